Context: an optimization exercise on an open-source flow, tuned for small area, a short achievable clock period and few clock cycles per item. The choices shown serve that exercise and are no tape-out recipe.
At most, simulation tests tie the RTL to the original design; equivalence was not proved.
Order is by start time. A run may have started before the one above it ended, and the first run may already hold edits.
The series may have gaps, and a smaller design here may also do less where the tests do not look.
Only the layout flow was run in runs 1, 3 to 5, 8 and 19; the RTL was not checked for function there.
Power and IR drop assume default switching activity.

**run.sh**
```bash
#!/bin/bash
# synth_recipe.tcl (not shown) runs the flow's synth.tcl, then flattens the netlist and writes it again
# the make line also repeats each setting of config.mk as NAME=value (left out here)
make -C /OpenROAD-flow-scripts/flow DESIGN_CONFIG=/design/flow/config.mk WORK_HOME=/design/flow/orfs CLKGATE_MAP_FILE= SYNTH_SCRIPT=/design/flow/synth_recipe.tcl finish
```
**config.mk**
```make
export PLATFORM = sky130hd
export DESIGN_NAME = dvn_sha256
export DESIGN_NICKNAME = dvn_sha256
export VERILOG_FILES = /design/flow/design.v
export SDC_FILE = /design/flow/constraint.sdc
export NUM_CORES = 4
export LEC_CHECK = 0
export CAP_MARGIN = 20
export CORE_MARGIN = 2
export CORE_UTILIZATION = 35
export SLEW_MARGIN = 20
```
**constraint.sdc**
```tcl
create_clock -name core_clock -period 20.0 [get_ports {clk}]
set_input_delay 4.0000 -clock core_clock [delete_from_list [all_inputs] [get_ports {clk}]]
set_output_delay 4.0000 -clock core_clock [all_outputs]
set_load 0.01 [all_outputs]
```
**design.v**
```verilog
module dvn_sha256 (
    input  wire         clk,
    input  wire         rst,         
    input  wire         in_valid,
    output wire         in_ready,
    input  wire [31:0]  in_data,
    input  wire         in_first,    
    output wire         out_valid,
    output wire [255:0] digest
);
    localparam [1:0] S_LOAD  = 2'd0,
                     S_ROUND = 2'd1,
                     S_ADD   = 2'd2;
    reg  [1:0]  state;
    reg  [5:0]  cnt;
    reg         first_q;
    reg         done_q;
    reg  [31:0] w [0:15];
    reg  [31:0] a, b, c, d, e, f, g, h;
    reg  [31:0] h0, h1, h2, h3, h4, h5, h6, h7;
    wire [5:0]  k_idx = cnt;
    reg  [31:0] k_t;
    always @(*) begin
        case (k_idx)
            6'd0:  k_t = 32'h428a2f98;  6'd1:  k_t = 32'h71374491;
            6'd2:  k_t = 32'hb5c0fbcf;  6'd3:  k_t = 32'he9b5dba5;
            6'd4:  k_t = 32'h3956c25b;  6'd5:  k_t = 32'h59f111f1;
            6'd6:  k_t = 32'h923f82a4;  6'd7:  k_t = 32'hab1c5ed5;
            6'd8:  k_t = 32'hd807aa98;  6'd9:  k_t = 32'h12835b01;
            6'd10: k_t = 32'h243185be;  6'd11: k_t = 32'h550c7dc3;
            6'd12: k_t = 32'h72be5d74;  6'd13: k_t = 32'h80deb1fe;
            6'd14: k_t = 32'h9bdc06a7;  6'd15: k_t = 32'hc19bf174;
            6'd16: k_t = 32'he49b69c1;  6'd17: k_t = 32'hefbe4786;
            6'd18: k_t = 32'h0fc19dc6;  6'd19: k_t = 32'h240ca1cc;
            6'd20: k_t = 32'h2de92c6f;  6'd21: k_t = 32'h4a7484aa;
            6'd22: k_t = 32'h5cb0a9dc;  6'd23: k_t = 32'h76f988da;
            6'd24: k_t = 32'h983e5152;  6'd25: k_t = 32'ha831c66d;
            6'd26: k_t = 32'hb00327c8;  6'd27: k_t = 32'hbf597fc7;
            6'd28: k_t = 32'hc6e00bf3;  6'd29: k_t = 32'hd5a79147;
            6'd30: k_t = 32'h06ca6351;  6'd31: k_t = 32'h14292967;
            6'd32: k_t = 32'h27b70a85;  6'd33: k_t = 32'h2e1b2138;
            6'd34: k_t = 32'h4d2c6dfc;  6'd35: k_t = 32'h53380d13;
            6'd36: k_t = 32'h650a7354;  6'd37: k_t = 32'h766a0abb;
            6'd38: k_t = 32'h81c2c92e;  6'd39: k_t = 32'h92722c85;
            6'd40: k_t = 32'ha2bfe8a1;  6'd41: k_t = 32'ha81a664b;
            6'd42: k_t = 32'hc24b8b70;  6'd43: k_t = 32'hc76c51a3;
            6'd44: k_t = 32'hd192e819;  6'd45: k_t = 32'hd6990624;
            6'd46: k_t = 32'hf40e3585;  6'd47: k_t = 32'h106aa070;
            6'd48: k_t = 32'h19a4c116;  6'd49: k_t = 32'h1e376c08;
            6'd50: k_t = 32'h2748774c;  6'd51: k_t = 32'h34b0bcb5;
            6'd52: k_t = 32'h391c0cb3;  6'd53: k_t = 32'h4ed8aa4a;
            6'd54: k_t = 32'h5b9cca4f;  6'd55: k_t = 32'h682e6ff3;
            6'd56: k_t = 32'h748f82ee;  6'd57: k_t = 32'h78a5636f;
            6'd58: k_t = 32'h84c87814;  6'd59: k_t = 32'h8cc70208;
            6'd60: k_t = 32'h90befffa;  6'd61: k_t = 32'ha4506ceb;
            6'd62: k_t = 32'hbef9a3f7;  default: k_t = 32'hc67178f2;
        endcase
    end
    localparam [31:0] IV0 = 32'h6a09e667, IV1 = 32'hbb67ae85,
                      IV2 = 32'h3c6ef372, IV3 = 32'ha54ff53a,
                      IV4 = 32'h510e527f, IV5 = 32'h9b05688c,
                      IV6 = 32'h1f83d9ab, IV7 = 32'h5be0cd19;
    wire [31:0] big_s0 = {a[1:0], a[31:2]} ^ {a[12:0], a[31:13]} ^ {a[21:0], a[31:22]};
    wire [31:0] big_s1 = {e[5:0], e[31:6]} ^ {e[10:0], e[31:11]} ^ {e[24:0], e[31:25]};
    wire [31:0] ch     = (e & f) ^ (~e & g);
    wire [31:0] maj    = (a & b) ^ (a & c) ^ (b & c);
    wire [31:0] t1     = h + big_s1 + ch + k_t + w[0];
    wire [31:0] t2     = big_s0 + maj;
    wire [31:0] sml_s0 = {w[1][6:0], w[1][31:7]} ^ {w[1][17:0], w[1][31:18]} ^ {3'b0, w[1][31:3]};
    wire [31:0] sml_s1 = {w[14][16:0], w[14][31:17]} ^ {w[14][18:0], w[14][31:19]} ^ {10'b0, w[14][31:10]};
    wire [31:0] w_next = sml_s1 + w[9] + sml_s0 + w[0];
    wire accept = in_valid && in_ready;
    wire [31:0] in_word = {in_data[7:0], in_data[15:8], in_data[23:16], in_data[31:24]};
    integer i;
    assign in_ready  = (state == S_LOAD);
    assign out_valid = done_q;
    wire [31:0] dg0 = {h0[7:0], h0[15:8], h0[23:16], h0[31:24]};
    wire [31:0] dg1 = {h1[7:0], h1[15:8], h1[23:16], h1[31:24]};
    wire [31:0] dg2 = {h2[7:0], h2[15:8], h2[23:16], h2[31:24]};
    wire [31:0] dg3 = {h3[7:0], h3[15:8], h3[23:16], h3[31:24]};
    wire [31:0] dg4 = {h4[7:0], h4[15:8], h4[23:16], h4[31:24]};
    wire [31:0] dg5 = {h5[7:0], h5[15:8], h5[23:16], h5[31:24]};
    wire [31:0] dg6 = {h6[7:0], h6[15:8], h6[23:16], h6[31:24]};
    wire [31:0] dg7 = {h7[7:0], h7[15:8], h7[23:16], h7[31:24]};
    assign digest = {dg7, dg6, dg5, dg4, dg3, dg2, dg1, dg0};
    always @(posedge clk) begin
        if (rst) begin
            state  <= S_LOAD;
            cnt    <= 6'd0;
            done_q <= 1'b0;
        end else begin
            done_q <= 1'b0;
            case (state)
                S_LOAD: begin
                    if (accept) begin
                        for (i = 0; i < 15; i = i + 1)
                            w[i] <= w[i + 1];
                        w[15] <= in_word;
                        if (cnt == 6'd0)
                            first_q <= in_first;
                        if (cnt == 6'd15) begin
                            cnt   <= 6'd0;
                            state <= S_ROUND;
                            if (first_q) begin
                                h0 <= IV0; h1 <= IV1; h2 <= IV2; h3 <= IV3;
                                h4 <= IV4; h5 <= IV5; h6 <= IV6; h7 <= IV7;
                                a  <= IV0; b  <= IV1; c  <= IV2; d  <= IV3;
                                e  <= IV4; f  <= IV5; g  <= IV6; h  <= IV7;
                            end else begin
                                a <= h0; b <= h1; c <= h2; d <= h3;
                                e <= h4; f <= h5; g <= h6; h <= h7;
                            end
                        end else begin
                            cnt <= cnt + 6'd1;
                        end
                    end
                end
                S_ROUND: begin
                    h <= g;
                    g <= f;
                    f <= e;
                    e <= d + t1;
                    d <= c;
                    c <= b;
                    b <= a;
                    a <= t1 + t2;
                    for (i = 0; i < 15; i = i + 1)
                        w[i] <= w[i + 1];
                    w[15] <= w_next;
                    cnt <= cnt + 6'd1;
                    if (cnt == 6'd63)
                        state <= S_ADD;
                end
                default: begin   
                    h0 <= h0 + a; h1 <= h1 + b; h2 <= h2 + c; h3 <= h3 + d;
                    h4 <= h4 + e; h5 <= h5 + f; h6 <= h6 + g; h7 <= h7 + h;
                    done_q <= 1'b1;
                    state  <= S_LOAD;
                end
            endcase
        end
    end
endmodule
```
==> impl_metrics.ini, run 1 <==
[run_status]
status = complete, no violations

[yosys]
synth_ff_type = edfxtp_1
ys_seq_elements = 1066
syn_inst = 6231
synth_enable_flop_cells = 1025
synth_top_area_cell = edfxtp_1
synth.net_count = 6853
synth_seq_area_share_pct = 47.93
synth_top_area_share_pct = 46.68
synth_area_leaders = edfxtp_1 47%, ha_1 7.4%, fa_1 5.9%
yosysUniqueCellTypes = 90
syn_avg_cell_area_um2 = 10.58
synth_warnings = 2
syn_area_um2 = 65930
postSynth.asyncResetShare_pct = 0

[critical_path]
cp_slowest_cell = xnor2_1
critPathCaptureType = flip-flop
critPathBufInv = 2
path_delay_family = adder cells
r2r_start = e[12]
criticalPathCategory = flip-flop to flip-flop
cp.arrival_ps = 8770
crit_top_cell = fa_1
start_kind = flip-flop
required_ps = 20530
startpoint = e[12]
worstPathMaxFanout = 6
max_stage_delay_ps = 640

[finish]
drive_above_1_share_pct = 4.945
area_growth_syn_to_layout_pct = 14.17
final_cell_mix = 1025 x edfxtp_1, 606 x a21oi_1, 515 x nor2_1
nets = 7018
final_common_cell = edfxtp_1
postLayoutCoreUtil_pct = 40.17

[min_path]
hold_start = w[4][23]
worst_hold_path_type = flip-flop to flip-flop

[global_routing]
grt_pass1_vias = 47190
busiest_layer = met2
grt_max_degree = 150
grt_pass1_wl_mm = 331.5
gr-total-overflow = 0
antenna_found_initial = 5
use_met1_pct = 33.43
use_met3_pct = 3.001
track_usage_pct = 23.44
grtUsageMet2_pct = 36.71

[floorplanning]
io_pins = 294
die_w_um = 438.0
core-area_um2 = 187400
die_area_um2 = 191900
start_util_pct = 35.18
rows = 159
die_h_um = 438.0

[sta]
finalSetupViolations = 0
worst_slew_margin_rel_pct = 18.58
fin_crit_ps = 8242
tightest_slew_ps = 1221
fmax_mhz = 121.3
fin_crit_sh_pct = 41.21
slew_viol_final = 0
finalSetupTns_ps = 0
rsz0062_at_grt = no
hold_viol_final = 0
clock_skew_ps = 71.04

[routing]
antenna_left = 0
post-route-drc-count = 0
avgRoutedWirePerCell_um = 25.65
first_iter_violations = 5834
first_pass_iters = 6
avgViaCountPerCell = 5.559
routed_wirelength_mm = 230.6
vias = 49960

[power]
p_leak_nw = 27.79
ir_worst_vdd_mv = 0.07184
total_power_mw = 6.574
power_density_nw_per_um2 = 87.33

[clock_tree]
cts.sinks = 1066
htree_levels = 3
clk_latency_ps = 820
cts_hold_buf = 0
ctsResizeCount = 0
post_cts_buffers = 0
clock-root-buffer = clkbuf_16
cts_tree = built
cts_max_path_buffers = 3
clk_pin_slew_worst_paths_ps = 70
cts_buffers = 118

[placed_design]
dp_hpwl_mm = 169.7
portBuffers = 293
gp_congestion = 0.9533

[run]
cap_violations = 0
-- area by class of cell --
| cell class | instances | area (um^2) |
|---|---|---|
| Sequential cell | 1066 | 31600 |
| Clock inverter | 84 | 915.9 |
| Fill cell | 18150 | 112100 |
| Tap cell | 2495 | 3122 |
| Inverter | 365 | 1383 |
| Multi-Input combinational cell | 4499 | 31860 |
| Antenna cell | 1 | 2.502 |
| Clock buffer | 132 | 3005 |
| Timing Repair Buffer | 346 | 3392 |
-- worst reg2reg max path, delay by kind of cell, from the launching register on --
family	cells	cell delay [ps]
simple gates	4	500
buf+inv	2	130
compound gates	10	2650
xor+xnor	4	1230
flops	1	540
fa+ha+maj	7	2900
-- worst paths after layout --
check	end	slack, ps	cells past startpoint
hold / removal	w[3][23]	380	0
hold reg to reg	w[3][23]	380	0
setup reg to reg	a[31]	11760	27
setup / recovery	a[31]	11760	27
-- layer usage --
layer  vias up  part of all wire (%)
li1      22780                     -
met1     24780                    44
met2      2107                    45
met3       292                   7.2
met4         4                   3.3
met5         -                0.0091
-- kinds of logic (layout without fill, tap and decap cells) --
group / after synthesis / in the layout / synth area share (%)
AO/OA/AOI/OAI: 1755 / 1755 / 16.12
AND/OR/NAND/NOR: 1530 / 1530 / 10.27
flip-flops: 1066 / 1066 / 47.93
buffers and inverters: 666 / 927 / 3.816
adder cells (fa/ha/maj): 609 / 609 / 13.69
XOR/XNOR: 559 / 559 / 7.426
multiplexers: 46 / 46 / 0.7515
other: 0 / 1 / 0
-- state kept, by name, indices dropped and copies added, names as in the netlist, 2 cells and up --
name,count
b,32
state,2
c,32
k_t,32
cnt,6
a,32
h2,32
h3,32
d,32
h5,32
e,32
h6,32
f,32
h,32
h4,32
h1,32
h0,32
w,512
g,32
h7,32
-- report_power, final --
group / switching, mW / leakage [nW] / internal [mW]
Sequential: 0.0349 / 9.66 / 2.49
Combinational: 1.14 / 16.2 / 0.658
Clock: 0.984 / 1.89 / 1.27
-- cell usage after synthesis, drive strengths merged, types with 46 or more instances --
master	count
nand3	109
edfxtp	1025
fa	195
inv	363
a21oi	611
ha	391
o21a	61
a211oi	47
xor2	183
a21o	167
o21bai	46
a31oi	46
nand2b	68
nor2	518
nor3	112
o211ai	46
o21ai	520
nor2b	52
nand2	513
clkbuf	264
xnor2	376
-- stage by stage --
step                      hold slack, ps  instances  worst slack, ps  area, um^2
after floorplan                    400.3       6231             1590       65940
after global placement             400.5       8770            11510       71320
after detailed placement           404.5       8770            11430       71320
after CTS                          388.7       8986            11780       75240
after global routing               400.6       8987            11070       75270
final                              381.3       8988            11760       75280
==> run 2, diff against run 1 <==
==> design.v (replaced) <==
module dvn_sha256 (
    input  wire         clk,
    input  wire         rst,         
    input  wire         in_valid,
    output wire         in_ready,
    input  wire [31:0]  in_data,
    input  wire         in_first,    
    output wire         out_valid,
    output wire [255:0] digest
);
    localparam [31:0] IV0 = 32'h6a09e667, IV1 = 32'hbb67ae85,
                      IV2 = 32'h3c6ef372, IV3 = 32'ha54ff53a,
                      IV4 = 32'h510e527f, IV5 = 32'h9b05688c,
                      IV6 = 32'h1f83d9ab, IV7 = 32'h5be0cd19;
    reg  [3:0]  ph;           
    reg  [1:0]  q;            
    reg         run;          
    reg         fresh;        
    reg  [3:0]  wcnt;         
    reg         pend_first;   
    reg         cur_first;    
    reg         rdy_q;
    reg         done_q;
    reg  [31:0] w [0:15];
    reg  [31:0] a, b, c, d, e, f, g, h;
    reg  [31:0] ha0, ha1, ha2, ha3;    
    reg  [31:0] he0, he1, he2, he3;    
    wire accept  = in_valid & rdy_q;
    wire q3      = (q == 2'd3);
    wire ph15    = (ph == 4'd15);
    reg  last;        
    reg  add_en;      
    reg  ld_iv;       
    reg  fold_h;      
    reg  fold_iv;     
    wire slot_ok = ~run | q3;                      
    wire start_if = (wcnt == 4'd15);
    wire start   = accept & start_if;
    wire       run_na = run & ~last;
    wire       run_a  = start_if | run_na;
    wire       run_n  = accept ? run_a : run_na;
    wire [1:0] q_n    = (run & ph15) ? q + 2'd1 : q;    
    wire [3:0] ph_inc = ph + 4'd1;
    wire [3:0] ph_n   = fresh ? {3'd0, accept} : ph_inc;
    wire [3:0] wcnt_a = wcnt + 4'd1;                    
    wire [3:0] wcnt_n = accept ? wcnt_a : wcnt;
    wire       fresh_n = fresh & ~accept;
    wire       rdy_a  = ~start_if & (wcnt_a == ph_inc) & (~run_na | (q_n == 2'd3));
    wire       rdy_na = fresh | ((wcnt == ph_inc) & (~run_na | (q_n == 2'd3)));
    wire       rdy_n  = accept ? rdy_a : rdy_na;
    always @(posedge clk) begin
        if (rst) begin
            ph     <= 4'd0;
            q      <= 2'd0;
            run    <= 1'b0;
            fresh  <= 1'b1;
            wcnt   <= 4'd0;
            rdy_q  <= 1'b1;
            done_q <= 1'b0;
            last   <= 1'b0;
            add_en <= 1'b0;
            ld_iv  <= 1'b0;
            fold_h <= 1'b0;
            fold_iv <= 1'b0;
        end else begin
            ph     <= ph_n;
            q      <= q_n;
            run    <= run_n;
            fresh  <= fresh_n;
            wcnt   <= wcnt_n;
            rdy_q  <= rdy_n;
            done_q <= last;
            last   <= run & q3 & (ph == 4'd14);
            add_en <= run & q3 & ((ph == 4'd12) | (ph == 4'd13) | (ph == 4'd14));
            ld_iv  <= (ph == 4'd14) & slot_ok & (wcnt != 4'd0) & pend_first;
            fold_h <= run & q3 & (ph == 4'd14) & ~cur_first;
            fold_iv <= run & q3 & (ph == 4'd14) & cur_first;
        end
    end
    always @(posedge clk) begin
        if (accept && wcnt == 4'd0)
            pend_first <= in_first;
        if (start)
            cur_first <= pend_first;
    end
    assign in_ready  = rdy_q;
    assign out_valid = done_q;
    reg  [31:0] k_t;
    always @(*) begin
        case ({q_n, ph_inc})
            6'd0:  k_t = 32'h428a2f98;  6'd1:  k_t = 32'h71374491;
            6'd2:  k_t = 32'hb5c0fbcf;  6'd3:  k_t = 32'he9b5dba5;
            6'd4:  k_t = 32'h3956c25b;  6'd5:  k_t = 32'h59f111f1;
            6'd6:  k_t = 32'h923f82a4;  6'd7:  k_t = 32'hab1c5ed5;
            6'd8:  k_t = 32'hd807aa98;  6'd9:  k_t = 32'h12835b01;
            6'd10: k_t = 32'h243185be;  6'd11: k_t = 32'h550c7dc3;
            6'd12: k_t = 32'h72be5d74;  6'd13: k_t = 32'h80deb1fe;
            6'd14: k_t = 32'h9bdc06a7;  6'd15: k_t = 32'hc19bf174;
            6'd16: k_t = 32'he49b69c1;  6'd17: k_t = 32'hefbe4786;
            6'd18: k_t = 32'h0fc19dc6;  6'd19: k_t = 32'h240ca1cc;
            6'd20: k_t = 32'h2de92c6f;  6'd21: k_t = 32'h4a7484aa;
            6'd22: k_t = 32'h5cb0a9dc;  6'd23: k_t = 32'h76f988da;
            6'd24: k_t = 32'h983e5152;  6'd25: k_t = 32'ha831c66d;
            6'd26: k_t = 32'hb00327c8;  6'd27: k_t = 32'hbf597fc7;
            6'd28: k_t = 32'hc6e00bf3;  6'd29: k_t = 32'hd5a79147;
            6'd30: k_t = 32'h06ca6351;  6'd31: k_t = 32'h14292967;
            6'd32: k_t = 32'h27b70a85;  6'd33: k_t = 32'h2e1b2138;
            6'd34: k_t = 32'h4d2c6dfc;  6'd35: k_t = 32'h53380d13;
            6'd36: k_t = 32'h650a7354;  6'd37: k_t = 32'h766a0abb;
            6'd38: k_t = 32'h81c2c92e;  6'd39: k_t = 32'h92722c85;
            6'd40: k_t = 32'ha2bfe8a1;  6'd41: k_t = 32'ha81a664b;
            6'd42: k_t = 32'hc24b8b70;  6'd43: k_t = 32'hc76c51a3;
            6'd44: k_t = 32'hd192e819;  6'd45: k_t = 32'hd6990624;
            6'd46: k_t = 32'hf40e3585;  6'd47: k_t = 32'h106aa070;
            6'd48: k_t = 32'h19a4c116;  6'd49: k_t = 32'h1e376c08;
            6'd50: k_t = 32'h2748774c;  6'd51: k_t = 32'h34b0bcb5;
            6'd52: k_t = 32'h391c0cb3;  6'd53: k_t = 32'h4ed8aa4a;
            6'd54: k_t = 32'h5b9cca4f;  6'd55: k_t = 32'h682e6ff3;
            6'd56: k_t = 32'h748f82ee;  6'd57: k_t = 32'h78a5636f;
            6'd58: k_t = 32'h84c87814;  6'd59: k_t = 32'h8cc70208;
            6'd60: k_t = 32'h90befffa;  6'd61: k_t = 32'ha4506ceb;
            6'd62: k_t = 32'hbef9a3f7;  default: k_t = 32'hc67178f2;
        endcase
    end
    wire [31:0] big_s0 = {a[1:0], a[31:2]} ^ {a[12:0], a[31:13]} ^ {a[21:0], a[31:22]};
    wire [31:0] big_s1 = {e[5:0], e[31:6]} ^ {e[10:0], e[31:11]} ^ {e[24:0], e[31:25]};
    wire [31:0] ch     = (e & f) ^ (~e & g);
    wire [31:0] maj    = (a & b) | (c & (a | b));
    wire [31:0] fold_a = ({32{fold_h}} & ha1) | ({32{fold_iv}} & IV0);
    wire [31:0] fold_e = ({32{fold_h}} & he1) | ({32{fold_iv}} & IV4);
    reg  [31:0] hkw;
    wire [31:0] r1s = hkw ^ big_s1 ^ ch;
    wire [31:0] r1c = {((hkw & big_s1) | (ch & (hkw | big_s1))), 1'b0};
    wire [31:0] p1s = big_s0 ^ maj ^ fold_a;
    wire [31:0] p1c = {((big_s0 & maj) | (fold_a & (big_s0 | maj))), 1'b0};
    wire [31:0] a2s = r1s ^ r1c ^ p1s;
    wire [31:0] a2c = {((r1s & r1c) | (p1s & (r1s | r1c))), 1'b0};
    wire [31:0] a3s = a2s ^ a2c ^ p1c;
    wire [31:0] a3c = {((a2s & a2c) | (p1c & (a2s | a2c))), 1'b0};
    wire [31:0] a_rnd = a3s + a3c;
    wire [31:0] e2s = r1s ^ r1c ^ d;
    wire [31:0] e2c = {((r1s & r1c) | (d & (r1s | r1c))), 1'b0};
    wire [31:0] e3s = e2s ^ e2c ^ fold_e;
    wire [31:0] e3c = {((e2s & e2c) | (fold_e & (e2s | e2c))), 1'b0};
    wire [31:0] e_rnd = e3s + e3c;
    wire [31:0] sml_s0 = {w[1][6:0], w[1][31:7]} ^ {w[1][17:0], w[1][31:18]} ^ {3'b0, w[1][31:3]};
    wire [31:0] sml_s1 = {w[14][16:0], w[14][31:17]} ^ {w[14][18:0], w[14][31:19]} ^ {10'b0, w[14][31:10]};
    wire [31:0] w_next = sml_s1 + w[9] + sml_s0 + w[0];
    wire [31:0] in_word = {in_data[7:0], in_data[15:8], in_data[23:16], in_data[31:24]};
    integer i;
    always @(posedge clk) begin
        for (i = 0; i < 15; i = i + 1)
            w[i] <= w[i + 1];
        if (run & ~q3)
            w[15] <= w_next;
        else if (accept)
            w[15] <= in_word;
        else
            w[15] <= w[0];
    end
    wire [31:0] iv_a = ph[1] ? (ph[0] ? IV1 : IV2) : IV3;    
    wire [31:0] iv_e = ph[1] ? (ph[0] ? IV5 : IV6) : IV7;
    wire [31:0] opa1 = (add_en & cur_first) ? iv_a : ha0;
    wire [31:0] ope1 = (add_en & cur_first) ? iv_e : he0;
    wire [31:0] sum_a = opa1 + ({32{add_en}} & a);
    wire [31:0] sum_e = ope1 + ({32{add_en}} & e);
    always @(posedge clk) begin
        ha0 <= last ? a_rnd : ha1;
        ha1 <= ha2;
        ha2 <= ha3;
        ha3 <= sum_a;
        he0 <= last ? e_rnd : he1;
        he1 <= he2;
        he2 <= he3;
        he3 <= sum_e;
    end
    wire [31:0] h_nx = ld_iv ? IV7 : (last ? he2 : g);
    always @(posedge clk) begin
        if (ld_iv) begin
            a <= IV0; b <= IV1; c <= IV2; d <= IV3;
            e <= IV4; f <= IV5; g <= IV6;
        end else begin
            a <= run ? a_rnd : h;
            e <= run ? e_rnd : d;
            if (last) begin
                b <= sum_a; c <= ha3; d <= ha2;
                f <= sum_e; g <= he3;
            end else begin
                b <= a; c <= b; d <= c;
                f <= e; g <= f;
            end
        end
        h   <= h_nx;
        hkw <= h_nx + k_t + w[1];
    end
    wire [31:0] hw0 = ha0, hw1 = ha3, hw2 = ha2, hw3 = ha1;
    wire [31:0] hw4 = he0, hw5 = he3, hw6 = he2, hw7 = he1;
    assign digest = {
        hw7[7:0], hw7[15:8], hw7[23:16], hw7[31:24],
        hw6[7:0], hw6[15:8], hw6[23:16], hw6[31:24],
        hw5[7:0], hw5[15:8], hw5[23:16], hw5[31:24],
        hw4[7:0], hw4[15:8], hw4[23:16], hw4[31:24],
        hw3[7:0], hw3[15:8], hw3[23:16], hw3[31:24],
        hw2[7:0], hw2[15:8], hw2[23:16], hw2[31:24],
        hw1[7:0], hw1[15:8], hw1[23:16], hw1[31:24],
        hw0[7:0], hw0[15:8], hw0[23:16], hw0[31:24]};
endmodule
==> impl_metrics.ini, run 2 <==
[clock_tree]
cts_hold_buf = 0
clock-root-buffer = clkbuf_16
cts_max_path_buffers = 3
cts_buffers = 112
cts.sinks = 1077
ctsResizeCount = 0
clk_pin_slew_worst_paths_ps = 70
clk_latency_ps = 780
cts_tree = built
post_cts_buffers = 0
htree_levels = 3

[min_path]
worst_hold_path_type = flip-flop to flip-flop

[critical_path]
r2r_start = ph[1]
reg2reg_to = hkw[31]
worstPathMaxFanout = 48
cp_slowest_cell = ha_2
required_ps = 20630
startpoint = ph[1]
r2r_cells = 24
reg2reg_slack_ps = 12230
start_kind = flip-flop
max_stage_delay_ps = 1070
worstPathCellList = buf_4, ha_1, clkinv_1, ha_2, inv_1, buf_4, ha_1, o21ai_0, o21ai_0, a221oi_1, o21ai_0, fa_1, inv_1, ha_1, fa_1, a21oi_1, nand4b_1, a31oi_1, nand3_1, a311o_1, a21oi_1, a211o_1, a21oi_1, xnor2_1
setup.worst_path.end = hkw[31]
critPathCaptureType = flip-flop
criticalPathCategory = flip-flop to flip-flop
cp.arrival_ps = 8410

[floorplanning]
io_pins = 294
die_area_um2 = 149600
core-area_um2 = 145600
die_h_um = 386.8
die_w_um = 386.8
rows = 140
start_util_pct = 35.22

[sta]
fin_crit_sh_pct = 38.87
tightest_slew_ps = 1072
finalSetupTns_ps = 0
hold_viol_final = 0
finalSetupViolations = 0
rsz0062_at_grt = no
slew_viol_final = 0
worst_slew_margin_rel_pct = 28.50
fmax_mhz = 128.6
fin_crit_ps = 7774
clock_skew_ps = 64.09

[global_routing]
track_usage_pct = 24.39
grt_max_degree = 100
antenna_found_initial = 8
gr-total-overflow = 0
grt_pass1_wl_mm = 265.2
grt_pass1_vias = 37530

[yosys]
synth_comb_area_leader = adder cells
synth_warnings = 2
synth_top_area_share_pct = 41.97
synth_area_leaders = dfxtp_1 42%, fa_1 11%, xnor2_1 5.7%
synth_common_cells = 1075 x dfxtp_1, 555 x inv_1, 375 x nand2_1, 336 x xnor2_1, 292 x nor2_1
synth_enable_flop_cells = 2
synth_top_area_cell = dfxtp_1
syn_area_um2 = 51270
syn_avg_cell_area_um2 = 9.923
muxShareOfSynthArea_pct = 6.176
synth-simple-area-share_pct = 9.634
synth_ff_type = dfxtp_1
yosysUniqueCellTypes = 86
ys_seq_elements = 1077
postSynth.asyncResetShare_pct = 0
synth_compound_area_share_pct = 12.14
yosysMostFrequentCell = dfxtp_1
syn_inst = 5167
synthAdderAreaFrac_pct = 16.62
synth_seq_area_share_pct = 42.09
synth.net_count = 5693
yosys.area_share.xor_xnor_pct = 7.260

[routing]
avgViaCountPerCell = 5.147
first_pass_iters = 6
first_iter_violations = 3279
post-route-drc-count = 0
antenna_left = 0
routed_wirelength_mm = 186.1
avgRoutedWirePerCell_um = 25.21
vias = 37990

[finish]
largest_register = w
final_cell_mix = 1069 x dfxtp_1, 554 x inv_1, 374 x nand2_1
final_common_cell = dfxtp_1
largest_register_ffs = 512
area_growth_syn_to_layout_pct = 17.26
drive_above_1_share_pct = 7.089
nets = 5889
stdcell_count = 7380

[run_status]
status = complete, no violations

[placed_design]
dp.cells = 7166
dp_hpwl_mm = 145.8
portBuffers = 293
gp_congestion = 0.9660

[run]
cap_violations = 0
## run 2: changes by cell type after synthesis, moves of 138 or more
cell and delta:
dfxtp_1 +1034, inv_1 +193, nor2_1 -226, o21ai_0 -330, ha_1 -181, nand2_1 -138
edfxtp_1 -1023, a21oi_1 -327, mux2i_1 +205
## run 2: critical path, delay by kind of cell (launching register included)
| family | cells | cell delay [ps] |
|---|---|---|
| and+or+nand+nor | 2 | 420 |
| AOI/OAI and AO/OA | 10 | 2480 |
| adders and majority gates | 6 | 2510 |
| DFF | 1 | 310 |
| buffers and inverters | 5 | 1780 |
| xor gates and xnor gates | 1 | 120 |
## run 2: worst min-delay path by stage
stage | slack, ps | cells after the start | start | endpoint
2_1_floorplan | 310 | 0 | w[11][0] | w[10][0]
3_3_place_gp | 310 | 0 | w[12][8] | w[11][8]
3_5_place_dp | 310 | 0 | w[15][30] | w[14][30]
4_1_cts | 300 | 0 | w[15][23] | w[14][23]
5_1_grt | 320 | 0 | w[2][2] | w[1][2]
6_report | 300 | 0 | w[2][2] | w[1][2]
## run 2: cells by family after synthesis
kind of cell / Yosys count
and+or+nand+nor: 1074
DFF: 1077
buffers and inverters: 814
xor gates and xnor gates: 425
adders and majority gates: 519
muxes: 304
AOI/OAI and AO/OA: 954
## run 2: per-layer routing
metal	global-route usage, %	share of wire, %	wire length, um	up-vias
met5	0	0.0064	12	-
met4	9.939	4.4	8253	2
met3	4.215	5.9	11050	315
met2	42.36	49	91640	1293
met1	29.81	40	75100	18840
li1	-	-	-	17540
## run 2: layout make-up
cell class | instances | area (um^2)
sequential | 1077 | 21600
fill | 14180 | 85440
clock buffer | 139 | 3064
clock inverter | 71 | 994.7
tap | 1917 | 2399
multi-input combinational | 3276 | 26680
inverter | 557 | 2093
timing repair buffer | 339 | 3291
antenna | 4 | 10.01
## run 2: through the flow
step	setup slack, ps	util [%]	hold slack (ps)	instance area, um^2
after floorplan	14370	-	309.6	51270
after global placement	12440	38.51	309.6	56060
after detailed placement	12400	38.51	312.1	56060
after CTS	12400	41.30	303.8	60120
after global routing	11790	41.30	315.1	60120
final	12230	41.31	302.5	60130
Testbench counts for the RTL of run 2, summed over its fixed seeds: cycles 24,712, blocks 384.
Power of run 2 is not shown: default switching activity piles up to over one toggle a cycle in this logic, so the estimate is an artifact.
==> run 3, diff against run 2 <==
--- a/design.v
+++ b/design.v
@@ -23,2 +23,3 @@
     reg         done_q;
+    reg  [5:0]  kidx;         
     reg  [31:0] w [0:15];
@@ -84,2 +85,3 @@
             cur_first <= pend_first;
+        kidx <= {((run & (ph == 4'd14)) ? q + 2'd1 : q_n), ph + 4'd2};
     end
@@ -89,3 +91,3 @@
     always @(*) begin
-        case ({q_n, ph_inc})
+        case (kidx)
             6'd0:  k_t = 32'h428a2f98;  6'd1:  k_t = 32'h71374491;
==> flow/run.sh (new file) <==
#!/bin/bash
set -euo pipefail
bash standard.sh SETUP_SLACK_MARGIN=${MARGIN:-14} finish > flow.log 2>&1
==> standard.sh (new file) <==
#!/bin/bash
# synth_recipe.tcl (not shown) runs the flow's synth.tcl, then flattens the netlist and writes it again
# the make line also repeats each setting of config.mk as NAME=value (left out here)
make -C /OpenROAD-flow-scripts/flow DESIGN_CONFIG=/design/flow/config.mk WORK_HOME=/design/flow/orfs CLKGATE_MAP_FILE= SYNTH_SCRIPT=/design/flow/synth_recipe.tcl "${@:-finish}"
removed: run.sh
==> impl_metrics.ini, run 3 <==
[critical_path]
criticalPathCategory = flip-flop to output port
start_kind = flip-flop
worstPathCellList = clkdlybuf4s50_1
max_stage_delay_ps = 630
path_delay_family = buffers and inverters
reg2reg_slack_ps = 14310
required_ps = 16000
cp_slowest_cell = clkdlybuf4s50_1
cp.arrival_ps = 1980
critPathCaptureType = output port
worstPathMaxFanout = 3
critPathBufInv = 1

[floorplanning]
rows = 141
core-area_um2 = 147300
die_w_um = 388.5
io_pins = 294
start_util_pct = 35.12
die_area_um2 = 150900
die_h_um = 388.5

[global_routing]
grt_pass1_wl_mm = 263.3
grtUsageMet2_pct = 40.54
antenna_found_initial = 7
busiest_layer = met2
grt_pass1_vias = 37470
gr-total-overflow = 0
use_met1_pct = 30.29
use_met3_pct = 3.479
grt_max_degree = 96
track_usage_pct = 24.00

[yosys]
ys_seq_elements = 1109
synth.net_count = 5691
yosysMostFrequentCell = dfxtp_1
synth_top_area_share_pct = 42.84
synth_seq_area_share_pct = 42.95
syn_area_um2 = 51730
synth_enable_flop_cells = 2
yosysUniqueCellTypes = 89
synth_top_area_cell = dfxtp_1
syn_inst = 5163
synth_ff_type = dfxtp_1
synth_common_cells = 1107 x dfxtp_1, 493 x inv_1, 379 x nand2_1, 334 x xnor2_1, 317 x nor2_1
synth_warnings = 2
postSynth.asyncResetShare_pct = 0
synth_area_leaders = dfxtp_1 43%, fa_1 11%, xnor2_1 5.7%
syn_avg_cell_area_um2 = 10.02

[sta]
finalSetupViolations = 0
clock_skew_ps = 62.31
worst_slew_margin_rel_pct = 29.05
slew_viol_final = 0
tightest_slew_ps = 1037
fmax_mhz = 167.3
rsz0062_at_grt = no
fin_crit_ps = 5978
finalSetupTns_ps = 0
hold_viol_final = 0
fin_crit_sh_pct = 29.89

[finish]
final_common_cell = dfxtp_1
nets = 5876
final_cell_mix = 1089 x dfxtp_1, 493 x inv_1, 378 x nand2_1
largest_register_ffs = 512
area_growth_syn_to_layout_pct = 17.23
largest_register = w
fill_cells = 14270
drive_above_1_share_pct = 7.176

[clock_tree]
cts_tree = built
htree_levels = 3
clock-root-buffer = clkbuf_16
ctsResizeCount = 9
post_cts_buffers = 0
cts_buffers = 116
cts.sinks = 1109
clk_pin_slew_worst_paths_ps = 60
clk_latency_ps = 770
cts_max_path_buffers = 3
cts_hold_buf = 0

[placed_design]
portBuffers = 293
gp_congestion = 0.9639
dp_hpwl_mm = 143.0

[min_path]
worst_hold_path_type = flip-flop to flip-flop

[routing]
antenna_left = 0
avgRoutedWirePerCell_um = 25.07
routed_wirelength_mm = 185.1
first_iter_violations = 3371
avgViaCountPerCell = 5.169
vias = 38170
post-route-drc-count = 0
first_pass_iters = 8

[run_status]
status = complete, no violations

[run]
cap_violations = 0
==> run 3: changes by cell type in the layout (fill, tap and decap cells not counted), sizes merged, moves of 14 or more <==
cell / before / now
and3: 16 / 37
dfxtp: 1075 / 1107
clkbuf: 139 / 161
nor2: 292 / 317
o211ai: 43 / 27
xor2: 89 / 103
a21oi: 281 / 264
a31oi: 39 / 66
inv: 560 / 503
mux2i: 223 / 193
==> run 3: area by class of cell <==
cell class                      count  area (um^2)  area share (%)
Multi-Input combinational cell   3287        26720           44.05
Inverter                          497         1868           3.080
Timing Repair Buffer              337         3279           5.407
Tap cell                         1930         2415           3.982
Sequential cell                  1109        22250           36.69
Antenna cell                        6        15.01         0.02476
Clock buffer                      161         3312           5.461
Clock inverter                     58        788.3           1.300
==> run 3: path summary, 6_finish.rpt <==
kind                 from     endpoint  cells after the start
setup / recovery  he1[25]  digest[225]                      1
setup reg to reg    e[29]        e[30]                     16
hold reg to reg   w[2][7]      w[1][7]                      0
hold / removal    w[2][7]      w[1][7]                      0
==> run 3: metal layers <==
| metal | vias to the layer above | share of wire (%) |
|---|---|---|
| li1 | 17480 | - |
| met1 | 18850 | 41 |
| met2 | 1498 | 48 |
| met3 | 348 | 6.2 |
| met4 | 6 | 5.0 |
| met5 | - | 0.020 |
==> run 3: per-stage QoR <==
step           util (%)  hold WS, ps  instances  worst slack [ps]  area (um^2)
5_1_grt           41.16        286.0       7379             14010        60630
3_5_place_dp      38.36        312.1       7160             14280        56500
3_3_place_gp      38.36        309.8       7160             14260        56500
2_1_floorplan         -        309.6       5163             14720        51730
6_report          41.17        293.7       7385             14020        60650
4_1_cts           41.15        288.1       7379             14000        60620
==> run 3: kinds of logic (layout without fill, tap and decap cells) <==
kind of cell	Yosys count	after routing	synth area share, %
muxes	279	279	5.780
buffers and inverters	767	1053	5.572
xor gates and xnor gates	437	437	7.399
AOI/OAI and AO/OA	939	939	11.87
adders and majority gates	521	521	16.54
DFF	1109	1109	42.95
other	0	6	0
and+or+nand+nor	1111	1111	9.885
Power of run 3 is not shown: the default activity estimate is doubtful for this run.
==> run 4, diff against run 3 <==
==> flow/run.sh (replaced) <==
#!/bin/bash
set -euo pipefail
bash standard.sh SETUP_SLACK_MARGIN=${MARGIN:-14} \
  "BUFFER_PORTS_ARGS=-buffer_cell sky130_fd_sc_hd__buf_2" finish > flow.log 2>&1
--- a/config.mk
+++ b/config.mk
@@ -10,2 +10,4 @@
 export CORE_UTILIZATION = 35
+export CTS_BUF_LIST = sky130_fd_sc_hd__clkbuf_8
+export CTS_CLUSTER_SIZE = 20
 export SLEW_MARGIN = 20
==> impl_metrics.ini, run 4 <==
[run_status]
status = complete, no violations

[critical_path]
crit_top_cell = fa_1
required_ps = 20800
worstPathCellList = xnor2_1, xnor2_1, fa_1, inv_1, fa_1, fa_1, inv_1, ha_1, o21ai_0, or4_1, a311oi_2, o31ai_2, o21ai_1, a21oi_1, o21ai_1, xor2_1, a211o_1
cp.arrival_ps = 6700
criticalPathCategory = flip-flop to flip-flop
cp_slowest_cell = dfxtp_1
reg2reg_slack_ps = 14100
worstPathMaxFanout = 6
reg2reg_to = e[30]
start_kind = flip-flop
critPathCaptureType = flip-flop
r2r_cells = 17
max_stage_delay_ps = 670
r2r_start = e[9]

[yosys]
synth_ff_type = dfxtp_1
synth_seq_area_share_pct = 42.95
synth_area_leaders = dfxtp_1 43%, fa_1 11%, xnor2_1 5.7%
syn_inst = 5163
synth_top_area_share_pct = 42.84
postSynth.asyncResetShare_pct = 0
syn_avg_cell_area_um2 = 10.02
synth.net_count = 5691
ys_seq_elements = 1109
yosysMostFrequentCell = dfxtp_1
synth_top_area_cell = dfxtp_1
yosysUniqueCellTypes = 89
synth_common_cells = 1107 x dfxtp_1, 493 x inv_1, 379 x nand2_1, 334 x xnor2_1, 317 x nor2_1
synth_enable_flop_cells = 2
syn_area_um2 = 51730
synth_warnings = 2

[sta]
worst_slew_margin_rel_pct = 27.80
slew_viol_final = 0
fmax_mhz = 169.5
tightest_slew_ps = 1083
finalSetupTns_ps = 0
finalSetupViolations = 0
rsz0062_at_grt = no
fin_crit_ps = 5898
clock_skew_ps = 63.24
hold_viol_final = 0
fin_crit_sh_pct = 29.49

[floorplanning]
die_w_um = 388.5
rows = 141
start_util_pct = 35.12
core-area_um2 = 147300
die_area_um2 = 150900
io_pins = 294
die_h_um = 388.5

[routing]
avgRoutedWirePerCell_um = 24.92
avgViaCountPerCell = 5.169
routed_wirelength_mm = 187.0
first_pass_iters = 8
post-route-drc-count = 0
antenna_left = 0
first_iter_violations = 3327
vias = 38790

[global_routing]
grt_max_degree = 91
track_usage_pct = 24.30
grt_pass1_vias = 38200
gr-total-overflow = 0
antenna_found_initial = 14
grt_pass1_wl_mm = 265.1

[placed_design]
portBuffers = 293
gp_congestion = 0.9830
dp_hpwl_mm = 143.7

[finish]
largest_register = w
area_growth_syn_to_layout_pct = 15.01
fill_cells = 14540
largest_register_ffs = 512
multiInputGateArea_um2 = 26720
nets = 5944
drive_above_1_share_pct = 13.92
final_cell_mix = 1101 x dfxtp_1, 530 x inv_1, 378 x nand2_1
seqCellArea_um2 = 22240
final_common_cell = dfxtp_1

[clock_tree]
clock-root-buffer = clkbuf_8
cts_buffers = 186
ctsResizeCount = 0
cts_tree = built
cts_hold_buf = 0
cts.sinks = 1109
cts_max_path_buffers = 3
clk_latency_ps = 950
htree_levels = 4
clk_pin_slew_worst_paths_ps = 70
post_cts_buffers = 0

[run]
cap_violations = 0

[min_path]
worstHoldEndpoint = w[6][14]
worst_hold_path_type = flip-flop to flip-flop
hold_start = w[7][14]
whs_path_depth = 0
run 4: cell counts after synthesis:
No cell type changed its count.
run 4: worst max-delay path: cells and delay by family (launching register included):
| kind | cells | cell delay (ps) |
|---|---|---|
| compound gates | 7 | 1800 |
| xor+xnor | 3 | 700 |
| fa+ha+maj | 4 | 1810 |
| buf+inv | 2 | 150 |
| flops | 1 | 670 |
| simple gates | 1 | 640 |
run 4: cells by family (layout without fill, tap and decap cells):
group | count (synthesis) | in the layout | synth area share, %
other | 0 | 6 | 0
muxes | 279 | 279 | 5.780
xor gates and xnor gates | 437 | 437 | 7.399
DFF | 1109 | 1109 | 42.95
and+or+nand+nor | 1111 | 1111 | 9.885
AOI/OAI and AO/OA | 939 | 939 | 11.87
adders and majority gates | 521 | 521 | 16.54
buffers and inverters | 767 | 1172 | 5.572
run 4: final cells by class:
class,instances,area share [%]
Antenna cell,6,0.02524
Clock buffer,228,5.274
Clock inverter,112,2.172
Inverter,497,3.140
Multi-Input combinational cell,3287,44.91
Sequential cell,1109,37.38
Tap cell,1930,4.059
Timing Repair Buffer,335,3.043
run 4: routing by layer:
layer  share of wire, %  vias to the layer above  GRT usage [%]  wire, um
met3                6.5                      468          3.923     12150
li1                   -                    17670              -         -
met2                 46                     1672          39.31     86620
met5              0.021                        -              0        40
met4                6.4                        6          14.59     11880
met1                 41                    18980          30.48     76340
run 4: metrics by stage:
stage | setup slack [ps] | hold slack [ps] | util [%] | std cells | instance area (um^2)
finish | 14100 | 291.3 | 40.39 | 7504 | 59490
global route | 14010 | 297.1 | 40.38 | 7500 | 59480
CTS | 14070 | 284.3 | 40.37 | 7498 | 59460
detailed placement | 14110 | 312.1 | 37.36 | 7158 | 55030
global placement | 14140 | 309.5 | 37.36 | 7158 | 55030
floorplan | 14720 | 309.6 | - | 5163 | 51730
run 4: worst max-delay path by stage:
stage          startpoint          to  slack, ps
2_1_floorplan    in_valid  pend_first      14720
3_3_place_gp      fold_iv       a[30]      14140
3_5_place_dp      fold_iv       a[30]      14110
4_1_cts           fold_iv       a[30]      14070
5_1_grt              e[9]       e[30]      14010
6_report             e[9]       e[30]      14100
Power of run 4 is not shown: the default activity estimate is doubtful for this run.
==> run 5, diff against run 4 <==
==> flow/run.sh (replaced) <==
#!/bin/bash
set -euo pipefail
bash standard.sh SETUP_SLACK_MARGIN=${MARGIN:-15.5} \
  "BUFFER_PORTS_ARGS=-buffer_cell sky130_fd_sc_hd__buf_2" finish > flow.log 2>&1
--- a/config.mk
+++ b/config.mk
@@ -10,4 +10,2 @@
 export CORE_UTILIZATION = 35
-export CTS_BUF_LIST = sky130_fd_sc_hd__clkbuf_8
-export CTS_CLUSTER_SIZE = 20
 export SLEW_MARGIN = 20
==> impl_metrics.ini, run 5 <==
[yosys]
postSynth.asyncResetShare_pct = 0
synthAdderAreaFrac_pct = 16.54
synth_compound_area_share_pct = 11.87
synth_area_leaders = dfxtp_1 43%, fa_1 11%, xnor2_1 5.7%
muxShareOfSynthArea_pct = 5.780
ys_seq_elements = 1109
synth_top_area_cell = dfxtp_1
syn_inst = 5163
synth_top_area_share_pct = 42.84
synth-simple-area-share_pct = 9.885
synth_comb_area_leader = adder cells
synth_warnings = 2
yosysUniqueCellTypes = 89
synth_enable_flop_cells = 2
yosys.area_share.xor_xnor_pct = 7.399
yosysMostFrequentCell = dfxtp_1
synth_seq_area_share_pct = 42.95
synth_common_cells = 1107 x dfxtp_1, 493 x inv_1, 379 x nand2_1, 334 x xnor2_1, 317 x nor2_1
syn_area_um2 = 51730
synth_ff_type = dfxtp_1
syn_avg_cell_area_um2 = 10.02
synth.net_count = 5691

[clock_tree]
clk_latency_ps = 770
cts.sinks = 1109
clk_pin_slew_worst_paths_ps = 70
clock-root-buffer = clkbuf_16
cts_hold_buf = 0
htree_levels = 3
cts_tree = built
cts_max_path_buffers = 3
cts_buffers = 116

[critical_path]
worstPathCellList = buf_6
start_kind = flip-flop
cp.arrival_ps = 1320
worstPathMaxFanout = 3
critPathCaptureType = output port
r2r_start = e[6]
r2r_cells = 18
reg2reg_to = e[30]
path_delay_family = flip-flops
required_ps = 16000
criticalPathCategory = flip-flop to output port
cp_slowest_cell = dfxtp_4
critPathBufInv = 1
max_stage_delay_ps = 440
reg2reg_slack_ps = 14940

[global_routing]
grt_max_degree = 81
grt_pass1_vias = 40270
grt_pass1_wl_mm = 278.4
gr-total-overflow = 0
track_usage_pct = 25.46
antenna_found_initial = 20

[sta]
clock_skew_ps = 44.74
tightest_slew_ps = 985.9
hold_viol_final = 0
fin_crit_sh_pct = 26.61
fin_crit_ps = 5323
fmax_mhz = 187.9
finalSetupViolations = 0
worst_slew_margin_rel_pct = 32.57
slew_viol_final = 0
rsz0062_at_grt = yes
finalSetupTns_ps = 0

[finish]
largest_register_ffs = 512
multiInputGateArea_um2 = 28800
seqCellArea_um2 = 23120
nets = 6236
stdcell_count = 7748
final_common_cell = dfxtp_1
drive_above_1_share_pct = 28.82
fill_cells = 13740
final_cell_mix = 756 x dfxtp_1, 481 x inv_1, 369 x nand2_1
largest_register = w
area_growth_syn_to_layout_pct = 29.49

[run]
cap_violations = 0

[min_path]
worstHoldEndpoint = w[1][21]
worst_hold_path_type = flip-flop to flip-flop
whs_path_depth = 0
hold_start = w[2][21]

[floorplanning]
core-area_um2 = 147300
io_pins = 294
die_area_um2 = 150900
die_w_um = 388.5
die_h_um = 388.5
start_util_pct = 35.12
rows = 141

[run_status]
status = complete, no violations

[placed_design]
portBuffers = 293
gp_congestion = 0.9668
dp_hpwl_mm = 144.8
dp.cells = 7158

[routing]
antenna_left = 0
vias = 40430
post-route-drc-count = 0
first_iter_violations = 3474
routed_wirelength_mm = 197.7
avgViaCountPerCell = 5.218
avgRoutedWirePerCell_um = 25.52
first_pass_iters = 6
-- run 5: cell counts after synthesis --
No cell type changed its count.
-- run 5: through the flow --
stage                     setup WS, ps  util, %  instance area, um^2  hold slack (ps)
after CTS                        14650    44.47                65510            322.7
after floorplan                  15070        -                52210            309.6
after detailed placement         14390    37.54                55300            312.1
after global routing             14640    45.46                66960            325.9
final                            14680    45.47                66990            318.0
after global placement           14400    37.53                55280            309.9
-- run 5: how the worst max path moves through the flow --
stage,slack (ps),cells past startpoint,to,start
after global placement,14400,17,f[29],ph[0]
after detailed placement,14390,17,f[29],ph[0]
final,14680,1,digest[164],he3[28]
after CTS,14650,1,digest[163],he3[27]
after floorplan,15070,5,pend_first,in_valid
after global routing,14640,1,digest[163],he3[27]
-- run 5: final cells by class --
class                      count  area share, %
antenna                       10        0.03736
clock buffer                 147          4.793
clock inverter                71          1.453
inverter                     497          2.828
multi-input combinational   3288          42.99
sequential                  1109          34.51
tap                         1930          3.605
timing repair buffer         696          9.780
-- run 5: layer usage --
metal,track usage (%),share of wire (%)
met3,6.174,8.4
met5,0,0.052
met1,30.72,39
met2,41.93,47
met4,13.45,6.2
-- run 5: logic make-up after synthesis --
| kind of cell | count (synthesis) |
|---|---|
| adders and majority gates | 521 |
| buffers and inverters | 767 |
| DFF | 1109 |
| and+or+nand+nor | 1111 |
| muxes | 279 |
| xor gates and xnor gates | 437 |
| AOI/OAI and AO/OA | 939 |
-- run 5: repair_timing --
| item | CTS | global route |
|---|---|---|
| setup endpoints to repair | 487 | 392 |
| setup buffers | 298 | 60 |
| gates cloned | 2 | 2 |
| pin swaps | 111 | 111 |
| resized for setup | 1022 | 212 |
Power of run 5 is not shown: the default activity estimate is doubtful for this run.
==> run 6, diff against run 5 <==
--- a/design.v
+++ b/design.v
@@ -89,39 +89,20 @@
     assign out_valid = done_q;
-    reg  [31:0] k_t;
-    always @(*) begin
-        case (kidx)
-            6'd0:  k_t = 32'h428a2f98;  6'd1:  k_t = 32'h71374491;
-            6'd2:  k_t = 32'hb5c0fbcf;  6'd3:  k_t = 32'he9b5dba5;
-            6'd4:  k_t = 32'h3956c25b;  6'd5:  k_t = 32'h59f111f1;
-            6'd6:  k_t = 32'h923f82a4;  6'd7:  k_t = 32'hab1c5ed5;
-            6'd8:  k_t = 32'hd807aa98;  6'd9:  k_t = 32'h12835b01;
-            6'd10: k_t = 32'h243185be;  6'd11: k_t = 32'h550c7dc3;
-            6'd12: k_t = 32'h72be5d74;  6'd13: k_t = 32'h80deb1fe;
-            6'd14: k_t = 32'h9bdc06a7;  6'd15: k_t = 32'hc19bf174;
-            6'd16: k_t = 32'he49b69c1;  6'd17: k_t = 32'hefbe4786;
-            6'd18: k_t = 32'h0fc19dc6;  6'd19: k_t = 32'h240ca1cc;
-            6'd20: k_t = 32'h2de92c6f;  6'd21: k_t = 32'h4a7484aa;
-            6'd22: k_t = 32'h5cb0a9dc;  6'd23: k_t = 32'h76f988da;
-            6'd24: k_t = 32'h983e5152;  6'd25: k_t = 32'ha831c66d;
-            6'd26: k_t = 32'hb00327c8;  6'd27: k_t = 32'hbf597fc7;
-            6'd28: k_t = 32'hc6e00bf3;  6'd29: k_t = 32'hd5a79147;
-            6'd30: k_t = 32'h06ca6351;  6'd31: k_t = 32'h14292967;
-            6'd32: k_t = 32'h27b70a85;  6'd33: k_t = 32'h2e1b2138;
-            6'd34: k_t = 32'h4d2c6dfc;  6'd35: k_t = 32'h53380d13;
-            6'd36: k_t = 32'h650a7354;  6'd37: k_t = 32'h766a0abb;
-            6'd38: k_t = 32'h81c2c92e;  6'd39: k_t = 32'h92722c85;
-            6'd40: k_t = 32'ha2bfe8a1;  6'd41: k_t = 32'ha81a664b;
-            6'd42: k_t = 32'hc24b8b70;  6'd43: k_t = 32'hc76c51a3;
-            6'd44: k_t = 32'hd192e819;  6'd45: k_t = 32'hd6990624;
-            6'd46: k_t = 32'hf40e3585;  6'd47: k_t = 32'h106aa070;
-            6'd48: k_t = 32'h19a4c116;  6'd49: k_t = 32'h1e376c08;
-            6'd50: k_t = 32'h2748774c;  6'd51: k_t = 32'h34b0bcb5;
-            6'd52: k_t = 32'h391c0cb3;  6'd53: k_t = 32'h4ed8aa4a;
-            6'd54: k_t = 32'h5b9cca4f;  6'd55: k_t = 32'h682e6ff3;
-            6'd56: k_t = 32'h748f82ee;  6'd57: k_t = 32'h78a5636f;
-            6'd58: k_t = 32'h84c87814;  6'd59: k_t = 32'h8cc70208;
-            6'd60: k_t = 32'h90befffa;  6'd61: k_t = 32'ha4506ceb;
-            6'd62: k_t = 32'hbef9a3f7;  default: k_t = 32'hc67178f2;
-        endcase
-    end
+    localparam [2047:0] KTAB = {
+        32'hc67178f2, 32'hbef9a3f7, 32'ha4506ceb, 32'h90befffa,
+        32'h8cc70208, 32'h84c87814, 32'h78a5636f, 32'h748f82ee,
+        32'h682e6ff3, 32'h5b9cca4f, 32'h4ed8aa4a, 32'h391c0cb3,
+        32'h34b0bcb5, 32'h2748774c, 32'h1e376c08, 32'h19a4c116,
+        32'h106aa070, 32'hf40e3585, 32'hd6990624, 32'hd192e819,
+        32'hc76c51a3, 32'hc24b8b70, 32'ha81a664b, 32'ha2bfe8a1,
+        32'h92722c85, 32'h81c2c92e, 32'h766a0abb, 32'h650a7354,
+        32'h53380d13, 32'h4d2c6dfc, 32'h2e1b2138, 32'h27b70a85,
+        32'h14292967, 32'h06ca6351, 32'hd5a79147, 32'hc6e00bf3,
+        32'hbf597fc7, 32'hb00327c8, 32'ha831c66d, 32'h983e5152,
+        32'h76f988da, 32'h5cb0a9dc, 32'h4a7484aa, 32'h2de92c6f,
+        32'h240ca1cc, 32'h0fc19dc6, 32'hefbe4786, 32'he49b69c1,
+        32'hc19bf174, 32'h9bdc06a7, 32'h80deb1fe, 32'h72be5d74,
+        32'h550c7dc3, 32'h243185be, 32'h12835b01, 32'hd807aa98,
+        32'hab1c5ed5, 32'h923f82a4, 32'h59f111f1, 32'h3956c25b,
+        32'he9b5dba5, 32'hb5c0fbcf, 32'h71374491, 32'h428a2f98};
+    wire [31:0] k_t = KTAB[{kidx, 5'd0} +: 32];
     wire [31:0] big_s0 = {a[1:0], a[31:2]} ^ {a[12:0], a[31:13]} ^ {a[21:0], a[31:22]};
==> flow/run.sh (replaced) <==
#!/bin/bash
set -euo pipefail
bash standard.sh SETUP_SLACK_MARGIN=${MARGIN:-14.5} \
  "BUFFER_PORTS_ARGS=-buffer_cell sky130_fd_sc_hd__buf_2" finish > flow.log 2>&1
--- a/config.mk
+++ b/config.mk
@@ -9,3 +9,3 @@
 export CORE_MARGIN = 2
-export CORE_UTILIZATION = 35
+export CORE_UTILIZATION = 60
 export SLEW_MARGIN = 20
==> impl_metrics.ini, run 6 <==
[clock_tree]
htree_levels = 3
cts_hold_buf = 0
cts_max_path_buffers = 3
cts_tree = built
cts.sinks = 1083
clk_latency_ps = 730
clock-root-buffer = clkbuf_16
cts_buffers = 105
clk_pin_slew_worst_paths_ps = 60

[floorplanning]
rows = 106
core-area_um2 = 83950
die_area_um2 = 87340
die_w_um = 295.5
io_pins = 294
start_util_pct = 60.74
die_h_um = 295.5

[critical_path]
crit_top_cell = fa_1
worstPathMaxFanout = 6
r2r_cells = 16
required_ps = 20570
cp_slowest_cell = fa_1
critPathCaptureType = flip-flop
worstPathCellList = mux2_2, fa_1, inv_1, fa_1, fa_1, inv_1, ha_1, o211ai_1, a21oi_2, o2111ai_1, a31oi_4, a21oi_4, a31oi_1, or3_1, and4bb_2, a2111oi_2
r2r_start = e[3]
start_kind = flip-flop
reg2reg_slack_ps = 14540
cp.arrival_ps = 6020
criticalPathCategory = flip-flop to flip-flop
max_stage_delay_ps = 640
reg2reg_to = e[31]

[sta]
fmax_mhz = 183.3
slew_viol_final = 0
hold_viol_final = 0
setup_slack_ps = 14540
fin_crit_ps = 5457
finalSetupTns_ps = 0
fin_crit_sh_pct = 27.28
finalSetupViolations = 0
rsz0062_at_grt = yes
worst_slew_margin_rel_pct = 17.66
tightest_slew_ps = 1231
clock_skew_ps = 44.12

[run]
cap_violations = 0

[global_routing]
gr-total-overflow = 0
grt_pass1_vias = 36990
track_usage_pct = 38.63
grt_pass1_wl_mm = 242.3
antenna_found_initial = 12
grt_max_degree = 144

[yosys]
postSynth.asyncResetShare_pct = 0
yosysMostFrequentCell = dfxtp_1
synth_area_leaders = dfxtp_1 42%, fa_1 11%, xnor2_1 5.9%
syn_inst = 5058
synth_warnings = 2
synth.net_count = 5581
syn_area_um2 = 51000
synth_ff_type = dfxtp_1
synth_top_area_share_pct = 42.44
yosysUniqueCellTypes = 101
synth_common_cells = 1081 x dfxtp_1, 498 x inv_1, 364 x nand2_1, 342 x xnor2_1, 300 x nor2_1
synth_enable_flop_cells = 2
synth_seq_area_share_pct = 42.55
synth_top_area_cell = dfxtp_1
syn_avg_cell_area_um2 = 10.08
ys_seq_elements = 1083

[routing]
first_iter_violations = 3413
routed_wirelength_mm = 169.8
post-route-drc-count = 0
avgRoutedWirePerCell_um = 26.22
vias = 38000
first_pass_iters = 8
avgViaCountPerCell = 5.869
antenna_left = 0

[placed_design]
place_ws_ps = 13700
dp_hpwl_mm = 129.3
gp_congestion = 1.044
portBuffers = 293

[run_status]
status = complete, no violations

[finish]
nets = 5768
area_growth_syn_to_layout_pct = 12.05
drive_above_1_share_pct = 13.36
postLayoutCoreUtil_pct = 68.06
final_common_cell = dfxtp_1
final_cell_mix = 1051 x dfxtp_1, 497 x inv_1, 362 x nand2_1
largest_register_ffs = 512
largest_register = w

[min_path]
worst_hold_path_type = flip-flop to flip-flop
worstHoldEndpoint = w[9][17]
hold_start = w[10][17]
whs_path_depth = 0
==> run 6: cell types whose count changed in the layout (fill, tap and decap cells not counted), moves of 35 or more <==
cell	change
dfxtp_4	-175
buf_2	+257
mux2_4	-36
dfxtp_2	-146
xnor2_2	-57
mux2_2	+39
buf_6	-303
dfxtp_1	+295
o21ai_0	+35
buf_4	-302
xnor2_1	+75
==> run 6: critical path: cells and delay by family (launching register included) <==
kind | cells | cell delay [ps]
AND/OR/NAND/NOR | 2 | 780
multiplexers | 1 | 410
buffers and inverters | 2 | 140
adder cells (fa/ha/maj) | 4 | 1950
AO/OA/AOI/OAI | 7 | 1420
flip-flops | 1 | 580
==> run 6: layer usage <==
layer | up-vias | wire length, um | share of wire [%] | GRT usage [%]
met5 | - | 72 | 0.042 | 0
met1 | 18430 | 63570 | 37 | 46.23
met2 | 1846 | 79110 | 47 | 62.60
li1 | 17160 | - | - | -
met4 | 6 | 14190 | 8.4 | 27.76
met3 | 564 | 12830 | 7.6 | 7.330
==> run 6: logic make-up after synthesis <==
family | synth area share, %
muxes | 6.092
xor gates and xnor gates | 7.402
buffers and inverters | 5.594
DFF | 42.55
AOI/OAI and AO/OA | 12.16
and+or+nand+nor | 9.552
adders and majority gates | 16.64
==> run 6: repair_timing <==
action	CTS	global route
endpoints found under the setup margin	27	46
cloned	1	0
gates resized for setup	15	33
pin swaps	0	4
setup buffers	3	3
==> run 6: worst max path at each step <==
stage	start	to	slack, ps	cells past startpoint
floorplan	kidx[1]	hkw[31]	14570	23
global placement	kidx[1]	hkw[31]	13830	21
detailed placement	kidx[1]	hkw[31]	13700	21
CTS	he3[31]	digest[167]	14530	1
global route	kidx[0]	hkw[31]	14300	21
finish	e[3]	e[31]	14540	16
==> run 6: final cells by class <==
class	instances	area [um^2]
clock inverter	52	780.7
tap	1134	1419
clock buffer	139	2925
timing repair inverter	1	7.507
fill	6667	26810
multi-input combinational	3222	26530
antenna	12	30.03
sequential	1083	21760
inverter	500	1888
timing repair buffer	332	1802
==> run 6: per-stage QoR <==
step	instances	hold slack [ps]	instance area, um^2
global route	6463	312.7	57110
floorplan	5058	309.6	51000
global placement	6265	309.7	53210
CTS	6460	314.9	57010
detailed placement	6265	312.1	53220
finish	6475	311.5	57140
Testbench counts for the RTL of run 6, summed over its fixed seeds: cycles 24,712, blocks 384.
Power of run 6 is not shown: the default activity estimate is doubtful for this run.
==> run 7, diff against run 6 <==
--- a/config.mk
+++ b/config.mk
@@ -9,3 +9,3 @@
 export CORE_MARGIN = 2
-export CORE_UTILIZATION = 60
+export CORE_UTILIZATION = 50
 export SLEW_MARGIN = 20
==> impl_metrics.ini, run 7 <==
[run_status]
status = complete, no violations

[yosys]
synth_ff_type = dfxtp_1
syn_inst = 5058
ys_seq_elements = 1083
synth_top_area_cell = dfxtp_1
postSynth.asyncResetShare_pct = 0
synth_top_area_share_pct = 42.44
syn_avg_cell_area_um2 = 10.08
syn_area_um2 = 51000
synth_enable_flop_cells = 2
synth_common_cells = 1081 x dfxtp_1, 498 x inv_1, 364 x nand2_1, 342 x xnor2_1, 300 x nor2_1
synth_area_leaders = dfxtp_1 42%, fa_1 11%, xnor2_1 5.9%
synth_seq_area_share_pct = 42.55
synth.net_count = 5581
synth_warnings = 2
yosysMostFrequentCell = dfxtp_1
yosysUniqueCellTypes = 101

[clock_tree]
cts_max_path_buffers = 3
clk_latency_ps = 760
cts_buffers = 110
htree_levels = 3
cts_tree = built
clk_pin_slew_worst_paths_ps = 60
cts_hold_buf = 0
clock-root-buffer = clkbuf_16
cts.sinks = 1083

[global_routing]
grt_pass1_wl_mm = 247.4
antenna_found_initial = 12
track_usage_pct = 33.13
gr-total-overflow = 0
grt_max_degree = 110
grt_pass1_vias = 36140

[floorplanning]
io_pins = 294
die_w_um = 323.4
core-area_um2 = 101400
start_util_pct = 50.27
die_h_um = 323.4
rows = 117
die_area_um2 = 104600

[sta]
setup_slack_ps = 14500
fin_crit_ps = 5498
tightest_slew_ps = 1123
finalSetupViolations = 0
finalSetupTns_ps = 0
rsz0062_at_grt = yes
hold_viol_final = 0
fmax_mhz = 181.9
fin_crit_sh_pct = 27.49
clock_skew_ps = 64.36
worst_slew_margin_rel_pct = 24.87
slew_viol_final = 0

[run]
cap_violations = 0

[finish]
final_cell_mix = 1042 x dfxtp_1, 496 x inv_1, 358 x nand2_1
nets = 5778
fill_cells = 9085
area_growth_syn_to_layout_pct = 13.32
seqCellArea_um2 = 21770
largest_register = w
drive_above_1_share_pct = 13.87
final_common_cell = dfxtp_1
largest_register_ffs = 512
multiInputGateArea_um2 = 26560

[routing]
first_iter_violations = 2979
first_pass_iters = 6
vias = 37070
post-route-drc-count = 0
avgRoutedWirePerCell_um = 25.97
routed_wirelength_mm = 174.6
antenna_left = 0
avgViaCountPerCell = 5.515

[critical_path]
start_kind = flip-flop
critPathBufInv = 1
cp.arrival_ps = 1500
max_stage_delay_ps = 560
critPathCaptureType = output port
worstPathMaxFanout = 3
cp_slowest_cell = dfxtp_1
required_ps = 16000
criticalPathCategory = flip-flop to output port
path_delay_family = flip-flops
worstPathCellList = buf_2
path_depth = 1
r2r_cells = 16

[placed_design]
dp_hpwl_mm = 135.4
place_ws_ps = 13550
gp_congestion = 0.9838
portBuffers = 293

[min_path]
whs_path_depth = 0
worst_hold_path_type = flip-flop to flip-flop
[run 7: cell families after synthesis]
logic type | Yosys count | share of synthesized area, %
AO/OA/AOI/OAI | 931 | 12.16
XOR/XNOR | 431 | 7.402
adder cells (fa/ha/maj) | 516 | 16.64
buffers and inverters | 753 | 5.594
flip-flops | 1083 | 42.55
multiplexers | 289 | 6.092
AND/OR/NAND/NOR | 1055 | 9.552
[run 7: repair_timing]
item | 4_1_cts | 5_1_grt
setup buffers | 0 | 4
gates cloned | 0 | 1
resized for setup | 20 | 48
endpoints found under the setup margin | 42 | 42
pin swaps | 0 | 1
[run 7: final timing paths]
check	slack, ps	from	end
setup / recovery	14500	he3[31]	digest[167]
hold reg to reg	310	w[11][11]	w[10][11]
setup reg to reg	14640	e[24]	e[30]
hold / removal	310	w[11][11]	w[10][11]
[run 7: layout make-up]
cell class | count | area share [%]
Antenna cell | 10 | 0.04330
Clock buffer | 147 | 5.387
Clock inverter | 53 | 1.481
Inverter | 500 | 3.274
Multi-Input combinational cell | 3222 | 45.97
Sequential cell | 1083 | 37.67
Tap cell | 1368 | 2.962
Timing Repair Buffer | 337 | 3.211
Timing Repair inverter | 1 | 0.008661
[run 7: per-stage QoR]
step / hold slack (ps) / utilization [%] / instances / instance area (um^2)
after floorplan: 309.6 / - / 5058 / 51000
after global placement: 309.7 / 52.79 / 6506 / 53550
after detailed placement: 312.1 / 52.79 / 6506 / 53550
after CTS: 301.7 / 56.76 / 6706 / 57580
after global routing: 316.2 / 56.94 / 6711 / 57760
final: 306.2 / 56.96 / 6721 / 57790
[run 7: routing by layer]
| metal | global-route usage (%) | up-vias | wire (um) |
|---|---|---|---|
| li1 | - | 17190 | - |
| met1 | 40.41 | 18150 | 68490 |
| met2 | 56.20 | 1309 | 84440 |
| met3 | 4.783 | 410 | 10580 |
| met4 | 18.51 | 2 | 11030 |
| met5 | 0 | - | 16 |
Power of run 7 is not shown: the default activity estimate is doubtful for this run.
==> run 8, diff against run 7 <==
--- a/design.v
+++ b/design.v
@@ -33,2 +33,3 @@
     reg  add_en;      
+    reg  add_iv;      
     reg  ld_iv;       
@@ -62,2 +63,3 @@
             add_en <= 1'b0;
+            add_iv <= 1'b0;
             ld_iv  <= 1'b0;
@@ -75,2 +77,3 @@
             add_en <= run & q3 & ((ph == 4'd12) | (ph == 4'd13) | (ph == 4'd14));
+            add_iv <= run & q3 & ((ph == 4'd12) | (ph == 4'd13) | (ph == 4'd14)) & cur_first;
             ld_iv  <= (ph == 4'd14) & slot_ok & (wcnt != 4'd0) & pend_first;
@@ -145,6 +148,6 @@
     wire [31:0] iv_e = ph[1] ? (ph[0] ? IV5 : IV6) : IV7;
-    wire [31:0] opa1 = (add_en & cur_first) ? iv_a : ha0;
-    wire [31:0] ope1 = (add_en & cur_first) ? iv_e : he0;
-    wire [31:0] sum_a = opa1 + ({32{add_en}} & a);
-    wire [31:0] sum_e = ope1 + ({32{add_en}} & e);
+    wire [31:0] opa1 = add_iv ? iv_a : ha0;
+    wire [31:0] ope1 = add_iv ? iv_e : he0;
+    wire [31:0] sum_a = opa1 + a;
+    wire [31:0] sum_e = ope1 + e;
     always @(posedge clk) begin
@@ -153,3 +156,3 @@
         ha2 <= ha3;
-        ha3 <= sum_a;
+        ha3 <= add_en ? sum_a : ha0;
         he0 <= last ? e_rnd : he1;
@@ -157,3 +160,3 @@
         he2 <= he3;
-        he3 <= sum_e;
+        he3 <= add_en ? sum_e : he0;
     end
==> impl_metrics.ini, run 8 <==
[run_status]
status = complete, no violations

[placed_design]
post_dp_cell_area_um2 = 53920
portBuffers = 293
dp_hpwl_mm = 125.9
gp_congestion = 0.9577

[routing]
avgViaCountPerCell = 5.507
post-route-drc-count = 0
vias = 37530
antenna_left = 0
first_pass_iters = 6
first_iter_violations = 3228
avgRoutedWirePerCell_um = 24.34
routed_wirelength_mm = 165.9

[yosys]
ys_seq_elements = 1084
yosysUniqueCellTypes = 79
synth_common_cells = 1082 x dfxtp_1, 538 x inv_1, 349 x xnor2_1, 316 x nor2_1, 280 x fa_1
synth_top_area_share_pct = 42.18
syn_inst = 5141
syn_avg_cell_area_um2 = 9.988
synth_area_leaders = dfxtp_1 42%, fa_1 11%, xnor2_1 6.0%
yosysMostFrequentCell = dfxtp_1
synth_top_area_cell = dfxtp_1
synth_warnings = 2
postSynth.asyncResetShare_pct = 0
synth_ff_type = dfxtp_1
synth.net_count = 5666
synth_enable_flop_cells = 2
syn_area_um2 = 51350
synth_seq_area_share_pct = 42.30

[global_routing]
grt_max_degree = 132
track_usage_pct = 30.93
antenna_found_initial = 8
grt_pass1_vias = 36670
gr-total-overflow = 0
grt_pass1_wl_mm = 242.4

[clock_tree]
clk_latency_ps = 740
cts_max_path_buffers = 3
clock-root-buffer = clkbuf_16
htree_levels = 3
cts_hold_buf = 0
cts_buffers = 109
cts.sinks = 1084
clk_pin_slew_worst_paths_ps = 60
cts_tree = built

[floorplanning]
rows = 117
core-area_um2 = 101900
die_area_um2 = 105300
die_h_um = 324.5
die_w_um = 324.5
io_pins = 294
start_util_pct = 50.40

[sta]
fmax_mhz = 179.5
rsz0062_at_grt = yes
tightest_slew_ps = 1173
worst_slew_margin_rel_pct = 21.33
fin_crit_ps = 5572
hold_viol_final = 0
finalSetupTns_ps = 0
finalSetupViolations = 0
slew_viol_final = 0
clock_skew_ps = 80.44
fin_crit_sh_pct = 27.86

[finish]
fin_area_um2 = 58650
area_growth_syn_to_layout_pct = 14.21
nets = 5883
drive_above_1_share_pct = 15.50
final_common_cell = dfxtp_1
largest_register_ffs = 512
fill_cells = 9023
final_cell_mix = 1022 x dfxtp_1, 533 x inv_1, 330 x xnor2_1
largest_register = w

[critical_path]
cp.arrival_ps = 6190
required_ps = 20610
start_kind = flip-flop
criticalPathCategory = flip-flop to flip-flop
critPathCaptureType = flip-flop
worstPathMaxFanout = 26

[min_path]
worst_hold_path_type = flip-flop to flip-flop

[run]
cap_violations = 0
run 8: critical path, stage by stage (launching register included):
cell and delay, ps:
dfxtp_1 370, buf_12 200, clkinvlp_4 180, buf_4 190, ha_1 300, nor2_1 530, nor2_1 80, a32o_1 210
o21ai_0 400, a21oi_1 270, fa_1 540, inv_1 40, ha_1 330, a21o_1 180, a21o_1 170, a21o_1 170
a21o_1 210, a2bb2oi_2 190, a31oi_1 180, a221o_1 410, mux2i_1 170, o2111ai_1 120
run 8: layer usage:
metal | track usage, % | vias to the layer above | wire length, um
li1 | - | 17580 | -
met1 | 42.05 | 18240 | 72130
met2 | 49.17 | 1397 | 75050
met3 | 5.362 | 322 | 11210
met4 | 11.99 | 2 | 7515
met5 | 0 | - | 7
run 8: layout make-up:
class                      count  area [um^2]  area share (%)
antenna                        2        5.005        0.008534
timing repair buffer         364         2131           3.633
inverter                     540         2034           3.469
multi-input combinational   3259        27080           46.18
sequential                  1084        21860           37.28
clock inverter                49        676.9           1.154
tap                         1368         1712           2.919
clock buffer                 150         3142           5.357
run 8: cells by family (layout without fill, tap and decap cells):
| group | after synthesis | in the layout | share of synthesized area, % |
|---|---|---|---|
| compound gates | 1068 | 1068 | 13.58 |
| xor+xnor | 427 | 427 | 7.310 |
| mux | 246 | 246 | 5.161 |
| fa+ha+maj | 518 | 518 | 16.57 |
| buf+inv | 798 | 1103 | 5.833 |
| flops | 1084 | 1084 | 42.30 |
| simple gates | 1000 | 1000 | 9.240 |
| other cells | 0 | 2 | 0 |
run 8: metrics by stage:
stage | setup WS [ps] | hold slack, ps | utilization [%] | instances
global route | 14290 | 294.2 | 57.55 | 6814
finish | 14430 | 295.7 | 57.56 | 6816
floorplan | 14640 | 309.6 | - | 5141
global placement | 13640 | 309.8 | 52.92 | 6585
CTS | 14500 | 297.6 | 57.07 | 6788
detailed placement | 13610 | 312.1 | 52.92 | 6585
run 8: final timing paths:
path	from	cells past startpoint	slack, ps	to
setup / recovery	kidx[1]	21	14430	hkw[30]
hold / removal	w[3][15]	0	300	w[2][15]
setup reg to reg	kidx[1]	21	14430	hkw[30]
hold reg to reg	w[3][15]	0	300	w[2][15]
run 8: what timing repair did:
action                     CTS  global route
gates cloned                 0             2
setup endpoints to repair   60            44
pin swaps                    3            28
setup buffers                4            24
gates resized for setup    108            74
Power of run 8 is not shown: the default activity estimate is doubtful for this run.
==> run 9, diff against run 8 <==
--- a/design.v
+++ b/design.v
@@ -33,3 +33,2 @@
     reg  add_en;      
-    reg  add_iv;      
     reg  ld_iv;       
@@ -63,3 +62,2 @@
             add_en <= 1'b0;
-            add_iv <= 1'b0;
             ld_iv  <= 1'b0;
@@ -77,3 +75,2 @@
             add_en <= run & q3 & ((ph == 4'd12) | (ph == 4'd13) | (ph == 4'd14));
-            add_iv <= run & q3 & ((ph == 4'd12) | (ph == 4'd13) | (ph == 4'd14)) & cur_first;
             ld_iv  <= (ph == 4'd14) & slot_ok & (wcnt != 4'd0) & pend_first;
@@ -148,6 +145,6 @@
     wire [31:0] iv_e = ph[1] ? (ph[0] ? IV5 : IV6) : IV7;
-    wire [31:0] opa1 = add_iv ? iv_a : ha0;
-    wire [31:0] ope1 = add_iv ? iv_e : he0;
-    wire [31:0] sum_a = opa1 + a;
-    wire [31:0] sum_e = ope1 + e;
+    wire [31:0] opa1 = (add_en & cur_first) ? iv_a : ha0;
+    wire [31:0] ope1 = (add_en & cur_first) ? iv_e : he0;
+    wire [31:0] sum_a = opa1 + ({32{add_en}} & a);
+    wire [31:0] sum_e = ope1 + ({32{add_en}} & e);
     always @(posedge clk) begin
@@ -156,3 +153,3 @@
         ha2 <= ha3;
-        ha3 <= add_en ? sum_a : ha0;
+        ha3 <= sum_a;
         he0 <= last ? e_rnd : he1;
@@ -160,3 +157,3 @@
         he2 <= he3;
-        he3 <= add_en ? sum_e : he0;
+        he3 <= sum_e;
     end
==> flow/run.sh (replaced) <==
#!/bin/bash
set -euo pipefail
bash standard.sh SETUP_SLACK_MARGIN=${MARGIN:-14.8} \
  "BUFFER_PORTS_ARGS=-buffer_cell sky130_fd_sc_hd__buf_2" finish > flow.log 2>&1
==> impl_metrics.ini, run 9 <==
[run_status]
status = complete, no violations

[yosys]
synth_warnings = 2
synth_enable_flop_cells = 2
ys_seq_elements = 1083
yosysMostFrequentCell = dfxtp_1
syn_area_um2 = 51000
synth_area_leaders = dfxtp_1 42%, fa_1 11%, xnor2_1 5.9%
syn_inst = 5058
syn_avg_cell_area_um2 = 10.08
synth.net_count = 5581
synth_ff_type = dfxtp_1
yosysUniqueCellTypes = 101
synth_common_cells = 1081 x dfxtp_1, 498 x inv_1, 364 x nand2_1, 342 x xnor2_1, 300 x nor2_1
postSynth.asyncResetShare_pct = 0
synth_top_area_cell = dfxtp_1
synth_seq_area_share_pct = 42.55
synth_top_area_share_pct = 42.44

[placed_design]
post_dp_cell_area_um2 = 53580
dp.cells = 6509
portBuffers = 293
gp_congestion = 1.009
dp_hpwl_mm = 134.8

[critical_path]
critPathCaptureType = output port
cp_slowest_cell = dfxtp_4
critPathBufInv = 1
cp.arrival_ps = 1250
start_kind = flip-flop
max_stage_delay_ps = 400
reg2reg_to = hkw[31]
worstPathCellList = buf_6
required_ps = 16000
r2r_cells = 20
criticalPathCategory = flip-flop to output port
r2r_start = kidx[1]
reg2reg_slack_ps = 14880
path_delay_family = flip-flops
worstPathMaxFanout = 3

[floorplanning]
die_w_um = 323.4
rows = 117
io_pins = 294
start_util_pct = 50.27
core-area_um2 = 101400
die_area_um2 = 104600
die_h_um = 323.4

[finish]
diodes = 0
stdcell_count = 6884
seqCellArea_um2 = 22390
fill_cells = 8688
final_common_cell = dfxtp_1
fin_area_um2 = 61070
drive_above_1_share_pct = 22.08
largest_register_ffs = 512
largest_register = w
nets = 5948
final_cell_mix = 767 x dfxtp_1, 496 x inv_1, 357 x nand2_1
area_growth_syn_to_layout_pct = 19.75
multiInputGateArea_um2 = 26730

[clock_tree]
clk_pin_slew_worst_paths_ps = 60
clock-root-buffer = clkbuf_16
cts_max_path_buffers = 3
cts.sinks = 1083
cts_tree = built
htree_levels = 3
cts_buffers = 108
clk_latency_ps = 740

[routing]
routed_wirelength_mm = 177.4
avgViaCountPerCell = 5.527
vias = 38050
first_iter_violations = 3455
antenna_left = 0
first_pass_iters = 6
avgRoutedWirePerCell_um = 25.76
post-route-drc-count = 0

[min_path]
worst_hold_path_type = flip-flop to flip-flop
whs_path_depth = 0
worstHoldEndpoint = w[11][2]
hold_start = w[12][2]

[global_routing]
gr-total-overflow = 0
antenna_found_initial = 6
track_usage_pct = 33.42
grt_pass1_vias = 36690
grt_pass1_wl_mm = 249.7
grt_max_degree = 106

[sta]
rsz0062_at_grt = yes
tightest_slew_ps = 1073
fin_crit_sh_pct = 26.26
finalSetupViolations = 0
finalSetupTns_ps = 0
worst_slew_margin_rel_pct = 28.23
fmax_mhz = 190.4
slew_viol_final = 0
fin_crit_ps = 5252
clock_skew_ps = 56.24
hold_viol_final = 0

[run]
cap_violations = 0
[run 9: metrics by stage]
step           util [%]  hold slack [ps]  setup slack (ps)
2_1_floorplan         -            309.6             14800
3_3_place_gp      52.81            309.7             13970
3_5_place_dp      52.81            312.1             13950
4_1_cts           59.52            282.5             14710
5_1_grt           60.19            292.7             14630
6_report          60.19            286.8             14750
[run 9: area by class of cell]
| cell class | instances | share of cell area (%) |
|---|---|---|
| timing repair inverter | 2 | 0.01639 |
| clock buffer | 150 | 5.131 |
| multi-input combinational | 3222 | 43.77 |
| tap | 1368 | 2.803 |
| inverter | 500 | 3.102 |
| clock inverter | 51 | 1.289 |
| sequential | 1083 | 36.67 |
| timing repair buffer | 508 | 7.220 |
[run 9: timing repair]
action | 4_1_cts | 5_1_grt
cloned | 0 | 2
setup endpoints to repair | 315 | 241
resized for setup | 588 | 113
setup buffers | 140 | 32
pin swaps | 2 | 8
hold buffers | 0 | 0
[run 9: kinds of logic (layout without fill, tap and decap cells)]
kind of cell / Yosys count / count (layout) / synth area share [%]
flip-flops: 1083 / 1083 / 42.55
AO/OA/AOI/OAI: 931 / 931 / 12.16
XOR/XNOR: 431 / 431 / 7.402
buffers and inverters: 753 / 1211 / 5.594
multiplexers: 289 / 289 / 6.092
adder cells (fa/ha/maj): 516 / 516 / 16.64
AND/OR/NAND/NOR: 1055 / 1055 / 9.552
[run 9: per-layer routing]
metal	global-route usage, %	vias to the layer above	wire length [um]
met5	0	-	31
met4	19.94	4	12470
met3	5.297	446	11550
met2	57.07	1524	85990
met1	39.64	18570	67330
li1	-	17510	-
[run 9: worst max-delay path by stage]
stage               startpoint    endpoint  slack (ps)  cells past startpoint
finish                 ha3[31]  digest[39]       14750                      1
global route           kidx[1]     hkw[31]       14630                     20
CTS                    ha3[31]  digest[39]       14710                      1
detailed placement     kidx[1]     hkw[31]       13950                     21
global placement       kidx[1]     hkw[31]       13970                     21
floorplan              kidx[0]     hkw[31]       14800                     23
Testbench counts for the RTL of run 9, summed over its fixed seeds: cycles 24,712, blocks 384.
Power of run 9 is not shown: the default activity estimate is doubtful for this run.
==> run 10, diff against run 9 <==
==> flow/run.sh (replaced) <==
#!/bin/bash
set -euo pipefail
bash standard.sh SETUP_SLACK_MARGIN=${MARGIN:-14.5} \
  "BUFFER_PORTS_ARGS=-buffer_cell sky130_fd_sc_hd__buf_2" finish > flow.log 2>&1
--- a/config.mk
+++ b/config.mk
@@ -10,2 +10,4 @@
 export CORE_UTILIZATION = 50
+export CTS_CLUSTER_DIAMETER = 70
+export CTS_CLUSTER_SIZE = 24
 export SLEW_MARGIN = 20
==> impl_metrics.ini, run 10 <==
[finish]
seqCellArea_um2 = 21770
largest_register = w
multiInputGateArea_um2 = 26560
drive_above_1_share_pct = 12.76
final_cell_mix = 1047 x dfxtp_1, 496 x inv_1, 358 x nand2_1
fill_cells = 9198
fin_area_um2 = 56400
area_growth_syn_to_layout_pct = 10.61
nets = 5741
largest_register_ffs = 512
final_common_cell = dfxtp_1

[yosys]
ys_seq_elements = 1083
synth_warnings = 2
yosysUniqueCellTypes = 101
synth_common_cells = 1081 x dfxtp_1, 498 x inv_1, 364 x nand2_1, 342 x xnor2_1, 300 x nor2_1
synth.net_count = 5581
synth_enable_flop_cells = 2
synth_area_leaders = dfxtp_1 42%, fa_1 11%, xnor2_1 5.9%
yosysMostFrequentCell = dfxtp_1
synth_top_area_share_pct = 42.44
syn_avg_cell_area_um2 = 10.08
postSynth.asyncResetShare_pct = 0
syn_inst = 5058
syn_area_um2 = 51000
synth_ff_type = dfxtp_1
synth_seq_area_share_pct = 42.55
synth_top_area_cell = dfxtp_1

[sta]
slew_viol_final = 0
fin_crit_ps = 5513
hold_ws_ps = 312.2
finalSetupViolations = 0
setup_slack_ps = 14490
worst_slew_margin_rel_pct = 22.97
fmax_mhz = 181.4
hold_viol_final = 0
clock_skew_ps = 40.20
rsz0062_at_grt = yes
finalSetupTns_ps = 0
tightest_slew_ps = 1153
fin_crit_sh_pct = 27.57

[placed_design]
portBuffers = 293
place_ws_ps = 13550
post_dp_cell_area_um2 = 53550
gp_congestion = 0.9838
dp_hpwl_mm = 135.4

[routing]
vias = 36770
first_pass_iters = 5
routed_wirelength_mm = 173.4
post-route-drc-count = 0
avgViaCountPerCell = 5.540
antenna_left = 0
avgRoutedWirePerCell_um = 26.13
first_iter_violations = 2751

[global_routing]
antenna_found_initial = 13
grt_pass1_wl_mm = 245.2
gr-total-overflow = 0
track_usage_pct = 32.88
grt_pass1_vias = 35650
grt_max_degree = 110

[critical_path]
start_kind = flip-flop
critPathCaptureType = output port
worstPathCellList = buf_2
path_delay_family = flip-flops
critPathBufInv = 1
max_stage_delay_ps = 600
required_ps = 16000
criticalPathCategory = flip-flop to output port
worstPathMaxFanout = 4
cp.arrival_ps = 1510
cp_slowest_cell = dfxtp_1

[run]
cap_violations = 0

[clock_tree]
cts.sinks = 1083
cts_buffers = 73
cts_hold_buf = 0
cts_max_path_buffers = 3
clock-root-buffer = clkbuf_16
htree_levels = 3
clk_pin_slew_worst_paths_ps = 90
cts_tree = built
clk_latency_ps = 700

[min_path]
worst_hold_path_type = flip-flop to flip-flop

[floorplanning]
die_h_um = 323.4
die_area_um2 = 104600
start_util_pct = 50.27
io_pins = 294
die_w_um = 323.4
core-area_um2 = 101400
rows = 117

[run_status]
status = complete, no violations
## run 10: cell counts after synthesis
No cell type changed its count.
## run 10: final cells by class
class | count | area share (%)
Antenna cell | 3 | 0.01331
Timing Repair Buffer | 337 | 3.305
Clock buffer | 77 | 3.321
Multi-Input combinational cell | 3222 | 47.09
Sequential cell | 1083 | 38.60
Inverter | 500 | 3.350
Clock inverter | 45 | 1.278
Timing Repair inverter | 1 | 0.008873
Tap cell | 1368 | 3.035
## run 10: path summary, 6_finish.rpt
path	from	to	slack, ps	cells after the start
setup / recovery	he1[22]	digest[238]	14490	1
hold / removal	w[13][15]	w[12][15]	310	0
hold reg to reg	w[13][15]	w[12][15]	310	0
setup reg to reg	e[25]	e[30]	14590	17
## run 10: through the flow
stage | utilization, % | instances
finish | 55.60 | 6636
global route | 55.59 | 6633
CTS | 55.41 | 6628
detailed placement | 52.79 | 6506
global placement | 52.79 | 6506
floorplan | - | 5058
## run 10: timing repair
item / CTS / global route
setup buffers: 0 / 4
resized for setup: 19 / 51
pin swaps: 0 / 3
cloned: 0 / 1
setup endpoints to repair: 39 / 39
## run 10: routing by layer
metal	global-route usage, %	routed length [um]
met2	55.53	83310
met1	39.92	68100
met4	18.87	11690
met5	0	61
met3	5.046	10250
## run 10: cell families after synthesis
family,after synthesis,synth area share [%]
AND/OR/NAND/NOR,1055,9.552
buffers and inverters,753,5.594
adder cells (fa/ha/maj),516,16.64
multiplexers,289,6.092
flip-flops,1083,42.55
AO/OA/AOI/OAI,931,12.16
XOR/XNOR,431,7.402
Power of run 10 is not shown: the default activity estimate is doubtful for this run.
==> run 11, diff against run 10 <==
==> flow/run.sh (replaced) <==
#!/bin/bash
set -euo pipefail
bash standard.sh SETUP_SLACK_MARGIN=${MARGIN:-14.2} \
  "BUFFER_PORTS_ARGS=-buffer_cell sky130_fd_sc_hd__buf_2" finish > flow.log 2>&1
--- a/config.mk
+++ b/config.mk
@@ -10,4 +10,4 @@
 export CORE_UTILIZATION = 50
-export CTS_CLUSTER_DIAMETER = 70
-export CTS_CLUSTER_SIZE = 24
+export CTS_CLUSTER_DIAMETER = 80
+export CTS_CLUSTER_SIZE = 30
 export SLEW_MARGIN = 20
==> impl_metrics.ini, run 11 <==
[yosys]
syn_area_um2 = 51000
synth_compound_area_share_pct = 12.16
yosysMostFrequentCell = dfxtp_1
synth-simple-area-share_pct = 9.552
synth_comb_area_leader = adder cells
yosysUniqueCellTypes = 101
synth_top_area_share_pct = 42.44
synth_seq_area_share_pct = 42.55
synth_warnings = 2
synth.net_count = 5581
synthAdderAreaFrac_pct = 16.64
synth_enable_flop_cells = 2
synth_common_cells = 1081 x dfxtp_1, 498 x inv_1, 364 x nand2_1, 342 x xnor2_1, 300 x nor2_1
synth_top_area_cell = dfxtp_1
muxShareOfSynthArea_pct = 6.092
syn_inst = 5058
postSynth.asyncResetShare_pct = 0
ys_seq_elements = 1083
yosys.area_share.xor_xnor_pct = 7.402
syn_avg_cell_area_um2 = 10.08
synth_area_leaders = dfxtp_1 42%, fa_1 11%, xnor2_1 5.9%
synth_ff_type = dfxtp_1

[clock_tree]
htree_levels = 2
cts_max_path_buffers = 3
clk_pin_slew_worst_paths_ps = 110
cts.sinks = 1083
cts_tree = built
clock-root-buffer = clkbuf_16
cts_buffers = 53
clk_latency_ps = 720

[routing]
avgViaCountPerCell = 5.556
post-route-drc-count = 0
routed_wirelength_mm = 172.1
vias = 36660
first_pass_iters = 8
antenna_left = 0
avgRoutedWirePerCell_um = 26.09
first_iter_violations = 3065

[finish]
area_growth_syn_to_layout_pct = 8.880
largest_register = w
final_common_cell = dfxtp_1
final_cell_mix = 1065 x dfxtp_1, 497 x inv_1, 363 x nand2_1
multiInputGateArea_um2 = 26500
seqCellArea_um2 = 21730
drive_above_1_share_pct = 11.44
largest_register_ffs = 512
nets = 5716
fill_cells = 9260
fin_area_um2 = 55520

[min_path]
worst_hold_path_type = flip-flop to flip-flop

[placed_design]
dp_hpwl_mm = 135.4
gp_congestion = 0.9838
post_dp_cell_area_um2 = 53550
portBuffers = 293

[floorplanning]
start_util_pct = 50.27
core-area_um2 = 101400
die_h_um = 323.4
die_area_um2 = 104600
io_pins = 294
die_w_um = 323.4
rows = 117

[sta]
fin_crit_ps = 5677
hold_ws_ps = 310.4
fin_crit_sh_pct = 28.38
finalSetupTns_ps = 0
finalSetupViolations = 0
clock_skew_ps = 40.60
hold_viol_final = 0
slew_viol_final = 0
rsz0062_at_grt = yes
fmax_mhz = 176.2
worst_slew_margin_rel_pct = 24.53
tightest_slew_ps = 1130

[critical_path]
cp.arrival_ps = 6260
crit_top_cell = fa_1
start_kind = flip-flop
required_ps = 20580
max_stage_delay_ps = 660
worstPathCellList = xnor2_1, xnor2_1, fa_1, inv_1, fa_1, fa_1, inv_1, ha_1, o211ai_1, a21oi_1, o2111ai_1, a31oi_4, a21oi_4, a31oi_1, or3_1, and4bb_2, a2111oi_2
criticalPathCategory = flip-flop to flip-flop
critPathCaptureType = flip-flop
critPathBufInv = 2
cp_slowest_cell = dfxtp_1
worstPathMaxFanout = 6
path_delay_family = adder cells

[global_routing]
grt_pass1_wl_mm = 244.3
grt_pass1_vias = 35440
grt_max_degree = 110
gr-total-overflow = 0
track_usage_pct = 32.71
antenna_found_initial = 12

[run_status]
status = complete, no violations

[run]
cap_violations = 0
run 11: cell counts after synthesis:
No cell type changed its count.
run 11: timing repair:
item	in CTS	in global routing
resized for setup	4	14
hold buffers	0	0
endpoints found under the setup margin	13	17
setup buffers	0	0
run 11: layout make-up:
cell class | instances | share of cell area, %
Antenna cell | 3 | 0.01352
Tap cell | 1368 | 3.083
Clock buffer | 58 | 2.461
Clock inverter | 30 | 0.9600
Timing Repair Buffer | 333 | 3.218
Sequential cell | 1083 | 39.14
Multi-Input combinational cell | 3222 | 47.73
Inverter | 500 | 3.396
run 11: metrics by stage:
stage	std cells	util [%]	worst slack [ps]
2_1_floorplan	5058	-	14570
3_3_place_gp	6506	52.79	13680
3_5_place_dp	6506	52.79	13550
4_1_cts	6594	54.67	14240
5_1_grt	6594	54.72	14100
6_report	6597	54.73	14320
run 11: final timing paths:
check / start / endpoint / slack [ps] / cells past startpoint
worst max-delay path: e[10] / e[31] / 14320 / 17
worst min-delay path: w[11][9] / w[10][9] / 310 / 0
worst max register to register: e[10] / e[31] / 14320 / 17
worst min register to register: w[11][9] / w[10][9] / 310 / 0
run 11: cell families after synthesis:
| family | count (synthesis) |
|---|---|
| compound gates | 931 |
| xor+xnor | 431 |
| mux | 289 |
| flops | 1083 |
| simple gates | 1055 |
| fa+ha+maj | 516 |
| buf+inv | 753 |
run 11: layer usage:
metal	vias to the layer above	wire, um	track usage (%)
met5	-	48	0
met4	6	11270	18.61
met3	374	10540	4.270
met2	1291	82820	55.37
met1	17990	67400	40.14
li1	17000	-	-
Power of run 11 is not shown: the default activity estimate is doubtful for this run.
==> run 12, diff against run 11 <==
==> flow/run.sh (replaced) <==
#!/bin/bash
set -euo pipefail
bash standard.sh SETUP_SLACK_MARGIN=${MARGIN:-14.5} \
  "BUFFER_PORTS_ARGS=-buffer_cell sky130_fd_sc_hd__buf_2" finish > flow.log 2>&1
==> impl_metrics.ini, run 12 <==
[floorplanning]
rows = 117
core-area_um2 = 101400
start_util_pct = 50.27
die_h_um = 323.4
die_w_um = 323.4
io_pins = 294
die_area_um2 = 104600

[routing]
first_iter_violations = 2962
avgViaCountPerCell = 5.547
routed_wirelength_mm = 172.4
avgRoutedWirePerCell_um = 26.12
vias = 36620
antenna_left = 0
first_pass_iters = 7
post-route-drc-count = 0

[sta]
fin_crit_ps = 5517
setup_slack_ps = 14480
fin_crit_sh_pct = 27.58
clock_skew_ps = 39.41
rsz0062_at_grt = yes
worst_slew_margin_rel_pct = 23.87
fmax_mhz = 181.3
finalSetupTns_ps = 0
hold_viol_final = 0
finalSetupViolations = 0
tightest_slew_ps = 1138
slew_viol_final = 0

[yosys]
synth_seq_area_share_pct = 42.55
syn_inst = 5058
synth_top_area_cell = dfxtp_1
yosysMostFrequentCell = dfxtp_1
synth_ff_type = dfxtp_1
synth_common_cells = 1081 x dfxtp_1, 498 x inv_1, 364 x nand2_1, 342 x xnor2_1, 300 x nor2_1
postSynth.asyncResetShare_pct = 0
yosysUniqueCellTypes = 101
ys_seq_elements = 1083
synth_area_leaders = dfxtp_1 42%, fa_1 11%, xnor2_1 5.9%
syn_area_um2 = 51000
synth.net_count = 5581
synth_enable_flop_cells = 2
synth_warnings = 2
syn_avg_cell_area_um2 = 10.08
synth_top_area_share_pct = 42.44

[finish]
nets = 5721
final_cell_mix = 1042 x dfxtp_1, 496 x inv_1, 359 x nand2_1
multiInputGateArea_um2 = 26550
area_growth_syn_to_layout_pct = 9.213
fill_cells = 9252
largest_register_ffs = 512
drive_above_1_share_pct = 12.22
seqCellArea_um2 = 21770
final_common_cell = dfxtp_1
largest_register = w
fin_area_um2 = 55690

[global_routing]
grt_pass1_vias = 35470
track_usage_pct = 32.70
antenna_found_initial = 13
gr-total-overflow = 0
grt_max_degree = 110
grt_pass1_wl_mm = 244.3

[run]
cap_violations = 0

[clock_tree]
clock-root-buffer = clkbuf_16
cts_tree = built
cts_hold_buf = 0
clk_pin_slew_worst_paths_ps = 110
cts_max_path_buffers = 3
cts.sinks = 1083
htree_levels = 2
cts_buffers = 53
clk_latency_ps = 730

[placed_design]
dp_hpwl_mm = 135.4
post_dp_cell_area_um2 = 53550
portBuffers = 293
gp_congestion = 0.9838
place_ws_ps = 13550

[min_path]
whs_path_depth = 0
worstHoldEndpoint = w[10][9]
hold_start = w[11][9]
worst_hold_path_type = flip-flop to flip-flop

[critical_path]
cp.arrival_ps = 1520
worstPathMaxFanout = 3
max_stage_delay_ps = 580
r2r_cells = 19
worstPathCellList = buf_2
criticalPathCategory = flip-flop to output port
reg2reg_slack_ps = 14590
required_ps = 16000
critPathCaptureType = output port
critPathBufInv = 1
start_kind = flip-flop
r2r_start = kidx[0]
reg2reg_to = hkw[31]
cp_slowest_cell = dfxtp_1
path_delay_family = flip-flops

[run_status]
status = complete, no violations
==> run 12: metal layers <==
layer  routed length [um]  GRT usage, %  share of wire [%]
met2                82340         55.00                 48
met5                   34             0              0.020
met3                10270         3.976                6.0
met1                67670         40.28                 39
met4                12090         19.47                7.0
==> run 12: metrics by stage <==
stage / hold slack (ps) / util (%) / instances
finish: 307.6 / 54.90 / 6601
CTS: 306.8 / 54.72 / 6594
global route: 309.8 / 54.89 / 6599
global placement: 309.7 / 52.79 / 6506
floorplan: 309.6 / - / 5058
detailed placement: 312.1 / 52.79 / 6506
==> run 12: cell type report <==
cell class	count	area share [%]
tap	1368	3.073
multi-input combinational	3222	47.67
clock buffer	58	2.453
sequential	1083	39.09
clock inverter	30	0.9570
timing repair inverter	1	0.008986
inverter	500	3.392
timing repair buffer	337	3.338
antenna	2	0.008986
==> run 12: kinds of logic (layout without fill, tap and decap cells) <==
| group | count (synthesis) | count (layout) | synth area share, % |
|---|---|---|---|
| multiplexers | 289 | 289 | 6.092 |
| other | 0 | 2 | 0 |
| XOR/XNOR | 431 | 431 | 7.402 |
| AO/OA/AOI/OAI | 931 | 931 | 12.16 |
| AND/OR/NAND/NOR | 1055 | 1055 | 9.552 |
| buffers and inverters | 753 | 926 | 5.594 |
| adder cells (fa/ha/maj) | 516 | 516 | 16.64 |
| flip-flops | 1083 | 1083 | 42.55 |
==> run 12: repair_timing <==
action                                  4_1_cts  5_1_grt
setup buffers                                 0        4
pin swaps                                     0        1
resized for setup                            23       47
endpoints found under the setup margin       46       38
gates cloned                                  0        1
==> run 12: how the worst max path moves through the flow <==
| stage | startpoint | end | slack [ps] | depth (start not counted) |
|---|---|---|---|---|
| 2_1_floorplan | kidx[1] | hkw[31] | 14570 | 23 |
| 3_3_place_gp | kidx[1] | hkw[31] | 13680 | 21 |
| 3_5_place_dp | kidx[1] | hkw[31] | 13550 | 21 |
| 4_1_cts | kidx[2] | hkw[31] | 14400 | 17 |
| 5_1_grt | kidx[0] | hkw[31] | 14400 | 19 |
| 6_report | he3[31] | digest[167] | 14480 | 1 |
Power of run 12 is not shown: the default activity estimate is doubtful for this run.
==> run 13, diff against run 12 <==
--- a/config.mk
+++ b/config.mk
@@ -7,2 +7,3 @@
 export LEC_CHECK = 0
+export ABC_AREA = 1
 export CAP_MARGIN = 20
==> impl_metrics.ini, run 13 <==
[yosys]
syn_area_um2 = 53840
postSynth.asyncResetShare_pct = 0
syn_avg_cell_area_um2 = 8.040
synth_top_area_share_pct = 40.20
synth_top_area_cell = dfxtp_1
synth_warnings = 2
synth_enable_flop_cells = 2
synth_seq_area_share_pct = 40.31
yosysMostFrequentCell = nand2_1
ys_seq_elements = 1083
synth_area_leaders = dfxtp_1 40%, fa_1 10%, nand2_1 9.6%
synth_ff_type = dfxtp_1
synth.net_count = 7219
synth_common_cells = 1382 x nand2_1, 1097 x inv_1, 1081 x dfxtp_1, 540 x nor2_1, 363 x nand3_1
syn_inst = 6696
yosysUniqueCellTypes = 65

[routing]
avgViaCountPerCell = 5.516
dr.max_layer_used = met5
routed-wl-met3_mm = 17.39
first_pass_iters = 6
avgRoutedWirePerCell_um = 25.50
wl_met1_mm = 83.85
vias = 45750
first_iter_violations = 5193
routed_wirelength_mm = 211.5
wl_met2_mm = 94.95
antenna_left = 0
post-route-drc-count = 0

[placed_design]
gp_congestion = 1.028
dp_hpwl_mm = 169.7
portBuffers = 293

[clock_tree]
clk_pin_slew_worst_paths_ps = 120
clock-root-buffer = clkbuf_16
cts_buffers = 56
cts_hold_buf = 0
clk_latency_ps = 750
htree_levels = 2
cts_tree = built
cts_max_path_buffers = 3
cts.sinks = 1083

[critical_path]
start_kind = flip-flop
max_stage_delay_ps = 560
critPathCaptureType = output port
cp_slowest_cell = dfxtp_1
criticalPathCategory = flip-flop to output port
worstPathCellList = buf_2
required_ps = 16000
cp.arrival_ps = 1490
critPathBufInv = 1
worstPathMaxFanout = 2
path_delay_family = flip-flops

[sta]
rsz0062_at_grt = no
slew_viol_final = 0
fin_crit_sh_pct = 27.43
fmax_mhz = 182.3
clock_skew_ps = 50.78
finalSetupTns_ps = 0
worst_slew_margin_rel_pct = 16.19
fin_crit_ps = 5485
tightest_slew_ps = 1248
hold_viol_final = 0
finalSetupViolations = 0

[global_routing]
grt_pass1_vias = 43520
gr-total-overflow = 0
track_usage_pct = 37.38
grt_pass1_wl_mm = 299.2
antenna_found_initial = 13
grt_max_degree = 134

[run]
cap_violations = 0

[finish]
drive_above_1_share_pct = 7.490
largest_register_ffs = 512
nets = 7379
largest_register = w
fill_cells = 10300
seqCellArea_um2 = 21720
final_cell_mix = 1381 x nand2_1, 1095 x inv_1, 1069 x dfxtp_1
final_common_cell = nand2_1
multiInputGateArea_um2 = 27090
area_growth_syn_to_layout_pct = 8.624

[floorplanning]
die_h_um = 332.1
rows = 120
die_w_um = 332.1
io_pins = 294
die_area_um2 = 110300
core-area_um2 = 106900
start_util_pct = 50.36

[run_status]
status = complete, no violations

[min_path]
worst_hold_path_type = flip-flop to flip-flop
==> run 13: cell count changes after synthesis, moves of 100 or more <==
cell | previous run | this run
nand2_1 | 364 | 1382
inv_1 | 498 | 1097
nand3_1 | 68 | 363
nor2_1 | 300 | 540
mux2i_1 | 199 | 11
o21ai_0 | 173 | 352
xnor2_1 | 342 | 166
a21o_1 | 123 | 23
==> run 13: routing by layer <==
layer,vias up,global-route usage [%]
met2,2206,59.51
met4,10,22.18
met5,-,0
met1,21840,47.89
met3,552,6.177
li1,21150,-
==> run 13: worst paths after layout <==
check,startpoint,to,slack (ps),cells after the start
worst min register to register,w[10][12],w[9][12],310,0
worst min-delay path,w[10][12],w[9][12],310,0
worst max-delay path,he0[3],digest[155],14510,1
worst max register to register,e[7],e[27],14680,21
==> run 13: repair_timing <==
action,CTS,global route
gates resized for setup,7,4
endpoints found under the setup margin,105,35
setup buffers,0,1
pin swaps,0,0
==> run 13: metrics by stage <==
stage | setup WS (ps) | utilization (%) | cell area (um^2) | std cells | hold slack, ps
after global routing | 14520 | 54.70 | 58480 | 8292 | 320.9
after CTS | 14500 | 54.67 | 58440 | 8291 | 315.2
after floorplan | 15170 | - | 53840 | 6696 | 309.6
after detailed placement | 13960 | 52.81 | 56460 | 8200 | 312.1
final | 14510 | 54.71 | 58480 | 8294 | 312.5
after global placement | 14100 | 52.81 | 56460 | 8200 | 309.5
==> run 13: area by class of cell <==
class                      instances  area share (%)
tap                             1403           3.002
multi-input combinational       4280           46.33
timing repair buffer             329           3.036
inverter                        1106           7.122
antenna                            2        0.008558
sequential                      1083           37.15
clock buffer                      59           2.415
clock inverter                    32          0.9456
==> run 13: cells by family after synthesis <==
family,Yosys count,synth area share (%)
AO/OA/AOI/OAI,912,9.398
AND/OR/NAND/NOR,2484,19.07
multiplexers,16,0.3091
XOR/XNOR,353,5.756
flip-flops,1083,40.31
buffers and inverters,1333,9.419
adder cells (fa/ha/maj),515,15.74
Power of run 13 is not shown: the default activity estimate is doubtful for this run.
==> run 14, diff against run 13 <==
--- a/config.mk
+++ b/config.mk
@@ -7,3 +7,2 @@
 export LEC_CHECK = 0
-export ABC_AREA = 1
 export CAP_MARGIN = 20
@@ -13,2 +12,3 @@
 export CTS_CLUSTER_SIZE = 30
+export GPL_TIMING_DRIVEN = 1
 export SLEW_MARGIN = 20
==> impl_metrics.ini, run 14 <==
[run_status]
status = complete, no violations

[floorplanning]
rows = 117
die_h_um = 323.4
core-area_um2 = 101400
die_area_um2 = 104600
die_w_um = 323.4
io_pins = 294
start_util_pct = 50.27

[clock_tree]
cts_buffers = 53
clk_pin_slew_worst_paths_ps = 110
cts.sinks = 1083
cts_max_path_buffers = 3
clock-root-buffer = clkbuf_16
htree_levels = 2
cts_hold_buf = 0
cts_tree = built
clk_latency_ps = 730

[global_routing]
grt_pass1_wl_mm = 244.3
gr-total-overflow = 0
track_usage_pct = 32.70
grt_max_degree = 110
grt_pass1_vias = 35470
antenna_found_initial = 13

[yosys]
postSynth.asyncResetShare_pct = 0
yosysMostFrequentCell = dfxtp_1
synth_ff_type = dfxtp_1
syn_area_um2 = 51000
synth_top_area_share_pct = 42.44
ys_seq_elements = 1083
synth_top_area_cell = dfxtp_1
synth_common_cells = 1081 x dfxtp_1, 498 x inv_1, 364 x nand2_1, 342 x xnor2_1, 300 x nor2_1
synth_warnings = 2
syn_avg_cell_area_um2 = 10.08
synth_seq_area_share_pct = 42.55
synth.net_count = 5581
syn_inst = 5058
synth_area_leaders = dfxtp_1 42%, fa_1 11%, xnor2_1 5.9%
synth_enable_flop_cells = 2
yosysUniqueCellTypes = 101

[finish]
final_cell_mix = 1042 x dfxtp_1, 496 x inv_1, 359 x nand2_1
largest_register_ffs = 512
nets = 5721
largest_register = w
fin_area_um2 = 55690
drive_above_1_share_pct = 12.22
stdcell_count = 6601
final_common_cell = dfxtp_1
area_growth_syn_to_layout_pct = 9.213

[sta]
hold_viol_final = 0
worst_slew_margin_rel_pct = 23.87
finalSetupTns_ps = 0
finalSetupViolations = 0
tightest_slew_ps = 1138
fin_crit_ps = 5517
rsz0062_at_grt = yes
fmax_mhz = 181.3
clock_skew_ps = 39.41
fin_crit_sh_pct = 27.58
slew_viol_final = 0

[placed_design]
dp_hpwl_mm = 135.4
gp_congestion = 0.9838
portBuffers = 293
dp.cells = 6506
post_dp_cell_area_um2 = 53550

[critical_path]
reg2reg_slack_ps = 14590
reg2reg_to = hkw[31]
start_kind = flip-flop
r2r_cells = 19
cp.arrival_ps = 1520
r2r_start = kidx[0]
required_ps = 16000
critPathCaptureType = output port
max_stage_delay_ps = 580
worstPathMaxFanout = 3
cp_slowest_cell = dfxtp_1
startpoint = he3[31]
path_delay_family = flip-flops
critPathBufInv = 1
worstPathCellList = buf_2
criticalPathCategory = flip-flop to output port

[routing]
avgRoutedWirePerCell_um = 26.12
wl_met2_mm = 82.34
dr.max_layer_used = met5
first_pass_iters = 7
antenna_left = 0
post-route-drc-count = 0
wl_met1_mm = 67.67
avgViaCountPerCell = 5.547
routed_wirelength_mm = 172.4
first_iter_violations = 2962
routed-wl-met3_mm = 10.27
vias = 36620

[run]
cap_violations = 0

[min_path]
worstHoldEndpoint = w[10][9]
worst_hold_path_type = flip-flop to flip-flop
hold_start = w[11][9]
whs_path_depth = 0
run 14: changes by cell type in the layout (fill, tap and decap cells not counted), moves of 76 or more:
cell,previous run,this run
xnor2_1,166,340
nand3_1,363,68
mux2i_1,11,199
xor2_1,186,89
o21ai_0,350,172
nor2_1,539,297
mux2_2,5,81
inv_1,1095,496
a21o_1,23,123
nand2_1,1381,359
a21oi_1,349,251
and2_1,17,102
run 14: timing repair:
action,CTS,global route
setup endpoints to repair,46,38
pin swaps,0,1
setup buffers,0,4
gates resized for setup,23,47
gates cloned,0,1
run 14: logic make-up (layout without fill, tap and decap cells):
logic type,count (synthesis),count (layout),share of synthesized area [%]
other,0,2,0
AND/OR/NAND/NOR,1055,1055,9.552
multiplexers,289,289,6.092
adder cells (fa/ha/maj),516,516,16.64
AO/OA/AOI/OAI,931,931,12.16
XOR/XNOR,431,431,7.402
flip-flops,1083,1083,42.55
buffers and inverters,753,926,5.594
run 14: worst max path at each step:
stage	to	slack, ps	cells after the start
final	digest[167]	14480	1
after global routing	hkw[31]	14400	19
after CTS	hkw[31]	14400	17
after detailed placement	hkw[31]	13550	21
after global placement	hkw[31]	13680	21
after floorplan	hkw[31]	14570	23
run 14: metal layers:
| layer | vias up | global-route usage [%] |
|---|---|---|
| li1 | 17000 | - |
| met4 | 4 | 19.47 |
| met2 | 1304 | 55.00 |
| met3 | 381 | 3.976 |
| met5 | - | 0 |
| met1 | 17930 | 40.28 |
run 14: layout make-up:
| cell class | count | area, um^2 |
|---|---|---|
| clock buffers | 58 | 1366 |
| fillers | 9252 | 45760 |
| multi-input cells | 3222 | 26550 |
| clock inverters | 30 | 533.0 |
| repair inverters | 1 | 5.005 |
| inverters | 500 | 1889 |
| flip-flops and latches | 1083 | 21770 |
| diodes | 2 | 5.005 |
| repair buffers | 337 | 1859 |
| well taps | 1368 | 1712 |
run 14: per-stage QoR:
| step | util, % | hold WS (ps) | worst slack [ps] |
|---|---|---|---|
| 6_report | 54.90 | 307.6 | 14480 |
| 4_1_cts | 54.72 | 306.8 | 14400 |
| 2_1_floorplan | - | 309.6 | 14570 |
| 3_5_place_dp | 52.79 | 312.1 | 13550 |
| 5_1_grt | 54.89 | 309.8 | 14400 |
| 3_3_place_gp | 52.79 | 309.7 | 13680 |
Power of run 14 is not shown: the default activity estimate is doubtful for this run.
==> run 15, diff against run 14 <==
--- a/config.mk
+++ b/config.mk
@@ -9,6 +9,5 @@
 export CORE_MARGIN = 2
-export CORE_UTILIZATION = 50
+export CORE_UTILIZATION = 56
 export CTS_CLUSTER_DIAMETER = 80
 export CTS_CLUSTER_SIZE = 30
-export GPL_TIMING_DRIVEN = 1
 export SLEW_MARGIN = 20
==> impl_metrics.ini, run 15 <==
[run_status]
status = complete, no violations

[critical_path]
r2r_cells = 15
startpoint = he1[31]
cp.arrival_ps = 1460
max_stage_delay_ps = 530
critPathBufInv = 1
cp_slowest_cell = dfxtp_1
critPathCaptureType = output port
start_kind = flip-flop
r2r_start = last
path_delay_family = flip-flops
reg2reg_slack_ps = 14600
criticalPathCategory = flip-flop to output port
reg2reg_to = hkw[31]
worstPathMaxFanout = 3
required_ps = 16000
path_depth = 1
setup.worst_path.end = digest[231]
worstPathCellList = buf_2

[clock_tree]
cts_tree = built
clk_pin_slew_worst_paths_ps = 110
clk_latency_ps = 730
cts_buffers = 52
clock-root-buffer = clkbuf_16
htree_levels = 2
cts.sinks = 1083
cts_hold_buf = 0
cts_max_path_buffers = 3

[floorplanning]
start_util_pct = 56.57
rows = 110
die_w_um = 305.8
core-area_um2 = 90150
die_area_um2 = 93490
die_h_um = 305.8
io_pins = 294

[global_routing]
gr-total-overflow = 0
grt_pass1_vias = 35900
grt_pass1_wl_mm = 238.9
antenna_found_initial = 5
grt_max_degree = 116
track_usage_pct = 35.27

[yosys]
synth_common_cells = 1081 x dfxtp_1, 498 x inv_1, 364 x nand2_1, 342 x xnor2_1, 300 x nor2_1
syn_area_um2 = 51000
synth_top_area_cell = dfxtp_1
synth_top_area_share_pct = 42.44
synth.net_count = 5581
synth_warnings = 2
ys_seq_elements = 1083
postSynth.asyncResetShare_pct = 0
yosysMostFrequentCell = dfxtp_1
syn_avg_cell_area_um2 = 10.08
synth_seq_area_share_pct = 42.55
syn_inst = 5058
yosysUniqueCellTypes = 101
synth_enable_flop_cells = 2
synth_area_leaders = dfxtp_1 42%, fa_1 11%, xnor2_1 5.9%
synth_ff_type = dfxtp_1

[sta]
fin_crit_sh_pct = 27.30
rsz0062_at_grt = yes
finalSetupTns_ps = 0
slew_viol_final = 0
hold_viol_final = 0
fmax_mhz = 183.2
finalSetupViolations = 0
fin_crit_ps = 5459
tightest_slew_ps = 1151
clock_skew_ps = 66.90
worst_slew_margin_rel_pct = 23.11

[finish]
drive_above_1_share_pct = 12.01
nets = 5723
final_cell_mix = 1050 x dfxtp_1, 497 x inv_1, 361 x nand2_1
largest_register_ffs = 512
largest_register = w
fill_cells = 7768
final_common_cell = dfxtp_1
area_growth_syn_to_layout_pct = 8.529
fin_area_um2 = 55340

[placed_design]
dp_hpwl_mm = 130.5
gp_congestion = 1.006
post_dp_cell_area_um2 = 53310
portBuffers = 293

[routing]
avgViaCountPerCell = 5.757
first_pass_iters = 5
antenna_left = 0
first_iter_violations = 2987
avgRoutedWirePerCell_um = 26.09
routed_wirelength_mm = 167.2
vias = 36900
post-route-drc-count = 0

[min_path]
worst_hold_path_type = flip-flop to flip-flop

[run]
cap_violations = 0
## run 15: what timing repair did
action                     4_1_cts  5_1_grt
resized for setup               13       45
pin swaps                        0        2
cloned                           0        0
setup endpoints to repair       26       26
setup buffers                    0        8
## run 15: how the worst min path moves through the flow
| stage | start | end | cells after the start |
|---|---|---|---|
| floorplan | w[11][0] | w[10][0] | 0 |
| global placement | w[4][21] | w[3][21] | 0 |
| detailed placement | w[12][4] | w[11][4] | 0 |
| CTS | w[15][5] | w[14][5] | 0 |
| global route | w[15][5] | w[14][5] | 0 |
| finish | w[15][5] | w[14][5] | 0 |
## run 15: kinds of logic (layout without fill, tap and decap cells)
group / after synthesis / after routing / share of synthesized area, %
mux: 289 / 289 / 6.092
buf+inv: 753 / 923 / 5.594
other cells: 0 / 5 / 0
flops: 1083 / 1083 / 42.55
compound gates: 931 / 931 / 12.16
xor+xnor: 431 / 431 / 7.402
fa+ha+maj: 516 / 516 / 16.64
simple gates: 1055 / 1055 / 9.552
## run 15: layer usage
| layer | wire length, um | global-route usage (%) |
|---|---|---|
| met5 | 28 | 0 |
| met2 | 80450 | 60.21 |
| met3 | 9657 | 4.853 |
| met1 | 65020 | 42.21 |
| met4 | 12050 | 21.61 |
## run 15: layout make-up
type	count	area [um^2]	share of cell area (%)
Clock buffer	54	1309	2.365
Clock inverter	28	489.2	0.8840
Multi-Input combinational cell	3222	26540	47.95
Tap cell	1176	1471	2.659
Timing Repair Buffer	341	1881	3.398
Inverter	500	1886	3.407
Antenna cell	5	12.51	0.02261
Sequential cell	1083	21760	39.31
## run 15: stage by stage
stage / hold WS (ps) / setup slack (ps) / util, % / cells
final: 298.0 / 14540 / 61.39 / 6409
after floorplan: 309.6 / 14570 / - / 5058
after CTS: 304.5 / 14490 / 61.18 / 6396
after detailed placement: 312.1 / 13660 / 59.14 / 6314
after global routing: 311.8 / 14410 / 61.38 / 6404
after global placement: 309.6 / 13750 / 59.14 / 6314
Power of run 15 is not shown: the default activity estimate is doubtful for this run.
==> run 16, diff against run 15 <==
==> flow/run.sh (replaced) <==
#!/bin/bash
set -euo pipefail
bash standard.sh SETUP_SLACK_MARGIN=${MARGIN:-14.65} \
  "BUFFER_PORTS_ARGS=-buffer_cell sky130_fd_sc_hd__buf_2" finish > flow.log 2>&1
--- a/config.mk
+++ b/config.mk
@@ -9,3 +9,3 @@
 export CORE_MARGIN = 2
-export CORE_UTILIZATION = 56
+export CORE_UTILIZATION = 50
 export CTS_CLUSTER_DIAMETER = 80
==> impl_metrics.ini, run 16 <==
[routing]
post-route-drc-count = 0
antenna_left = 0
routed_wirelength_mm = 172.6
avgRoutedWirePerCell_um = 26.06
first_iter_violations = 3233
vias = 37110
first_pass_iters = 5
avgViaCountPerCell = 5.601

[yosys]
synth_common_cells = 1081 x dfxtp_1, 498 x inv_1, 364 x nand2_1, 342 x xnor2_1, 300 x nor2_1
synth_warnings = 2
postSynth.asyncResetShare_pct = 0
synth.net_count = 5581
synth_area_leaders = dfxtp_1 42%, fa_1 11%, xnor2_1 5.9%
yosysMostFrequentCell = dfxtp_1
syn_inst = 5058
syn_avg_cell_area_um2 = 10.08
synth_seq_area_share_pct = 42.55
synth_enable_flop_cells = 2
synth_ff_type = dfxtp_1
yosysUniqueCellTypes = 101
syn_area_um2 = 51000
ys_seq_elements = 1083
synth_top_area_cell = dfxtp_1
synth_top_area_share_pct = 42.44

[sta]
worst_slew_margin_rel_pct = 15.80
hold_viol_final = 0
tightest_slew_ps = 1258
fin_crit_ps = 5332
finalSetupViolations = 0
rsz0062_at_grt = no
slew_viol_final = 0
finalSetupTns_ps = 0
fin_crit_sh_pct = 26.66
clock_skew_ps = 36.20
fmax_mhz = 187.6

[critical_path]
reg2reg_slack_ps = 14710
critPathBufInv = 1
reg2reg_to = ha0[31]
worstPathCellList = buf_2
path_delay_family = flip-flops
max_stage_delay_ps = 450
r2r_start = e[18]
worstPathMaxFanout = 3
critPathCaptureType = output port
required_ps = 16000
cp_slowest_cell = dfxtp_2
criticalPathCategory = flip-flop to output port
cp.arrival_ps = 1330
r2r_cells = 17
start_kind = flip-flop

[clock_tree]
cts_max_path_buffers = 3
clock-root-buffer = clkbuf_16
cts_buffers = 53
cts.sinks = 1083
clk_pin_slew_worst_paths_ps = 110
clk_latency_ps = 710
cts_hold_buf = 0
htree_levels = 2
cts_tree = built

[min_path]
hold_start = w[5][28]
worstHoldEndpoint = w[4][28]
worst_hold_path_type = flip-flop to flip-flop
whs_path_depth = 0

[placed_design]
gp_congestion = 1.011
dp_hpwl_mm = 135.4
portBuffers = 293

[global_routing]
grt_pass1_wl_mm = 244.3
grt_pass1_vias = 35340
grt_max_degree = 71
track_usage_pct = 32.65
gr-total-overflow = 0
antenna_found_initial = 6

[floorplanning]
core-area_um2 = 101400
die_area_um2 = 104600
die_w_um = 323.4
die_h_um = 323.4
rows = 117
io_pins = 294
start_util_pct = 50.27

[finish]
final_cell_mix = 977 x dfxtp_1, 495 x inv_1, 357 x nand2_1
largest_register = w
drive_above_1_share_pct = 14.15
final_common_cell = dfxtp_1
area_growth_syn_to_layout_pct = 9.957
nets = 5738
largest_register_ffs = 512

[run]
cap_violations = 0

[run_status]
status = complete, no violations
==> run 16: per-stage QoR <==
step	utilization (%)	setup slack [ps]	hold WS (ps)	std cells	cell area (um^2)
2_1_floorplan	-	14730	309.6	5058	51000
3_3_place_gp	52.77	13900	309.6	6505	53540
3_5_place_dp	52.78	13750	312.1	6505	53540
4_1_cts	54.82	14550	328.5	6598	55620
5_1_grt	55.26	14630	333.2	6619	56060
6_report	55.27	14670	325.5	6625	56070
==> run 16: cell type report <==
cell class,count,area (um^2)
Antenna cell,6,15.01
Clock inverter,32,520.5
Timing Repair Buffer,355,2002
Fill cell,9274,45380
Sequential cell,1083,21900
Tap cell,1368,1712
Clock buffer,59,1369
Multi-Input combinational cell,3222,26660
Inverter,500,1896
==> run 16: per-layer routing <==
| metal | GRT usage (%) | share of wire, % | wire [um] | up-vias |
|---|---|---|---|---|
| met2 | 54.19 | 47 | 81470 | 1406 |
| met3 | 4.239 | 6.2 | 10690 | 423 |
| li1 | - | - | - | 17050 |
| met4 | 20.59 | 7.5 | 12870 | 6 |
| met1 | 40.21 | 39 | 67560 | 18220 |
| met5 | 0 | 0.027 | 46 | - |
==> run 16: cells by family (layout without fill, tap and decap cells) <==
kind of cell             count (synthesis)  in the layout  share of synthesized area, %
flip-flops                            1083           1083                         42.55
AND/OR/NAND/NOR                       1055           1055                         9.552
AO/OA/AOI/OAI                          931            931                         12.16
buffers and inverters                  753            946                         5.594
adder cells (fa/ha/maj)                516            516                         16.64
XOR/XNOR                               431            431                         7.402
multiplexers                           289            289                         6.092
other                                    0              6                             0
==> run 16: how the worst max path moves through the flow <==
stage	startpoint	end	slack, ps	depth (start not counted)
after detailed placement	kidx[1]	hkw[31]	13750	21
after global routing	a[17]	ha0[31]	14630	17
after global placement	kidx[1]	hkw[31]	13900	21
after CTS	kidx[2]	hkw[31]	14550	18
after floorplan	kidx[1]	hkw[31]	14730	23
final	he1[25]	digest[225]	14670	1
==> run 16: timing repair <==
action	4_1_cts	5_1_grt
setup buffers	2	21
cloned	0	0
pin swaps	2	7
resized for setup	87	90
setup endpoints to repair	90	54
endpoints found under the hold margin	0	0
Power of run 16 is not shown: the default activity estimate is doubtful for this run.
==> run 17, diff against run 16 <==
--- a/config.mk
+++ b/config.mk
@@ -10,2 +10,3 @@
 export CORE_UTILIZATION = 50
+export CTS_BUF_LIST = sky130_fd_sc_hd__clkbuf_8 sky130_fd_sc_hd__clkbuf_16
 export CTS_CLUSTER_DIAMETER = 80
==> impl_metrics.ini, run 17 <==
[run_status]
status = complete, no violations

[routing]
avgViaCountPerCell = 5.594
routed_wirelength_mm = 172.7
post-route-drc-count = 0
first_iter_violations = 3236
avgRoutedWirePerCell_um = 26.06
vias = 37070
first_pass_iters = 6
antenna_left = 0

[finish]
fin_area_um2 = 56080
drive_above_1_share_pct = 14.15
nets = 5738
largest_register = w
final_cell_mix = 977 x dfxtp_1, 499 x inv_1, 357 x nand2_1
area_growth_syn_to_layout_pct = 9.966
final_common_cell = dfxtp_1
largest_register_ffs = 512

[yosys]
synth_seq_area_share_pct = 42.55
synth_top_area_share_pct = 42.44
synth_ff_type = dfxtp_1
synth_area_leaders = dfxtp_1 42%, fa_1 11%, xnor2_1 5.9%
synth_warnings = 2
syn_inst = 5058
yosysUniqueCellTypes = 101
synth_common_cells = 1081 x dfxtp_1, 498 x inv_1, 364 x nand2_1, 342 x xnor2_1, 300 x nor2_1
yosysMostFrequentCell = dfxtp_1
synth_top_area_cell = dfxtp_1
syn_area_um2 = 51000
postSynth.asyncResetShare_pct = 0
synth.net_count = 5581
synth_enable_flop_cells = 2
ys_seq_elements = 1083
syn_avg_cell_area_um2 = 10.08

[sta]
fin_crit_sh_pct = 26.65
slew_viol_final = 0
rsz0062_at_grt = no
hold_viol_final = 0
finalSetupTns_ps = 0
clock_skew_ps = 36.34
hold_ws_ps = 325.5
fin_crit_ps = 5329
worst_slew_margin_rel_pct = 16.94
fmax_mhz = 187.6
finalSetupViolations = 0
tightest_slew_ps = 1241

[floorplanning]
die_w_um = 323.4
start_util_pct = 50.27
rows = 117
die_area_um2 = 104600
core-area_um2 = 101400
io_pins = 294
die_h_um = 323.4

[critical_path]
critPathBufInv = 1
required_ps = 16000
start_kind = flip-flop
critPathCaptureType = output port
worstPathCellList = buf_2
max_stage_delay_ps = 450
path_delay_family = flip-flops
worstPathMaxFanout = 3
criticalPathCategory = flip-flop to output port
cp_slowest_cell = dfxtp_2
reg2reg_slack_ps = 14710
cp.arrival_ps = 1330

[global_routing]
track_usage_pct = 32.65
grt_pass1_vias = 35340
grt_max_degree = 71
gr-total-overflow = 0
antenna_found_initial = 6
grt_pass1_wl_mm = 244.3

[min_path]
worst_hold_path_type = flip-flop to flip-flop

[clock_tree]
clk_latency_ps = 710
htree_levels = 2
cts_buffers = 53
cts.sinks = 1083
cts_tree = built
clk_pin_slew_worst_paths_ps = 110
cts_max_path_buffers = 3
clock-root-buffer = clkbuf_16

[placed_design]
dp_hpwl_mm = 135.4
post_dp_cell_area_um2 = 53540
gp_congestion = 1.011
portBuffers = 293

[run]
cap_violations = 0
## run 17: cell count changes in the layout (fill, tap and decap cells not counted)
cell	previous run	this run
diode_2	6	8
inv_1	495	499
clkbuf_1	4	0
## run 17: cell type report
| class | count | area (um^2) |
|---|---|---|
| Clock buffer | 55 | 1354 |
| Sequential cell | 1083 | 21900 |
| Tap cell | 1368 | 1712 |
| Antenna cell | 8 | 20.02 |
| Inverter | 500 | 1896 |
| Clock inverter | 36 | 535.5 |
| Timing Repair Buffer | 355 | 2002 |
| Fill cell | 9279 | 45370 |
| Multi-Input combinational cell | 3222 | 26660 |
## run 17: timing repair
action | CTS | global route
hold buffers | 0 | 0
gates resized for setup | 87 | 90
pin swaps | 2 | 7
setup endpoints to repair | 90 | 54
setup buffers | 2 | 21
## run 17: per-stage QoR
step	std cells	worst slack [ps]	util, %
floorplan	5058	14730	-
global placement	6505	13900	52.77
detailed placement	6505	13750	52.78
CTS	6598	14550	54.82
global route	6619	14630	55.26
finish	6627	14670	55.28
## run 17: layer usage
layer,wire length (um),up-vias,GRT usage [%]
met4,12840,6,20.59
li1,-,17050,-
met2,81470,1406,54.19
met3,10840,417,4.239
met1,67470,18190,40.21
met5,46,-,0
## run 17: kinds of logic (layout without fill, tap and decap cells)
group | Yosys count | in the layout | share of synthesized area (%)
AND/OR/NAND/NOR | 1055 | 1055 | 9.552
adder cells (fa/ha/maj) | 516 | 516 | 16.64
other | 0 | 8 | 0
AO/OA/AOI/OAI | 931 | 931 | 12.16
XOR/XNOR | 431 | 431 | 7.402
multiplexers | 289 | 289 | 6.092
flip-flops | 1083 | 1083 | 42.55
buffers and inverters | 753 | 946 | 5.594
## run 17: final timing paths
check	to	depth (start not counted)	start
min	w[4][28]	0	w[5][28]
max	digest[225]	1	he1[25]
max reg2reg	ha0[31]	17	e[18]
min reg2reg	w[4][28]	0	w[5][28]
Power of run 17 is not shown: the default activity estimate is doubtful for this run.
==> run 18, diff against run 17 <==
==> flow/run.sh (replaced) <==
#!/bin/bash
set -euo pipefail
bash standard.sh SETUP_SLACK_MARGIN=${MARGIN:-14.75} \
  "BUFFER_PORTS_ARGS=-buffer_cell sky130_fd_sc_hd__buf_2" finish > flow.log 2>&1
--- a/config.mk
+++ b/config.mk
@@ -10,3 +10,2 @@
 export CORE_UTILIZATION = 50
-export CTS_BUF_LIST = sky130_fd_sc_hd__clkbuf_8 sky130_fd_sc_hd__clkbuf_16
 export CTS_CLUSTER_DIAMETER = 80
==> impl_metrics.ini, run 18 <==
[critical_path]
path_delay_family = flip-flops
required_ps = 16000
cp_slowest_cell = dfxtp_4
r2r_start = e[5]
worstPathCellList = buf_6
worstPathMaxFanout = 2
reg2reg_slack_ps = 14810
cp.arrival_ps = 1270
reg2reg_to = he0[31]
max_stage_delay_ps = 430
r2r_cells = 16
criticalPathCategory = flip-flop to output port
start_kind = flip-flop
critPathCaptureType = output port
critPathBufInv = 1

[global_routing]
antenna_found_initial = 6
grt_pass1_wl_mm = 244.1
use_met1_pct = 39.62
use_met3_pct = 4.733
gr-total-overflow = 0
grt_pass1_vias = 35500
busiest_layer = met2
grt_max_degree = 106
track_usage_pct = 32.70
grtUsageMet2_pct = 56.26

[yosys]
synth.net_count = 5581
synth_warnings = 2
synth_enable_flop_cells = 2
synth_top_area_cell = dfxtp_1
yosysUniqueCellTypes = 101
syn_area_um2 = 51000
syn_inst = 5058
synth_common_cells = 1081 x dfxtp_1, 498 x inv_1, 364 x nand2_1, 342 x xnor2_1, 300 x nor2_1
synth_ff_type = dfxtp_1
synth_area_leaders = dfxtp_1 42%, fa_1 11%, xnor2_1 5.9%
synth_seq_area_share_pct = 42.55
syn_avg_cell_area_um2 = 10.08
postSynth.asyncResetShare_pct = 0
ys_seq_elements = 1083
synth_top_area_share_pct = 42.44
yosysMostFrequentCell = dfxtp_1

[routing]
post-route-drc-count = 0
first_iter_violations = 3359
routed_wirelength_mm = 173.8
antenna_left = 0
vias = 37280
avgViaCountPerCell = 5.541
first_pass_iters = 5
avgRoutedWirePerCell_um = 25.84

[finish]
nets = 5845
area_growth_syn_to_layout_pct = 12.71
drive_above_1_share_pct = 19.40
largest_register = w
postLayoutCoreUtil_pct = 56.65
final_cell_mix = 786 x dfxtp_1, 496 x inv_1, 357 x nand2_1
largest_register_ffs = 512
final_common_cell = dfxtp_1
fill_cells = 9110

[sta]
tightest_slew_ps = 1036
rsz0062_at_grt = yes
finalSetupViolations = 0
slew_viol_final = 0
hold_viol_final = 0
finalSetupTns_ps = 0
fin_crit_sh_pct = 26.37
clock_skew_ps = 43.06
fmax_mhz = 189.6
worst_slew_margin_rel_pct = 30.70
setup_slack_ps = 14730
fin_crit_ps = 5275

[clock_tree]
cts.sinks = 1083
clk_pin_slew_worst_paths_ps = 110
clk_latency_ps = 720
clock-root-buffer = clkbuf_16
cts_hold_buf = 0
cts_tree = built
htree_levels = 2
cts_buffers = 53
cts_max_path_buffers = 3

[placed_design]
gp_congestion = 1.009
portBuffers = 293
dp_hpwl_mm = 134.8
place_ws_ps = 13950

[min_path]
worstHoldEndpoint = w[9][5]
hold_start = w[10][5]
worst_hold_path_type = flip-flop to flip-flop
whs_path_depth = 0

[floorplanning]
die_area_um2 = 104600
core-area_um2 = 101400
die_w_um = 323.4
die_h_um = 323.4
io_pins = 294
rows = 117
start_util_pct = 50.27

[run_status]
status = complete, no violations

[run]
cap_violations = 0
==> run 18: cell type report <==
cell class                      count  area, um^2  share of cell area, %
Tap cell                         1368        1712                  2.978
Inverter                          500        1894                  3.296
Clock buffer                       57        1361                  2.369
Clock inverter                     31       442.9                 0.7706
Sequential cell                  1083       22310                  38.81
Multi-Input combinational cell   3222       26630                  46.33
Timing Repair inverter              1       5.005               0.008708
Antenna cell                        4       10.01                0.01742
Timing Repair Buffer              461        3112                  5.414
==> run 18: through the flow <==
stage	cells	cell area (um^2)	hold WS, ps
floorplan	5058	51000	309.6
global placement	6508	53570	309.7
detailed placement	6509	53580	312.1
CTS	6694	56910	317.3
global route	6723	57470	317.5
finish	6727	57480	304.9
==> run 18: what timing repair did <==
item,CTS,global route
pin swaps,2,7
cloned,0,1
setup buffers,97,28
endpoints found under the setup margin,271,112
resized for setup,371,120
==> run 18: per-layer routing <==
layer,vias to the layer above,wire [um]
li1,17240,-
met1,18300,67120
met2,1354,84720
met3,370,10900
met4,4,11070
met5,-,26
==> run 18: cells by family after synthesis <==
group / count (synthesis) / share of synthesized area [%]
buf+inv: 753 / 5.594
fa+ha+maj: 516 / 16.64
simple gates: 1055 / 9.552
flops: 1083 / 42.55
mux: 289 / 6.092
compound gates: 931 / 12.16
xor+xnor: 431 / 7.402
==> run 18: worst max-delay path by stage <==
stage             from           to  slack [ps]  depth (start not counted)
2_1_floorplan  kidx[0]      hkw[31]       14800                         23
3_3_place_gp   kidx[1]      hkw[31]       13970                         21
3_5_place_dp   kidx[1]      hkw[31]       13950                         21
4_1_cts        kidx[0]      hkw[31]       14690                         21
5_1_grt           last      hkw[28]       14660                         15
6_report       he1[30]  digest[230]       14730                          1
Power of run 18 is not shown: the default activity estimate is doubtful for this run.
==> run 19, diff against run 18 <==
==> design.v: back to that of run 3 <==
==> flow/run.sh (replaced) <==
#!/bin/bash
set -euo pipefail
bash standard.sh SETUP_SLACK_MARGIN=${MARGIN:-14.65} \
  "BUFFER_PORTS_ARGS=-buffer_cell sky130_fd_sc_hd__buf_2" finish > flow.log 2>&1
==> impl_metrics.ini, run 19 <==
[routing]
first_iter_violations = 3473
avgViaCountPerCell = 5.628
antenna_left = 0
vias = 37730
post-route-drc-count = 0
first_pass_iters = 6
avgRoutedWirePerCell_um = 26.53
routed_wirelength_mm = 177.9

[finish]
stdcell_count = 6704
nets = 5828
largest_register = w
drive_above_1_share_pct = 13.33
final_common_cell = dfxtp_1
fin_area_um2 = 56890
largest_register_ffs = 512
final_cell_mix = 992 x dfxtp_1, 493 x inv_1, 377 x nand2_1
area_growth_syn_to_layout_pct = 9.965

[global_routing]
grt_pass1_vias = 36430
track_usage_pct = 32.76
grt_pass1_wl_mm = 252.8
gr-total-overflow = 0
antenna_found_initial = 15
grt_max_degree = 108

[floorplanning]
die_h_um = 325.7
die_area_um2 = 106100
io_pins = 294
start_util_pct = 50.63
die_w_um = 325.7
rows = 117
core-area_um2 = 102200

[run_status]
status = complete, no violations

[yosys]
syn_avg_cell_area_um2 = 10.02
synth_common_cells = 1107 x dfxtp_1, 493 x inv_1, 379 x nand2_1, 334 x xnor2_1, 317 x nor2_1
yosysUniqueCellTypes = 89
synth_top_area_share_pct = 42.84
synth_top_area_cell = dfxtp_1
synth_seq_area_share_pct = 42.95
syn_area_um2 = 51730
synth_ff_type = dfxtp_1
synth.net_count = 5691
yosysMostFrequentCell = dfxtp_1
synth_enable_flop_cells = 2
ys_seq_elements = 1109
synth_area_leaders = dfxtp_1 43%, fa_1 11%, xnor2_1 5.7%
syn_inst = 5163
synth_warnings = 2
postSynth.asyncResetShare_pct = 0

[placed_design]
post_dp_cell_area_um2 = 54320
dp_hpwl_mm = 137.9
gp_congestion = 0.9903
dp.cells = 6596
portBuffers = 293

[clock_tree]
clock-root-buffer = clkbuf_16
cts.sinks = 1109
cts_max_path_buffers = 3
htree_levels = 2
cts_tree = built
cts_buffers = 53
cts_hold_buf = 0
clk_pin_slew_worst_paths_ps = 110
clk_latency_ps = 720

[critical_path]
worstPathMaxFanout = 4
critPathBufInv = 1
cp.arrival_ps = 1330
max_stage_delay_ps = 450
worstPathCellList = buf_2
path_delay_family = flip-flops
required_ps = 16000
cp_slowest_cell = dfxtp_2
critPathCaptureType = output port
criticalPathCategory = flip-flop to output port
start_kind = flip-flop

[sta]
fmax_mhz = 187.5
clock_skew_ps = 31.55
tightest_slew_ps = 1183
finalSetupTns_ps = 0
hold_viol_final = 0
slew_viol_final = 0
fin_crit_ps = 5332
worst_slew_margin_rel_pct = 20.83
finalSetupViolations = 0
fin_crit_sh_pct = 26.66
rsz0062_at_grt = yes

[min_path]
worst_hold_path_type = flip-flop to flip-flop

[run]
cap_violations = 0
-- run 19: per-layer routing --
layer | vias up | share of wire [%] | global-route usage [%] | wire, um
li1 | 17320 | - | - | -
met1 | 18540 | 40 | 41.58 | 71780
met2 | 1500 | 47 | 54.38 | 83930
met3 | 375 | 6.3 | 4.360 | 11150
met4 | 2 | 6.2 | 17.53 | 10990
met5 | - | 0.0039 | 0 | 7
-- run 19: timing repair --
item	in CTS	in global routing
endpoints found under the hold margin	0	0
setup endpoints to repair	114	65
pin swaps	1	12
gates resized for setup	110	72
gates cloned	0	1
setup buffers	1	15
-- run 19: path summary, 6_finish.rpt --
| path | cells past startpoint | from | slack [ps] | endpoint |
|---|---|---|---|---|
| max | 1 | he1[27] | 14670 | digest[227] |
| min | 0 | w[7][2] | 320 | w[6][2] |
| max reg2reg | 16 | e[18] | 14800 | e[30] |
| min reg2reg | 0 | w[7][2] | 320 | w[6][2] |
-- run 19: final cells by class --
type | count | area, um^2
fillers | 9348 | 45290
multi-input cells | 3287 | 26890
flip-flops and latches | 1109 | 22430
repair buffers | 352 | 2052
inverters | 497 | 1868
well taps | 1368 | 1712
clock buffers | 57 | 1361
clock inverters | 32 | 570.5
diodes | 2 | 5.005
-- run 19: cells by family after synthesis --
group / Yosys count / synth area share (%)
compound gates: 939 / 11.87
xor+xnor: 437 / 7.399
fa+ha+maj: 521 / 16.54
buf+inv: 767 / 5.572
flops: 1109 / 42.95
mux: 279 / 5.780
simple gates: 1111 / 9.885
-- run 19: through the flow --
step	utilization, %	hold WS [ps]	setup slack (ps)
2_1_floorplan	-	309.6	14720
3_3_place_gp	53.15	309.8	14130
3_5_place_dp	53.16	312.1	14120
4_1_cts	55.27	318.0	14650
5_1_grt	55.67	333.1	14580
6_report	55.67	318.7	14670
Power of run 19 is not shown: the default activity estimate is doubtful for this run.
==> run 20, diff against run 19 <==
==> design.v: back to that of run 6 <==
--- a/config.mk
+++ b/config.mk
@@ -7,3 +7,3 @@
 export LEC_CHECK = 0
-export CAP_MARGIN = 20
+export CAP_MARGIN = 5
 export CORE_MARGIN = 2
@@ -12,2 +12,2 @@
 export CTS_CLUSTER_SIZE = 30
-export SLEW_MARGIN = 20
+export SLEW_MARGIN = 5
==> impl_metrics.ini, run 20 <==
[placed_design]
portBuffers = 293
gp_congestion = 1.011
dp_hpwl_mm = 135.3
place_ws_ps = 13720

[yosys]
synth_seq_area_share_pct = 42.55
ys_seq_elements = 1083
synth_ff_type = dfxtp_1
yosysUniqueCellTypes = 101
syn_inst = 5058
synth_common_cells = 1081 x dfxtp_1, 498 x inv_1, 364 x nand2_1, 342 x xnor2_1, 300 x nor2_1
yosysMostFrequentCell = dfxtp_1
synth_area_leaders = dfxtp_1 42%, fa_1 11%, xnor2_1 5.9%
syn_area_um2 = 51000
postSynth.asyncResetShare_pct = 0
synth_top_area_share_pct = 42.44
syn_avg_cell_area_um2 = 10.08
synth_warnings = 2
synth_enable_flop_cells = 2
synth.net_count = 5581
synth_top_area_cell = dfxtp_1

[clock_tree]
clock-root-buffer = clkbuf_16
cts_max_path_buffers = 3
cts.sinks = 1083
clk_latency_ps = 720
cts_tree = built
htree_levels = 2
clk_pin_slew_worst_paths_ps = 100
cts_buffers = 53
cts_hold_buf = 0

[min_path]
whs_path_depth = 0
hold_start = w[6][2]
worst_hold_path_type = flip-flop to flip-flop
worstHoldEndpoint = w[5][2]

[routing]
first_pass_iters = 6
routed-wl-met3_mm = 10.58
avgViaCountPerCell = 5.582
vias = 36960
avgRoutedWirePerCell_um = 26.06
antenna_left = 0
dr.max_layer_used = met5
routed_wirelength_mm = 172.5
first_iter_violations = 3132
wl_met1_mm = 67.83
wl_met2_mm = 81.91
post-route-drc-count = 0

[finish]
fill_cells = 9298
largest_register_ffs = 512
seqCellArea_um2 = 21890
drive_above_1_share_pct = 14.04
area_growth_syn_to_layout_pct = 9.733
multiInputGateArea_um2 = 26600
nets = 5733
final_common_cell = dfxtp_1
final_cell_mix = 971 x dfxtp_1, 496 x inv_1, 357 x nand2_1
largest_register = w

[floorplanning]
io_pins = 294
start_util_pct = 50.27
core-area_um2 = 101400
die_w_um = 323.4
rows = 117
die_area_um2 = 104600
die_h_um = 323.4

[critical_path]
critPathBufInv = 1
required_ps = 16000
r2r_start = last
worstPathCellList = buf_2
path_delay_family = flip-flops
worstPathMaxFanout = 3
startpoint = he1[22]
start_kind = flip-flop
reg2reg_slack_ps = 14720
criticalPathCategory = flip-flop to output port
cp_slowest_cell = dfxtp_2
critPathCaptureType = output port
max_stage_delay_ps = 460
cp.arrival_ps = 1340
r2r_cells = 14
reg2reg_to = hkw[28]

[sta]
fin_crit_ps = 5343
worst_slew_margin_rel_pct = 18.77
fin_crit_sh_pct = 26.72
fmax_mhz = 187.2
clock_skew_ps = 56.29
finalSetupTns_ps = 0
setup_slack_ps = 14660
finalSetupViolations = 0
slew_viol_final = 0
hold_viol_final = 0
tightest_slew_ps = 1214
rsz0062_at_grt = yes
hold_ws_ps = 322.2

[global_routing]
gr-total-overflow = 0
track_usage_pct = 32.60
grt_pass1_vias = 35490
grt_pass1_wl_mm = 244.3
grt_max_degree = 71
antenna_found_initial = 7

[run_status]
status = complete, no violations

[run]
cap_violations = 0
==> run 20: final cells by class <==
type,count,share of cell area [%]
multi-input combinational,3222,47.53
clock buffer,60,2.527
inverter,500,3.381
timing repair buffer,350,3.517
sequential,1083,39.12
tap,1368,3.059
clock inverter,29,0.8273
antenna,8,0.03577
==> run 20: metal layers <==
layer,track usage (%),up-vias
li1,-,17030
met1,39.97,18100
met2,54.74,1423
met3,4.264,402
met4,19.66,4
met5,0,-
==> run 20: worst max-delay path by stage <==
stage	endpoint	slack, ps	depth (start not counted)
2_1_floorplan	hkw[31]	14730	23
3_3_place_gp	hkw[31]	13900	21
3_5_place_dp	hkw[31]	13720	21
4_1_cts	hkw[31]	14550	20
5_1_grt	hkw[31]	14550	20
6_report	digest[238]	14660	1
==> run 20: kinds of logic after synthesis <==
logic type,count (synthesis),share of synthesized area [%]
xor+xnor,431,7.402
mux,289,6.092
simple gates,1055,9.552
flops,1083,42.55
compound gates,931,12.16
buf+inv,753,5.594
fa+ha+maj,516,16.64
==> run 20: metrics by stage <==
stage / instances / utilization (%) / instance area (um^2)
after floorplan: 5058 / - / 51000
after global placement: 6505 / 52.77 / 53540
after detailed placement: 6506 / 52.78 / 53540
after CTS: 6596 / 54.80 / 55590
after global routing: 6612 / 55.14 / 55940
final: 6620 / 55.16 / 55960
==> run 20: repair_timing <==
item,in CTS,in global routing
gates resized for setup,86,80
setup buffers,1,16
endpoints found under the setup margin,101,53
pin swaps,1,5
Testbench counts for the RTL of run 20, summed over its fixed seeds: cycles 24,712, blocks 384.
Power of run 20 is not shown: the default activity estimate is doubtful for this run.

[afterwards: timing with drivers on the ports]
The flow's constraints put no driver on any port. The routed layouts listed below were extracted and timed again, unchanged, in two steps. Step 1: set_driving_cell puts a clkbuf_16 on clk and a buf_2 on each other input, an assumption about the parent block. Step 2 also shifts input and output timing later by t, the mid clock arrival at the registers, as if the neighbouring blocks saw the same clock. Slacks: ideal ports / drivers / drivers and shift; pairs: ideal ports / drivers.
run	t (ns)	setup WS [ns]	clock arrival spread, ns	worst slew at a driven data input, ns	pins driven straight from the clock port
run 1	0.866	11.758 / 11.758 / 11.330	0.072 / 0.072	0.07	1
run 2	0.823	12.226 / 12.226 / 12.226	0.065 / 0.065	0.05	1
run 3	0.818	14.022 / 13.948 / 14.234	0.066 / 0.066	0.04	1
run 4	1.003	14.102 / 14.102 / 14.102	0.068 / 0.068	0.06	1
run 5	0.821	14.677 / 14.608 / 14.738	0.045 / 0.045	0.07	1
run 6	0.778	14.543 / 14.475 / 14.352	0.044 / 0.045	0.07	1
run 7	0.800	14.502 / 14.426 / 14.323	0.065 / 0.065	0.08	1
run 8	0.775	14.428 / 14.428 / 14.347	0.087 / 0.087	0.05	1
run 9	0.780	14.748 / 14.678 / 14.616	0.056 / 0.057	0.08	1
run 10	0.760	14.487 / 14.409 / 14.331	0.041 / 0.041	0.08	1
run 11	0.775	14.323 / 14.323 / 14.311	0.052 / 0.052	0.08	1
run 12	0.777	14.483 / 14.413 / 14.305	0.054 / 0.054	0.08	1
run 13	0.799	14.515 / 14.438 / 14.506	0.051 / 0.051	0.08	1
run 14	0.777	14.483 / 14.413 / 14.305	0.054 / 0.054	0.08	1
run 15	0.768	14.541 / 14.467 / 14.301	0.072 / 0.072	0.07	1
run 16	0.769	14.668 / 14.593 / 14.544	0.038 / 0.038	0.08	1
run 17	0.770	14.671 / 14.595 / 14.543	0.039 / 0.039	0.08	1
run 18	0.768	14.725 / 14.654 / 14.581	0.048 / 0.047	0.07	1
run 19	0.775	14.668 / 14.596 / 14.394	0.032 / 0.032	0.04	1
run 20	0.760	14.657 / 14.586 / 14.526	0.060 / 0.060	0.08	1
After both steps setup and hold are still met in every run listed. The setup slack of run 1, which loses most, moves by 0.000 ns with the drivers and by -0.428 ns with both steps.
